This design comes from an exercise in tuning for small area, a short achievable clock period and few clock cycles on the open sky130 flow, not from production work.
RTL that was checked went through simulation tests only; none was proved equivalent to the original.
Runs are listed by start time; runs that overlapped did not see each other's results, and the first one shown may already differ from the original design.
Some runs may be left out. An edit can pass the tests and still lose a function that they never use.
No functional check of the RTL was part of runs 2 to 5.
Power figures rest on the tool's default switching activity, not on a simulated workload.

**flow/design.v**
```verilog
module police_meter #(
    parameter M  = 8,            
    parameter MW = 3             
) (
    input  wire        clk,
    input  wire        rst,
    input  wire        req_valid,
    output wire        req_ready,
    input  wire [1:0]  req_op,         
    input  wire [MW-1:0] req_meter,
    input  wire [47:0] req_time,       
    input  wire [13:0] req_len,        
    input  wire [7:0]  req_event,      
    input  wire [23:0] req_rate,       
    input  wire [20:0] req_burst,      
    input  wire        req_mode,       
    input  wire [5:0]  req_overhead,   
    input  wire [7:0]  req_open_id,    
    input  wire [7:0]  req_close_id,   
    input  wire [2:0]  req_flags,      
    output reg         resp_valid,
    output reg  [1:0]  resp_code,      
    output reg  [71:0] resp_tat,
    output reg  [M-1:0] resp_gates
);
    localparam OP_FRAME  = 2'd0;
    localparam OP_EVENT  = 2'd1;
    localparam OP_COMMIT = 2'd2;
    localparam OP_REMOVE = 2'd3;
    localparam [47:0] NUM = 48'd107374182400000;
    reg          present  [0:M-1];
    reg          gate     [0:M-1];
    reg  [71:0]  tat      [0:M-1];
    reg  [46:0]  tper     [0:M-1];    
    reg  [23:0]  rate     [0:M-1];
    reg  [20:0]  burst    [0:M-1];
    reg          mode     [0:M-1];
    reg  [5:0]   overhead [0:M-1];
    reg  [7:0]   open_id  [0:M-1];
    reg  [7:0]   close_id [0:M-1];
    reg          gate_ctl [0:M-1];
    localparam DIV_BITS = 48;
    reg          busy;
    reg  [5:0]   div_cnt;
    reg  [47:0]  div_rem;
    reg  [47:0]  div_num;
    reg  [47:0]  div_quo;
    reg  [24:0]  div_den;
    reg  [MW-1:0] c_meter;
    reg  [47:0]  c_time;
    reg  [23:0]  c_rate;
    reg  [20:0]  c_burst;
    reg          c_mode;
    reg  [5:0]   c_overhead;
    reg  [7:0]   c_open_id;
    reg  [7:0]   c_close_id;
    reg  [2:0]   c_flags;
    assign req_ready = !busy;
    wire accept = req_valid && req_ready;
    wire [MW-1:0] fm      = req_meter;
    wire [14:0]   x_len   = {1'b0, req_len} + (mode[fm] ? {9'd0, overhead[fm]} : 15'd0);
    wire [71:0]   now_u   = {req_time, 24'd0};
    wire [71:0]   base    = (tat[fm] > now_u) ? tat[fm] : now_u;
    wire [71:0]   xt      = x_len * tper[fm];
    wire [71:0]   bt      = burst[fm] * tper[fm];
    wire [71:0]   new_tat = base + xt;
    wire          conform = (new_tat - now_u) <= bt;
    wire [48:0]   div_trial = {div_rem, div_num[47]} - {24'd0, div_den};
    wire [46:0]   c_tper    = div_quo[46:0];
    wire [71:0]   c_now_u   = {c_time, 24'd0};
    wire [71:0]   c_bt      = c_burst * c_tper;
    wire [71:0]   c_tat_new = c_flags[2] ? c_now_u : (c_now_u + c_bt);
    wire          c_changed = (rate[c_meter] != c_rate) || (burst[c_meter] != c_burst);
    reg  [M-1:0] gates_now;     
    reg  [M-1:0] gate_ev;       
    reg  [M-1:0] gates_ev;      
    integer k;
    always @* begin
        for (k = 0; k < M; k = k + 1) begin
            gates_now[k] = present[k] && gate[k];
            if (!present[k] || !gate_ctl[k])
                gate_ev[k] = gate[k];
            else if (open_id[k] == req_event && close_id[k] == req_event)
                gate_ev[k] = !gate[k];
            else if (open_id[k] == req_event)
                gate_ev[k] = 1'b1;
            else if (close_id[k] == req_event)
                gate_ev[k] = 1'b0;
            else
                gate_ev[k] = gate[k];
            gates_ev[k] = present[k] && gate_ev[k];
        end
    end
    wire gate_next_c = !present[c_meter]  ? (c_flags[0] ? c_flags[1] : 1'b1) :
                       !c_flags[0]        ? 1'b1 :
                       !gate_ctl[c_meter] ? c_flags[1] :
                                            gate[c_meter];
    wire [M-1:0] c_sel = {{(M-1){1'b0}}, 1'b1} << c_meter;
    wire [M-1:0] r_sel = {{(M-1){1'b0}}, 1'b1} << req_meter;
    integer i;
    always @(posedge clk) begin
        if (rst) begin
            busy       <= 1'b0;
            resp_valid <= 1'b0;
            resp_code  <= 2'd0;
            resp_tat   <= 72'd0;
            resp_gates <= {M{1'b0}};
            div_cnt    <= 6'd0;
            for (i = 0; i < M; i = i + 1) begin
                present[i] <= 1'b0;
                gate[i]    <= 1'b0;
            end
        end else begin
            resp_valid <= 1'b0;
            if (busy) begin
                if (div_cnt != 0) begin
                    if (!div_trial[48]) begin
                        div_rem <= div_trial[47:0];
                        div_quo <= {div_quo[46:0], 1'b1};
                    end else begin
                        div_rem <= {div_rem[46:0], div_num[47]};
                        div_quo <= {div_quo[46:0], 1'b0};
                    end
                    div_num <= {div_num[46:0], 1'b0};
                    div_cnt <= div_cnt - 6'd1;
                end else begin
                    busy <= 1'b0;
                    rate[c_meter]     <= c_rate;
                    burst[c_meter]    <= c_burst;
                    tper[c_meter]     <= c_tper;
                    mode[c_meter]     <= c_mode;
                    overhead[c_meter] <= c_overhead;
                    open_id[c_meter]  <= c_open_id;
                    close_id[c_meter] <= c_close_id;
                    gate_ctl[c_meter] <= c_flags[0];
                    present[c_meter]  <= 1'b1;
                    resp_valid <= 1'b1;
                    resp_code  <= 2'd0;
                    resp_gates <= (gates_now & ~c_sel) | (gate_next_c ? c_sel : {M{1'b0}});
                    if (!present[c_meter] || c_changed) begin
                        tat[c_meter] <= c_tat_new;
                        resp_tat     <= c_tat_new;
                    end else begin
                        resp_tat     <= tat[c_meter];
                    end
                    gate[c_meter] <= gate_next_c;
                end
            end else if (accept) begin
                case (req_op)
                    OP_FRAME: begin
                        resp_valid <= 1'b1;
                        resp_gates <= gates_now;
                        if (!present[fm]) begin
                            resp_code <= 2'd3;
                            resp_tat  <= 72'd0;
                        end else if (!gate[fm]) begin
                            resp_code <= 2'd1;
                            resp_tat  <= tat[fm];
                        end else if (conform) begin
                            resp_code <= 2'd0;
                            resp_tat  <= new_tat;
                            tat[fm]   <= new_tat;
                        end else begin
                            resp_code <= 2'd2;
                            resp_tat  <= tat[fm];
                        end
                    end
                    OP_EVENT: begin
                        resp_valid <= 1'b1;
                        resp_code  <= 2'd0;
                        resp_tat   <= 72'd0;
                        resp_gates <= gates_ev;
                        for (i = 0; i < M; i = i + 1)
                            gate[i] <= gate_ev[i];
                    end
                    OP_COMMIT: begin
                        busy       <= 1'b1;
                        c_meter    <= req_meter;
                        c_time     <= req_time;
                        c_rate     <= req_rate;
                        c_burst    <= req_burst;
                        c_mode     <= req_mode;
                        c_overhead <= req_overhead;
                        c_open_id  <= req_open_id;
                        c_close_id <= req_close_id;
                        c_flags    <= req_flags;
                        div_cnt    <= DIV_BITS;
                        div_rem    <= 48'd0;
                        div_quo    <= 48'd0;
                        div_num    <= {NUM[46:0], 1'b0} + {24'd0, req_rate};
                        div_den    <= {req_rate, 1'b0};
                    end
                    OP_REMOVE: begin
                        resp_valid <= 1'b1;
                        resp_code  <= 2'd0;
                        resp_tat   <= 72'd0;
                        present[req_meter] <= 1'b0;
                        gate[req_meter]    <= 1'b0;
                        resp_gates <= gates_now & ~r_sel;
                    end
                endcase
            end
        end
    end
endmodule
```
**flow/run.sh**
```bash
#!/bin/bash
# synth_recipe.tcl (not shown) runs the flow's synth.tcl, then flattens the netlist and writes it again
# the make line also repeats each setting of config.mk as NAME=value (left out here)
make -C /OpenROAD-flow-scripts/flow DESIGN_CONFIG=/design/flow/config.mk WORK_HOME=/design/flow/orfs CLKGATE_MAP_FILE= SYNTH_SCRIPT=/design/flow/synth_recipe.tcl finish
```
**flow/config.mk**
```make
export PLATFORM = sky130hd
export DESIGN_NAME = police_meter
export DESIGN_NICKNAME = police_meter
export VERILOG_FILES = /design/flow/design.v
export SDC_FILE = /design/flow/constraint.sdc
export NUM_CORES = 4
export LEC_CHECK = 0
export CAP_MARGIN = 20
export CORE_MARGIN = 2
export CORE_UTILIZATION = 40
export SLEW_MARGIN = 20
```
**flow/constraint.sdc**
```tcl
create_clock -name core_clock -period 22.0 [get_ports {clk}]
set_input_delay 4.4000 -clock core_clock [delete_from_list [all_inputs] [get_ports {clk}]]
set_output_delay 4.4000 -clock core_clock [all_outputs]
set_load 0.01 [all_outputs]
```
==> results of run 1 <==
## worst reg2reg max path: cells and delay by family, from the launching register on
family          cells  cell delay, ns
simple gates        9            1.73
fa+ha+maj          10            4.37
buf+inv             8            1.76
flops               1            0.38
compound gates     29            7.63
mux                 2            0.91
xor+xnor            2            0.60
## layout make-up
cell class                 count  share of cell area
inverter                    2504             0.04941
antenna                       44           0.0005777
sequential                  1878              0.2911
tap                         5710             0.03749
clock buffer                 236             0.02680
multi-input combinational  10540              0.5545
timing repair buffer         699             0.03265
clock inverter               115            0.007523
## cells in the mapped netlist (84+ instances only)
| master | count |
|---|---|
| sky130_fd_sc_hd__a211oi_1 | 84 |
| sky130_fd_sc_hd__nand4_1 | 105 |
| sky130_fd_sc_hd__nand3_1 | 121 |
| sky130_fd_sc_hd__nor3_1 | 90 |
| sky130_fd_sc_hd__and2_1 | 335 |
| sky130_fd_sc_hd__ha_1 | 710 |
| sky130_fd_sc_hd__clkbuf_1 | 737 |
| sky130_fd_sc_hd__a21o_1 | 204 |
| sky130_fd_sc_hd__nor2b_1 | 90 |
| sky130_fd_sc_hd__fa_1 | 2396 |
| sky130_fd_sc_hd__xnor2_1 | 278 |
| sky130_fd_sc_hd__a21oi_1 | 507 |
| sky130_fd_sc_hd__inv_1 | 2502 |
| sky130_fd_sc_hd__mux2i_1 | 188 |
| sky130_fd_sc_hd__edfxtp_1 | 1785 |
| sky130_fd_sc_hd__mux4_2 | 510 |
| sky130_fd_sc_hd__dfxtp_1 | 93 |
| sky130_fd_sc_hd__o21ai_0 | 255 |
| sky130_fd_sc_hd__xor2_1 | 177 |
| sky130_fd_sc_hd__nand2_1 | 2717 |
| sky130_fd_sc_hd__nor2_1 | 842 |
## metal layers
metal / vias up / track usage / share of wire / wire length (µm)
li1: 51700 / - / - / -
met1: 64080 / 0.3711 / 0.39 / 239100
met2: 6628 / 0.4207 / 0.44 / 267300
met3: 1329 / 0.06657 / 0.11 / 64650
met4: 16 / 0.1615 / 0.070 / 43240
met5: - / 0 / 0.00013 / 77
## what timing repair did
item                                    in CTS  in global routing
gates resized for setup                      0                  2
endpoints found under the hold margin        0                  0
setup buffers                                0                  0
endpoints found under the setup margin       0                179
## placed cells by master (no fill, tap or decap), types with 81 or more instances in the layout
cell type                         netlist  layout
sky130_fd_sc_hd__dfxtp_1               93      89
sky130_fd_sc_hd__nand3_1              121     121
sky130_fd_sc_hd__xnor2_1              278     257
sky130_fd_sc_hd__and2_1               335     334
sky130_fd_sc_hd__nor2b_1               90      89
sky130_fd_sc_hd__edfxtp_1            1785    1785
sky130_fd_sc_hd__a21o_1               204     204
sky130_fd_sc_hd__mux4_2               510     510
sky130_fd_sc_hd__clkbuf_16              0     198
sky130_fd_sc_hd__a21oi_1              507     506
sky130_fd_sc_hd__xor2_1               177     172
sky130_fd_sc_hd__o21ai_0              255     255
sky130_fd_sc_hd__clkdlybuf4s50_1        0     228
sky130_fd_sc_hd__a211oi_1              84      81
sky130_fd_sc_hd__fa_1                2396    2395
sky130_fd_sc_hd__inv_1               2502    2499
sky130_fd_sc_hd__nor2_1               842     833
sky130_fd_sc_hd__ha_1                 710     709
sky130_fd_sc_hd__nand2_1             2717    2702
sky130_fd_sc_hd__buf_4                 23     436
sky130_fd_sc_hd__nor3_1                90      87
sky130_fd_sc_hd__mux2i_1              188     183
sky130_fd_sc_hd__nand4_1              105     105
## final timing paths
kind	cells after the start	start	end
worst max-delay path	61	req_meter[0]	tat[5][33]$_DFFE_PP_
worst min-delay path	2	resp_code[0]$_SDFFE_PP0P_	resp_code[0]$_SDFFE_PP0P_
worst max register to register	60	mode[7]$_DFFE_PP_	tat[5][33]$_DFFE_PP_
worst min register to register	2	resp_code[0]$_SDFFE_PP0P_	resp_code[0]$_SDFFE_PP0P_
## through the flow
stage          area [µm²]  cells
2_1_floorplan      173600  15820
3_3_place_gp       183900  21330
3_5_place_dp       183900  21330
4_1_cts            190400  21680
5_1_grt            190500  21700
6_report           190600  21730
## logic make-up (layout without fill, tap and decap cells)
family                   count (synthesis)  in the layout
buffers and inverters                 3399           3554
XOR/XNOR                               457            457
flip-flops                            1878           1878
other                                    0             44
AND/OR/NAND/NOR                       4613           4613
adder cells (fa/ha/maj)               3106           3106
multiplexers                           762            762
AO/OA/AOI/OAI                         1601           1601
## registers in the layout, summed over array words and instances (netlist names), 21 cells and up, named ones only
register,cells
div_num,48
burst,168
c_rate,24
c_time,48
tat,576
close_id,64
div_rem,48
open_id,64
tper,376
c_burst,21
overhead,48
resp_tat,72
rate,192
div_quo,47
==> report_table.html, run 1 <==
<table>
<tr><th>Metric</th><th>Value</th></tr>
<tr><th colspan="2">Status</th></tr>
<tr><td>Outcome</td><td>timing/DRC/antenna clean</td></tr>
<tr><th colspan="2">Layout</th></tr>
<tr><td>Sequential Area</td><td>55480 µm²</td></tr>
<tr><td>Fillers</td><td>39990</td></tr>
<tr><td>Total area of multi-input combinational cells</td><td>105700 µm²</td></tr>
<tr><td>P&amp;R area growth vs syn</td><td>9.847%</td></tr>
<tr><td>Share of the core filled with cells in the final layout</td><td>0.4417</td></tr>
<tr><td>Final net count</td><td>19070</td></tr>
<tr><td>Ratio of cells with drive above 1 in the final layout</td><td>0.09555</td></tr>
<tr><th colspan="2">Setup path</th></tr>
<tr><td>Worst path slowest cell</td><td>sky130_fd_sc_hd__a21oi_1</td></tr>
<tr><td>Required @ worst endpoint</td><td>22.53 ns</td></tr>
<tr><td>Worst-path maximum fanout</td><td>37</td></tr>
<tr><td>Kind of start point of the critical path</td><td>primary input</td></tr>
<tr><td>Data arrival time of the critical path</td><td>21.78 ns</td></tr>
<tr><td>Slowest stage delay, CP</td><td>0.62 ns</td></tr>
<tr><td>Crit-path most repeated cell</td><td>sky130_fd_sc_hd__fa_1</td></tr>
<tr><td>Critical Path Sink Type</td><td>flop</td></tr>
<tr><td>Buffers &amp; Inverters on Critical Path</td><td>9</td></tr>
<tr><td>CP top delay family</td><td>compound AO/OA/AOI/OAI gates</td></tr>
<tr><td>Critical path start-end classification</td><td>in -&gt; reg</td></tr>
<tr><td>Worst R2R Setup Slack</td><td>4.28 ns</td></tr>
<tr><th colspan="2">Clock tree</th></tr>
<tr><td>Clock-pin transition on the worst setup and hold timing paths</td><td>0.07 ns</td></tr>
<tr><td>Number of buffers created by CTS</td><td>197</td></tr>
<tr><td>Clock Root Buffer</td><td>sky130_fd_sc_hd__clkbuf_16</td></tr>
<tr><td>Total of hold buffers inserted after clock tree synthesis</td><td>0</td></tr>
<tr><td>Bufs on Longest Clock Path</td><td>4</td></tr>
<tr><td>Sink Count</td><td>1878</td></tr>
<tr><td>H-tree lvl count</td><td>4</td></tr>
<tr><td>CTS tree</td><td>built</td></tr>
<tr><td>Latest clock arrival within the worst-skew pair</td><td>0.91 ns</td></tr>
<tr><th colspan="2">Timing</th></tr>
<tr><td>Maximum clock frequency</td><td>0.04705 GHz</td></tr>
<tr><td>Actual transition at the worst max-transition pin</td><td>1.289 ns</td></tr>
<tr><td>Crit share post-route</td><td>0.9660</td></tr>
<tr><td>Fin. Hold Viols</td><td>0</td></tr>
<tr><td>Setup violations, final</td><td>0</td></tr>
<tr><td>Worst Skew</td><td>0.09443 ns</td></tr>
<tr><td>Max-slew violations</td><td>0</td></tr>
<tr><td>Max-Slew Margin vs Limit</td><td>0.1164</td></tr>
<tr><td>Worst slack on hold paths</td><td>0.4725 ns</td></tr>
<tr><td>Setup tns final</td><td>0 ns</td></tr>
<tr><td>Shortest period the worst path allows</td><td>21.25 ns</td></tr>
<tr><td>Worst setup slack after layout</td><td>0.7475 ns</td></tr>
<tr><td>RSZ-0062 raised after global routing</td><td>no</td></tr>
<tr><th colspan="2">GRT</th></tr>
<tr><td>GRT overflow</td><td>0</td></tr>
<tr><td>Overall track demand over capacity in global routing</td><td>0.2798</td></tr>
<tr><td>Largest net degree at the start of global routing</td><td>144</td></tr>
<tr><td>Antenna violations before repair</td><td>53</td></tr>
<tr><td>Wire length of the first global-routing pass</td><td>899000 µm</td></tr>
<tr><td>Number of global-route vias before repair</td><td>127400</td></tr>
<tr><th colspan="2">Synthesis</th></tr>
<tr><td>Count of flip-flops with a built-in enable after synthesis</td><td>1785</td></tr>
<tr><td>Count of synthesis-stage warnings from yosys</td><td>1</td></tr>
<tr><td>Multiplexer share of the synthesized area</td><td>0.08120</td></tr>
<tr><td>Cell types occupying the most area after synthesis</td><td>sky130_fd_sc_hd__edfxtp_1, sky130_fd_sc_hd__fa_1, sky130_fd_sc_hd__mux4_2</td></tr>
<tr><td>Portion of the post-synthesis area used by sequential elements</td><td>0.3197</td></tr>
<tr><td>Yosys cell types</td><td>97</td></tr>
<tr><td>Mean Syn Cell Area</td><td>10.97 µm²</td></tr>
<tr><td>Post-synthesis register bit count</td><td>1878</td></tr>
<tr><td>Share of flip-flops with an asynchronous set or reset after synthesis</td><td>0</td></tr>
<tr><td>Netlist area before placement</td><td>173500 µm²</td></tr>
<tr><td>Main combinational cell family by area after synthesis</td><td>adder cells</td></tr>
<tr><td>Post-synth top area cell</td><td>sky130_fd_sc_hd__edfxtp_1</td></tr>
<tr><td>Fraction of the mapped netlist area in adder cells</td><td>0.3277</td></tr>
<tr><td>Fraction of synthesized cell area taken by the top area cell type</td><td>0.3089</td></tr>
<tr><td>Simple logic cell fraction of the synthesized area</td><td>0.1142</td></tr>
<tr><td>Net Count, Synth</td><td>19070</td></tr>
<tr><td>Leading register cell type out of synthesis</td><td>sky130_fd_sc_hd__edfxtp_1</td></tr>
<tr><td>Compound-cell area share of the yosys netlist</td><td>0.05902</td></tr>
<tr><td>Parity-gate share of the synthesized area counting xor and xnor cells</td><td>0.02322</td></tr>
<tr><td>Gate count of the mapped netlist</td><td>15820</td></tr>
<tr><th colspan="2">Route</th></tr>
<tr><td>Router iterations before antenna repair</td><td>8</td></tr>
<tr><td>DRC marker count from the first detailed-route iteration</td><td>13480</td></tr>
<tr><td>Wire per inst</td><td>28.28 µm</td></tr>
<tr><td>Avg Vias per Cell</td><td>5.696</td></tr>
<tr><td>Final routed DRC violation total</td><td>0</td></tr>
<tr><td>Via count of the routed design</td><td>123700</td></tr>
<tr><td>ANT nets after route</td><td>0</td></tr>
<tr><td>WL final</td><td>614300 µm</td></tr>
<tr><th colspan="2">Placed design</th></tr>
<tr><td>DPL Wire Length</td><td>470100 µm</td></tr>
<tr><td>IO buf count</td><td>232</td></tr>
<tr><td>Placer congestion estimate</td><td>1.006</td></tr>
<tr><td>Worst slack at placement</td><td>0.2427 ns</td></tr>
<tr><th colspan="2">Floorplanning</th></tr>
<tr><td>Height of the die</td><td>662.6 µm</td></tr>
<tr><td>Die X-Extent</td><td>662.6 µm</td></tr>
<tr><td>Overall die area</td><td>439000 µm²</td></tr>
<tr><td>I/O pin count</td><td>233</td></tr>
<tr><td>Area of the placeable core</td><td>431500 µm²</td></tr>
<tr><td>Initial Utilization</td><td>0.4021</td></tr>
<tr><td># rows</td><td>241</td></tr>
<tr><th colspan="2">Flow run</th></tr>
<tr><td>Count of max-cap constraint violations</td><td>0</td></tr>
<tr><th colspan="2">Hold path</th></tr>
<tr><td>Type of the tightest min-delay check</td><td>reg -&gt; reg</td></tr>
</table>
Testbench counts, summed over its fixed seeds: cycles 32,500.
Power of run 1 is left out: the tool's default activity adds up to more than one toggle a clock period on the data nets, which glitch-free logic cannot reach.
==> run 2, diff against run 1 <==
==> flow/design.v (replaced) <==
module police_meter #(
    parameter M  = 8,            
    parameter MW = 3             
) (
    input  wire        clk,
    input  wire        rst,
    input  wire        req_valid,
    output wire        req_ready,
    input  wire [1:0]  req_op,         
    input  wire [MW-1:0] req_meter,
    input  wire [47:0] req_time,       
    input  wire [13:0] req_len,        
    input  wire [7:0]  req_event,      
    input  wire [23:0] req_rate,       
    input  wire [20:0] req_burst,      
    input  wire        req_mode,       
    input  wire [5:0]  req_overhead,   
    input  wire [7:0]  req_open_id,    
    input  wire [7:0]  req_close_id,   
    input  wire [2:0]  req_flags,      
    output reg         resp_valid,
    output reg  [1:0]  resp_code,      
    output reg  [71:0] resp_tat,
    output reg  [M-1:0] resp_gates
);
    localparam OP_FRAME  = 2'd0;
    localparam OP_EVENT  = 2'd1;
    localparam OP_COMMIT = 2'd2;
    localparam OP_REMOVE = 2'd3;
    reg  [71:0]  tat   [0:M-1];
    reg  [46:0]  tper  [0:M-1];    
    reg  [66:0]  btv   [0:M-1];    
    reg  [5:0]   xoh   [0:M-1];    
    reg  [7:0]   oid   [0:M-1];
    reg  [7:0]   cid   [0:M-1];
    reg  [M-1:0] gctl;
    reg  [M-1:0] present;
    reg  [M-1:0] gate;             
    reg          rdy;
    reg          s0_v;
    reg  [1:0]   s0_op;
    reg  [MW-1:0] s0_m;
    reg  [47:0]  s0_time;
    reg  [13:0]  s0_len;
    reg  [7:0]   s0_ev;
    reg  [23:0]  s0_rate;
    reg  [20:0]  s0_burst;
    reg          s0_mode;
    reg  [5:0]   s0_oh;
    reg  [7:0]   s0_oid;
    reg  [7:0]   s0_cid;
    reg  [2:0]   s0_flags;
    assign req_ready = rdy;
    wire acc_commit = req_valid && rdy && req_op == OP_COMMIT;
    always @(posedge clk) begin
        if (rdy) begin
            s0_op    <= req_op;
            s0_m     <= req_meter;
            s0_time  <= req_time;
            s0_len   <= req_len;
            s0_ev    <= req_event;
            s0_rate  <= req_rate;
            s0_burst <= req_burst;
            s0_mode  <= req_mode;
            s0_oh    <= req_overhead;
            s0_oid   <= req_open_id;
            s0_cid   <= req_close_id;
            s0_flags <= req_flags;
        end
    end
    reg          dv_first;         
    reg          dv_run;           
    reg          dv_fin;           
    reg  [4:0]   dv_cnt;           
    reg  [23:0]  dv_rem;
    reg  [47:0]  dv_q;             
    reg  [66:0]  dv_p;             
    wire [47:0]  dv_n48 = {1'b0, 23'd6400000, 1'b0, s0_rate[23:1]};
    reg  [23:0]  dv_rem0;
    reg  [47:0]  dv_q0;
    reg  [4:0]   dv_n0;
    always @* begin
        if (s0_rate > 24'd6400000) begin
            dv_rem0 = dv_n48[47:24]; dv_q0 = {dv_n48[23:0], 24'd0}; dv_n0 = 5'd10;
        end else if (s0_rate > 24'd25000) begin
            dv_rem0 = {8'd0, dv_n48[47:32]}; dv_q0 = {dv_n48[31:0], 16'd0}; dv_n0 = 5'd14;
        end else if (s0_rate > 24'd97) begin
            dv_rem0 = {16'd0, dv_n48[47:40]}; dv_q0 = {dv_n48[39:0], 8'd0}; dv_n0 = 5'd18;
        end else begin
            dv_rem0 = 24'd0; dv_q0 = dv_n48; dv_n0 = 5'd22;
        end
    end
    wire [23:0]  st_rem = dv_first ? dv_rem0 : dv_rem;
    wire [47:0]  st_q   = dv_first ? dv_q0   : dv_q;
    wire [24:0]  st_t1  = {st_rem, st_q[47]} - {1'b0, s0_rate};
    wire [23:0]  st_r1  = st_t1[24] ? {st_rem[22:0], st_q[47]} : st_t1[23:0];
    wire [24:0]  st_t2  = {st_r1, st_q[46]} - {1'b0, s0_rate};
    wire [23:0]  st_r2  = st_t2[24] ? {st_r1[22:0], st_q[46]} : st_t2[23:0];
    wire [47:0]  st_qn  = {st_q[45:0], !st_t1[24], !st_t2[24]};
    wire [22:0]  pp_add = (dv_q[1] ? {1'b0, s0_burst, 1'b0} : 23'd0) +
                          (dv_q[0] ? {2'b0, s0_burst}       : 23'd0);
    wire [23:0]  pp_lo  = {dv_p[20:0], 2'b00} + {1'b0, pp_add};
    wire [43:0]  pp_hi  = dv_p[64:21] + {43'd0, pp_lo[23]};
    wire [66:0]  pp_next = {pp_hi, pp_lo[22:0]};
    wire [46:0]  c_tper = dv_q[46:0];
    wire         c_chg  = (c_tper != tper[s0_m]) || (pp_next != btv[s0_m]);
    wire         c_ogc  = gctl[s0_m];
    always @(posedge clk) begin
        if (rst) begin
            rdy      <= 1'b1;
            s0_v     <= 1'b0;
            dv_first <= 1'b0;
            dv_run   <= 1'b0;
            dv_fin   <= 1'b0;
        end else begin
            if (rdy) begin
                s0_v <= req_valid;
                if (acc_commit) begin
                    rdy      <= 1'b0;
                    dv_first <= 1'b1;
                end
            end
            dv_fin <= 1'b0;
            if (dv_first || dv_run) begin
                dv_first <= 1'b0;
                dv_rem   <= st_r2;
                dv_q     <= st_qn;
                dv_p     <= dv_first ? 67'd0 : pp_next;
                if (dv_first) begin
                    dv_run <= 1'b1;
                    dv_cnt <= dv_n0;
                end else begin
                    dv_cnt <= dv_cnt - 5'd1;
                    if (dv_cnt == 5'd0) begin
                        dv_run <= 1'b0;
                        dv_fin <= 1'b1;
                        rdy    <= 1'b1;
                    end
                end
            end
            if (dv_fin) begin
                tper[s0_m] <= c_tper;
                btv[s0_m]  <= pp_next;
                xoh[s0_m]  <= s0_mode ? s0_oh : 6'd0;
                oid[s0_m]  <= s0_oid;
                cid[s0_m]  <= s0_cid;
                gctl[s0_m] <= s0_flags[0];
            end
        end
    end
    reg          s1_v;
    reg  [1:0]   s1_op;
    reg  [MW-1:0] s1_m;
    reg  [47:0]  s1_time;
    reg  [7:0]   s1_ev;            
    reg  [14:0]  s1_x;
    reg  [46:0]  s1_t;
    always @(posedge clk) begin
        if (rst)
            s1_v <= 1'b0;
        else
            s1_v <= s0_v && (s0_op != OP_COMMIT || dv_fin);
        s1_op   <= s0_op;
        s1_m    <= s0_m;
        s1_time <= s0_time;
        s1_ev   <= (s0_op == OP_COMMIT) ? {3'd0, c_ogc, c_chg, s0_flags} : s0_ev;
        s1_x    <= (s0_op == OP_COMMIT) ? 15'd0 : {1'b0, s0_len} + {9'd0, xoh[s0_m]};
        s1_t    <= tper[s0_m];
    end
    reg          s2_v;
    reg  [1:0]   s2_op;
    reg  [MW-1:0] s2_m;
    reg  [47:0]  s2_time;
    reg  [7:0]   s2_ev;
    reg  [61:0]  s2_xt;
    always @(posedge clk) begin
        if (rst)
            s2_v <= 1'b0;
        else
            s2_v <= s1_v;
        s2_op   <= s1_op;
        s2_m    <= s1_m;
        s2_time <= s1_time;
        s2_ev   <= s1_ev;
        s2_xt   <= s1_x * s1_t;
    end
    reg          s3_v;
    reg  [1:0]   s3_op;
    reg  [MW-1:0] s3_m;
    reg  [47:0]  s3_time;
    reg  [4:0]   s3_cf;            
    reg  [M-1:0] s3_eo;            
    reg  [M-1:0] s3_ec;            
    reg  [61:0]  s3_xt;
    reg  [71:0]  s3_d;             
    reg          s3_c2;            
    reg  [71:0]  s3_tat;           
    wire [66:0]  s2_bt  = btv[s2_m];
    wire [71:0]  s2_now = {s2_time, 24'd0};
    reg  [71:0]  s4_result;
    integer k;
    always @(posedge clk) begin
        if (rst)
            s3_v <= 1'b0;
        else
            s3_v <= s2_v;
        s3_op   <= s2_op;
        s3_m    <= s2_m;
        s3_time <= s2_time;
        s3_cf   <= s2_ev[4:0];
        for (k = 0; k < M; k = k + 1) begin
            s3_eo[k] <= gctl[k] && oid[k] == s2_ev;
            s3_ec[k] <= gctl[k] && cid[k] == s2_ev;
        end
        s3_xt   <= s2_xt;
        s3_d    <= s2_now + {5'd0, s2_bt} - {10'd0, s2_xt};
        s3_c2   <= {5'd0, s2_xt} <= s2_bt;
        s3_tat  <= (s3_v && s3_m == s2_m) ? s4_result : tat[s2_m];
    end
    wire [71:0]  s3_now   = {s3_time, 24'd0};
    wire         s4_ge    = s3_tat[71:24] >= s3_time;
    wire         s4_le    = s3_tat <= s3_d;
    wire         s4_conf  = s3_c2 && (!s4_ge || s4_le);
    wire [71:0]  s4_base  = s4_ge ? s3_tat : s3_now;
    wire [71:0]  s4_new   = s4_base + {10'd0, s3_xt};
    wire         s4_pres  = present[s3_m];
    wire         s4_gate  = gate[s3_m];
    wire         s4_pass  = s4_pres && s4_gate && s4_conf;
    wire         s4_cwr   = !s4_pres || s3_cf[3];
    wire [71:0]  s4_ctat  = s3_cf[2] ? s3_now : s3_d;
    wire         s4_cgate = !s4_pres      ? (s3_cf[0] ? s3_cf[1] : 1'b1) :
                            !s3_cf[0]     ? 1'b1 :
                            !s3_cf[4]     ? s3_cf[1] :
                                            s4_gate;
    wire [M-1:0] s4_sel   = {{(M-1){1'b0}}, 1'b1} << s3_m;
    reg  [M-1:0] gate_nx;
    reg  [M-1:0] present_nx;
    reg  [1:0]   code_nx;
    reg  [71:0]  rtat_nx;
    always @* begin
        gate_nx    = gate;
        present_nx = present;
        code_nx    = 2'd0;
        rtat_nx    = 72'd0;
        s4_result  = s3_tat;
        case (s3_op)
            OP_FRAME: begin
                code_nx = !s4_pres ? 2'd3 : !s4_gate ? 2'd1 : s4_conf ? 2'd0 : 2'd2;
                if (s4_pass)
                    s4_result = s4_new;
                rtat_nx = s4_pres ? s4_result : 72'd0;
            end
            OP_EVENT: begin
                for (k = 0; k < M; k = k + 1)
                    if (present[k]) begin
                        if (s3_eo[k] && s3_ec[k])
                            gate_nx[k] = !gate[k];
                        else if (s3_eo[k])
                            gate_nx[k] = 1'b1;
                        else if (s3_ec[k])
                            gate_nx[k] = 1'b0;
                    end
            end
            OP_COMMIT: begin
                if (s4_cwr)
                    s4_result = s4_ctat;
                rtat_nx    = s4_result;
                present_nx = present | s4_sel;
                gate_nx    = s4_cgate ? (gate | s4_sel) : (gate & ~s4_sel);
            end
            default: begin
                present_nx = present & ~s4_sel;
                gate_nx    = gate & ~s4_sel;
            end
        endcase
    end
    always @(posedge clk) begin
        if (rst) begin
            resp_valid <= 1'b0;
            present    <= {M{1'b0}};
            gate       <= {M{1'b0}};
        end else begin
            resp_valid <= s3_v;
            if (s3_v) begin
                present <= present_nx;
                gate    <= gate_nx;
                tat[s3_m] <= s4_result;
            end
        end
        resp_code  <= code_nx;
        resp_tat   <= rtat_nx;
        resp_gates <= gate_nx;
    end
endmodule
==> report_table.html, run 2 <==
<table>
<tr><th>Metric</th><th>Value</th></tr>
<tr><th colspan="2">Synthesis</th></tr>
<tr><td>Leading register cell type out of synthesis</td><td>sky130_fd_sc_hd__edfxtp_1</td></tr>
<tr><td>Netlist area before placement</td><td>140000 µm²</td></tr>
<tr><td>Portion of the post-synthesis area used by sequential elements</td><td>0.5114</td></tr>
<tr><td>Post-synthesis register bit count</td><td>2597</td></tr>
<tr><td>Cell types occupying the most area after synthesis</td><td>sky130_fd_sc_hd__edfxtp_1, sky130_fd_sc_hd__fa_1, sky130_fd_sc_hd__dfxtp_1</td></tr>
<tr><td>Yosys cell types</td><td>112</td></tr>
<tr><td>Count of flip-flops with a built-in enable after synthesis</td><td>1960</td></tr>
<tr><td>Most common library cells after synthesis</td><td>sky130_fd_sc_hd__edfxtp_1, sky130_fd_sc_hd__inv_1, sky130_fd_sc_hd__nand2_1, sky130_fd_sc_hd__fa_1, sky130_fd_sc_hd__dfxtp_1</td></tr>
<tr><td>Count of synthesis-stage warnings from yosys</td><td>1</td></tr>
<tr><td>Post-synth top area cell</td><td>sky130_fd_sc_hd__edfxtp_1</td></tr>
<tr><td>Net Count, Synth</td><td>12190</td></tr>
<tr><td>Fraction of synthesized cell area taken by the top area cell type</td><td>0.4203</td></tr>
<tr><td>Share of flip-flops with an asynchronous set or reset after synthesis</td><td>0</td></tr>
<tr><td>Most numerous cell in the Yosys netlist</td><td>sky130_fd_sc_hd__edfxtp_1</td></tr>
<tr><td>Mean Syn Cell Area</td><td>12.91 µm²</td></tr>
<tr><td>Gate count of the mapped netlist</td><td>10850</td></tr>
<tr><th colspan="2">Timing</th></tr>
<tr><td>Crit share post-route</td><td>0.4517</td></tr>
<tr><td>Setup violations, final</td><td>0</td></tr>
<tr><td>Max-slew violations</td><td>0</td></tr>
<tr><td>Worst Skew</td><td>0.04658 ns</td></tr>
<tr><td>Shortest period the worst path allows</td><td>9.936 ns</td></tr>
<tr><td>Fin. Hold Viols</td><td>0</td></tr>
<tr><td>RSZ-0062 raised after global routing</td><td>no</td></tr>
<tr><td>Setup tns final</td><td>0 ns</td></tr>
<tr><td>Maximum clock frequency</td><td>0.1006 GHz</td></tr>
<tr><td>Actual transition at the worst max-transition pin</td><td>1.244 ns</td></tr>
<tr><td>Max-Slew Margin vs Limit</td><td>0.1473</td></tr>
<tr><th colspan="2">GRT</th></tr>
<tr><td>Antenna violations before repair</td><td>38</td></tr>
<tr><td>Number of global-route vias before repair</td><td>90990</td></tr>
<tr><td>Wire length of the first global-routing pass</td><td>606600 µm</td></tr>
<tr><td>Overall track demand over capacity in global routing</td><td>0.2284</td></tr>
<tr><td>Largest net degree at the start of global routing</td><td>129</td></tr>
<tr><td>GRT overflow</td><td>0</td></tr>
<tr><th colspan="2">Route</th></tr>
<tr><td>Avg Vias per Cell</td><td>5.645</td></tr>
<tr><td>Via count of the routed design</td><td>89590</td></tr>
<tr><td>DRC marker count from the first detailed-route iteration</td><td>8369</td></tr>
<tr><td>Wire per inst</td><td>25.84 µm</td></tr>
<tr><td>Final routed DRC violation total</td><td>0</td></tr>
<tr><td>ANT nets after route</td><td>0</td></tr>
<tr><td>WL final</td><td>410200 µm</td></tr>
<tr><td>Router iterations before antenna repair</td><td>6</td></tr>
<tr><th colspan="2">Layout</th></tr>
<tr><td>Largest register by flop count</td><td>tat</td></tr>
<tr><td>Ratio of cells with drive above 1 in the final layout</td><td>0.1160</td></tr>
<tr><td>Max FFs per register</td><td>576</td></tr>
<tr><td>Biggest registers after layout</td><td>tat x576, btv x536, tper x376</td></tr>
<tr><td>Sequential Area</td><td>71650 µm²</td></tr>
<tr><td>Total area of multi-input combinational cells</td><td>62620 µm²</td></tr>
<tr><td>Final net count</td><td>12380</td></tr>
<tr><td>P&amp;R area growth vs syn</td><td>12.29%</td></tr>
<tr><td>Fillers</td><td>30980</td></tr>
<tr><td>Leading cell type in the layout, fill and taps excluded</td><td>sky130_fd_sc_hd__edfxtp_1</td></tr>
<tr><td>Highest-count cells in the layout ignoring fill and taps</td><td>sky130_fd_sc_hd__edfxtp_1, sky130_fd_sc_hd__inv_1, sky130_fd_sc_hd__nand2_1</td></tr>
<tr><td>Final Non-Filler Cells</td><td>15870</td></tr>
<tr><th colspan="2">Floorplanning</th></tr>
<tr><td>Overall die area</td><td>354800 µm²</td></tr>
<tr><td>I/O pin count</td><td>233</td></tr>
<tr><td>Die X-Extent</td><td>595.7 µm</td></tr>
<tr><td>Height of the die</td><td>595.7 µm</td></tr>
<tr><td>Area of the placeable core</td><td>348900 µm²</td></tr>
<tr><td>Initial Utilization</td><td>0.4014</td></tr>
<tr><td># rows</td><td>217</td></tr>
<tr><th colspan="2">Clock tree</th></tr>
<tr><td>Clock Root Buffer</td><td>sky130_fd_sc_hd__clkbuf_16</td></tr>
<tr><td>Number of gates resized after cts</td><td>0</td></tr>
<tr><td>Sink Count</td><td>2597</td></tr>
<tr><td>Setup Buffers After CTS</td><td>0</td></tr>
<tr><td>Total of hold buffers inserted after clock tree synthesis</td><td>0</td></tr>
<tr><td>Clock-pin transition on the worst setup and hold timing paths</td><td>0.06 ns</td></tr>
<tr><td>H-tree lvl count</td><td>5</td></tr>
<tr><td>Latest clock arrival within the worst-skew pair</td><td>0.92 ns</td></tr>
<tr><td>Bufs on Longest Clock Path</td><td>4</td></tr>
<tr><td>Number of buffers created by CTS</td><td>288</td></tr>
<tr><td>CTS tree</td><td>built</td></tr>
<tr><th colspan="2">Placed design</th></tr>
<tr><td>DPL Wire Length</td><td>294400 µm</td></tr>
<tr><td>Inst Count DP</td><td>15330</td></tr>
<tr><td>IO buf count</td><td>232</td></tr>
<tr><td>Placer congestion estimate</td><td>0.9303</td></tr>
<tr><th colspan="2">Status</th></tr>
<tr><td>Outcome</td><td>timing/DRC/antenna clean</td></tr>
<tr><th colspan="2">Setup path</th></tr>
<tr><td>Required @ worst endpoint</td><td>22.65 ns</td></tr>
<tr><td>Kind of start point of the critical path</td><td>flop</td></tr>
<tr><td>Slowest stage delay, CP</td><td>0.82 ns</td></tr>
<tr><td>Critical path start-end classification</td><td>reg -&gt; reg</td></tr>
<tr><td>Data arrival time of the critical path</td><td>10.59 ns</td></tr>
<tr><td>Worst-path maximum fanout</td><td>27</td></tr>
<tr><td>Worst path slowest cell</td><td>sky130_fd_sc_hd__xor2_4</td></tr>
<tr><td>Source of the worst register-to-register timing path</td><td>s0_rate[20]$_DFFE_PP_</td></tr>
<tr><td>Crit-path most repeated cell</td><td>sky130_fd_sc_hd__nor2_1</td></tr>
<tr><td>Critical Path Source</td><td>s0_rate[20]$_DFFE_PP_</td></tr>
<tr><td>Critical Path Sink Type</td><td>flop</td></tr>
<tr><th colspan="2">Hold path</th></tr>
<tr><td>Beginning of the worst hold path</td><td>s1_time[30]$_DFF_P_</td></tr>
<tr><td>Type of the tightest min-delay check</td><td>reg -&gt; reg</td></tr>
<tr><th colspan="2">Flow run</th></tr>
<tr><td>Count of max-cap constraint violations</td><td>0</td></tr>
</table>
-- run 2: stage by stage --
step / worst slack, ns / hold WS [ns] / utilization / instance area, µm²
2_1_floorplan: 6.791 / 0.3096 / - / 140000
3_3_place_gp: 12.00 / 0.3111 / 0.4229 / 147500
3_5_place_dp: 12.18 / 0.3121 / 0.4230 / 147600
4_1_cts: 12.11 / 0.3097 / 0.4504 / 157100
5_1_grt: 11.37 / 0.3142 / 0.4506 / 157200
6_report: 12.06 / 0.3098 / 0.4507 / 157200
-- run 2: critical path, delay by kind of cell, from the launching register on --
kind	cells	cell delay, ns
XOR/XNOR	2	1.17
AND/OR/NAND/NOR	9	2.00
buffers and inverters	2	0.58
flip-flops	1	0.40
AO/OA/AOI/OAI	15	4.03
multiplexers	1	0.42
adder cells (fa/ha/maj)	3	1.06
-- run 2: layout make-up --
type,instances,area share
diodes,14,0.0002228
clock buffers,364,0.05015
clock inverters,157,0.01069
inverters,1024,0.02446
multi-input cells,6707,0.3982
flip-flops and latches,2597,0.4557
well taps,4599,0.03659
repair buffers,409,0.02397
-- run 2: final timing paths --
check	cells after the start	to	slack, ns
setup / recovery	32	dv_rem[4]$_DFFE_PP_	12.06
hold / removal	0	s2_time[30]$_DFF_P_	0.31
setup reg to reg	32	dv_rem[4]$_DFFE_PP_	12.06
hold reg to reg	0	s2_time[30]$_DFF_P_	0.31
-- run 2: cells by family (layout without fill, tap and decap cells) --
group	Yosys count	after routing	share of synthesized area
mux	914	914	0.1099
compound gates	1584	1584	0.07350
xor+xnor	521	521	0.03346
buf+inv	1541	1954	0.04326
fa+ha+maj	1199	1199	0.1418
flops	2597	2597	0.5114
other cells	0	14	0
simple gates	2489	2489	0.08672
-- run 2: metal layers --
| metal | up-vias | wire, µm | global-route usage |
|---|---|---|---|
| met5 | - | 26 | 0 |
| met4 | 4 | 13090 | 0.06941 |
| met3 | 640 | 30480 | 0.03283 |
| met2 | 3540 | 186500 | 0.3587 |
| met1 | 46030 | 180000 | 0.3282 |
| li1 | 39370 | - | - |
Power of run 2 is not shown: the default activity estimate is doubtful for this run.
==> run 3, diff against run 2 <==
==> flow/design.v (replaced) <==
module police_meter #(
    parameter M  = 8,            
    parameter MW = 3             
) (
    input  wire        clk,
    input  wire        rst,
    input  wire        req_valid,
    output wire        req_ready,
    input  wire [1:0]  req_op,         
    input  wire [MW-1:0] req_meter,
    input  wire [47:0] req_time,       
    input  wire [13:0] req_len,        
    input  wire [7:0]  req_event,      
    input  wire [23:0] req_rate,       
    input  wire [20:0] req_burst,      
    input  wire        req_mode,       
    input  wire [5:0]  req_overhead,   
    input  wire [7:0]  req_open_id,    
    input  wire [7:0]  req_close_id,   
    input  wire [2:0]  req_flags,      
    output reg         resp_valid,
    output reg  [1:0]  resp_code,      
    output reg  [71:0] resp_tat,
    output reg  [M-1:0] resp_gates
);
    localparam OP_FRAME  = 2'd0;
    localparam OP_EVENT  = 2'd1;
    localparam OP_COMMIT = 2'd2;
    localparam OP_REMOVE = 2'd3;
    integer k;
    reg  [71:0]  tat   [0:M-1];
    reg  [46:0]  tper  [0:M-1];    
    reg  [66:0]  btv   [0:M-1];    
    reg  [5:0]   xoh   [0:M-1];    
    reg  [7:0]   oid   [0:M-1];
    reg  [7:0]   cid   [0:M-1];
    reg  [M-1:0] gctl;
    reg  [M-1:0] present;
    reg  [M-1:0] gate;             
    reg          rdy;
    reg          s1_v;
    reg  [1:0]   s1_op;
    reg  [MW-1:0] s1_m;
    reg  [47:0]  s1_time;
    reg  [7:0]   s1_ev;            
    reg  [14:0]  s1_x;             
    reg  [46:0]  s1_t;             
    reg  [23:0]  s1_rate;
    reg  [20:0]  s1_burst;
    reg  [5:0]   s1_xoh;
    reg  [7:0]   s1_oid;
    reg  [7:0]   s1_cid;
    assign req_ready = rdy;
    wire         acc_commit = req_valid && rdy && req_op == OP_COMMIT;
    reg          dv_run;
    reg          dv_fin;
    reg  [4:0]   dv_cnt;
    reg  [23:0]  dv_rem;
    reg  [47:0]  dv_q;
    reg  [66:0]  dv_p;
    wire         in_byp  = dv_fin && req_meter == s1_m;
    wire [46:0]  in_t    = in_byp ? dv_q[46:0] : tper[req_meter];
    wire [5:0]   in_xoh  = in_byp ? s1_xoh     : xoh[req_meter];
    wire [24:0]  in_r3   = {1'b0, req_rate} + {req_rate, 1'b0};
    wire [21:0]  in_b3   = {1'b0, req_burst} + {req_burst, 1'b0};
    always @(posedge clk) begin
        if (rdy) begin
            s1_op    <= req_op;
            s1_m     <= req_meter;
            s1_time  <= req_time;
            s1_ev    <= (req_op == OP_COMMIT) ? {5'd0, req_flags} : req_event;
            s1_x     <= (req_op == OP_COMMIT) ? 15'd0 : {1'b0, req_len} + {9'd0, in_xoh};
            s1_t     <= (req_op == OP_COMMIT) ? {in_r3, in_b3} : in_t;
            s1_rate  <= req_rate;
            s1_burst <= req_burst;
            s1_xoh   <= req_mode ? req_overhead : 6'd0;
            s1_oid   <= req_open_id;
            s1_cid   <= req_close_id;
        end
    end
    wire [47:0]  n48 = {1'b0, 23'd6400000, 1'b0, req_rate[23:1]};
    reg  [23:0]  dv_rem0;
    reg  [47:0]  dv_q0;
    reg  [4:0]   dv_n0;            
    always @* begin
        if (req_rate > 24'd6400000) begin
            dv_rem0 = n48[47:24]; dv_q0 = {n48[23:0], 24'd0}; dv_n0 = 5'd11;
        end else if (req_rate > 24'd25000) begin
            dv_rem0 = {8'd0, n48[47:32]}; dv_q0 = {n48[31:0], 16'd0}; dv_n0 = 5'd15;
        end else if (req_rate > 24'd97) begin
            dv_rem0 = {16'd0, n48[47:40]}; dv_q0 = {n48[39:0], 8'd0}; dv_n0 = 5'd19;
        end else begin
            dv_rem0 = 24'd0; dv_q0 = n48; dv_n0 = 5'd23;
        end
    end
    wire [24:0]  dv_r3   = s1_t[46:22];
    wire [21:0]  dv_b3   = s1_t[21:0];
    wire [25:0]  dv_x    = {dv_rem, dv_q[47:46]};
    wire [26:0]  dv_d1   = {1'b0, dv_x} - {3'd0, s1_rate};
    wire [26:0]  dv_d2   = {1'b0, dv_x} - {2'd0, s1_rate, 1'b0};
    wire [26:0]  dv_d3   = {1'b0, dv_x} - {2'd0, dv_r3};
    wire [1:0]   dv_dig  = !dv_d3[26] ? 2'd3 : !dv_d2[26] ? 2'd2 : !dv_d1[26] ? 2'd1 : 2'd0;
    wire [23:0]  dv_remn = !dv_d3[26] ? dv_d3[23:0] : !dv_d2[26] ? dv_d2[23:0] :
                           !dv_d1[26] ? dv_d1[23:0] : dv_x[23:0];
    wire [21:0]  dv_db   = (dv_dig == 2'd3) ? dv_b3 :
                           (dv_dig == 2'd2) ? {s1_burst, 1'b0} :
                           (dv_dig == 2'd1) ? {1'b0, s1_burst} : 22'd0;
    wire [23:0]  dv_plo  = {1'b0, dv_p[20:0], 2'b00} + {2'b0, dv_db};
    wire [43:0]  dv_phi  = dv_p[64:21] + {43'd0, dv_plo[23]};
    wire         c_chg   = (dv_q[46:0] != tper[s1_m]) || (dv_p != btv[s1_m]);
    wire         c_ogc   = gctl[s1_m];
    always @(posedge clk) begin
        if (rst) begin
            rdy    <= 1'b1;
            s1_v   <= 1'b0;
            dv_run <= 1'b0;
            dv_fin <= 1'b0;
        end else begin
            dv_fin <= 1'b0;
            if (rdy) begin
                s1_v <= req_valid;
                if (acc_commit) begin
                    rdy    <= 1'b0;
                    dv_run <= 1'b1;
                end
            end
            if (dv_run) begin
                if (dv_cnt == 5'd0) begin
                    dv_run <= 1'b0;
                    dv_fin <= 1'b1;
                    rdy    <= 1'b1;
                end
            end
        end
        if (acc_commit) begin
            dv_rem <= dv_rem0;
            dv_q   <= dv_q0;
            dv_p   <= 67'd0;
            dv_cnt <= dv_n0;
        end else if (dv_run) begin
            dv_rem <= dv_remn;
            dv_q   <= {dv_q[45:0], dv_dig};
            dv_p   <= {dv_phi, dv_plo[22:0]};
            dv_cnt <= dv_cnt - 5'd1;
        end
        if (dv_fin) begin
            tper[s1_m] <= dv_q[46:0];
            btv[s1_m]  <= dv_p;
            xoh[s1_m]  <= s1_xoh;
            oid[s1_m]  <= s1_oid;
            cid[s1_m]  <= s1_cid;
            gctl[s1_m] <= s1_ev[0];
        end
    end
    reg          s2_v;
    reg  [1:0]   s2_op;
    reg  [MW-1:0] s2_m;
    reg  [47:0]  s2_time;
    reg  [7:0]   s2_ev;            
    reg  [61:0]  s2_xt;
    always @(posedge clk) begin
        if (rst)
            s2_v <= 1'b0;
        else
            s2_v <= s1_v && (s1_op != OP_COMMIT || dv_fin);
        s2_op   <= s1_op;
        s2_m    <= s1_m;
        s2_time <= s1_time;
        s2_ev   <= (s1_op == OP_COMMIT) ? {3'd0, c_ogc, c_chg, s1_ev[2:0]} : s1_ev;
        s2_xt   <= s1_x * s1_t;
    end
    wire [71:0]  tc       = tat[s2_m];            
    wire [66:0]  bt       = btv[s2_m];
    wire [71:0]  now      = {s2_time, 24'd0};
    wire [71:0]  s3_sum   = tc + {10'd0, s2_xt};                        
    wire [71:0]  s3_nb    = {s2_time + {5'd0, bt[66:24]}, bt[23:0]};    
    wire [71:0]  s3_nx    = {s2_time + {10'd0, s2_xt[61:24]}, s2_xt[23:0]};  
    wire         s3_ge    = tc[71:24] >= s2_time;                       
    wire         s3_conf  = s3_ge ? (s3_sum <= s3_nb) : ({5'd0, s2_xt} <= bt);
    wire [71:0]  s3_new   = s3_ge ? s3_sum : s3_nx;
    wire         s3_pres  = present[s2_m];
    wire         s3_gate  = gate[s2_m];
    wire         s3_pass  = s3_pres && s3_gate && s3_conf;
    wire [4:0]   s3_cf    = s2_ev[4:0];           
    wire         s3_cwr   = !s3_pres || s3_cf[3];
    wire [71:0]  s3_ctat  = s3_cf[2] ? now : s3_nb;
    wire         s3_cgate = !s3_pres      ? (s3_cf[0] ? s3_cf[1] : 1'b1) :
                            !s3_cf[0]     ? 1'b1 :
                            !s3_cf[4]     ? s3_cf[1] :
                                            s3_gate;
    wire [M-1:0] s3_sel   = {{(M-1){1'b0}}, 1'b1} << s2_m;
    reg  [M-1:0] gate_nx;
    reg  [M-1:0] present_nx;
    reg  [1:0]   code_nx;
    reg  [71:0]  rtat_nx;
    reg  [71:0]  result;                          
    reg          ev_o, ev_c;
    always @* begin
        gate_nx    = gate;
        present_nx = present;
        code_nx    = 2'd0;
        rtat_nx    = 72'd0;
        result     = tc;
        case (s2_op)
            OP_FRAME: begin
                code_nx = !s3_pres ? 2'd3 : !s3_gate ? 2'd1 : s3_conf ? 2'd0 : 2'd2;
                if (s3_pass)
                    result = s3_new;
                rtat_nx = s3_pres ? result : 72'd0;
            end
            OP_EVENT: begin
                for (k = 0; k < M; k = k + 1) begin
                    ev_o = oid[k] == s2_ev;
                    ev_c = cid[k] == s2_ev;
                    if (present[k] && gctl[k]) begin
                        if (ev_o && ev_c)
                            gate_nx[k] = !gate[k];
                        else if (ev_o)
                            gate_nx[k] = 1'b1;
                        else if (ev_c)
                            gate_nx[k] = 1'b0;
                    end
                end
            end
            OP_COMMIT: begin
                if (s3_cwr)
                    result = s3_ctat;
                rtat_nx    = result;
                present_nx = present | s3_sel;
                gate_nx    = s3_cgate ? (gate | s3_sel) : (gate & ~s3_sel);
            end
            default: begin
                present_nx = present & ~s3_sel;
                gate_nx    = gate & ~s3_sel;
            end
        endcase
    end
    always @(posedge clk) begin
        if (rst) begin
            resp_valid <= 1'b0;
            present    <= {M{1'b0}};
            gate       <= {M{1'b0}};
        end else begin
            resp_valid <= s2_v;
            if (s2_v) begin
                present <= present_nx;
                gate    <= gate_nx;
            end
        end
        if (s2_v && (s2_op == OP_FRAME || s2_op == OP_COMMIT))
            tat[s2_m] <= result;
        resp_code  <= code_nx;
        resp_tat   <= rtat_nx;
        resp_gates <= gate_nx;
    end
endmodule
--- a/flow/config.mk
+++ b/flow/config.mk
@@ -6,4 +6,5 @@
 export NUM_CORES = 4
 export LEC_CHECK = 0
+export ABC_CLOCK_PERIOD_IN_PS = 5000
 export CAP_MARGIN = 20
 export CORE_MARGIN = 2
==> report_table.html, run 3 <==
<table>
<tr><th>Metric</th><th>Value</th></tr>
<tr><th colspan="2">Layout</th></tr>
<tr><td>Highest-count cells in the layout ignoring fill and taps</td><td>sky130_fd_sc_hd__edfxtp_1, sky130_fd_sc_hd__nand2_1, sky130_fd_sc_hd__inv_1</td></tr>
<tr><td>Sequential Area</td><td>64210 µm²</td></tr>
<tr><td>Final net count</td><td>12450</td></tr>
<tr><td>Biggest registers after layout</td><td>tat x576, btv x536, tper x376</td></tr>
<tr><td>Final Non-Filler Cells</td><td>15850</td></tr>
<tr><td>Largest register by flop count</td><td>tat</td></tr>
<tr><td>Share of the core filled with cells in the final layout</td><td>0.4484</td></tr>
<tr><td>Fillers</td><td>30480</td></tr>
<tr><td>P&amp;R area growth vs syn</td><td>11.58%</td></tr>
<tr><td>Max FFs per register</td><td>576</td></tr>
<tr><td>Total area of multi-input combinational cells</td><td>67640 µm²</td></tr>
<tr><td>Leading cell type in the layout, fill and taps excluded</td><td>sky130_fd_sc_hd__edfxtp_1</td></tr>
<tr><td>Ratio of cells with drive above 1 in the final layout</td><td>0.1152</td></tr>
<tr><th colspan="2">Route</th></tr>
<tr><td>Final routed DRC violation total</td><td>0</td></tr>
<tr><td>Wire per inst</td><td>28.37 µm</td></tr>
<tr><td>Router iterations before antenna repair</td><td>6</td></tr>
<tr><td>Via count of the routed design</td><td>94530</td></tr>
<tr><td>Avg Vias per Cell</td><td>5.962</td></tr>
<tr><td>DRC marker count from the first detailed-route iteration</td><td>9758</td></tr>
<tr><td>WL final</td><td>449800 µm</td></tr>
<tr><td>ANT nets after route</td><td>0</td></tr>
<tr><th colspan="2">Status</th></tr>
<tr><td>Outcome</td><td>timing/DRC/antenna clean</td></tr>
<tr><th colspan="2">Synthesis</th></tr>
<tr><td>Post-synthesis register bit count</td><td>2236</td></tr>
<tr><td>Count of flip-flops with a built-in enable after synthesis</td><td>1939</td></tr>
<tr><td>Most common library cells after synthesis</td><td>sky130_fd_sc_hd__edfxtp_1, sky130_fd_sc_hd__nand2_1, sky130_fd_sc_hd__inv_1, sky130_fd_sc_hd__ha_1, sky130_fd_sc_hd__mux4_2</td></tr>
<tr><td>Netlist area before placement</td><td>136500 µm²</td></tr>
<tr><td>Most numerous cell in the Yosys netlist</td><td>sky130_fd_sc_hd__edfxtp_1</td></tr>
<tr><td>Portion of the post-synthesis area used by sequential elements</td><td>0.4700</td></tr>
<tr><td>Yosys cell types</td><td>97</td></tr>
<tr><td>Count of synthesis-stage warnings from yosys</td><td>1</td></tr>
<tr><td>Fraction of synthesized cell area taken by the top area cell type</td><td>0.4264</td></tr>
<tr><td>Gate count of the mapped netlist</td><td>10990</td></tr>
<tr><td>Mean Syn Cell Area</td><td>12.43 µm²</td></tr>
<tr><td>Share of flip-flops with an asynchronous set or reset after synthesis</td><td>0</td></tr>
<tr><td>Post-synth top area cell</td><td>sky130_fd_sc_hd__edfxtp_1</td></tr>
<tr><td>Net Count, Synth</td><td>12360</td></tr>
<tr><td>Cell types occupying the most area after synthesis</td><td>sky130_fd_sc_hd__edfxtp_1, sky130_fd_sc_hd__mux4_2, sky130_fd_sc_hd__fa_1</td></tr>
<tr><td>Leading register cell type out of synthesis</td><td>sky130_fd_sc_hd__edfxtp_1</td></tr>
<tr><th colspan="2">Clock tree</th></tr>
<tr><td>Sink Count</td><td>2236</td></tr>
<tr><td>Latest clock arrival within the worst-skew pair</td><td>0.98 ns</td></tr>
<tr><td>H-tree lvl count</td><td>4</td></tr>
<tr><td>Number of buffers created by CTS</td><td>238</td></tr>
<tr><td>Clock-pin transition on the worst setup and hold timing paths</td><td>0.06 ns</td></tr>
<tr><td>Clock Root Buffer</td><td>sky130_fd_sc_hd__clkbuf_16</td></tr>
<tr><td>CTS tree</td><td>built</td></tr>
<tr><td>Bufs on Longest Clock Path</td><td>4</td></tr>
<tr><td>Number of gates resized after cts</td><td>0</td></tr>
<tr><td>Setup Buffers After CTS</td><td>0</td></tr>
<tr><td>Total of hold buffers inserted after clock tree synthesis</td><td>0</td></tr>
<tr><th colspan="2">Timing</th></tr>
<tr><td>Crit share post-route</td><td>0.5139</td></tr>
<tr><td>Worst slack on hold paths</td><td>0.3359 ns</td></tr>
<tr><td>Setup tns final</td><td>0 ns</td></tr>
<tr><td>RSZ-0062 raised after global routing</td><td>no</td></tr>
<tr><td>Maximum clock frequency</td><td>0.08845 GHz</td></tr>
<tr><td>Actual transition at the worst max-transition pin</td><td>1.216 ns</td></tr>
<tr><td>Worst Skew</td><td>0.1272 ns</td></tr>
<tr><td>Shortest period the worst path allows</td><td>11.31 ns</td></tr>
<tr><td>Setup violations, final</td><td>0</td></tr>
<tr><td>Fin. Hold Viols</td><td>0</td></tr>
<tr><td>Max-Slew Margin vs Limit</td><td>0.1658</td></tr>
<tr><td>Max-slew violations</td><td>0</td></tr>
<tr><th colspan="2">Flow run</th></tr>
<tr><td>Count of max-cap constraint violations</td><td>0</td></tr>
<tr><th colspan="2">Placed design</th></tr>
<tr><td>Placer congestion estimate</td><td>0.9565</td></tr>
<tr><td>Inst Count DP</td><td>15370</td></tr>
<tr><td>DPL Wire Length</td><td>319300 µm</td></tr>
<tr><td>IO buf count</td><td>232</td></tr>
<tr><th colspan="2">Setup path</th></tr>
<tr><td>Data arrival time of the critical path</td><td>11.87 ns</td></tr>
<tr><td>Worst-path maximum fanout</td><td>89</td></tr>
<tr><td>Crit-path most repeated cell</td><td>sky130_fd_sc_hd__buf_4</td></tr>
<tr><td>Critical path start-end classification</td><td>reg -&gt; reg</td></tr>
<tr><td>Critical Path Sink Type</td><td>flop</td></tr>
<tr><td>Required @ worst endpoint</td><td>22.56 ns</td></tr>
<tr><td>Slowest stage delay, CP</td><td>0.75 ns</td></tr>
<tr><td>Kind of start point of the critical path</td><td>flop</td></tr>
<tr><td>Worst path slowest cell</td><td>sky130_fd_sc_hd__buf_4</td></tr>
<tr><th colspan="2">GRT</th></tr>
<tr><td>GRT overflow</td><td>0</td></tr>
<tr><td>Largest net degree at the start of global routing</td><td>120</td></tr>
<tr><td>Wire length of the first global-routing pass</td><td>653400 µm</td></tr>
<tr><td>Overall track demand over capacity in global routing</td><td>0.2559</td></tr>
<tr><td>Number of global-route vias before repair</td><td>95290</td></tr>
<tr><td>Antenna violations before repair</td><td>45</td></tr>
<tr><th colspan="2">Floorplanning</th></tr>
<tr><td>I/O pin count</td><td>233</td></tr>
<tr><td>Initial Utilization</td><td>0.4019</td></tr>
<tr><td>Area of the placeable core</td><td>339800 µm²</td></tr>
<tr><td>Height of the die</td><td>588.3 µm</td></tr>
<tr><td># rows</td><td>214</td></tr>
<tr><td>Overall die area</td><td>346100 µm²</td></tr>
<tr><td>Die X-Extent</td><td>588.3 µm</td></tr>
<tr><th colspan="2">Hold path</th></tr>
<tr><td>Type of the tightest min-delay check</td><td>reg -&gt; reg</td></tr>
</table>
[run 3: through the flow]
step / worst slack [ns] / instance area [µm²]
6_report: 10.69 / 152400
5_1_grt: 10.20 / 152300
4_1_cts: 10.74 / 152200
3_5_place_dp: 10.77 / 144100
3_3_place_gp: 10.97 / 144100
2_1_floorplan: 11.02 / 136500
[run 3: cell type report]
class                   instances  area share
clock inverters               131     0.01007
inverters                     697     0.01720
clock buffers                 317     0.04336
diodes                         36   0.0005913
repair buffers                434     0.02612
well taps                    4536     0.03725
flip-flops and latches       2236      0.4214
multi-input cells            7467      0.4440
[run 3: kinds of logic (layout without fill, tap and decap cells)]
group | Yosys count | after routing | synth area share
xor+xnor | 584 | 584 | 0.03751
other cells | 0 | 36 | 0
mux | 898 | 898 | 0.1215
simple gates | 2786 | 2786 | 0.09482
fa+ha+maj | 1230 | 1230 | 0.1453
flops | 2236 | 2236 | 0.4700
compound gates | 1969 | 1969 | 0.09433
buf+inv | 1282 | 1579 | 0.03654
[run 3: per-layer routing]
layer,track usage,vias up,share of wire
met5,0,-,0.000076
met4,0.1087,6,0.044
met3,0.03941,704,0.082
met2,0.3977,4246,0.45
met1,0.3572,48760,0.42
li1,-,40810,-
[run 3: final timing paths]
kind                     endpoint  slack (ns)  depth (start not counted)                  start
max          tat[7][28]$_DFFE_PP_       10.69                         27        s2_m[1]$_DFF_P_
min reg2reg   s2_time[47]$_DFF_P_        0.34                          0  s1_time[47]$_DFFE_PP_
min           s2_time[47]$_DFF_P_        0.34                          0  s1_time[47]$_DFFE_PP_
max reg2reg  tat[7][28]$_DFFE_PP_       10.69                         27        s2_m[1]$_DFF_P_
[run 3: critical path, delay by kind of cell (launching register included)]
family          cells  cell delay [ns]
simple gates        8             2.36
compound gates      8             2.89
mux                 3             1.05
xor+xnor            1             0.18
fa+ha+maj           2             0.81
buf+inv             5             2.68
flops               1             0.71
Power of run 3 is not shown: the default activity estimate is doubtful for this run.
==> run 4, diff against run 3 <==
==> flow/flow/run.sh (new file) <==
#!/bin/bash
set -euo pipefail
export SETUP_SLACK_MARGIN=15
bash standard.sh > flow_make.log 2>&1
==> flow/standard.sh (new file) <==
#!/bin/bash
# synth_recipe.tcl (not shown) runs the flow's synth.tcl, then flattens the netlist and writes it again
# the make line also repeats each setting of config.mk as NAME=value (left out here)
make -C /OpenROAD-flow-scripts/flow DESIGN_CONFIG=/design/flow/config.mk WORK_HOME=/design/flow/orfs CLKGATE_MAP_FILE= SYNTH_SCRIPT=/design/flow/synth_recipe.tcl "${@:-finish}"
removed: flow/run.sh
==> report_table.html, run 4 <==
<table>
<tr><th>Metric</th><th>Value</th></tr>
<tr><th colspan="2">Synthesis</th></tr>
<tr><td>Netlist area before placement</td><td>136500 µm²</td></tr>
<tr><td>Main combinational cell family by area after synthesis</td><td>adder cells</td></tr>
<tr><td>Yosys cell types</td><td>97</td></tr>
<tr><td>Parity-gate share of the synthesized area counting xor and xnor cells</td><td>0.03751</td></tr>
<tr><td>Net Count, Synth</td><td>12360</td></tr>
<tr><td>Portion of the post-synthesis area used by sequential elements</td><td>0.4700</td></tr>
<tr><td>Simple logic cell fraction of the synthesized area</td><td>0.09482</td></tr>
<tr><td>Count of synthesis-stage warnings from yosys</td><td>1</td></tr>
<tr><td>Multiplexer share of the synthesized area</td><td>0.1215</td></tr>
<tr><td>Fraction of synthesized cell area taken by the top area cell type</td><td>0.4264</td></tr>
<tr><td>Count of flip-flops with a built-in enable after synthesis</td><td>1939</td></tr>
<tr><td>Most numerous cell in the Yosys netlist</td><td>sky130_fd_sc_hd__edfxtp_1</td></tr>
<tr><td>Post-synthesis register bit count</td><td>2236</td></tr>
<tr><td>Mean Syn Cell Area</td><td>12.43 µm²</td></tr>
<tr><td>Share of flip-flops with an asynchronous set or reset after synthesis</td><td>0</td></tr>
<tr><td>Gate count of the mapped netlist</td><td>10990</td></tr>
<tr><td>Most common library cells after synthesis</td><td>sky130_fd_sc_hd__edfxtp_1, sky130_fd_sc_hd__nand2_1, sky130_fd_sc_hd__inv_1, sky130_fd_sc_hd__ha_1, sky130_fd_sc_hd__mux4_2</td></tr>
<tr><td>Fraction of the mapped netlist area in adder cells</td><td>0.1453</td></tr>
<tr><td>Leading register cell type out of synthesis</td><td>sky130_fd_sc_hd__edfxtp_1</td></tr>
<tr><td>Cell types occupying the most area after synthesis</td><td>sky130_fd_sc_hd__edfxtp_1, sky130_fd_sc_hd__mux4_2, sky130_fd_sc_hd__fa_1</td></tr>
<tr><td>Compound-cell area share of the yosys netlist</td><td>0.09433</td></tr>
<tr><td>Post-synth top area cell</td><td>sky130_fd_sc_hd__edfxtp_1</td></tr>
<tr><th colspan="2">Timing</th></tr>
<tr><td>Fin. Hold Viols</td><td>0</td></tr>
<tr><td>Setup violations, final</td><td>0</td></tr>
<tr><td>Max-Slew Margin vs Limit</td><td>0.1642</td></tr>
<tr><td>Worst Skew</td><td>0.1118 ns</td></tr>
<tr><td>RSZ-0062 raised after global routing</td><td>yes</td></tr>
<tr><td>Maximum clock frequency</td><td>0.1233 GHz</td></tr>
<tr><td>Actual transition at the worst max-transition pin</td><td>1.219 ns</td></tr>
<tr><td>Setup tns final</td><td>0 ns</td></tr>
<tr><td>Shortest period the worst path allows</td><td>8.112 ns</td></tr>
<tr><td>Max-slew violations</td><td>0</td></tr>
<tr><td>Crit share post-route</td><td>0.3687</td></tr>
<tr><th colspan="2">Setup path</th></tr>
<tr><td>Kind of start point of the critical path</td><td>flop</td></tr>
<tr><td>Worst path slowest cell</td><td>sky130_fd_sc_hd__mux4_2</td></tr>
<tr><td>Critical path start-end classification</td><td>reg -&gt; reg</td></tr>
<tr><td>Critical Path Sink Type</td><td>flop</td></tr>
<tr><td>Data arrival time of the critical path</td><td>8.84 ns</td></tr>
<tr><td>Worst-path maximum fanout</td><td>8</td></tr>
<tr><td>Required @ worst endpoint</td><td>22.72 ns</td></tr>
<tr><td>Crit-path most repeated cell</td><td>sky130_fd_sc_hd__buf_6</td></tr>
<tr><td>Slowest stage delay, CP</td><td>0.55 ns</td></tr>
<tr><th colspan="2">Route</th></tr>
<tr><td>DRC marker count from the first detailed-route iteration</td><td>10960</td></tr>
<tr><td>Via count of the routed design</td><td>98170</td></tr>
<tr><td>Final routed DRC violation total</td><td>0</td></tr>
<tr><td>Wire per inst</td><td>29.46 µm</td></tr>
<tr><td>Avg Vias per Cell</td><td>6.019</td></tr>
<tr><td>WL final</td><td>480500 µm</td></tr>
<tr><td>Router iterations before antenna repair</td><td>6</td></tr>
<tr><td>ANT nets after route</td><td>0</td></tr>
<tr><th colspan="2">GRT</th></tr>
<tr><td>Antenna violations before repair</td><td>47</td></tr>
<tr><td>Largest net degree at the start of global routing</td><td>121</td></tr>
<tr><td>Number of global-route vias before repair</td><td>97820</td></tr>
<tr><td>Wire length of the first global-routing pass</td><td>683400 µm</td></tr>
<tr><td>GRT overflow</td><td>0</td></tr>
<tr><td>Overall track demand over capacity in global routing</td><td>0.2694</td></tr>
<tr><th colspan="2">Floorplanning</th></tr>
<tr><td>Initial Utilization</td><td>0.4019</td></tr>
<tr><td>Area of the placeable core</td><td>339800 µm²</td></tr>
<tr><td># rows</td><td>214</td></tr>
<tr><td>Die X-Extent</td><td>588.3 µm</td></tr>
<tr><td>Height of the die</td><td>588.3 µm</td></tr>
<tr><td>Overall die area</td><td>346100 µm²</td></tr>
<tr><td>I/O pin count</td><td>233</td></tr>
<tr><th colspan="2">Layout</th></tr>
<tr><td>Highest-count cells in the layout ignoring fill and taps</td><td>sky130_fd_sc_hd__edfxtp_1, sky130_fd_sc_hd__nand2_1, sky130_fd_sc_hd__inv_1</td></tr>
<tr><td>Leading cell type in the layout, fill and taps excluded</td><td>sky130_fd_sc_hd__edfxtp_1</td></tr>
<tr><td>Final net count</td><td>12930</td></tr>
<tr><td>Biggest registers after layout</td><td>tat x576, btv x536, tper x376</td></tr>
<tr><td>P&amp;R area growth vs syn</td><td>19.78%</td></tr>
<tr><td>Largest register by flop count</td><td>tat</td></tr>
<tr><td>Ratio of cells with drive above 1 in the final layout</td><td>0.2054</td></tr>
<tr><td>Fillers</td><td>29450</td></tr>
<tr><td>Max FFs per register</td><td>576</td></tr>
<tr><th colspan="2">Clock tree</th></tr>
<tr><td>Latest clock arrival within the worst-skew pair</td><td>0.98 ns</td></tr>
<tr><td>Number of buffers created by CTS</td><td>239</td></tr>
<tr><td>H-tree lvl count</td><td>4</td></tr>
<tr><td>Clock Root Buffer</td><td>sky130_fd_sc_hd__clkbuf_16</td></tr>
<tr><td>CTS tree</td><td>built</td></tr>
<tr><td>Sink Count</td><td>2236</td></tr>
<tr><td>Total of hold buffers inserted after clock tree synthesis</td><td>0</td></tr>
<tr><td>Clock-pin transition on the worst setup and hold timing paths</td><td>0.06 ns</td></tr>
<tr><td>Bufs on Longest Clock Path</td><td>4</td></tr>
<tr><th colspan="2">Hold path</th></tr>
<tr><td>Type of the tightest min-delay check</td><td>reg -&gt; reg</td></tr>
<tr><th colspan="2">Placed design</th></tr>
<tr><td>Placer congestion estimate</td><td>0.9458</td></tr>
<tr><td>DPL Wire Length</td><td>315800 µm</td></tr>
<tr><td>IO buf count</td><td>232</td></tr>
<tr><th colspan="2">Flow run</th></tr>
<tr><td>Count of max-cap constraint violations</td><td>0</td></tr>
<tr><th colspan="2">Status</th></tr>
<tr><td>Outcome</td><td>timing/DRC/antenna clean</td></tr>
</table>
-- run 4: cell counts after synthesis --
Identical to the previous run, type by type.
-- run 4: per-stage QoR --
stage	setup slack, ns	utilization	hold WS (ns)	instance area (µm²)	instances
5_1_grt	13.81	0.4813	0.3453	163500	16300
3_5_place_dp	10.32	0.4268	0.3259	145000	15360
4_1_cts	13.92	0.4732	0.3354	160800	16170
3_3_place_gp	10.52	0.4267	0.3278	145000	15360
6_report	13.89	0.4813	0.3335	163600	16310
2_1_floorplan	11.02	-	0.3233	138000	10990
-- run 4: worst paths after layout --
kind | from | endpoint | slack [ns] | cells past startpoint
max | s2_m[0]$_DFF_P_ | tat[5][63]$_DFFE_PP_ | 13.89 | 48
min | s1_ev[2]$_DFFE_PP_ | s2_ev[2]$_DFF_P_ | 0.33 | 0
max reg2reg | s2_m[0]$_DFF_P_ | tat[5][63]$_DFFE_PP_ | 13.89 | 48
min reg2reg | s1_ev[2]$_DFFE_PP_ | s2_ev[2]$_DFF_P_ | 0.33 | 0
-- run 4: repair_timing --
action / 4_1_cts / 5_1_grt
setup buffers: 307 / 105
setup endpoints to repair: 785 / 741
pin swaps: 175 / 164
gates cloned: 57 / 13
resized for setup: 687 / 363
-- run 4: kinds of logic (layout without fill, tap and decap cells) --
kind of cell	after synthesis	after routing
simple gates	2786	2791
flops	2236	2236
compound gates	1969	1970
buf+inv	1282	2045
fa+ha+maj	1230	1230
mux	898	898
xor+xnor	584	584
other cells	0	20
-- run 4: worst max-delay path: cells and delay by family (launching register included) --
family / cells / cell delay (ns)
adder cells (fa/ha/maj): 1 / 0.29
multiplexers: 2 / 0.77
AO/OA/AOI/OAI: 6 / 1.46
buffers and inverters: 34 / 3.79
AND/OR/NAND/NOR: 5 / 0.99
flip-flops: 1 / 0.47
-- run 4: layout make-up --
type | count | area (µm²) | area share
repair buffers | 902 | 10420 | 0.06373
multi-input cells | 7473 | 72240 | 0.4417
well taps | 4536 | 5675 | 0.03470
clock inverters | 123 | 1523 | 0.009310
inverters | 697 | 2644 | 0.01616
clock buffers | 323 | 6780 | 0.04146
diodes | 20 | 50.05 | 0.0003060
flip-flops and latches | 2236 | 64210 | 0.3926
-- run 4: per-layer routing --
layer,vias to the layer above,part of all wire,GRT usage
met3,871,0.089,0.04203
met2,4831,0.45,0.4231
met1,50660,0.41,0.3700
met4,14,0.050,0.1195
met5,-,0.00020,0
li1,41790,-,-
Power of run 4 is not shown: the default activity estimate is doubtful for this run.
==> run 5, diff against run 4 <==
==> flow/design.v (replaced) <==
module police_meter #(
    parameter M  = 8,            
    parameter MW = 3             
) (
    input  wire        clk,
    input  wire        rst,
    input  wire        req_valid,
    output wire        req_ready,
    input  wire [1:0]  req_op,         
    input  wire [MW-1:0] req_meter,
    input  wire [47:0] req_time,       
    input  wire [13:0] req_len,        
    input  wire [7:0]  req_event,      
    input  wire [23:0] req_rate,       
    input  wire [20:0] req_burst,      
    input  wire        req_mode,       
    input  wire [5:0]  req_overhead,   
    input  wire [7:0]  req_open_id,    
    input  wire [7:0]  req_close_id,   
    input  wire [2:0]  req_flags,      
    output reg         resp_valid,
    output reg  [1:0]  resp_code,      
    output reg  [71:0] resp_tat,
    output reg  [M-1:0] resp_gates
);
    localparam OP_FRAME  = 2'd0;
    localparam OP_EVENT  = 2'd1;
    localparam OP_COMMIT = 2'd2;
    localparam OP_REMOVE = 2'd3;
    integer k;
    reg  [71:0]  tat   [0:M-1];
    reg  [46:0]  tper  [0:M-1];    
    reg  [66:0]  btv   [0:M-1];    
    reg  [5:0]   xoh   [0:M-1];    
    reg  [7:0]   oid   [0:M-1];
    reg  [7:0]   cid   [0:M-1];
    reg  [M-1:0] gctl;
    reg  [M-1:0] present;
    reg  [M-1:0] gate;             
    reg          rdy;
    reg          s0_v;
    reg  [1:0]   s0_op;
    reg  [MW-1:0] s0_m;
    reg  [47:0]  s0_time;
    reg  [13:0]  s0_len;
    reg  [7:0]   s0_ev;
    reg  [23:0]  s0_rate;
    reg  [20:0]  s0_burst;
    reg          s0_mode;
    reg  [5:0]   s0_oh;
    reg  [7:0]   s0_oid;
    reg  [7:0]   s0_cid;
    reg  [2:0]   s0_flags;
    assign req_ready = rdy;
    wire acc_commit = req_valid && rdy && req_op == OP_COMMIT;
    always @(posedge clk) begin
        if (rdy) begin
            s0_op    <= req_op;
            s0_m     <= req_meter;
            s0_time  <= req_time;
            s0_rate  <= req_rate;
            s0_burst <= req_burst;
            s0_mode  <= req_mode;
            s0_oh    <= req_overhead;
            s0_oid   <= req_open_id;
            s0_cid   <= req_close_id;
            s0_flags <= req_flags;
        end
        s0_len <= req_len;
        s0_ev  <= req_event;
    end
    reg          dv_first;         
    reg          dv_run;           
    reg          dv_fin;           
    reg  [1:0]   dv_cls;           
    reg  [4:0]   dv_cnt;           
    reg  [23:0]  dv_rem;
    reg  [47:0]  dv_q;             
    reg  [66:0]  dv_p;             
    reg  [1:0]   dv_d;             
    wire [1:0]   in_cls = (req_rate > 24'd6400000) ? 2'd3 :
                          (req_rate > 24'd25000)   ? 2'd2 :
                          (req_rate > 24'd97)      ? 2'd1 : 2'd0;
    wire [47:0]  dv_n48 = {1'b0, 23'd6400000, 1'b0, s0_rate[23:1]};
    reg  [23:0]  dv_rem0;
    reg  [47:0]  dv_q0;
    always @* begin
        case (dv_cls)
            2'd3:    begin dv_rem0 = dv_n48[47:24];         dv_q0 = {dv_n48[23:0], 24'd0}; end
            2'd2:    begin dv_rem0 = {8'd0, dv_n48[47:32]};  dv_q0 = {dv_n48[31:0], 16'd0}; end
            2'd1:    begin dv_rem0 = {16'd0, dv_n48[47:40]}; dv_q0 = {dv_n48[39:0], 8'd0};  end
            default: begin dv_rem0 = 24'd0;                 dv_q0 = dv_n48;                end
        endcase
    end
    wire [23:0]  st_rem = dv_first ? dv_rem0 : dv_rem;
    wire [47:0]  st_q   = dv_first ? dv_q0   : dv_q;
    wire [26:0]  dv_x   = {1'b0, st_rem, st_q[47:46]};
    wire [26:0]  dv_d1  = dv_x - {3'd0, s0_rate};
    wire [26:0]  dv_d2  = dv_x - {2'd0, s0_rate, 1'b0};
    wire [26:0]  dv_d3  = dv_x - {3'd0, s0_rate} - {2'd0, s0_rate, 1'b0};
    wire [1:0]   dv_dig = !dv_d3[26] ? 2'd3 : !dv_d2[26] ? 2'd2 : !dv_d1[26] ? 2'd1 : 2'd0;
    wire [23:0]  dv_remn = !dv_d3[26] ? dv_d3[23:0] : !dv_d2[26] ? dv_d2[23:0] :
                           !dv_d1[26] ? dv_d1[23:0] : dv_x[23:0];
    wire [23:0]  dv_plo = {1'b0, dv_p[20:0], 2'b00} +
                          (dv_d[1] ? {2'b0, s0_burst, 1'b0} : 24'd0) +
                          (dv_d[0] ? {3'b0, s0_burst}       : 24'd0);
    wire [43:0]  dv_phi = dv_p[64:21] + {43'd0, dv_plo[23]};
    wire [66:0]  dv_pn  = {dv_phi, dv_plo[22:0]};
    always @(posedge clk) begin
        if (rst) begin
            rdy      <= 1'b1;
            s0_v     <= 1'b0;
            dv_first <= 1'b0;
            dv_run   <= 1'b0;
            dv_fin   <= 1'b0;
        end else begin
            dv_first <= 1'b0;
            dv_fin   <= 1'b0;
            if (rdy) begin
                s0_v <= req_valid;
                if (acc_commit) begin
                    rdy      <= 1'b0;
                    dv_first <= 1'b1;
                    dv_run   <= 1'b1;
                end
            end
            if (dv_run && dv_cnt == 5'd0) begin
                dv_run <= 1'b0;
                dv_fin <= 1'b1;
                rdy    <= 1'b1;
            end
        end
        if (acc_commit) begin
            dv_cls <= in_cls;
            dv_cnt <= (in_cls == 2'd3) ? 5'd11 : (in_cls == 2'd2) ? 5'd15 : (in_cls == 2'd1) ? 5'd19 : 5'd23;
            dv_p   <= 67'd0;
            dv_d   <= 2'd0;
        end else if (dv_run) begin
            dv_cnt <= dv_cnt - 5'd1;
            dv_rem <= dv_remn;
            dv_q   <= {st_q[45:0], dv_dig};
            dv_p   <= dv_pn;
            dv_d   <= dv_dig;
        end
    end
    reg          s1_v;
    reg  [1:0]   s1_op;
    reg  [MW-1:0] s1_m;
    reg  [47:0]  s1_time;
    reg  [7:0]   s1_ev;            
    reg  [14:0]  s1_x;
    reg  [46:0]  s1_t;
    wire [46:0]  rd_t   = tper[s0_m];       
    wire [66:0]  rd_bt;                     
    wire         c_chg  = (dv_q[46:0] != rd_t) || (dv_pn != rd_bt);
    wire         c_ogc  = gctl[s0_m];
    always @(posedge clk) begin
        if (rst)
            s1_v <= 1'b0;
        else
            s1_v <= s0_v && (s0_op != OP_COMMIT || dv_fin);
        s1_op   <= s0_op;
        s1_m    <= s0_m;
        s1_time <= s0_time;
        s1_ev   <= (s0_op == OP_COMMIT) ? {3'd0, c_ogc, c_chg, s0_flags} : s0_ev;
        s1_x    <= (s0_op == OP_COMMIT) ? 15'd0 : {1'b0, s0_len} + {9'd0, xoh[s0_m]};
        s1_t    <= rd_t;
        if (dv_fin) begin
            tper[s0_m] <= dv_q[46:0];
            btv[s0_m]  <= dv_pn;
            xoh[s0_m]  <= s0_mode ? s0_oh : 6'd0;
            oid[s0_m]  <= s0_oid;
            cid[s0_m]  <= s0_cid;
            gctl[s0_m] <= s0_flags[0];
        end
    end
    function [123:0] csa;          
        input [61:0] a, b, c;
        reg   [61:0] mj;
        begin
            mj  = (a & b) | (a & c) | (b & c);
            csa = {mj[60:0], 1'b0, a ^ b ^ c};
        end
    endfunction
    wire [61:0]  pp [0:14];
    genvar gi;
    generate
        for (gi = 0; gi < 15; gi = gi + 1) begin : g_pp
            assign pp[gi] = s1_x[gi] ? ({15'd0, s1_t} << gi) : 62'd0;
        end
    endgenerate
    wire [123:0] l1a = csa(pp[0],  pp[1],  pp[2]);
    wire [123:0] l1b = csa(pp[3],  pp[4],  pp[5]);
    wire [123:0] l1c = csa(pp[6],  pp[7],  pp[8]);
    wire [123:0] l1d = csa(pp[9],  pp[10], pp[11]);
    wire [123:0] l1e = csa(pp[12], pp[13], pp[14]);
    wire [123:0] l2a = csa(l1a[61:0], l1a[123:62], l1b[61:0]);
    wire [123:0] l2b = csa(l1b[123:62], l1c[61:0], l1c[123:62]);
    wire [123:0] l2c = csa(l1d[61:0], l1d[123:62], l1e[61:0]);
    wire [123:0] l3a = csa(l2a[61:0], l2a[123:62], l2b[61:0]);
    wire [123:0] l3b = csa(l2b[123:62], l2c[61:0], l2c[123:62]);
    wire [123:0] l4a = csa(l3a[61:0], l3a[123:62], l3b[61:0]);
    wire [123:0] l5a = csa(l4a[61:0], l4a[123:62], l3b[123:62]);
    wire [123:0] l6a = csa(l5a[61:0], l5a[123:62], l1e[123:62]);
    reg          s2_v;
    reg  [1:0]   s2_op;
    reg  [MW-1:0] s2_m;
    reg  [47:0]  s2_time;
    reg  [7:0]   s2_ev;
    reg  [61:0]  s2_xs;            
    reg  [61:0]  s2_xc;
    always @(posedge clk) begin
        if (rst)
            s2_v <= 1'b0;
        else
            s2_v <= s1_v;
        s2_op   <= s1_op;
        s2_m    <= s1_m;
        s2_time <= s1_time;
        s2_ev   <= s1_ev;
        s2_xs   <= l6a[61:0];
        s2_xc   <= l6a[123:62];
    end
    reg          s3_v;
    reg  [1:0]   s3_op;
    reg  [MW-1:0] s3_m;
    reg  [47:0]  s3_time;
    reg  [M-1:0] s3_eo;            
    reg  [M-1:0] s3_ec;            
    reg  [61:0]  s3_xt;
    reg  [72:0]  s3_d;             
    reg  [71:0]  s3_tat;           
    assign       rd_bt  = btv[dv_fin ? s0_m : s2_m];
    wire [71:0]  s2_now = {s2_time, 24'd0};
    reg  [71:0]  s4_result;
    always @(posedge clk) begin
        if (rst)
            s3_v <= 1'b0;
        else
            s3_v <= s2_v;
        s3_op   <= s2_op;
        s3_m    <= s2_m;
        s3_time <= s2_time;
        for (k = 0; k < M; k = k + 1) begin
            s3_eo[k] <= (s2_op == OP_COMMIT) ? s2_ev[k] : gctl[k] && oid[k] == s2_ev;
            s3_ec[k] <= gctl[k] && cid[k] == s2_ev;
        end
        s3_xt   <= s2_xs + s2_xc;
        s3_d    <= {1'b0, s2_now} + {6'd0, rd_bt} - {11'd0, s2_xs} - {11'd0, s2_xc};
        s3_tat  <= (s3_v && s3_m == s2_m) ? s4_result : tat[s2_m];
    end
    wire [4:0]   s3_cf    = s3_eo[4:0];
    wire [71:0]  s3_now   = {s3_time, 24'd0};
    wire         s4_c2    = !s3_d[72] && s3_d[71:24] >= s3_time;    
    wire         s4_ge    = s3_tat[71:24] >= s3_time;               
    wire         s4_le    = s3_tat <= s3_d[71:0];
    wire         s4_conf  = s4_c2 && (!s4_ge || s4_le);
    wire [71:0]  s4_sum   = s3_tat + {10'd0, s3_xt};
    wire [71:0]  s4_nx    = {s3_time + {10'd0, s3_xt[61:24]}, s3_xt[23:0]};
    wire [71:0]  s4_new   = s4_ge ? s4_sum : s4_nx;
    wire         s4_pres  = present[s3_m];
    wire         s4_gate  = gate[s3_m];
    wire         s4_pass  = s4_pres && s4_gate && s4_conf;
    wire         s4_cwr   = !s4_pres || s3_cf[3];
    wire [71:0]  s4_ctat  = s3_cf[2] ? s3_now : s3_d[71:0];
    wire         s4_cgate = !s4_pres      ? (s3_cf[0] ? s3_cf[1] : 1'b1) :
                            !s3_cf[0]     ? 1'b1 :
                            !s3_cf[4]     ? s3_cf[1] :
                                            s4_gate;
    wire [M-1:0] s4_sel   = {{(M-1){1'b0}}, 1'b1} << s3_m;
    reg  [M-1:0] gate_nx;
    reg  [M-1:0] present_nx;
    reg  [1:0]   code_nx;
    reg  [71:0]  rtat_nx;
    always @* begin
        gate_nx    = gate;
        present_nx = present;
        code_nx    = 2'd0;
        rtat_nx    = 72'd0;
        s4_result  = s3_tat;
        case (s3_op)
            OP_FRAME: begin
                code_nx = !s4_pres ? 2'd3 : !s4_gate ? 2'd1 : s4_conf ? 2'd0 : 2'd2;
                if (s4_pass)
                    s4_result = s4_new;
                rtat_nx = s4_pres ? s4_result : 72'd0;
            end
            OP_EVENT: begin
                for (k = 0; k < M; k = k + 1)
                    if (present[k]) begin
                        if (s3_eo[k] && s3_ec[k])
                            gate_nx[k] = !gate[k];
                        else if (s3_eo[k])
                            gate_nx[k] = 1'b1;
                        else if (s3_ec[k])
                            gate_nx[k] = 1'b0;
                    end
            end
            OP_COMMIT: begin
                if (s4_cwr)
                    s4_result = s4_ctat;
                rtat_nx    = s4_result;
                present_nx = present | s4_sel;
                gate_nx    = s4_cgate ? (gate | s4_sel) : (gate & ~s4_sel);
            end
            default: begin
                present_nx = present & ~s4_sel;
                gate_nx    = gate & ~s4_sel;
            end
        endcase
    end
    always @(posedge clk) begin
        if (rst) begin
            resp_valid <= 1'b0;
            present    <= {M{1'b0}};
            gate       <= {M{1'b0}};
        end else begin
            resp_valid <= s3_v;
            if (s3_v) begin
                present <= present_nx;
                gate    <= gate_nx;
            end
        end
        if (s3_v && (s3_op == OP_FRAME || s3_op == OP_COMMIT))
            tat[s3_m] <= s4_result;
        resp_code  <= code_nx;
        resp_tat   <= rtat_nx;
        resp_gates <= gate_nx;
    end
endmodule
==> flow/flow/run.sh (replaced) <==
#!/bin/bash
set -euo pipefail
export SETUP_SLACK_MARGIN=16
bash standard.sh > flow_make.log 2>&1
--- a/flow/config.mk
+++ b/flow/config.mk
@@ -9,4 +9,4 @@
 export CAP_MARGIN = 20
 export CORE_MARGIN = 2
-export CORE_UTILIZATION = 40
+export CORE_UTILIZATION = 60
 export SLEW_MARGIN = 20
==> report_table.html, run 5 <==
<table>
<tr><th>Metric</th><th>Value</th></tr>
<tr><th colspan="2">Synthesis</th></tr>
<tr><td>Gate count of the mapped netlist</td><td>11280</td></tr>
<tr><td>Cell types occupying the most area after synthesis</td><td>sky130_fd_sc_hd__edfxtp_1, sky130_fd_sc_hd__dfxtp_1, sky130_fd_sc_hd__fa_1</td></tr>
<tr><td>Net Count, Synth</td><td>12780</td></tr>
<tr><td>Portion of the post-synthesis area used by sequential elements</td><td>0.5047</td></tr>
<tr><td>Count of flip-flops with a built-in enable after synthesis</td><td>1875</td></tr>
<tr><td>Count of synthesis-stage warnings from yosys</td><td>1</td></tr>
<tr><td>Post-synth top area cell</td><td>sky130_fd_sc_hd__edfxtp_1</td></tr>
<tr><td>Post-synthesis register bit count</td><td>2650</td></tr>
<tr><td>Fraction of synthesized cell area taken by the top area cell type</td><td>0.3956</td></tr>
<tr><td>Most numerous cell in the Yosys netlist</td><td>sky130_fd_sc_hd__edfxtp_1</td></tr>
<tr><td>Leading register cell type out of synthesis</td><td>sky130_fd_sc_hd__edfxtp_1</td></tr>
<tr><td>Share of flip-flops with an asynchronous set or reset after synthesis</td><td>0</td></tr>
<tr><td>Netlist area before placement</td><td>142300 µm²</td></tr>
<tr><td>Mean Syn Cell Area</td><td>12.62 µm²</td></tr>
<tr><td>Yosys cell types</td><td>115</td></tr>
<tr><td>Most common library cells after synthesis</td><td>sky130_fd_sc_hd__edfxtp_1, sky130_fd_sc_hd__inv_1, sky130_fd_sc_hd__dfxtp_1, sky130_fd_sc_hd__fa_1, sky130_fd_sc_hd__ha_1</td></tr>
<tr><th colspan="2">Clock tree</th></tr>
<tr><td>Number of buffers created by CTS</td><td>290</td></tr>
<tr><td>H-tree lvl count</td><td>5</td></tr>
<tr><td>Bufs on Longest Clock Path</td><td>4</td></tr>
<tr><td>Latest clock arrival within the worst-skew pair</td><td>0.99 ns</td></tr>
<tr><td>CTS tree</td><td>built</td></tr>
<tr><td>Clock-pin transition on the worst setup and hold timing paths</td><td>0.06 ns</td></tr>
<tr><td>Sink Count</td><td>2650</td></tr>
<tr><td>Clock Root Buffer</td><td>sky130_fd_sc_hd__clkbuf_16</td></tr>
<tr><th colspan="2">Timing</th></tr>
<tr><td>Shortest period the worst path allows</td><td>6.015 ns</td></tr>
<tr><td>Actual transition at the worst max-transition pin</td><td>1.209 ns</td></tr>
<tr><td>RSZ-0062 raised after global routing</td><td>yes</td></tr>
<tr><td>Worst Skew</td><td>0.1188 ns</td></tr>
<tr><td>Max-slew violations</td><td>0</td></tr>
<tr><td>Fin. Hold Viols</td><td>0</td></tr>
<tr><td>Crit share post-route</td><td>0.2734</td></tr>
<tr><td>Max-Slew Margin vs Limit</td><td>0.1911</td></tr>
<tr><td>Setup violations, final</td><td>0</td></tr>
<tr><td>Setup tns final</td><td>0 ns</td></tr>
<tr><td>Maximum clock frequency</td><td>0.1663 GHz</td></tr>
<tr><th colspan="2">Layout</th></tr>
<tr><td>Leading cell type in the layout, fill and taps excluded</td><td>sky130_fd_sc_hd__edfxtp_1</td></tr>
<tr><td>Ratio of cells with drive above 1 in the final layout</td><td>0.1265</td></tr>
<tr><td>Fillers</td><td>16860</td></tr>
<tr><td>Max FFs per register</td><td>576</td></tr>
<tr><td>Final design instance area without fill</td><td>160700 µm²</td></tr>
<tr><td>P&amp;R area growth vs syn</td><td>12.95%</td></tr>
<tr><td>Final net count</td><td>13110</td></tr>
<tr><td>Highest-count cells in the layout ignoring fill and taps</td><td>sky130_fd_sc_hd__edfxtp_1, sky130_fd_sc_hd__inv_1, sky130_fd_sc_hd__dfxtp_1</td></tr>
<tr><td>Sequential Area</td><td>71880 µm²</td></tr>
<tr><td>Total area of multi-input combinational cells</td><td>66170 µm²</td></tr>
<tr><td>Largest register by flop count</td><td>tat</td></tr>
<tr><td>Biggest registers after layout</td><td>tat x576, btv x536, tper x376</td></tr>
<tr><th colspan="2">GRT</th></tr>
<tr><td>Largest net degree at the start of global routing</td><td>105</td></tr>
<tr><td>Antenna violations before repair</td><td>36</td></tr>
<tr><td>Number of global-route vias before repair</td><td>93080</td></tr>
<tr><td>GRT overflow</td><td>0</td></tr>
<tr><td>Overall track demand over capacity in global routing</td><td>0.3449</td></tr>
<tr><td>Wire length of the first global-routing pass</td><td>616300 µm</td></tr>
<tr><th colspan="2">Setup path</th></tr>
<tr><td>Required @ worst endpoint</td><td>22.78 ns</td></tr>
<tr><td>Kind of start point of the critical path</td><td>flop</td></tr>
<tr><td>Data arrival time of the critical path</td><td>6.79 ns</td></tr>
<tr><td>Worst-path maximum fanout</td><td>7</td></tr>
<tr><td>Critical Path Sink Type</td><td>flop</td></tr>
<tr><td>Critical path start-end classification</td><td>reg -&gt; reg</td></tr>
<tr><th colspan="2">Route</th></tr>
<tr><td>Final routed DRC violation total</td><td>0</td></tr>
<tr><td>Avg Vias per Cell</td><td>6.266</td></tr>
<tr><td>DRC marker count from the first detailed-route iteration</td><td>10110</td></tr>
<tr><td>ANT nets after route</td><td>0</td></tr>
<tr><td>Via count of the routed design</td><td>93930</td></tr>
<tr><td>WL final</td><td>420300 µm</td></tr>
<tr><td>Wire per inst</td><td>28.04 µm</td></tr>
<tr><td>Router iterations before antenna repair</td><td>9</td></tr>
<tr><th colspan="2">Flow run</th></tr>
<tr><td>Count of max-cap constraint violations</td><td>0</td></tr>
<tr><th colspan="2">Status</th></tr>
<tr><td>Outcome</td><td>timing/DRC/antenna clean</td></tr>
<tr><th colspan="2">Floorplanning</th></tr>
<tr><td># rows</td><td>178</td></tr>
<tr><td>Height of the die</td><td>491.0 µm</td></tr>
<tr><td>Initial Utilization</td><td>0.6039</td></tr>
<tr><td>Die X-Extent</td><td>491.0 µm</td></tr>
<tr><td>Area of the placeable core</td><td>235600 µm²</td></tr>
<tr><td>I/O pin count</td><td>233</td></tr>
<tr><td>Overall die area</td><td>241100 µm²</td></tr>
<tr><th colspan="2">Pwr</th></tr>
<tr><td>Peak supply drop</td><td>0.1893 mV</td></tr>
<tr><td>Leakage</td><td>0.06294 µW</td></tr>
<tr><td>PD cells</td><td>145.2 nW/µm²</td></tr>
<tr><td>Total power draw</td><td>23330 µW</td></tr>
<tr><th colspan="2">Placed design</th></tr>
<tr><td>DPL Wire Length</td><td>296500 µm</td></tr>
<tr><td>Placer congestion estimate</td><td>0.9826</td></tr>
<tr><td>Instance area after placement</td><td>147900 µm²</td></tr>
<tr><td>IO buf count</td><td>232</td></tr>
<tr><th colspan="2">Hold path</th></tr>
<tr><td>Type of the tightest min-delay check</td><td>reg -&gt; reg</td></tr>
</table>
## run 5: changes by cell type in the layout (fill, tap and decap cells not counted), moves of 104 or more
cell	change
sky130_fd_sc_hd__inv_1	+396
sky130_fd_sc_hd__and2_1	+261
sky130_fd_sc_hd__nand2_1	-532
sky130_fd_sc_hd__o211ai_1	-104
sky130_fd_sc_hd__dfxtp_1	+465
sky130_fd_sc_hd__buf_4	-154
sky130_fd_sc_hd__mux4_2	-269
sky130_fd_sc_hd__fa_1	+123
## run 5: power by group
group	switching, µW	internal [µW]	total [µW]
clock network	1960	2830	4790
registers	600	6090	6690
logic	7300	4560	11900
## run 5: cell families (layout without fill, tap and decap cells)
group,after synthesis,count (layout),synth area share
AO/OA/AOI/OAI,1874,1874,0.08746
buffers and inverters,1590,2133,0.04368
flip-flops,2650,2650,0.5047
XOR/XNOR,576,576,0.03545
AND/OR/NAND/NOR,2471,2471,0.08799
multiplexers,767,769,0.08455
adder cells (fa/ha/maj),1350,1350,0.1562
other,0,16,0
## run 5: final timing paths
kind	start	to	slack, ns	cells after the start
setup reg to reg	dv_d[0]$_SDFFE_PP0P_	s1_ev[3]$_DFF_P_	15.99	26
hold / removal	s1_ev[5]$_SDFF_PP0_	s2_ev[5]$_DFF_P_	0.31	0
hold reg to reg	s1_ev[5]$_SDFF_PP0_	s2_ev[5]$_DFF_P_	0.31	0
setup / recovery	dv_d[0]$_SDFFE_PP0P_	s1_ev[3]$_DFF_P_	15.99	26
## run 5: critical path: stages (launching register included)
cell	delay, ns
sky130_fd_sc_hd__dfxtp_4	0.41
sky130_fd_sc_hd__nand2_2	0.08
sky130_fd_sc_hd__fa_1	0.51
sky130_fd_sc_hd__inv_2	0.05
sky130_fd_sc_hd__ha_4	0.26
sky130_fd_sc_hd__a2111oi_4	0.38
sky130_fd_sc_hd__o31ai_4	0.14
sky130_fd_sc_hd__a31o_4	0.28
sky130_fd_sc_hd__a211oi_4	0.20
sky130_fd_sc_hd__o21ai_1	0.11
sky130_fd_sc_hd__a21oi_2	0.19
sky130_fd_sc_hd__o21bai_1	0.12
sky130_fd_sc_hd__a21oi_2	0.17
sky130_fd_sc_hd__o21bai_1	0.09
sky130_fd_sc_hd__a21o_1	0.19
sky130_fd_sc_hd__ha_4	0.19
sky130_fd_sc_hd__ha_4	0.16
sky130_fd_sc_hd__and3_4	0.20
sky130_fd_sc_hd__nand3_1	0.12
sky130_fd_sc_hd__xor2_2	0.20
sky130_fd_sc_hd__xnor2_1	0.14
sky130_fd_sc_hd__nand4_1	0.25
sky130_fd_sc_hd__a2111oi_2	0.37
sky130_fd_sc_hd__nand4_1	0.22
sky130_fd_sc_hd__or4_1	0.58
sky130_fd_sc_hd__nor3_2	0.11
sky130_fd_sc_hd__a31oi_1	0.10
## run 5: final cells by class
type                       count  share of cell area
tap                         3150             0.02452
clock buffer                 382             0.04938
antenna                       16           0.0002491
multi-input combinational   7040              0.4117
inverter                    1085             0.02536
timing repair buffer         543             0.03317
clock inverter               123            0.008477
sequential                  2650              0.4472
## run 5: repair_timing
item / 4_1_cts / 5_1_grt
gates resized for setup: 299 / 169
setup buffers: 78 / 71
endpoints found under the setup margin: 343 / 55
cloned: 13 / 4
pin swaps: 40 / 66
hold buffers: 0 / 0
## run 5: metrics by stage
stage	setup slack (ns)	instances	utilization	hold slack, ns
after CTS	15.99	14900	0.6753	0.3095
after global placement	14.32	14300	0.6276	0.3110
after global routing	15.79	14970	0.6820	0.3262
after detailed placement	14.21	14300	0.6277	0.3121
after floorplan	14.80	11280	-	0.3096
final	15.99	14990	0.6821	0.3056
## run 5: routing by layer
metal	global-route usage	vias to the layer above	routed length (µm)
met5	0	-	208
met4	0.1340	28	19020
met3	0.06500	773	39580
met2	0.5292	4606	188800
met1	0.4910	47650	172700
li1	-	40870	-
## Run 6: large edit since run 5, in outline
flow/design.v: 330 -> 1628 lines; modules unchanged: 0
  police_meter: edited, 330 -> 1628 lines, shown in part
==> module police_meter, changes in run 6, first 41 of 1489 lines <==
@@ -52,4 +52,5 @@
     reg  [7:0]   s0_cid;
     reg  [2:0]   s0_flags;
+    reg  [24:0]  s0_r3;            
     assign req_ready = rdy;
     wire acc_commit = req_valid && rdy && req_op == OP_COMMIT;
@@ -66,12 +67,11 @@
             s0_cid   <= req_close_id;
             s0_flags <= req_flags;
+            s0_r3    <= {1'b0, req_rate} + {req_rate, 1'b0};
         end
         s0_len <= req_len;
         s0_ev  <= req_event;
     end
-    reg          dv_first;         
     reg          dv_run;           
     reg          dv_fin;           
-    reg  [1:0]   dv_cls;           
     reg  [4:0]   dv_cnt;           
     reg  [23:0]  dv_rem;
@@ -79,24 +79,23 @@
     reg  [66:0]  dv_p;             
     reg  [1:0]   dv_d;             
-    wire [1:0]   in_cls = (req_rate > 24'd6400000) ? 2'd3 :
-                          (req_rate > 24'd25000)   ? 2'd2 :
-                          (req_rate > 24'd97)      ? 2'd1 : 2'd0;
-    wire [47:0]  dv_n48 = {1'b0, 23'd6400000, 1'b0, s0_rate[23:1]};
+    wire [1:0]   in_cls = req_rate[23]      ? 2'd3 :
+                          |req_rate[22:15]  ? 2'd2 :
+                          |req_rate[14:7]   ? 2'd1 : 2'd0;
+    wire [47:0]  in_n48 = {1'b0, 23'd6400000, 1'b0, req_rate[23:1]};
     reg  [23:0]  dv_rem0;
     reg  [47:0]  dv_q0;
+    reg  [4:0]   dv_n0;            
     always @* begin
-        case (dv_cls)
-            2'd3:    begin dv_rem0 = dv_n48[47:24];         dv_q0 = {dv_n48[23:0], 24'd0}; end
-            2'd2:    begin dv_rem0 = {8'd0, dv_n48[47:32]};  dv_q0 = {dv_n48[31:0], 16'd0}; end
-            2'd1:    begin dv_rem0 = {16'd0, dv_n48[47:40]}; dv_q0 = {dv_n48[39:0], 8'd0};  end
-            default: begin dv_rem0 = 24'd0;                 dv_q0 = dv_n48;                end
+        case (in_cls)
==> report_table.html, run 6 <==
<table>
<tr><th>Metric</th><th>Value</th></tr>
<tr><th colspan="2">Clock tree</th></tr>
<tr><td>Bufs on Longest Clock Path</td><td>4</td></tr>
<tr><td>Clock Root Buffer</td><td>sky130_fd_sc_hd__clkbuf_16</td></tr>
<tr><td>Latest clock arrival within the worst-skew pair</td><td>0.95 ns</td></tr>
<tr><td>Number of buffers created by CTS</td><td>291</td></tr>
<tr><td>CTS tree</td><td>built</td></tr>
<tr><td>Clock-pin transition on the worst setup and hold timing paths</td><td>0.06 ns</td></tr>
<tr><td>H-tree lvl count</td><td>5</td></tr>
<tr><td>Sink Count</td><td>2629</td></tr>
<tr><th colspan="2">Route</th></tr>
<tr><td>Avg Vias per Cell</td><td>6.164</td></tr>
<tr><td>Wire per inst</td><td>27.99 µm</td></tr>
<tr><td>Router iterations before antenna repair</td><td>6</td></tr>
<tr><td>Via count of the routed design</td><td>92760</td></tr>
<tr><td>DRC marker count from the first detailed-route iteration</td><td>9118</td></tr>
<tr><td>Final routed DRC violation total</td><td>0</td></tr>
<tr><td>WL final</td><td>421200 µm</td></tr>
<tr><td>ANT nets after route</td><td>0</td></tr>
<tr><th colspan="2">Floorplanning</th></tr>
<tr><td>Die X-Extent</td><td>490.3 µm</td></tr>
<tr><td>Overall die area</td><td>240400 µm²</td></tr>
<tr><td>Initial Utilization</td><td>0.6033</td></tr>
<tr><td># rows</td><td>178</td></tr>
<tr><td>I/O pin count</td><td>233</td></tr>
<tr><td>Height of the die</td><td>490.3 µm</td></tr>
<tr><td>Area of the placeable core</td><td>235200 µm²</td></tr>
<tr><th colspan="2">Pwr</th></tr>
<tr><td>Sw Pwr</td><td>10120 µW</td></tr>
<tr><td>Proportion of power drawn by combinational gates</td><td>0.506</td></tr>
<tr><td>Flop pwr share</td><td>0.291</td></tr>
<tr><td>Proportion of power drawn by the clock network</td><td>0.203</td></tr>
<tr><td>Switching share of total power</td><td>0.4215</td></tr>
<tr><td>Peak supply drop</td><td>0.1346 mV</td></tr>
<tr><td>PD cells</td><td>150.3 nW/µm²</td></tr>
<tr><td>Internal</td><td>13880 µW</td></tr>
<tr><td>Leakage</td><td>0.06314 µW</td></tr>
<tr><th colspan="2">Layout</th></tr>
<tr><td>Max FFs per register</td><td>576</td></tr>
<tr><td>Share of the core filled with cells in the final layout</td><td>0.6790</td></tr>
<tr><td>Highest-count cells in the layout ignoring fill and taps</td><td>sky130_fd_sc_hd__edfxtp_1, sky130_fd_sc_hd__inv_1, sky130_fd_sc_hd__dfxtp_1</td></tr>
<tr><td>Largest register by flop count</td><td>tat</td></tr>
<tr><td>P&amp;R area growth vs syn</td><td>12.54%</td></tr>
<tr><td>Ratio of cells with drive above 1 in the final layout</td><td>0.1206</td></tr>
<tr><td>Final net count</td><td>13240</td></tr>
<tr><td>Leading cell type in the layout, fill and taps excluded</td><td>sky130_fd_sc_hd__edfxtp_1</td></tr>
<tr><td>Biggest registers after layout</td><td>tat x576, btv x536, tper x376</td></tr>
<tr><th colspan="2">Timing</th></tr>
<tr><td>Setup violations, final</td><td>0</td></tr>
<tr><td>Maximum clock frequency</td><td>0.1523 GHz</td></tr>
<tr><td>Max-Slew Margin vs Limit</td><td>0.08309</td></tr>
<tr><td>Worst setup slack after layout</td><td>15.43 ns</td></tr>
<tr><td>Fin. Hold Viols</td><td>0</td></tr>
<tr><td>Shortest period the worst path allows</td><td>6.565 ns</td></tr>
<tr><td>Actual transition at the worst max-transition pin</td><td>1.371 ns</td></tr>
<tr><td>Crit share post-route</td><td>0.2984</td></tr>
<tr><td>RSZ-0062 raised after global routing</td><td>yes</td></tr>
<tr><td>Setup tns final</td><td>0 ns</td></tr>
<tr><td>Max-slew violations</td><td>0</td></tr>
<tr><td>Worst Skew</td><td>0.09070 ns</td></tr>
<tr><th colspan="2">Setup path</th></tr>
<tr><td>Critical Path Sink Type</td><td>flop</td></tr>
<tr><td>Required @ worst endpoint</td><td>22.63 ns</td></tr>
<tr><td>Crit-path most repeated cell</td><td>sky130_fd_sc_hd__o21ai_2</td></tr>
<tr><td>Critical path start-end classification</td><td>in -&gt; reg</td></tr>
<tr><td>Worst-path maximum fanout</td><td>5</td></tr>
<tr><td>Kind of start point of the critical path</td><td>primary input</td></tr>
<tr><td>Worst path slowest cell</td><td>sky130_fd_sc_hd__o41ai_4</td></tr>
<tr><td>Slowest stage delay, CP</td><td>0.36 ns</td></tr>
<tr><td>Cell chain of the critical path</td><td>buf_12, ha_4, inv_2, fa_2, inv_2, a21oi_2, nor2_2, o21ai_2, a21oi_2, o21a_1, o21a_1, o41ai_4, o21ai_2, o41ai_4, o21ai_2, o41ai_2, xnor2_1</td></tr>
<tr><td>Data arrival time of the critical path</td><td>7.20 ns</td></tr>
<tr><th colspan="2">Placed design</th></tr>
<tr><td>DPL Wire Length</td><td>297800 µm</td></tr>
<tr><td>Worst slack at placement</td><td>13.72 ns</td></tr>
<tr><td>IO buf count</td><td>232</td></tr>
<tr><td>Placer congestion estimate</td><td>1.024</td></tr>
<tr><th colspan="2">GRT</th></tr>
<tr><td>GRT overflow</td><td>0</td></tr>
<tr><td>Overall track demand over capacity in global routing</td><td>0.3448</td></tr>
<tr><td>Antenna violations before repair</td><td>37</td></tr>
<tr><td>Wire length of the first global-routing pass</td><td>612800 µm</td></tr>
<tr><td>Largest net degree at the start of global routing</td><td>103</td></tr>
<tr><td>Number of global-route vias before repair</td><td>93340</td></tr>
<tr><th colspan="2">Synthesis</th></tr>
<tr><td>Fraction of synthesized cell area taken by the top area cell type</td><td>0.3852</td></tr>
<tr><td>Most common library cells after synthesis</td><td>sky130_fd_sc_hd__edfxtp_1, sky130_fd_sc_hd__inv_1, sky130_fd_sc_hd__dfxtp_1, sky130_fd_sc_hd__fa_1, sky130_fd_sc_hd__ha_1</td></tr>
<tr><td>Mean Syn Cell Area</td><td>12.45 µm²</td></tr>
<tr><td>Post-synth top area cell</td><td>sky130_fd_sc_hd__edfxtp_1</td></tr>
<tr><td>Leading register cell type out of synthesis</td><td>sky130_fd_sc_hd__edfxtp_1</td></tr>
<tr><td>Portion of the post-synthesis area used by sequential elements</td><td>0.4993</td></tr>
<tr><td>Count of synthesis-stage warnings from yosys</td><td>1</td></tr>
<tr><td>Net Count, Synth</td><td>12960</td></tr>
<tr><td>Gate count of the mapped netlist</td><td>11400</td></tr>
<tr><td>Post-synthesis register bit count</td><td>2629</td></tr>
<tr><td>Netlist area before placement</td><td>141900 µm²</td></tr>
<tr><td>Cell types occupying the most area after synthesis</td><td>sky130_fd_sc_hd__edfxtp_1, sky130_fd_sc_hd__dfxtp_1, sky130_fd_sc_hd__fa_1</td></tr>
<tr><td>Count of flip-flops with a built-in enable after synthesis</td><td>1820</td></tr>
<tr><td>Most numerous cell in the Yosys netlist</td><td>sky130_fd_sc_hd__edfxtp_1</td></tr>
<tr><td>Share of flip-flops with an asynchronous set or reset after synthesis</td><td>0</td></tr>
<tr><td>Yosys cell types</td><td>96</td></tr>
<tr><th colspan="2">Hold path</th></tr>
<tr><td>Type of the tightest min-delay check</td><td>reg -&gt; reg</td></tr>
<tr><th colspan="2">Status</th></tr>
<tr><td>Outcome</td><td>timing/DRC/antenna clean</td></tr>
<tr><th colspan="2">Flow run</th></tr>
<tr><td>Count of max-cap constraint violations</td><td>0</td></tr>
</table>
-- run 6: cell type report --
type	count	area, µm²
well taps	3150	3941
inverters	1314	4965
repair buffers	475	4679
multi-input cells	6957	65580
flip-flops and latches	2629	70950
clock inverters	117	1456
clock buffers	394	8090
diodes	13	32.53
fillers	17100	75490
-- run 6: timing repair --
| item | 4_1_cts | 5_1_grt |
|---|---|---|
| resized for setup | 363 | 142 |
| hold buffers | 0 | 0 |
| pin swaps | 37 | 55 |
| setup buffers | 57 | 27 |
| setup endpoints to repair | 788 | 519 |
| cloned | 6 | 6 |
-- run 6: final timing paths --
kind | slack, ns | cells after the start | to | startpoint
max | 15.43 | 17 | s0_r3[23]$_DFFE_PP_ | req_rate[1]
min | 0.27 | 0 | s2_time[27]$_DFF_P_ | s1_time[27]$_DFF_P_
max reg2reg | 16.06 | 14 | tat[2][11]$_DFFE_PP_ | s3_tat[71]$_DFF_P_
min reg2reg | 0.27 | 0 | s2_time[27]$_DFF_P_ | s1_time[27]$_DFF_P_
-- run 6: metrics by stage --
stage / cells / area (µm²) / power, µW / hold WS [ns]
6_report: 15050 / 159700 / 24000 / 0.2747
5_1_grt: 15040 / 159700 / 25350 / 0.2873
4_1_cts: 15000 / 158700 / 23630 / 0.2762
3_5_place_dp: 14430 / 147900 / 18640 / 0.3121
3_3_place_gp: 14430 / 147800 / 18420 / 0.3106
2_1_floorplan: 11400 / 142200 / 14350 / 0.3096
-- run 6: critical path, delay by kind of cell --
kind,cells,cell delay [ns]
buffers and inverters,3,0.20
AOI/OAI and AO/OA,10,2.09
adders and majority gates,2,0.36
and+or+nand+nor,1,0.06
xor gates and xnor gates,1,0.10
-- run 6: power by group through the flow --
stage               clock, µW  sequential, µW  combinational, µW
floorplan                   0            6710               7640
global placement            0            7080              11300
detailed placement          0            7090              11500
CTS                      4930            6980              11700
global route             5110            7010              13200
finish                   4880            6990              12100
-- run 6: routing by layer --
metal / vias up / wire (µm) / GRT usage / part of all wire
met4: 22 / 26020 / 0.1770 / 0.062
li1: 40640 / - / - / -
met5: - / 274 / 0 / 0.00065
met1: 46680 / 160700 / 0.4457 / 0.38
met2: 4351 / 198100 / 0.5552 / 0.47
met3: 1068 / 36190 / 0.06970 / 0.086
-- run 6: kinds of logic (layout without fill, tap and decap cells) --
kind of cell / after synthesis / count (layout) / share of synthesized area
flip-flops: 2629 / 2629 / 0.4993
XOR/XNOR: 579 / 581 / 0.03574
AND/OR/NAND/NOR: 2450 / 2450 / 0.08697
multiplexers: 642 / 642 / 0.08007
adder cells (fa/ha/maj): 1419 / 1419 / 0.1638
other: 0 / 13 / 0
AO/OA/AOI/OAI: 1865 / 1865 / 0.08580
buffers and inverters: 1811 / 2300 / 0.04828
Testbench counts for the RTL of run 6, summed over its fixed seeds: cycles 26,348.
--- run 7: outline of the changes from run 6 ---
flow/design.v: 1628 -> 1512 lines; modules unchanged: 0
  police_meter: edited, 1628 -> 1512 lines, shown in part
==> module police_meter as of run 7, first 57 of 1512 lines <==
module police_meter #(
    parameter M  = 8,            
    parameter MW = 3             
) (
    input  wire        clk,
    input  wire        rst,
    input  wire        req_valid,
    output wire        req_ready,
    input  wire [1:0]  req_op,         
    input  wire [MW-1:0] req_meter,
    input  wire [47:0] req_time,       
    input  wire [13:0] req_len,        
    input  wire [7:0]  req_event,      
    input  wire [23:0] req_rate,       
    input  wire [20:0] req_burst,      
    input  wire        req_mode,       
    input  wire [5:0]  req_overhead,   
    input  wire [7:0]  req_open_id,    
    input  wire [7:0]  req_close_id,   
    input  wire [2:0]  req_flags,      
    output reg         resp_valid,
    output reg  [1:0]  resp_code,      
    output reg  [71:0] resp_tat,
    output reg  [M-1:0] resp_gates
);
    localparam OP_FRAME  = 2'd0;
    localparam OP_EVENT  = 2'd1;
    localparam OP_COMMIT = 2'd2;
    localparam OP_REMOVE = 2'd3;
    integer k;
    reg  [71:0]  tat   [0:M-1];
    reg  [46:0]  tper  [0:M-1];    
    reg  [66:0]  btv   [0:M-1];    
    reg  [5:0]   xoh   [0:M-1];    
    reg  [7:0]   oid   [0:M-1];
    reg  [7:0]   cid   [0:M-1];
    reg  [M-1:0] gctl;
    reg  [M-1:0] present;
    reg  [M-1:0] gate;             
    reg          rdy;
    reg          s0_v;
    reg  [1:0]   s0_op;
    reg  [MW-1:0] s0_m;
    reg  [47:0]  s0_time;
    reg  [13:0]  s0_len;
    reg  [7:0]   s0_ev;
    reg  [23:0]  s0_rate;
    reg  [20:0]  s0_burst;
    reg          s0_mode;
    reg  [5:0]   s0_oh;
    reg  [7:0]   s0_oid;
    reg  [7:0]   s0_cid;
    reg  [2:0]   s0_flags;
    assign req_ready = rdy;
    wire acc_commit = req_valid && rdy && req_op == OP_COMMIT;
    always @(posedge clk) begin
        if (rdy) begin
==> report_table.html, run 7 <==
<table>
<tr><th>Metric</th><th>Value</th></tr>
<tr><th colspan="2">Status</th></tr>
<tr><td>Outcome</td><td>timing/DRC/antenna clean</td></tr>
<tr><th colspan="2">Setup path</th></tr>
<tr><td>Required @ worst endpoint</td><td>22.75 ns</td></tr>
<tr><td>Worst R2R End</td><td>s1_ev[3]$_DFF_P_</td></tr>
<tr><td>Crit-path most repeated cell</td><td>sky130_fd_sc_hd__nand4_1</td></tr>
<tr><td>Cell count of the worst reg-to-reg path</td><td>14</td></tr>
<tr><td>Critical Path Sink Type</td><td>flop</td></tr>
<tr><td>Critical path start-end classification</td><td>reg -&gt; reg</td></tr>
<tr><td>Slowest stage delay, CP</td><td>0.88 ns</td></tr>
<tr><td>Worst path slowest cell</td><td>sky130_fd_sc_hd__a2111oi_1</td></tr>
<tr><td>Source of the worst register-to-register timing path</td><td>s2_m[0]$_DFF_P_</td></tr>
<tr><td>Worst R2R Setup Slack</td><td>15.92 ns</td></tr>
<tr><td>CP top delay family</td><td>compound AO/OA/AOI/OAI gates</td></tr>
<tr><td>Kind of start point of the critical path</td><td>flop</td></tr>
<tr><td>Cell chain of the critical path</td><td>buf_12, buf_4, bufbuf_16, mux4_2, mux2i_1, ha_1, o21ai_0, nor4_1, nand4_1, a2111oi_1, nand4_1, a2111oi_0, nand4_1, o32a_1</td></tr>
<tr><td>Worst-path maximum fanout</td><td>25</td></tr>
<tr><td>Data arrival time of the critical path</td><td>6.83 ns</td></tr>
<tr><td>Critical Path Source</td><td>s2_m[0]$_DFF_P_</td></tr>
<tr><td>Buffers &amp; Inverters on Critical Path</td><td>3</td></tr>
<tr><th colspan="2">Clock tree</th></tr>
<tr><td>Sink Count</td><td>2607</td></tr>
<tr><td>Latest clock arrival within the worst-skew pair</td><td>0.95 ns</td></tr>
<tr><td>Bufs on Longest Clock Path</td><td>4</td></tr>
<tr><td>Clock-pin transition on the worst setup and hold timing paths</td><td>0.06 ns</td></tr>
<tr><td>CTS tree</td><td>built</td></tr>
<tr><td>Number of buffers created by CTS</td><td>283</td></tr>
<tr><td>H-tree lvl count</td><td>5</td></tr>
<tr><td>Clock Root Buffer</td><td>sky130_fd_sc_hd__clkbuf_16</td></tr>
<tr><td>Total of hold buffers inserted after clock tree synthesis</td><td>0</td></tr>
<tr><th colspan="2">Hold path</th></tr>
<tr><td>Min-Delay Endpoint</td><td>s2_time[46]$_DFF_P_</td></tr>
<tr><td>Min-Delay Path Depth</td><td>0</td></tr>
<tr><td>Beginning of the worst hold path</td><td>s1_time[46]$_DFF_P_</td></tr>
<tr><td>Type of the tightest min-delay check</td><td>reg -&gt; reg</td></tr>
<tr><th colspan="2">Timing</th></tr>
<tr><td>RSZ-0062 raised after global routing</td><td>yes</td></tr>
<tr><td>Shortest period the worst path allows</td><td>6.079 ns</td></tr>
<tr><td>Worst Skew</td><td>0.1017 ns</td></tr>
<tr><td>Setup violations, final</td><td>0</td></tr>
<tr><td>Maximum clock frequency</td><td>0.1645 GHz</td></tr>
<tr><td>Crit share post-route</td><td>0.2763</td></tr>
<tr><td>Setup tns final</td><td>0 ns</td></tr>
<tr><td>Max-Slew Margin vs Limit</td><td>0.1340</td></tr>
<tr><td>Fin. Hold Viols</td><td>0</td></tr>
<tr><td>Max-slew violations</td><td>0</td></tr>
<tr><td>Actual transition at the worst max-transition pin</td><td>1.290 ns</td></tr>
<tr><th colspan="2">Floorplanning</th></tr>
<tr><td>Die X-Extent</td><td>481.2 µm</td></tr>
<tr><td>Area of the placeable core</td><td>226800 µm²</td></tr>
<tr><td># rows</td><td>175</td></tr>
<tr><td>Overall die area</td><td>231500 µm²</td></tr>
<tr><td>Height of the die</td><td>481.2 µm</td></tr>
<tr><td>Initial Utilization</td><td>0.6023</td></tr>
<tr><td>I/O pin count</td><td>233</td></tr>
<tr><th colspan="2">Synthesis</th></tr>
<tr><td>Count of flip-flops with a built-in enable after synthesis</td><td>1796</td></tr>
<tr><td>Most numerous cell in the Yosys netlist</td><td>sky130_fd_sc_hd__edfxtp_1</td></tr>
<tr><td>Yosys cell types</td><td>101</td></tr>
<tr><td>Cell types occupying the most area after synthesis</td><td>sky130_fd_sc_hd__edfxtp_1, sky130_fd_sc_hd__dfxtp_1, sky130_fd_sc_hd__ha_1</td></tr>
<tr><td>Fraction of synthesized cell area taken by the top area cell type</td><td>0.3947</td></tr>
<tr><td>Leading register cell type out of synthesis</td><td>sky130_fd_sc_hd__edfxtp_1</td></tr>
<tr><td>Share of flip-flops with an asynchronous set or reset after synthesis</td><td>0</td></tr>
<tr><td>Netlist area before placement</td><td>136600 µm²</td></tr>
<tr><td>Post-synthesis register bit count</td><td>2607</td></tr>
<tr><td>Count of synthesis-stage warnings from yosys</td><td>1</td></tr>
<tr><td>Post-synth top area cell</td><td>sky130_fd_sc_hd__edfxtp_1</td></tr>
<tr><td>Portion of the post-synthesis area used by sequential elements</td><td>0.5136</td></tr>
<tr><td>Net Count, Synth</td><td>12130</td></tr>
<tr><td>Mean Syn Cell Area</td><td>12.66 µm²</td></tr>
<tr><td>Most common library cells after synthesis</td><td>sky130_fd_sc_hd__edfxtp_1, sky130_fd_sc_hd__inv_1, sky130_fd_sc_hd__dfxtp_1, sky130_fd_sc_hd__ha_1, sky130_fd_sc_hd__xnor2_1</td></tr>
<tr><td>Gate count of the mapped netlist</td><td>10790</td></tr>
<tr><th colspan="2">Placed design</th></tr>
<tr><td>IO buf count</td><td>232</td></tr>
<tr><td>DPL Wire Length</td><td>278900 µm</td></tr>
<tr><td>Placer congestion estimate</td><td>1.021</td></tr>
<tr><td>Instance area after placement</td><td>142000 µm²</td></tr>
<tr><th colspan="2">Layout</th></tr>
<tr><td>Total area of multi-input combinational cells</td><td>62290 µm²</td></tr>
<tr><td>Leading cell type in the layout, fill and taps excluded</td><td>sky130_fd_sc_hd__edfxtp_1</td></tr>
<tr><td>Ratio of cells with drive above 1 in the final layout</td><td>0.1205</td></tr>
<tr><td>Max FFs per register</td><td>576</td></tr>
<tr><td>Sequential Area</td><td>70220 µm²</td></tr>
<tr><td>Largest register by flop count</td><td>tat</td></tr>
<tr><td>Final net count</td><td>12320</td></tr>
<tr><td>P&amp;R area growth vs syn</td><td>12.07%</td></tr>
<tr><td>Fillers</td><td>16110</td></tr>
<tr><td>Biggest registers after layout</td><td>tat x576, btv x536, tper x376</td></tr>
<tr><td>Final design instance area without fill</td><td>153100 µm²</td></tr>
<tr><td>Highest-count cells in the layout ignoring fill and taps</td><td>sky130_fd_sc_hd__edfxtp_1, sky130_fd_sc_hd__inv_1, sky130_fd_sc_hd__dfxtp_1</td></tr>
<tr><th colspan="2">Route</th></tr>
<tr><td>ANT nets after route</td><td>0</td></tr>
<tr><td>Router iterations before antenna repair</td><td>6</td></tr>
<tr><td>Avg Vias per Cell</td><td>6.412</td></tr>
<tr><td>DRC marker count from the first detailed-route iteration</td><td>10270</td></tr>
<tr><td>Wire per inst</td><td>28.45 µm</td></tr>
<tr><td>Final routed DRC violation total</td><td>0</td></tr>
<tr><td>WL final</td><td>403900 µm</td></tr>
<tr><td>Via count of the routed design</td><td>91030</td></tr>
<tr><th colspan="2">GRT</th></tr>
<tr><td>Overall track demand over capacity in global routing</td><td>0.3452</td></tr>
<tr><td>GRT overflow</td><td>0</td></tr>
<tr><td>Global routing met2 resource utilization</td><td>0.5402</td></tr>
<tr><td>Wire length of the first global-routing pass</td><td>590200 µm</td></tr>
<tr><td>Number of global-route vias before repair</td><td>89740</td></tr>
<tr><td>Global Route met3 Usage</td><td>0.05319</td></tr>
<tr><td>Layer carrying the most global-route usage</td><td>met2</td></tr>
<tr><td>Antenna violations before repair</td><td>15</td></tr>
<tr><td>Met1 usage</td><td>0.4830</td></tr>
<tr><td>Largest net degree at the start of global routing</td><td>163</td></tr>
<tr><th colspan="2">Flow run</th></tr>
<tr><td>Count of max-cap constraint violations</td><td>0</td></tr>
</table>
run 7: kinds of logic after synthesis:
logic type	synth area share
DFF	0.5136
AOI/OAI and AO/OA	0.1090
and+or+nand+nor	0.06194
buffers and inverters	0.03865
adders and majority gates	0.1327
xor gates and xnor gates	0.05692
muxes	0.08717
run 7: worst max-delay path by stage:
stage	end	slack, ns	cells after the start
2_1_floorplan	btv[4][0]$_DFFE_PP_	14.88	4
3_3_place_gp	s3_d[71]$_DFF_P_	13.71	21
3_5_place_dp	s3_d[71]$_DFF_P_	13.70	21
4_1_cts	s3_d[71]$_DFF_P_	15.96	22
5_1_grt	btv[6][63]$_DFFE_PP_	15.97	27
6_report	s1_ev[3]$_DFF_P_	15.92	14
run 7: final cells by class:
class / count / area share
Sequential cell: 2607 / 0.4586
Timing Repair Buffer: 438 / 0.02970
Inverter: 854 / 0.02094
Clock buffer: 372 / 0.05214
Tap cell: 3009 / 0.02459
Multi-Input combinational cell: 6790 / 0.4068
Clock inverter: 123 / 0.007175
Antenna cell: 3 / 0.00004903
run 7: worst register-to-register path, cell delays in order (launching register included):
cell and delay, ns:
sky130_fd_sc_hd__dfxtp_4 0.42, sky130_fd_sc_hd__buf_12 0.16, sky130_fd_sc_hd__buf_4 0.13, sky130_fd_sc_hd__bufbuf_16 0.35
sky130_fd_sc_hd__mux4_2 0.54, sky130_fd_sc_hd__mux2i_1 0.52, sky130_fd_sc_hd__ha_1 0.33, sky130_fd_sc_hd__o21ai_0 0.36
sky130_fd_sc_hd__nor4_1 0.42, sky130_fd_sc_hd__nand4_1 0.15, sky130_fd_sc_hd__a2111oi_1 0.88, sky130_fd_sc_hd__nand4_1 0.52
sky130_fd_sc_hd__a2111oi_0 0.54, sky130_fd_sc_hd__nand4_1 0.18, sky130_fd_sc_hd__o32a_1 0.43
run 7: what timing repair did:
action                                  4_1_cts  5_1_grt
endpoints found under the setup margin      612      337
gates resized for setup                     246      135
gates cloned                                 12        2
setup buffers                                29       31
pin swaps                                    12       20
run 7: through the flow:
stage                     utilization  std cells  setup slack [ns]  hold slack [ns]
after CTS                      0.6708      14160             15.96           0.2894
after detailed placement       0.6262      13620             13.70           0.3121
after floorplan                     -      10790             14.88           0.3096
final                          0.6750      14200             15.92           0.2853
after global placement         0.6262      13620             13.71           0.3113
after global routing           0.6750      14190             15.97           0.3023
run 7: layer usage:
layer	vias up	wire, µm
li1	39960	-
met2	4691	183900
met4	6	19730
met3	851	35980
met5	-	45
met1	45520	164200
Testbench counts for the RTL of run 7, summed over its fixed seeds: cycles 26,348.
Power of run 7 is not shown: the default activity estimate is doubtful for this run.
==> run 8, diff against run 7 <==
==> flow/run.sh (new file) <==
#!/bin/bash
# synth_recipe.tcl (not shown) runs the flow's synth.tcl, then flattens the netlist and writes it again
# the make line also repeats each setting of config.mk as NAME=value (left out here)
make -C /OpenROAD-flow-scripts/flow DESIGN_CONFIG=/design/flow/config.mk WORK_HOME=/design/flow/orfs CLKGATE_MAP_FILE= SYNTH_SCRIPT=/design/flow/synth_recipe.tcl finish
removed: flow/flow/run.sh
removed: flow/standard.sh
==> report_table.html, run 8 <==
<table>
<tr><th>Metric</th><th>Value</th></tr>
<tr><th colspan="2">GRT</th></tr>
<tr><td>Antenna violations before repair</td><td>22</td></tr>
<tr><td>Number of global-route vias before repair</td><td>89340</td></tr>
<tr><td>Wire length of the first global-routing pass</td><td>583900 µm</td></tr>
<tr><td>Largest net degree at the start of global routing</td><td>163</td></tr>
<tr><td>Overall track demand over capacity in global routing</td><td>0.3405</td></tr>
<tr><td>GRT overflow</td><td>0</td></tr>
<tr><th colspan="2">Placed design</th></tr>
<tr><td>Instance area after placement</td><td>142000 µm²</td></tr>
<tr><td>DPL Wire Length</td><td>282500 µm</td></tr>
<tr><td>IO buf count</td><td>232</td></tr>
<tr><td>Placer congestion estimate</td><td>0.9874</td></tr>
<tr><td>Worst slack at placement</td><td>14.13 ns</td></tr>
<tr><th colspan="2">Layout</th></tr>
<tr><td>Ratio of cells with drive above 1 in the final layout</td><td>0.1020</td></tr>
<tr><td>Leading cell type in the layout, fill and taps excluded</td><td>sky130_fd_sc_hd__edfxtp_1</td></tr>
<tr><td>Highest-count cells in the layout ignoring fill and taps</td><td>sky130_fd_sc_hd__edfxtp_1, sky130_fd_sc_hd__inv_1, sky130_fd_sc_hd__dfxtp_1</td></tr>
<tr><td>Largest register by flop count</td><td>tat</td></tr>
<tr><td>P&amp;R area growth vs syn</td><td>10.72%</td></tr>
<tr><td>Biggest registers after layout</td><td>tat x576, btv x536, tper x376</td></tr>
<tr><td>Final net count</td><td>12260</td></tr>
<tr><td>Max FFs per register</td><td>576</td></tr>
<tr><td>Final design instance area without fill</td><td>151300 µm²</td></tr>
<tr><th colspan="2">Timing</th></tr>
<tr><td>Worst Skew</td><td>0.06622 ns</td></tr>
<tr><td>Setup tns final</td><td>0 ns</td></tr>
<tr><td>Shortest period the worst path allows</td><td>7.890 ns</td></tr>
<tr><td>Actual transition at the worst max-transition pin</td><td>1.272 ns</td></tr>
<tr><td>RSZ-0062 raised after global routing</td><td>no</td></tr>
<tr><td>Worst setup slack after layout</td><td>14.11 ns</td></tr>
<tr><td>Max-Slew Margin vs Limit</td><td>0.1299</td></tr>
<tr><td>Setup violations, final</td><td>0</td></tr>
<tr><td>Crit share post-route</td><td>0.3586</td></tr>
<tr><td>Maximum clock frequency</td><td>0.1267 GHz</td></tr>
<tr><td>Max-slew violations</td><td>0</td></tr>
<tr><td>Fin. Hold Viols</td><td>0</td></tr>
<tr><th colspan="2">Hold path</th></tr>
<tr><td>Type of the tightest min-delay check</td><td>reg -&gt; reg</td></tr>
<tr><th colspan="2">Floorplanning</th></tr>
<tr><td># rows</td><td>175</td></tr>
<tr><td>Overall die area</td><td>231500 µm²</td></tr>
<tr><td>Area of the placeable core</td><td>226800 µm²</td></tr>
<tr><td>Die X-Extent</td><td>481.2 µm</td></tr>
<tr><td>Height of the die</td><td>481.2 µm</td></tr>
<tr><td>Initial Utilization</td><td>0.6023</td></tr>
<tr><td>I/O pin count</td><td>233</td></tr>
<tr><th colspan="2">Clock tree</th></tr>
<tr><td>Clock-pin transition on the worst setup and hold timing paths</td><td>0.06 ns</td></tr>
<tr><td>CTS tree</td><td>built</td></tr>
<tr><td>H-tree lvl count</td><td>5</td></tr>
<tr><td>Total of hold buffers inserted after clock tree synthesis</td><td>0</td></tr>
<tr><td>Number of gates resized after cts</td><td>0</td></tr>
<tr><td>Number of buffers created by CTS</td><td>287</td></tr>
<tr><td>Setup Buffers After CTS</td><td>0</td></tr>
<tr><td>Latest clock arrival within the worst-skew pair</td><td>0.95 ns</td></tr>
<tr><td>Clock Root Buffer</td><td>sky130_fd_sc_hd__clkbuf_16</td></tr>
<tr><td>Bufs on Longest Clock Path</td><td>4</td></tr>
<tr><td>Sink Count</td><td>2607</td></tr>
<tr><th colspan="2">Status</th></tr>
<tr><td>Outcome</td><td>timing/DRC/antenna clean</td></tr>
<tr><th colspan="2">Setup path</th></tr>
<tr><td>Kind of start point of the critical path</td><td>flop</td></tr>
<tr><td>Required @ worst endpoint</td><td>22.78 ns</td></tr>
<tr><td>Critical path start-end classification</td><td>reg -&gt; reg</td></tr>
<tr><td>Worst-path maximum fanout</td><td>30</td></tr>
<tr><td>Data arrival time of the critical path</td><td>8.67 ns</td></tr>
<tr><td>Critical Path Sink Type</td><td>flop</td></tr>
<tr><th colspan="2">Route</th></tr>
<tr><td>ANT nets after route</td><td>0</td></tr>
<tr><td>DRC marker count from the first detailed-route iteration</td><td>10020</td></tr>
<tr><td>WL final</td><td>395700 µm</td></tr>
<tr><td>Avg Vias per Cell</td><td>6.371</td></tr>
<tr><td>Final routed DRC violation total</td><td>0</td></tr>
<tr><td>Router iterations before antenna repair</td><td>7</td></tr>
<tr><td>Wire per inst</td><td>27.99 µm</td></tr>
<tr><td>Via count of the routed design</td><td>90090</td></tr>
<tr><th colspan="2">Synthesis</th></tr>
<tr><td>Count of synthesis-stage warnings from yosys</td><td>1</td></tr>
<tr><td>Netlist area before placement</td><td>136600 µm²</td></tr>
<tr><td>Leading register cell type out of synthesis</td><td>sky130_fd_sc_hd__edfxtp_1</td></tr>
<tr><td>Most common library cells after synthesis</td><td>sky130_fd_sc_hd__edfxtp_1, sky130_fd_sc_hd__inv_1, sky130_fd_sc_hd__dfxtp_1, sky130_fd_sc_hd__ha_1, sky130_fd_sc_hd__xnor2_1</td></tr>
<tr><td>Count of flip-flops with a built-in enable after synthesis</td><td>1796</td></tr>
<tr><td>Fraction of synthesized cell area taken by the top area cell type</td><td>0.3947</td></tr>
<tr><td>Portion of the post-synthesis area used by sequential elements</td><td>0.5136</td></tr>
<tr><td>Mean Syn Cell Area</td><td>12.66 µm²</td></tr>
<tr><td>Post-synth top area cell</td><td>sky130_fd_sc_hd__edfxtp_1</td></tr>
<tr><td>Net Count, Synth</td><td>12130</td></tr>
<tr><td>Yosys cell types</td><td>101</td></tr>
<tr><td>Gate count of the mapped netlist</td><td>10790</td></tr>
<tr><td>Share of flip-flops with an asynchronous set or reset after synthesis</td><td>0</td></tr>
<tr><td>Post-synthesis register bit count</td><td>2607</td></tr>
<tr><td>Most numerous cell in the Yosys netlist</td><td>sky130_fd_sc_hd__edfxtp_1</td></tr>
<tr><td>Cell types occupying the most area after synthesis</td><td>sky130_fd_sc_hd__edfxtp_1, sky130_fd_sc_hd__dfxtp_1, sky130_fd_sc_hd__ha_1</td></tr>
<tr><th colspan="2">Flow run</th></tr>
<tr><td>Count of max-cap constraint violations</td><td>0</td></tr>
</table>
[run 8: logic make-up after synthesis]
family	synth area share
DFF	0.5136
and+or+nand+nor	0.06194
xor gates and xnor gates	0.05692
buffers and inverters	0.03865
muxes	0.08717
AOI/OAI and AO/OA	0.1090
adders and majority gates	0.1327
[run 8: layout make-up]
| class | count | area (µm²) |
|---|---|---|
| sequential | 2607 | 70200 |
| fill | 16500 | 75580 |
| timing repair buffer | 371 | 3403 |
| clock buffer | 394 | 8237 |
| inverter | 854 | 3206 |
| tap | 3009 | 3765 |
| clock inverter | 111 | 1005 |
| multi-input combinational | 6790 | 61440 |
| antenna | 3 | 7.507 |
[run 8: worst paths after layout]
| check | slack (ns) | to | startpoint | depth (start not counted) |
|---|---|---|---|---|
| max | 14.11 | s3_d[71]$_DFF_P_ | s2_m[0]$_DFF_P_ | 22 |
| min | 0.32 | s1_time[47]$_DFF_P_ | s0_time[47]$_DFFE_PP_ | 0 |
| max reg2reg | 14.11 | s3_d[71]$_DFF_P_ | s2_m[0]$_DFF_P_ | 22 |
| min reg2reg | 0.32 | s1_time[47]$_DFF_P_ | s0_time[47]$_DFFE_PP_ | 0 |
[run 8: critical path: stages, from the launching register on]
cell	delay [ns]
sky130_fd_sc_hd__dfxtp_4	0.71
sky130_fd_sc_hd__buf_4	0.52
sky130_fd_sc_hd__buf_4	0.61
sky130_fd_sc_hd__mux4_2	0.58
sky130_fd_sc_hd__mux2_2	0.32
sky130_fd_sc_hd__fa_1	0.44
sky130_fd_sc_hd__ha_1	0.30
sky130_fd_sc_hd__ha_1	0.28
sky130_fd_sc_hd__ha_1	0.23
sky130_fd_sc_hd__fa_1	0.49
sky130_fd_sc_hd__a211oi_1	0.38
sky130_fd_sc_hd__o21ai_0	0.19
sky130_fd_sc_hd__a21oi_1	0.32
sky130_fd_sc_hd__a2111oi_2	0.17
sky130_fd_sc_hd__buf_4	0.20
sky130_fd_sc_hd__o211ai_1	0.38
sky130_fd_sc_hd__a21oi_1	0.12
sky130_fd_sc_hd__nor3_1	0.47
sky130_fd_sc_hd__a22oi_1	0.22
sky130_fd_sc_hd__a21o_1	0.24
sky130_fd_sc_hd__a31oi_1	0.27
sky130_fd_sc_hd__o21ai_1	0.11
sky130_fd_sc_hd__xor2_1	0.14
[run 8: metrics by stage]
stage          hold slack [ns]    util  std cells
2_1_floorplan           0.3096       -      10790
3_3_place_gp            0.3095  0.6260      13630
3_5_place_dp            0.3121  0.6260      13630
4_1_cts                 0.3179  0.6667      14140
5_1_grt                 0.3249  0.6668      14140
6_report                0.3171  0.6668      14140
[run 8: metal layers]
layer | GRT usage | part of all wire | wire length, µm | vias to the layer above
met4 | 0.1340 | 0.043 | 16870 | 8
li1 | - | - | - | 39840
met5 | 0 | 0.00015 | 59 | -
met1 | 0.4838 | 0.42 | 164500 | 45040
met3 | 0.05386 | 0.086 | 34150 | 746
met2 | 0.5289 | 0.46 | 180200 | 4450
Power of run 8 is not shown: the default activity estimate is doubtful for this run.
==> run 9, diff against run 8 <==
--- a/flow/design.v
+++ b/flow/design.v
@@ -70,5 +70,7 @@
         s0_ev  <= req_event;
     end
+    reg          dv_first;         
     reg          dv_run;           
+    reg          dv_wbt;           
     reg          dv_fin;           
     reg  [4:0]   dv_cnt;           
@@ -99,8 +101,9 @@
     wire [23:0]  dv_remn = !dv_d3[26] ? dv_d3[23:0] : !dv_d2[26] ? dv_d2[23:0] :
                            !dv_d1[26] ? dv_d1[23:0] : dv_x[23:0];
-    wire [23:0]  dv_plo = {1'b0, dv_p[20:0], 2'b00} +
+    wire [66:0]  dv_pp  = dv_first ? 67'd0 : dv_p;
+    wire [23:0]  dv_plo = {1'b0, dv_pp[20:0], 2'b00} +
                           (dv_d[1] ? {2'b0, s0_burst, 1'b0} : 24'd0) +
                           (dv_d[0] ? {3'b0, s0_burst}       : 24'd0);
-    wire [43:0]  dv_phi = dv_p[64:21] + {43'd0, dv_plo[23]};
+    wire [43:0]  dv_phi = dv_pp[64:21] + {43'd0, dv_plo[23]};
     wire [66:0]  dv_pn  = {dv_phi, dv_plo[22:0]};
     always @(posedge clk) begin
@@ -108,7 +111,11 @@
             rdy      <= 1'b1;
             s0_v     <= 1'b0;
+            dv_first <= 1'b0;
             dv_run   <= 1'b0;
             dv_fin   <= 1'b0;
+            dv_wbt   <= 1'b0;
         end else begin
+            dv_first <= 1'b0;
+            dv_wbt   <= dv_fin;
             dv_fin   <= 1'b0;
             if (rdy) begin
@@ -116,4 +123,5 @@
                 if (acc_commit) begin
                     rdy      <= 1'b0;
+                    dv_first <= 1'b1;
                     dv_run   <= 1'b1;
                 end
@@ -129,5 +137,4 @@
             dv_q   <= dv_q0;
             dv_cnt <= dv_n0;
-            dv_p   <= 67'd0;
             dv_d   <= 2'd0;
         end else begin
@@ -135,7 +142,7 @@
             dv_q   <= {dv_q[45:0], dv_dig};
             dv_cnt <= dv_cnt - 5'd1;
-            dv_p   <= dv_pn;
             dv_d   <= dv_dig;
         end
+        dv_p <= dv_pn;
     end
     reg          s1_v;
@@ -170,5 +177,4 @@
         if (dv_fin) begin
             tper[s0_m] <= dv_q[46:0];
-            btv[s0_m]  <= dv_pn;
             xoh[s0_m]  <= s0_mode ? s0_oh : 6'd0;
             oid[s0_m]  <= s0_oid;
@@ -176,4 +182,6 @@
             gctl[s0_m] <= s0_flags[0];
         end
+        if (dv_wbt)
+            btv[s1_m] <= dv_p;
     end
     wire [61:0]  s2_ms;
==> flow/flow/run.sh (new file) <==
#!/bin/bash
set -euo pipefail
export SETUP_SLACK_MARGIN=16
bash standard.sh > flow_make.log 2>&1
==> flow/standard.sh (new file) <==
#!/bin/bash
# synth_recipe.tcl (not shown) runs the flow's synth.tcl, then flattens the netlist and writes it again
# the make line also repeats each setting of config.mk as NAME=value (left out here)
make -C /OpenROAD-flow-scripts/flow DESIGN_CONFIG=/design/flow/config.mk WORK_HOME=/design/flow/orfs CLKGATE_MAP_FILE= SYNTH_SCRIPT=/design/flow/synth_recipe.tcl "${@:-finish}"
removed: flow/run.sh
==> report_table.html, run 9 <==
<table>
<tr><th>Metric</th><th>Value</th></tr>
<tr><th colspan="2">Floorplanning</th></tr>
<tr><td>I/O pin count</td><td>233</td></tr>
<tr><td># rows</td><td>175</td></tr>
<tr><td>Die X-Extent</td><td>483.2 µm</td></tr>
<tr><td>Initial Utilization</td><td>0.6046</td></tr>
<tr><td>Height of the die</td><td>483.2 µm</td></tr>
<tr><td>Area of the placeable core</td><td>227900 µm²</td></tr>
<tr><td>Overall die area</td><td>233500 µm²</td></tr>
<tr><th colspan="2">Setup path</th></tr>
<tr><td>Required @ worst endpoint</td><td>22.80 ns</td></tr>
<tr><td>Critical path start-end classification</td><td>reg -&gt; reg</td></tr>
<tr><td>Kind of start point of the critical path</td><td>flop</td></tr>
<tr><td>Worst-path maximum fanout</td><td>7</td></tr>
<tr><td>Critical Path Source</td><td>s2_xs[37]$_DFF_P_</td></tr>
<tr><td>Critical Path Sink Type</td><td>flop</td></tr>
<tr><td>Data arrival time of the critical path</td><td>6.77 ns</td></tr>
<tr><td>Source of the worst register-to-register timing path</td><td>s2_xs[37]$_DFF_P_</td></tr>
<tr><th colspan="2">Placed design</th></tr>
<tr><td>DPL Wire Length</td><td>301200 µm</td></tr>
<tr><td>Worst slack at placement</td><td>13.77 ns</td></tr>
<tr><td>Placer congestion estimate</td><td>1.004</td></tr>
<tr><td>IO buf count</td><td>232</td></tr>
<tr><th colspan="2">Clock tree</th></tr>
<tr><td>Sink Count</td><td>2611</td></tr>
<tr><td>Total of hold buffers inserted after clock tree synthesis</td><td>0</td></tr>
<tr><td>Clock-pin transition on the worst setup and hold timing paths</td><td>0.06 ns</td></tr>
<tr><td>Number of buffers created by CTS</td><td>286</td></tr>
<tr><td>Latest clock arrival within the worst-skew pair</td><td>0.95 ns</td></tr>
<tr><td>Bufs on Longest Clock Path</td><td>4</td></tr>
<tr><td>CTS tree</td><td>built</td></tr>
<tr><td>Clock Root Buffer</td><td>sky130_fd_sc_hd__clkbuf_16</td></tr>
<tr><td>H-tree lvl count</td><td>5</td></tr>
<tr><th colspan="2">GRT</th></tr>
<tr><td>Number of global-route vias before repair</td><td>92420</td></tr>
<tr><td>Layer carrying the most global-route usage</td><td>met2</td></tr>
<tr><td>Antenna violations before repair</td><td>29</td></tr>
<tr><td>Overall track demand over capacity in global routing</td><td>0.3594</td></tr>
<tr><td>GRT overflow</td><td>0</td></tr>
<tr><td>Global routing met2 resource utilization</td><td>0.5795</td></tr>
<tr><td>Largest net degree at the start of global routing</td><td>92</td></tr>
<tr><td>Wire length of the first global-routing pass</td><td>621000 µm</td></tr>
<tr><td>Global Route met3 Usage</td><td>0.05833</td></tr>
<tr><td>Met1 usage</td><td>0.4724</td></tr>
<tr><th colspan="2">Synthesis</th></tr>
<tr><td>Share of flip-flops with an asynchronous set or reset after synthesis</td><td>0</td></tr>
<tr><td>Gate count of the mapped netlist</td><td>10990</td></tr>
<tr><td>Post-synthesis register bit count</td><td>2611</td></tr>
<tr><td>Mean Syn Cell Area</td><td>12.54 µm²</td></tr>
<tr><td>Leading register cell type out of synthesis</td><td>sky130_fd_sc_hd__edfxtp_1</td></tr>
<tr><td>Yosys cell types</td><td>108</td></tr>
<tr><td>Cell types occupying the most area after synthesis</td><td>sky130_fd_sc_hd__edfxtp_1, sky130_fd_sc_hd__dfxtp_1, sky130_fd_sc_hd__ha_1</td></tr>
<tr><td>Portion of the post-synthesis area used by sequential elements</td><td>0.5098</td></tr>
<tr><td>Post-synth top area cell</td><td>sky130_fd_sc_hd__edfxtp_1</td></tr>
<tr><td>Most common library cells after synthesis</td><td>sky130_fd_sc_hd__edfxtp_1, sky130_fd_sc_hd__inv_1, sky130_fd_sc_hd__dfxtp_1, sky130_fd_sc_hd__ha_1, sky130_fd_sc_hd__xnor2_1</td></tr>
<tr><td>Net Count, Synth</td><td>12350</td></tr>
<tr><td>Count of synthesis-stage warnings from yosys</td><td>1</td></tr>
<tr><td>Fraction of synthesized cell area taken by the top area cell type</td><td>0.3914</td></tr>
<tr><td>Count of flip-flops with a built-in enable after synthesis</td><td>1796</td></tr>
<tr><td>Most numerous cell in the Yosys netlist</td><td>sky130_fd_sc_hd__edfxtp_1</td></tr>
<tr><td>Netlist area before placement</td><td>137800 µm²</td></tr>
<tr><th colspan="2">Layout</th></tr>
<tr><td>Share of the core filled with cells in the final layout</td><td>0.6760</td></tr>
<tr><td>Largest register by flop count</td><td>tat</td></tr>
<tr><td>Biggest registers after layout</td><td>tat x576, btv x536, tper x376</td></tr>
<tr><td>Final net count</td><td>12540</td></tr>
<tr><td>Leading cell type in the layout, fill and taps excluded</td><td>sky130_fd_sc_hd__edfxtp_1</td></tr>
<tr><td>Fillers</td><td>16180</td></tr>
<tr><td>Ratio of cells with drive above 1 in the final layout</td><td>0.1251</td></tr>
<tr><td>Max FFs per register</td><td>576</td></tr>
<tr><td>Highest-count cells in the layout ignoring fill and taps</td><td>sky130_fd_sc_hd__edfxtp_1, sky130_fd_sc_hd__inv_1, sky130_fd_sc_hd__dfxtp_1</td></tr>
<tr><td>P&amp;R area growth vs syn</td><td>11.82%</td></tr>
<tr><th colspan="2">Timing</th></tr>
<tr><td>Max-slew violations</td><td>0</td></tr>
<tr><td>Fin. Hold Viols</td><td>0</td></tr>
<tr><td>Maximum clock frequency</td><td>0.1674 GHz</td></tr>
<tr><td>Worst setup slack after layout</td><td>16.03 ns</td></tr>
<tr><td>RSZ-0062 raised after global routing</td><td>yes</td></tr>
<tr><td>Max-Slew Margin vs Limit</td><td>0.1827</td></tr>
<tr><td>Setup tns final</td><td>0 ns</td></tr>
<tr><td>Worst Skew</td><td>0.09131 ns</td></tr>
<tr><td>Shortest period the worst path allows</td><td>5.974 ns</td></tr>
<tr><td>Crit share post-route</td><td>0.2716</td></tr>
<tr><td>Actual transition at the worst max-transition pin</td><td>1.226 ns</td></tr>
<tr><td>Setup violations, final</td><td>0</td></tr>
<tr><th colspan="2">Route</th></tr>
<tr><td>Avg Vias per Cell</td><td>6.477</td></tr>
<tr><td>Router iterations before antenna repair</td><td>6</td></tr>
<tr><td>Via count of the routed design</td><td>93370</td></tr>
<tr><td>DRC marker count from the first detailed-route iteration</td><td>10440</td></tr>
<tr><td>ANT nets after route</td><td>0</td></tr>
<tr><td>Final routed DRC violation total</td><td>0</td></tr>
<tr><td>WL final</td><td>426900 µm</td></tr>
<tr><td>Wire per inst</td><td>29.62 µm</td></tr>
<tr><th colspan="2">Hold path</th></tr>
<tr><td>Beginning of the worst hold path</td><td>s1_time[0]$_DFF_P_</td></tr>
<tr><td>Type of the tightest min-delay check</td><td>reg -&gt; reg</td></tr>
<tr><th colspan="2">Status</th></tr>
<tr><td>Outcome</td><td>timing/DRC/antenna clean</td></tr>
<tr><th colspan="2">Flow run</th></tr>
<tr><td>Count of max-cap constraint violations</td><td>0</td></tr>
</table>
run 9: cell count changes after synthesis, sizes merged, moves of 27 or more:
cell / change
nand2: +112
o211ai: +32
nor2b: +27
and2: -83
xnor2: -33
a21o: -27
mux2i: -47
nor2: +31
run 9: cell families after synthesis:
family                     Yosys count  synth area share
AOI/OAI and AO/OA                 2317            0.1116
xor gates and xnor gates           877           0.05574
adders and majority gates         1217            0.1344
buffers and inverters             1411           0.03929
DFF                               2611            0.5098
muxes                              666           0.08468
and+or+nand+nor                   1887           0.06447
run 9: path summary, 6_finish.rpt:
| kind | to | slack (ns) | depth (start not counted) |
|---|---|---|---|
| max | s3_d[72]$_DFF_P_ | 16.03 | 25 |
| max reg2reg | s3_d[72]$_DFF_P_ | 16.03 | 25 |
| min reg2reg | s2_time[0]$_DFF_P_ | 0.31 | 0 |
| min | s2_time[0]$_DFF_P_ | 0.31 | 0 |
run 9: cell type report:
type,count,area [µm²],area share
multi-input combinational,6965,63380,0.4113
clock buffer,395,8140,0.05283
tap,3009,3765,0.02443
timing repair buffer,442,4245,0.02755
inverter,872,3273,0.02124
antenna,12,30.03,0.0001949
clock inverter,109,932.1,0.006049
sequential,2611,70320,0.4564
run 9: repair_timing:
| item | in CTS | in global routing |
|---|---|---|
| pin swaps | 17 | 26 |
| cloned | 7 | 5 |
| setup buffers | 27 | 31 |
| gates resized for setup | 240 | 154 |
| setup endpoints to repair | 423 | 181 |
run 9: worst max-delay path: stages, from the launching register on:
cell	delay [ns]
sky130_fd_sc_hd__dfxtp_2	0.46
sky130_fd_sc_hd__inv_1	0.07
sky130_fd_sc_hd__ha_1	0.39
sky130_fd_sc_hd__a21oi_1	0.25
sky130_fd_sc_hd__o21ai_0	0.16
sky130_fd_sc_hd__a21oi_2	0.20
sky130_fd_sc_hd__nor2_1	0.07
sky130_fd_sc_hd__a211o_1	0.32
sky130_fd_sc_hd__a21o_1	0.23
sky130_fd_sc_hd__a31oi_4	0.18
sky130_fd_sc_hd__o211ai_1	0.13
sky130_fd_sc_hd__buf_4	0.18
sky130_fd_sc_hd__a221o_1	0.38
sky130_fd_sc_hd__a221oi_4	0.31
sky130_fd_sc_hd__o21ai_2	0.11
sky130_fd_sc_hd__fa_1	0.54
sky130_fd_sc_hd__ha_2	0.31
sky130_fd_sc_hd__nor2b_1	0.14
sky130_fd_sc_hd__o21ai_0	0.19
sky130_fd_sc_hd__nand2b_1	0.14
sky130_fd_sc_hd__a221oi_2	0.29
sky130_fd_sc_hd__o21ai_0	0.11
sky130_fd_sc_hd__a21o_1	0.19
sky130_fd_sc_hd__a211oi_1	0.25
sky130_fd_sc_hd__o31ai_1	0.12
sky130_fd_sc_hd__xor2_1	0.15
run 9: stage by stage:
stage / instances / hold slack, ns / cell area [µm²]
2_1_floorplan: 10990 / 0.3096 / 137900
3_3_place_gp: 13830 / 0.3118 / 143200
3_5_place_dp: 13830 / 0.3121 / 143200
4_1_cts: 14370 / 0.2979 / 153100
5_1_grt: 14400 / 0.3041 / 154100
6_report: 14420 / 0.3061 / 154100
run 9: metal layers:
| layer | routed length (µm) | up-vias |
|---|---|---|
| met1 | 165400 | 46620 |
| met5 | 137 | - |
| met4 | 25790 | 22 |
| li1 | - | 40680 |
| met2 | 200200 | 4995 |
| met3 | 35400 | 1063 |
Testbench counts for the RTL of run 9, summed over its fixed seeds: cycles 26,348.
Power of run 9 is not shown: the default activity estimate is doubtful for this run.
==> run 10, diff against run 9 <==
--- a/flow/config.mk
+++ b/flow/config.mk
@@ -10,3 +10,5 @@
 export CORE_MARGIN = 2
 export CORE_UTILIZATION = 60
+export CTS_CLUSTER_DIAMETER = 100
+export CTS_CLUSTER_SIZE = 20
 export SLEW_MARGIN = 20
==> report_table.html, run 10 <==
<table>
<tr><th>Metric</th><th>Value</th></tr>
<tr><th colspan="2">Route</th></tr>
<tr><td>Wire per inst</td><td>29.75 µm</td></tr>
<tr><td>ANT nets after route</td><td>0</td></tr>
<tr><td>DRC marker count from the first detailed-route iteration</td><td>10350</td></tr>
<tr><td>Router iterations before antenna repair</td><td>6</td></tr>
<tr><td>Avg Vias per Cell</td><td>6.495</td></tr>
<tr><td>Via count of the routed design</td><td>92030</td></tr>
<tr><td>WL final</td><td>421500 µm</td></tr>
<tr><td>Final routed DRC violation total</td><td>0</td></tr>
<tr><th colspan="2">Synthesis</th></tr>
<tr><td>Cell types occupying the most area after synthesis</td><td>sky130_fd_sc_hd__edfxtp_1, sky130_fd_sc_hd__dfxtp_1, sky130_fd_sc_hd__ha_1</td></tr>
<tr><td>Gate count of the mapped netlist</td><td>10990</td></tr>
<tr><td>Post-synth top area cell</td><td>sky130_fd_sc_hd__edfxtp_1</td></tr>
<tr><td>Net Count, Synth</td><td>12350</td></tr>
<tr><td>Netlist area before placement</td><td>137800 µm²</td></tr>
<tr><td>Count of synthesis-stage warnings from yosys</td><td>1</td></tr>
<tr><td>Post-synthesis register bit count</td><td>2611</td></tr>
<tr><td>Most numerous cell in the Yosys netlist</td><td>sky130_fd_sc_hd__edfxtp_1</td></tr>
<tr><td>Mean Syn Cell Area</td><td>12.54 µm²</td></tr>
<tr><td>Count of flip-flops with a built-in enable after synthesis</td><td>1796</td></tr>
<tr><td>Fraction of synthesized cell area taken by the top area cell type</td><td>0.3914</td></tr>
<tr><td>Yosys cell types</td><td>108</td></tr>
<tr><td>Portion of the post-synthesis area used by sequential elements</td><td>0.5098</td></tr>
<tr><td>Share of flip-flops with an asynchronous set or reset after synthesis</td><td>0</td></tr>
<tr><td>Most common library cells after synthesis</td><td>sky130_fd_sc_hd__edfxtp_1, sky130_fd_sc_hd__inv_1, sky130_fd_sc_hd__dfxtp_1, sky130_fd_sc_hd__ha_1, sky130_fd_sc_hd__xnor2_1</td></tr>
<tr><td>Leading register cell type out of synthesis</td><td>sky130_fd_sc_hd__edfxtp_1</td></tr>
<tr><th colspan="2">Layout</th></tr>
<tr><td>P&amp;R area growth vs syn</td><td>8.623%</td></tr>
<tr><td>Max FFs per register</td><td>576</td></tr>
<tr><td>Fillers</td><td>16720</td></tr>
<tr><td>Leading cell type in the layout, fill and taps excluded</td><td>sky130_fd_sc_hd__edfxtp_1</td></tr>
<tr><td>Biggest registers after layout</td><td>tat x576, btv x536, tper x376</td></tr>
<tr><td>Final net count</td><td>12400</td></tr>
<tr><td>Largest register by flop count</td><td>tat</td></tr>
<tr><td>Total area of multi-input combinational cells</td><td>63440 µm²</td></tr>
<tr><td>Ratio of cells with drive above 1 in the final layout</td><td>0.1080</td></tr>
<tr><td>Sequential Area</td><td>70350 µm²</td></tr>
<tr><td>Highest-count cells in the layout ignoring fill and taps</td><td>sky130_fd_sc_hd__edfxtp_1, sky130_fd_sc_hd__inv_1, sky130_fd_sc_hd__dfxtp_1</td></tr>
<tr><th colspan="2">Setup path</th></tr>
<tr><td>Kind of start point of the critical path</td><td>flop</td></tr>
<tr><td>CP top delay family</td><td>flip-flops</td></tr>
<tr><td>Critical path start-end classification</td><td>reg -&gt; out</td></tr>
<tr><td>Slowest stage delay, CP</td><td>0.38 ns</td></tr>
<tr><td>Required @ worst endpoint</td><td>17.60 ns</td></tr>
<tr><td>Buffers &amp; Inverters on Critical Path</td><td>1</td></tr>
<tr><td>Worst-path maximum fanout</td><td>1</td></tr>
<tr><td>Cell count of the worst reg-to-reg path</td><td>21</td></tr>
<tr><td>Cell chain of the critical path</td><td>clkdlybuf4s15_2</td></tr>
<tr><td>Number of cells on the critical path</td><td>1</td></tr>
<tr><td>Data arrival time of the critical path</td><td>1.55 ns</td></tr>
<tr><td>Worst path slowest cell</td><td>sky130_fd_sc_hd__dfxtp_1</td></tr>
<tr><td>Critical Path Sink Type</td><td>primary output</td></tr>
<tr><th colspan="2">GRT</th></tr>
<tr><td>GRT overflow</td><td>0</td></tr>
<tr><td>Antenna violations before repair</td><td>27</td></tr>
<tr><td>Wire length of the first global-routing pass</td><td>613000 µm</td></tr>
<tr><td>Overall track demand over capacity in global routing</td><td>0.3550</td></tr>
<tr><td>Largest net degree at the start of global routing</td><td>92</td></tr>
<tr><td>Number of global-route vias before repair</td><td>90640</td></tr>
<tr><th colspan="2">Timing</th></tr>
<tr><td>Shortest period the worst path allows</td><td>5.953 ns</td></tr>
<tr><td>Fin. Hold Viols</td><td>0</td></tr>
<tr><td>RSZ-0062 raised after global routing</td><td>yes</td></tr>
<tr><td>Maximum clock frequency</td><td>0.1680 GHz</td></tr>
<tr><td>Crit share post-route</td><td>0.2706</td></tr>
<tr><td>Setup tns final</td><td>0 ns</td></tr>
<tr><td>Max-slew violations</td><td>0</td></tr>
<tr><td>Actual transition at the worst max-transition pin</td><td>1.189 ns</td></tr>
<tr><td>Worst Skew</td><td>0.07832 ns</td></tr>
<tr><td>Setup violations, final</td><td>0</td></tr>
<tr><td>Max-Slew Margin vs Limit</td><td>0.2073</td></tr>
<tr><th colspan="2">Floorplanning</th></tr>
<tr><td>I/O pin count</td><td>233</td></tr>
<tr><td># rows</td><td>175</td></tr>
<tr><td>Die X-Extent</td><td>483.2 µm</td></tr>
<tr><td>Overall die area</td><td>233500 µm²</td></tr>
<tr><td>Initial Utilization</td><td>0.6046</td></tr>
<tr><td>Area of the placeable core</td><td>227900 µm²</td></tr>
<tr><td>Height of the die</td><td>483.2 µm</td></tr>
<tr><th colspan="2">Hold path</th></tr>
<tr><td>Min-Delay Path Depth</td><td>0</td></tr>
<tr><td>Type of the tightest min-delay check</td><td>reg -&gt; reg</td></tr>
<tr><th colspan="2">Clock tree</th></tr>
<tr><td>Clock Root Buffer</td><td>sky130_fd_sc_hd__clkbuf_16</td></tr>
<tr><td>CTS tree</td><td>built</td></tr>
<tr><td>H-tree lvl count</td><td>4</td></tr>
<tr><td>Latest clock arrival within the worst-skew pair</td><td>0.88 ns</td></tr>
<tr><td>Bufs on Longest Clock Path</td><td>3</td></tr>
<tr><td>Number of buffers created by CTS</td><td>153</td></tr>
<tr><td>Clock-pin transition on the worst setup and hold timing paths</td><td>0.08 ns</td></tr>
<tr><td>Sink Count</td><td>2611</td></tr>
<tr><th colspan="2">Status</th></tr>
<tr><td>Outcome</td><td>timing/DRC/antenna clean</td></tr>
<tr><th colspan="2">Placed design</th></tr>
<tr><td>DPL Wire Length</td><td>301200 µm</td></tr>
<tr><td>Placer congestion estimate</td><td>1.004</td></tr>
<tr><td>IO buf count</td><td>232</td></tr>
<tr><th colspan="2">Flow run</th></tr>
<tr><td>Count of max-cap constraint violations</td><td>0</td></tr>
</table>
run 10: changes by cell type in the layout (fill, tap and decap cells not counted), moves of 9 or more:
cell,previous run,this run
sky130_fd_sc_hd__dlygate4sd2_1,74,83
sky130_fd_sc_hd__clkinv_2,48,0
sky130_fd_sc_hd__bufinv_16,11,0
sky130_fd_sc_hd__clkinvlp_4,10,0
sky130_fd_sc_hd__clkbuf_1,64,93
sky130_fd_sc_hd__clkbuf_8,34,1
sky130_fd_sc_hd__clkbuf_16,301,156
sky130_fd_sc_hd__clkinv_1,20,1
sky130_fd_sc_hd__dfxtp_1,784,775
sky130_fd_sc_hd__inv_1,865,854
sky130_fd_sc_hd__inv_6,13,2
sky130_fd_sc_hd__inv_2,6,17
run 10: routing by layer:
metal	vias up	share of wire	GRT usage
met5	-	0.00031	0.0008165
met4	20	0.056	0.1635
met3	922	0.081	0.05317
met2	4642	0.47	0.5792
met1	46200	0.39	0.4719
li1	40240	-	-
run 10: repair_timing:
| action | CTS | global route |
|---|---|---|
| pin swaps | 13 | 28 |
| cloned | 7 | 2 |
| endpoints found under the hold margin | 0 | 0 |
| setup buffers | 25 | 26 |
| resized for setup | 224 | 189 |
| hold buffers | 0 | 0 |
| setup endpoints to repair | 409 | 172 |
run 10: final cells by class:
type,count,area share
well taps,3009,0.02515
clock buffers,248,0.02817
diodes,7,0.0001170
inverters,872,0.02187
multi-input cells,6965,0.4238
flip-flops and latches,2611,0.4700
repair buffers,432,0.02766
clock inverters,25,0.003226
run 10: stage by stage:
stage	std cells	setup slack [ns]	instance area, µm²	hold slack [ns]	util
3_5_place_dp	13830	13.77	143200	0.3121	0.6283
4_1_cts	14130	15.95	148800	0.2994	0.6526
6_report	14170	16.05	149700	0.2958	0.6567
3_3_place_gp	13830	13.83	143200	0.3118	0.6283
2_1_floorplan	10990	15.83	137900	0.3096	-
5_1_grt	14170	15.97	149700	0.3222	0.6567
run 10: kinds of logic after synthesis:
group,count (synthesis),share of synthesized area
DFF,2611,0.5098
AOI/OAI and AO/OA,2317,0.1116
and+or+nand+nor,1887,0.06447
buffers and inverters,1411,0.03929
adders and majority gates,1217,0.1344
xor gates and xnor gates,877,0.05574
muxes,666,0.08468
run 10: path summary, 6_finish.rpt:
path	start	end	slack [ns]
max reg2reg	s2_m[0]$_DFF_P_	s3_d[63]$_DFF_P_	16.08
min reg2reg	s0_time[4]$_DFFE_PP_	s1_time[4]$_DFF_P_	0.30
min	s0_time[4]$_DFFE_PP_	s1_time[4]$_DFF_P_	0.30
max	resp_tat[66]$_DFF_P_	resp_tat[66]	16.05
Power of run 10 is not shown: the default activity estimate is doubtful for this run.
==> run 11, diff against run 10 <==
--- a/flow/design.v
+++ b/flow/design.v
@@ -70,7 +70,5 @@
         s0_ev  <= req_event;
     end
-    reg          dv_first;         
     reg          dv_run;           
-    reg          dv_wbt;           
     reg          dv_fin;           
     reg  [4:0]   dv_cnt;           
@@ -101,9 +99,8 @@
     wire [23:0]  dv_remn = !dv_d3[26] ? dv_d3[23:0] : !dv_d2[26] ? dv_d2[23:0] :
                            !dv_d1[26] ? dv_d1[23:0] : dv_x[23:0];
-    wire [66:0]  dv_pp  = dv_first ? 67'd0 : dv_p;
-    wire [23:0]  dv_plo = {1'b0, dv_pp[20:0], 2'b00} +
+    wire [23:0]  dv_plo = {1'b0, dv_p[20:0], 2'b00} +
                           (dv_d[1] ? {2'b0, s0_burst, 1'b0} : 24'd0) +
                           (dv_d[0] ? {3'b0, s0_burst}       : 24'd0);
-    wire [43:0]  dv_phi = dv_pp[64:21] + {43'd0, dv_plo[23]};
+    wire [43:0]  dv_phi = dv_p[64:21] + {43'd0, dv_plo[23]};
     wire [66:0]  dv_pn  = {dv_phi, dv_plo[22:0]};
     always @(posedge clk) begin
@@ -111,11 +108,7 @@
             rdy      <= 1'b1;
             s0_v     <= 1'b0;
-            dv_first <= 1'b0;
             dv_run   <= 1'b0;
             dv_fin   <= 1'b0;
-            dv_wbt   <= 1'b0;
         end else begin
-            dv_first <= 1'b0;
-            dv_wbt   <= dv_fin;
             dv_fin   <= 1'b0;
             if (rdy) begin
@@ -123,5 +116,4 @@
                 if (acc_commit) begin
                     rdy      <= 1'b0;
-                    dv_first <= 1'b1;
                     dv_run   <= 1'b1;
                 end
@@ -137,4 +129,5 @@
             dv_q   <= dv_q0;
             dv_cnt <= dv_n0;
+            dv_p   <= 67'd0;
             dv_d   <= 2'd0;
         end else begin
@@ -142,7 +135,7 @@
             dv_q   <= {dv_q[45:0], dv_dig};
             dv_cnt <= dv_cnt - 5'd1;
+            dv_p   <= dv_pn;
             dv_d   <= dv_dig;
         end
-        dv_p <= dv_pn;
     end
     reg          s1_v;
@@ -177,4 +170,5 @@
         if (dv_fin) begin
             tper[s0_m] <= dv_q[46:0];
+            btv[s0_m]  <= dv_pn;
             xoh[s0_m]  <= s0_mode ? s0_oh : 6'd0;
             oid[s0_m]  <= s0_oid;
@@ -182,6 +176,4 @@
             gctl[s0_m] <= s0_flags[0];
         end
-        if (dv_wbt)
-            btv[s1_m] <= dv_p;
     end
     wire [61:0]  s2_ms;
--- a/flow/config.mk
+++ b/flow/config.mk
@@ -11,4 +11,4 @@
 export CORE_UTILIZATION = 60
 export CTS_CLUSTER_DIAMETER = 100
-export CTS_CLUSTER_SIZE = 20
+export CTS_CLUSTER_SIZE = 25
 export SLEW_MARGIN = 20
==> report_table.html, run 11 <==
<table>
<tr><th>Metric</th><th>Value</th></tr>
<tr><th colspan="2">Setup path</th></tr>
<tr><td>End point of the critical path</td><td>tat[4][63]$_DFFE_PP_</td></tr>
<tr><td>Worst R2R End</td><td>tat[4][63]$_DFFE_PP_</td></tr>
<tr><td>Source of the worst register-to-register timing path</td><td>s3_tat[37]$_DFF_P_</td></tr>
<tr><td>Kind of start point of the critical path</td><td>flop</td></tr>
<tr><td>Cell count of the worst reg-to-reg path</td><td>14</td></tr>
<tr><td>Critical Path Sink Type</td><td>flop</td></tr>
<tr><td>Critical path start-end classification</td><td>reg -&gt; reg</td></tr>
<tr><td>Worst-path maximum fanout</td><td>50</td></tr>
<tr><td>Worst R2R Setup Slack</td><td>15.96 ns</td></tr>
<tr><td>Critical Path Source</td><td>s3_tat[37]$_DFF_P_</td></tr>
<tr><td>Data arrival time of the critical path</td><td>6.56 ns</td></tr>
<tr><td>Required @ worst endpoint</td><td>22.52 ns</td></tr>
<tr><th colspan="2">Synthesis</th></tr>
<tr><td>Gate count of the mapped netlist</td><td>10790</td></tr>
<tr><td>Fraction of synthesized cell area taken by the top area cell type</td><td>0.3947</td></tr>
<tr><td>Netlist area before placement</td><td>136600 µm²</td></tr>
<tr><td>Count of flip-flops with a built-in enable after synthesis</td><td>1796</td></tr>
<tr><td>Leading register cell type out of synthesis</td><td>sky130_fd_sc_hd__edfxtp_1</td></tr>
<tr><td>Share of flip-flops with an asynchronous set or reset after synthesis</td><td>0</td></tr>
<tr><td>Most numerous cell in the Yosys netlist</td><td>sky130_fd_sc_hd__edfxtp_1</td></tr>
<tr><td>Post-synthesis register bit count</td><td>2607</td></tr>
<tr><td>Count of synthesis-stage warnings from yosys</td><td>1</td></tr>
<tr><td>Post-synth top area cell</td><td>sky130_fd_sc_hd__edfxtp_1</td></tr>
<tr><td>Mean Syn Cell Area</td><td>12.66 µm²</td></tr>
<tr><td>Portion of the post-synthesis area used by sequential elements</td><td>0.5136</td></tr>
<tr><td>Yosys cell types</td><td>101</td></tr>
<tr><td>Net Count, Synth</td><td>12130</td></tr>
<tr><td>Cell types occupying the most area after synthesis</td><td>sky130_fd_sc_hd__edfxtp_1, sky130_fd_sc_hd__dfxtp_1, sky130_fd_sc_hd__ha_1</td></tr>
<tr><td>Most common library cells after synthesis</td><td>sky130_fd_sc_hd__edfxtp_1, sky130_fd_sc_hd__inv_1, sky130_fd_sc_hd__dfxtp_1, sky130_fd_sc_hd__ha_1, sky130_fd_sc_hd__xnor2_1</td></tr>
<tr><th colspan="2">Route</th></tr>
<tr><td>ANT nets after route</td><td>0</td></tr>
<tr><td>DRC marker count from the first detailed-route iteration</td><td>10030</td></tr>
<tr><td>Router iterations before antenna repair</td><td>6</td></tr>
<tr><td>WL final</td><td>396900 µm</td></tr>
<tr><td>Avg Vias per Cell</td><td>6.435</td></tr>
<tr><td>Wire per inst</td><td>28.51 µm</td></tr>
<tr><td>Final routed DRC violation total</td><td>0</td></tr>
<tr><td>Via count of the routed design</td><td>89590</td></tr>
<tr><th colspan="2">Timing</th></tr>
<tr><td>Max-slew violations</td><td>0</td></tr>
<tr><td>RSZ-0062 raised after global routing</td><td>no</td></tr>
<tr><td>Actual transition at the worst max-transition pin</td><td>1.268 ns</td></tr>
<tr><td>Setup tns final</td><td>0 ns</td></tr>
<tr><td>Fin. Hold Viols</td><td>0</td></tr>
<tr><td>Worst Skew</td><td>0.07081 ns</td></tr>
<tr><td>Shortest period the worst path allows</td><td>6.039 ns</td></tr>
<tr><td>Setup violations, final</td><td>0</td></tr>
<tr><td>Crit share post-route</td><td>0.2745</td></tr>
<tr><td>Max-Slew Margin vs Limit</td><td>0.1471</td></tr>
<tr><td>Maximum clock frequency</td><td>0.1656 GHz</td></tr>
<tr><th colspan="2">Clock tree</th></tr>
<tr><td>Latest clock arrival within the worst-skew pair</td><td>0.87 ns</td></tr>
<tr><td>Number of buffers created by CTS</td><td>121</td></tr>
<tr><td>Sink Count</td><td>2607</td></tr>
<tr><td>Bufs on Longest Clock Path</td><td>3</td></tr>
<tr><td>Total of hold buffers inserted after clock tree synthesis</td><td>0</td></tr>
<tr><td>CTS tree</td><td>built</td></tr>
<tr><td>Clock Root Buffer</td><td>sky130_fd_sc_hd__clkbuf_16</td></tr>
<tr><td>H-tree lvl count</td><td>3</td></tr>
<tr><td>Clock-pin transition on the worst setup and hold timing paths</td><td>0.10 ns</td></tr>
<tr><th colspan="2">Layout</th></tr>
<tr><td>Max FFs per register</td><td>576</td></tr>
<tr><td>Share of the core filled with cells in the final layout</td><td>0.6511</td></tr>
<tr><td>P&amp;R area growth vs syn</td><td>8.110%</td></tr>
<tr><td>Fillers</td><td>16710</td></tr>
<tr><td>Biggest registers after layout</td><td>tat x576, btv x536, tper x376</td></tr>
<tr><td>Leading cell type in the layout, fill and taps excluded</td><td>sky130_fd_sc_hd__edfxtp_1</td></tr>
<tr><td>Final Non-Filler Cells</td><td>13920</td></tr>
<tr><td>Final net count</td><td>12150</td></tr>
<tr><td>Ratio of cells with drive above 1 in the final layout</td><td>0.09599</td></tr>
<tr><td>Largest register by flop count</td><td>tat</td></tr>
<tr><td>Final design instance area without fill</td><td>147700 µm²</td></tr>
<tr><td>Highest-count cells in the layout ignoring fill and taps</td><td>sky130_fd_sc_hd__edfxtp_1, sky130_fd_sc_hd__inv_1, sky130_fd_sc_hd__dfxtp_1</td></tr>
<tr><th colspan="2">Floorplanning</th></tr>
<tr><td>Overall die area</td><td>231500 µm²</td></tr>
<tr><td>Die X-Extent</td><td>481.2 µm</td></tr>
<tr><td>I/O pin count</td><td>233</td></tr>
<tr><td># rows</td><td>175</td></tr>
<tr><td>Height of the die</td><td>481.2 µm</td></tr>
<tr><td>Initial Utilization</td><td>0.6023</td></tr>
<tr><td>Area of the placeable core</td><td>226800 µm²</td></tr>
<tr><th colspan="2">Placed design</th></tr>
<tr><td>Instance area after placement</td><td>142000 µm²</td></tr>
<tr><td>IO buf count</td><td>232</td></tr>
<tr><td>Inst Count DP</td><td>13620</td></tr>
<tr><td>Placer congestion estimate</td><td>1.021</td></tr>
<tr><td>DPL Wire Length</td><td>278900 µm</td></tr>
<tr><th colspan="2">GRT</th></tr>
<tr><td>GRT overflow</td><td>0</td></tr>
<tr><td>Largest net degree at the start of global routing</td><td>163</td></tr>
<tr><td>Wire length of the first global-routing pass</td><td>579400 µm</td></tr>
<tr><td>Number of global-route vias before repair</td><td>87560</td></tr>
<tr><td>Overall track demand over capacity in global routing</td><td>0.3379</td></tr>
<tr><td>Antenna violations before repair</td><td>15</td></tr>
<tr><th colspan="2">Hold path</th></tr>
<tr><td>Type of the tightest min-delay check</td><td>reg -&gt; reg</td></tr>
<tr><th colspan="2">Flow run</th></tr>
<tr><td>Count of max-cap constraint violations</td><td>0</td></tr>
<tr><th colspan="2">Status</th></tr>
<tr><td>Outcome</td><td>timing/DRC/antenna clean</td></tr>
</table>
run 11: area by class of cell:
| type | count | area [µm²] | share of cell area |
|---|---|---|---|
| sequential | 2607 | 70210 | 0.4754 |
| antenna | 6 | 15.01 | 0.0001017 |
| inverter | 854 | 3206 | 0.02170 |
| timing repair buffer | 425 | 4369 | 0.02958 |
| multi-input combinational | 6792 | 62370 | 0.4222 |
| clock buffer | 204 | 3382 | 0.02290 |
| clock inverter | 25 | 389.1 | 0.002634 |
| tap | 3009 | 3765 | 0.02549 |
run 11: metal layers:
layer,share of wire,global-route usage
met1,0.41,0.4814
met2,0.46,0.5295
met3,0.082,0.04458
met4,0.049,0.1348
met5,0.00012,0
run 11: cells by family (layout without fill, tap and decap cells):
| logic type | Yosys count | in the layout | share of synthesized area |
|---|---|---|---|
| AOI/OAI and AO/OA | 2251 | 2251 | 0.1090 |
| xor gates and xnor gates | 887 | 889 | 0.05692 |
| adders and majority gates | 1197 | 1197 | 0.1327 |
| buffers and inverters | 1393 | 1508 | 0.03865 |
| DFF | 2607 | 2607 | 0.5136 |
| muxes | 693 | 693 | 0.08717 |
| other | 0 | 6 | 0 |
| and+or+nand+nor | 1762 | 1762 | 0.06194 |
run 11: worst min-delay path by stage:
stage                              from                  end  slack (ns)  cells after the start
floorplan              s1_ev[0]$_DFF_P_     s2_ev[0]$_DFF_P_        0.31                      0
detailed placement  s1_time[40]$_DFF_P_  s2_time[40]$_DFF_P_        0.31                      0
global placement       s1_ev[1]$_DFF_P_     s2_ev[1]$_DFF_P_        0.31                      0
finish              s1_time[41]$_DFF_P_  s2_time[41]$_DFF_P_        0.30                      0
global route        s1_time[41]$_DFF_P_  s2_time[41]$_DFF_P_        0.33                      0
CTS                 s1_time[41]$_DFF_P_  s2_time[41]$_DFF_P_        0.32                      0
run 11: critical path, cell delays in order, from the launching register on:
cell and delay (ns):
sky130_fd_sc_hd__dfxtp_1 0.47, sky130_fd_sc_hd__ha_1 0.41, sky130_fd_sc_hd__nand4_1 0.11, sky130_fd_sc_hd__or4_1 0.54, sky130_fd_sc_hd__nor2_2 0.30, sky130_fd_sc_hd__and4_1 0.39
sky130_fd_sc_hd__nand4_1 0.37, sky130_fd_sc_hd__or3_4 0.58, sky130_fd_sc_hd__o211ai_2 0.15, sky130_fd_sc_hd__buf_4 0.34, sky130_fd_sc_hd__nand2_2 0.16, sky130_fd_sc_hd__buf_4 0.33
sky130_fd_sc_hd__nor2_2 0.51, sky130_fd_sc_hd__o211ai_1 0.16, sky130_fd_sc_hd__a32oi_1 0.76
run 11: repair_timing:
action / CTS / global route
gates resized for setup: 220 / 121
endpoints found under the setup margin: 630 / 331
setup buffers: 27 / 22
gates cloned: 11 / 3
pin swaps: 15 / 29
run 11: through the flow:
step	setup WS, ns	hold slack [ns]
detailed placement	13.70	0.3121
finish	15.96	0.3019
CTS	15.93	0.3151
global route	15.91	0.3301
global placement	13.71	0.3113
floorplan	14.88	0.3096
Testbench counts for the RTL of run 11, summed over its fixed seeds: cycles 26,348.
Power of run 11 is not shown: the default activity estimate is doubtful for this run.
==> run 12, diff against run 11 <==
--- a/flow/design.v
+++ b/flow/design.v
@@ -70,5 +70,7 @@
         s0_ev  <= req_event;
     end
+    reg          dv_first;         
     reg          dv_run;           
+    reg          dv_wbt;           
     reg          dv_fin;           
     reg  [4:0]   dv_cnt;           
@@ -99,8 +101,9 @@
     wire [23:0]  dv_remn = !dv_d3[26] ? dv_d3[23:0] : !dv_d2[26] ? dv_d2[23:0] :
                            !dv_d1[26] ? dv_d1[23:0] : dv_x[23:0];
-    wire [23:0]  dv_plo = {1'b0, dv_p[20:0], 2'b00} +
+    wire [66:0]  dv_pp  = dv_first ? 67'd0 : dv_p;
+    wire [23:0]  dv_plo = {1'b0, dv_pp[20:0], 2'b00} +
                           (dv_d[1] ? {2'b0, s0_burst, 1'b0} : 24'd0) +
                           (dv_d[0] ? {3'b0, s0_burst}       : 24'd0);
-    wire [43:0]  dv_phi = dv_p[64:21] + {43'd0, dv_plo[23]};
+    wire [43:0]  dv_phi = dv_pp[64:21] + {43'd0, dv_plo[23]};
     wire [66:0]  dv_pn  = {dv_phi, dv_plo[22:0]};
     always @(posedge clk) begin
@@ -108,7 +111,11 @@
             rdy      <= 1'b1;
             s0_v     <= 1'b0;
+            dv_first <= 1'b0;
             dv_run   <= 1'b0;
             dv_fin   <= 1'b0;
+            dv_wbt   <= 1'b0;
         end else begin
+            dv_first <= 1'b0;
+            dv_wbt   <= dv_fin;
             dv_fin   <= 1'b0;
             if (rdy) begin
@@ -116,4 +123,5 @@
                 if (acc_commit) begin
                     rdy      <= 1'b0;
+                    dv_first <= 1'b1;
                     dv_run   <= 1'b1;
                 end
@@ -129,5 +137,4 @@
             dv_q   <= dv_q0;
             dv_cnt <= dv_n0;
-            dv_p   <= 67'd0;
             dv_d   <= 2'd0;
         end else begin
@@ -135,7 +142,7 @@
             dv_q   <= {dv_q[45:0], dv_dig};
             dv_cnt <= dv_cnt - 5'd1;
-            dv_p   <= dv_pn;
             dv_d   <= dv_dig;
         end
+        dv_p <= dv_pn;
     end
     reg          s1_v;
@@ -170,5 +177,4 @@
         if (dv_fin) begin
             tper[s0_m] <= dv_q[46:0];
-            btv[s0_m]  <= dv_pn;
             xoh[s0_m]  <= s0_mode ? s0_oh : 6'd0;
             oid[s0_m]  <= s0_oid;
@@ -176,4 +182,6 @@
             gctl[s0_m] <= s0_flags[0];
         end
+        if (dv_wbt)
+            btv[s1_m] <= dv_p;
     end
     wire [61:0]  s2_ms;
==> flow/flow/run.sh (replaced) <==
#!/bin/bash
set -euo pipefail
export SETUP_SLACK_MARGIN=16.3
bash standard.sh > flow_make.log 2>&1
--- a/flow/config.mk
+++ b/flow/config.mk
@@ -11,4 +11,4 @@
 export CORE_UTILIZATION = 60
 export CTS_CLUSTER_DIAMETER = 100
-export CTS_CLUSTER_SIZE = 25
+export CTS_CLUSTER_SIZE = 20
 export SLEW_MARGIN = 20
==> report_table.html, run 12 <==
<table>
<tr><th>Metric</th><th>Value</th></tr>
<tr><th colspan="2">Timing</th></tr>
<tr><td>Actual transition at the worst max-transition pin</td><td>1.178 ns</td></tr>
<tr><td>Max-Slew Margin vs Limit</td><td>0.2062</td></tr>
<tr><td>Maximum clock frequency</td><td>0.1734 GHz</td></tr>
<tr><td>Shortest period the worst path allows</td><td>5.767 ns</td></tr>
<tr><td>Fin. Hold Viols</td><td>0</td></tr>
<tr><td>Setup tns final</td><td>0 ns</td></tr>
<tr><td>Worst setup slack after layout</td><td>16.23 ns</td></tr>
<tr><td>Worst Skew</td><td>0.07588 ns</td></tr>
<tr><td>Setup violations, final</td><td>0</td></tr>
<tr><td>RSZ-0062 raised after global routing</td><td>yes</td></tr>
<tr><td>Crit share post-route</td><td>0.2621</td></tr>
<tr><td>Max-slew violations</td><td>0</td></tr>
<tr><th colspan="2">Setup path</th></tr>
<tr><td>Critical path start-end classification</td><td>reg -&gt; out</td></tr>
<tr><td>Worst-path maximum fanout</td><td>1</td></tr>
<tr><td>Required @ worst endpoint</td><td>17.60 ns</td></tr>
<tr><td>Cell chain of the critical path</td><td>buf_6</td></tr>
<tr><td>CP top delay family</td><td>flip-flops</td></tr>
<tr><td>Kind of start point of the critical path</td><td>flop</td></tr>
<tr><td>Slowest stage delay, CP</td><td>0.41 ns</td></tr>
<tr><td>Data arrival time of the critical path</td><td>1.37 ns</td></tr>
<tr><td>Critical Path Sink Type</td><td>primary output</td></tr>
<tr><td>Buffers &amp; Inverters on Critical Path</td><td>1</td></tr>
<tr><td>Worst path slowest cell</td><td>sky130_fd_sc_hd__dfxtp_4</td></tr>
<tr><th colspan="2">Synthesis</th></tr>
<tr><td>Net Count, Synth</td><td>12350</td></tr>
<tr><td>Count of flip-flops with a built-in enable after synthesis</td><td>1796</td></tr>
<tr><td>Compound-cell area share of the yosys netlist</td><td>0.1116</td></tr>
<tr><td>Gate count of the mapped netlist</td><td>10990</td></tr>
<tr><td>Mean Syn Cell Area</td><td>12.54 µm²</td></tr>
<tr><td>Most numerous cell in the Yosys netlist</td><td>sky130_fd_sc_hd__edfxtp_1</td></tr>
<tr><td>Simple logic cell fraction of the synthesized area</td><td>0.06447</td></tr>
<tr><td>Portion of the post-synthesis area used by sequential elements</td><td>0.5098</td></tr>
<tr><td>Post-synthesis register bit count</td><td>2611</td></tr>
<tr><td>Cell types occupying the most area after synthesis</td><td>sky130_fd_sc_hd__edfxtp_1, sky130_fd_sc_hd__dfxtp_1, sky130_fd_sc_hd__ha_1</td></tr>
<tr><td>Fraction of the mapped netlist area in adder cells</td><td>0.1344</td></tr>
<tr><td>Fraction of synthesized cell area taken by the top area cell type</td><td>0.3914</td></tr>
<tr><td>Leading register cell type out of synthesis</td><td>sky130_fd_sc_hd__edfxtp_1</td></tr>
<tr><td>Multiplexer share of the synthesized area</td><td>0.08468</td></tr>
<tr><td>Netlist area before placement</td><td>137800 µm²</td></tr>
<tr><td>Parity-gate share of the synthesized area counting xor and xnor cells</td><td>0.05574</td></tr>
<tr><td>Count of synthesis-stage warnings from yosys</td><td>1</td></tr>
<tr><td>Share of flip-flops with an asynchronous set or reset after synthesis</td><td>0</td></tr>
<tr><td>Post-synth top area cell</td><td>sky130_fd_sc_hd__edfxtp_1</td></tr>
<tr><td>Most common library cells after synthesis</td><td>sky130_fd_sc_hd__edfxtp_1, sky130_fd_sc_hd__inv_1, sky130_fd_sc_hd__dfxtp_1, sky130_fd_sc_hd__ha_1, sky130_fd_sc_hd__xnor2_1</td></tr>
<tr><td>Yosys cell types</td><td>108</td></tr>
<tr><td>Main combinational cell family by area after synthesis</td><td>adder cells</td></tr>
<tr><th colspan="2">Layout</th></tr>
<tr><td>Fillers</td><td>16440</td></tr>
<tr><td>Ratio of cells with drive above 1 in the final layout</td><td>0.1402</td></tr>
<tr><td>Leading cell type in the layout, fill and taps excluded</td><td>sky130_fd_sc_hd__edfxtp_1</td></tr>
<tr><td>Largest register by flop count</td><td>tat</td></tr>
<tr><td>Biggest registers after layout</td><td>tat x576, btv x536, tper x376</td></tr>
<tr><td>P&amp;R area growth vs syn</td><td>10.17%</td></tr>
<tr><td>Highest-count cells in the layout ignoring fill and taps</td><td>sky130_fd_sc_hd__edfxtp_1, sky130_fd_sc_hd__inv_1, sky130_fd_sc_hd__ha_1</td></tr>
<tr><td>Final net count</td><td>12470</td></tr>
<tr><td>Max FFs per register</td><td>576</td></tr>
<tr><th colspan="2">GRT</th></tr>
<tr><td>Largest net degree at the start of global routing</td><td>79</td></tr>
<tr><td>GRT overflow</td><td>0</td></tr>
<tr><td>Wire length of the first global-routing pass</td><td>616500 µm</td></tr>
<tr><td>Number of global-route vias before repair</td><td>91700</td></tr>
<tr><td>Overall track demand over capacity in global routing</td><td>0.3569</td></tr>
<tr><td>Antenna violations before repair</td><td>28</td></tr>
<tr><th colspan="2">Clock tree</th></tr>
<tr><td>Total of hold buffers inserted after clock tree synthesis</td><td>0</td></tr>
<tr><td>Number of buffers created by CTS</td><td>157</td></tr>
<tr><td>H-tree lvl count</td><td>4</td></tr>
<tr><td>Clock Root Buffer</td><td>sky130_fd_sc_hd__clkbuf_16</td></tr>
<tr><td>Latest clock arrival within the worst-skew pair</td><td>0.87 ns</td></tr>
<tr><td>Clock-pin transition on the worst setup and hold timing paths</td><td>0.09 ns</td></tr>
<tr><td>Bufs on Longest Clock Path</td><td>3</td></tr>
<tr><td>CTS tree</td><td>built</td></tr>
<tr><td>Sink Count</td><td>2611</td></tr>
<tr><th colspan="2">Floorplanning</th></tr>
<tr><td>Height of the die</td><td>483.2 µm</td></tr>
<tr><td>I/O pin count</td><td>233</td></tr>
<tr><td># rows</td><td>175</td></tr>
<tr><td>Initial Utilization</td><td>0.6046</td></tr>
<tr><td>Overall die area</td><td>233500 µm²</td></tr>
<tr><td>Area of the placeable core</td><td>227900 µm²</td></tr>
<tr><td>Die X-Extent</td><td>483.2 µm</td></tr>
<tr><th colspan="2">Status</th></tr>
<tr><td>Outcome</td><td>timing/DRC/antenna clean</td></tr>
<tr><th colspan="2">Route</th></tr>
<tr><td>Avg Vias per Cell</td><td>6.499</td></tr>
<tr><td>Final routed DRC violation total</td><td>0</td></tr>
<tr><td>DRC marker count from the first detailed-route iteration</td><td>10680</td></tr>
<tr><td>Via count of the routed design</td><td>92630</td></tr>
<tr><td>Wire per inst</td><td>29.68 µm</td></tr>
<tr><td>Router iterations before antenna repair</td><td>9</td></tr>
<tr><td>WL final</td><td>423100 µm</td></tr>
<tr><td>ANT nets after route</td><td>0</td></tr>
<tr><th colspan="2">Hold path</th></tr>
<tr><td>Type of the tightest min-delay check</td><td>reg -&gt; reg</td></tr>
<tr><th colspan="2">Placed design</th></tr>
<tr><td>Placer congestion estimate</td><td>0.9925</td></tr>
<tr><td>Worst slack at placement</td><td>13.51 ns</td></tr>
<tr><td>IO buf count</td><td>232</td></tr>
<tr><td>DPL Wire Length</td><td>299700 µm</td></tr>
<tr><th colspan="2">Flow run</th></tr>
<tr><td>Count of max-cap constraint violations</td><td>0</td></tr>
</table>
-- run 12: cell type report --
| class | count | area (µm²) | share of cell area |
|---|---|---|---|
| flip-flops and latches | 2611 | 70490 | 0.4642 |
| diodes | 13 | 32.53 | 0.0002143 |
| multi-input cells | 6964 | 64430 | 0.4244 |
| clock inverters | 30 | 473.0 | 0.003115 |
| clock buffers | 251 | 4365 | 0.02875 |
| inverters | 872 | 3278 | 0.02159 |
| repair buffers | 502 | 4997 | 0.03291 |
| well taps | 3009 | 3765 | 0.02480 |
-- run 12: logic make-up after synthesis --
logic type / Yosys count
multiplexers: 666
buffers and inverters: 1411
adder cells (fa/ha/maj): 1217
AND/OR/NAND/NOR: 1887
XOR/XNOR: 877
AO/OA/AOI/OAI: 2317
flip-flops: 2611
-- run 12: metal layers --
metal | vias up | track usage | wire length (µm) | share of wire
li1 | 40380 | - | - | -
met1 | 46470 | 0.4770 | 165800 | 0.39
met2 | 4763 | 0.5693 | 196100 | 0.46
met3 | 1004 | 0.05219 | 33980 | 0.080
met4 | 16 | 0.1892 | 27050 | 0.064
met5 | - | 0 | 96 | 0.00023
-- run 12: stage by stage --
step                cells  cell area, µm²  hold WS [ns]  utilization
floorplan           10990          138300        0.3096            -
finish              14250          151800        0.3095       0.6661
detailed placement  13820          143500        0.3121       0.6293
global placement    13820          143500        0.3110       0.6293
CTS                 14190          150600        0.3083       0.6607
global route        14240          151800        0.3255       0.6660
-- run 12: worst reg2reg max path: stages, from the launching register on --
cell and delay [ns]:
sky130_fd_sc_hd__dfxtp_4 0.42, sky130_fd_sc_hd__buf_16 0.16, sky130_fd_sc_hd__buf_12 0.15, sky130_fd_sc_hd__buf_16 0.15, sky130_fd_sc_hd__buf_4 0.14, sky130_fd_sc_hd__mux4_2 0.49, sky130_fd_sc_hd__mux2_4 0.32, sky130_fd_sc_hd__fa_1 0.44
sky130_fd_sc_hd__ha_1 0.30, sky130_fd_sc_hd__ha_1 0.28, sky130_fd_sc_hd__ha_2 0.21, sky130_fd_sc_hd__fa_2 0.36, sky130_fd_sc_hd__a211oi_2 0.24, sky130_fd_sc_hd__o21ai_2 0.10, sky130_fd_sc_hd__nand3_2 0.12, sky130_fd_sc_hd__a211oi_4 0.08
sky130_fd_sc_hd__o211a_4 0.30, sky130_fd_sc_hd__buf_12 0.14, sky130_fd_sc_hd__a31o_4 0.23, sky130_fd_sc_hd__a31oi_4 0.19, sky130_fd_sc_hd__o31a_1 0.27, sky130_fd_sc_hd__o31ai_4 0.11, sky130_fd_sc_hd__a221oi_2 0.29, sky130_fd_sc_hd__xnor2_1 0.12
-- run 12: worst paths after layout --
path                         from                to  slack [ns]  depth (start not counted)
max          resp_tat[67]$_DFF_P_      resp_tat[67]       16.23                          1
max reg2reg       s2_m[0]$_DFF_P_  s3_d[71]$_DFF_P_       16.27                         23
min              s1_ev[3]$_DFF_P_  s2_ev[3]$_DFF_P_        0.31                          0
min reg2reg      s1_ev[3]$_DFF_P_  s2_ev[3]$_DFF_P_        0.31                          0
-- run 12: repair_timing --
action | 4_1_cts | 5_1_grt
cloned | 12 | 2
endpoints found under the setup margin | 585 | 352
setup buffers | 72 | 51
resized for setup | 793 | 212
pin swaps | 42 | 55
Testbench counts for the RTL of run 12, summed over its fixed seeds: cycles 26,348.
Power of run 12 is not shown: the default activity estimate is doubtful for this run.
==> run 13, diff against run 12 <==
--- a/flow/design.v
+++ b/flow/design.v
@@ -70,7 +70,5 @@
         s0_ev  <= req_event;
     end
-    reg          dv_first;         
     reg          dv_run;           
-    reg          dv_wbt;           
     reg          dv_fin;           
     reg  [4:0]   dv_cnt;           
@@ -101,9 +99,8 @@
     wire [23:0]  dv_remn = !dv_d3[26] ? dv_d3[23:0] : !dv_d2[26] ? dv_d2[23:0] :
                            !dv_d1[26] ? dv_d1[23:0] : dv_x[23:0];
-    wire [66:0]  dv_pp  = dv_first ? 67'd0 : dv_p;
-    wire [23:0]  dv_plo = {1'b0, dv_pp[20:0], 2'b00} +
+    wire [23:0]  dv_plo = {1'b0, dv_p[20:0], 2'b00} +
                           (dv_d[1] ? {2'b0, s0_burst, 1'b0} : 24'd0) +
                           (dv_d[0] ? {3'b0, s0_burst}       : 24'd0);
-    wire [43:0]  dv_phi = dv_pp[64:21] + {43'd0, dv_plo[23]};
+    wire [43:0]  dv_phi = dv_p[64:21] + {43'd0, dv_plo[23]};
     wire [66:0]  dv_pn  = {dv_phi, dv_plo[22:0]};
     always @(posedge clk) begin
@@ -111,11 +108,7 @@
             rdy      <= 1'b1;
             s0_v     <= 1'b0;
-            dv_first <= 1'b0;
             dv_run   <= 1'b0;
             dv_fin   <= 1'b0;
-            dv_wbt   <= 1'b0;
         end else begin
-            dv_first <= 1'b0;
-            dv_wbt   <= dv_fin;
             dv_fin   <= 1'b0;
             if (rdy) begin
@@ -123,5 +116,4 @@
                 if (acc_commit) begin
                     rdy      <= 1'b0;
-                    dv_first <= 1'b1;
                     dv_run   <= 1'b1;
                 end
@@ -137,4 +129,5 @@
             dv_q   <= dv_q0;
             dv_cnt <= dv_n0;
+            dv_p   <= 67'd0;
             dv_d   <= 2'd0;
         end else begin
@@ -142,7 +135,7 @@
             dv_q   <= {dv_q[45:0], dv_dig};
             dv_cnt <= dv_cnt - 5'd1;
+            dv_p   <= dv_pn;
             dv_d   <= dv_dig;
         end
-        dv_p <= dv_pn;
     end
     reg          s1_v;
@@ -177,4 +170,5 @@
         if (dv_fin) begin
             tper[s0_m] <= dv_q[46:0];
+            btv[s0_m]  <= dv_pn;
             xoh[s0_m]  <= s0_mode ? s0_oh : 6'd0;
             oid[s0_m]  <= s0_oid;
@@ -182,6 +176,4 @@
             gctl[s0_m] <= s0_flags[0];
         end
-        if (dv_wbt)
-            btv[s1_m] <= dv_p;
     end
     wire [61:0]  s2_ms;
--- a/flow/config.mk
+++ b/flow/config.mk
@@ -11,4 +11,4 @@
 export CORE_UTILIZATION = 60
 export CTS_CLUSTER_DIAMETER = 100
-export CTS_CLUSTER_SIZE = 20
+export CTS_CLUSTER_SIZE = 25
 export SLEW_MARGIN = 20
==> report_table.html, run 13 <==
<table>
<tr><th>Metric</th><th>Value</th></tr>
<tr><th colspan="2">Setup path</th></tr>
<tr><td>Required @ worst endpoint</td><td>17.60 ns</td></tr>
<tr><td>Critical path start-end classification</td><td>reg -&gt; out</td></tr>
<tr><td>Worst path slowest cell</td><td>sky130_fd_sc_hd__dfxtp_4</td></tr>
<tr><td>Critical Path Source</td><td>rdy$_SDFF_PP1_</td></tr>
<tr><td>Source of the worst register-to-register timing path</td><td>s2_m[0]$_DFF_P_</td></tr>
<tr><td>Data arrival time of the critical path</td><td>1.46 ns</td></tr>
<tr><td>Cell chain of the critical path</td><td>buf_6</td></tr>
<tr><td>Worst R2R Setup Slack</td><td>16.21 ns</td></tr>
<tr><td>Worst R2R End</td><td>s3_d[57]$_DFF_P_</td></tr>
<tr><td>Slowest stage delay, CP</td><td>0.46 ns</td></tr>
<tr><td>CP top delay family</td><td>flip-flops</td></tr>
<tr><td>Kind of start point of the critical path</td><td>flop</td></tr>
<tr><td>Number of cells on the critical path</td><td>1</td></tr>
<tr><td>Cell count of the worst reg-to-reg path</td><td>25</td></tr>
<tr><td>Critical Path Sink Type</td><td>primary output</td></tr>
<tr><td>Buffers &amp; Inverters on Critical Path</td><td>1</td></tr>
<tr><td>Worst-path maximum fanout</td><td>2</td></tr>
<tr><th colspan="2">Status</th></tr>
<tr><td>Outcome</td><td>timing/DRC/antenna clean</td></tr>
<tr><th colspan="2">Timing</th></tr>
<tr><td>Max-slew violations</td><td>0</td></tr>
<tr><td>Setup tns final</td><td>0 ns</td></tr>
<tr><td>RSZ-0062 raised after global routing</td><td>yes</td></tr>
<tr><td>Worst setup slack after layout</td><td>16.14 ns</td></tr>
<tr><td>Maximum clock frequency</td><td>0.1707 GHz</td></tr>
<tr><td>Shortest period the worst path allows</td><td>5.860 ns</td></tr>
<tr><td>Actual transition at the worst max-transition pin</td><td>1.150 ns</td></tr>
<tr><td>Max-Slew Margin vs Limit</td><td>0.2261</td></tr>
<tr><td>Setup violations, final</td><td>0</td></tr>
<tr><td>Worst Skew</td><td>0.05606 ns</td></tr>
<tr><td>Crit share post-route</td><td>0.2663</td></tr>
<tr><td>Fin. Hold Viols</td><td>0</td></tr>
<tr><th colspan="2">Clock tree</th></tr>
<tr><td>Total of hold buffers inserted after clock tree synthesis</td><td>0</td></tr>
<tr><td>Clock Root Buffer</td><td>sky130_fd_sc_hd__clkbuf_16</td></tr>
<tr><td>Latest clock arrival within the worst-skew pair</td><td>0.88 ns</td></tr>
<tr><td>CTS tree</td><td>built</td></tr>
<tr><td>Bufs on Longest Clock Path</td><td>3</td></tr>
<tr><td>H-tree lvl count</td><td>4</td></tr>
<tr><td>Sink Count</td><td>2607</td></tr>
<tr><td>Clock-pin transition on the worst setup and hold timing paths</td><td>0.10 ns</td></tr>
<tr><td>Number of buffers created by CTS</td><td>130</td></tr>
<tr><th colspan="2">Synthesis</th></tr>
<tr><td>Most common library cells after synthesis</td><td>sky130_fd_sc_hd__edfxtp_1, sky130_fd_sc_hd__inv_1, sky130_fd_sc_hd__dfxtp_1, sky130_fd_sc_hd__ha_1, sky130_fd_sc_hd__xnor2_1</td></tr>
<tr><td>Yosys cell types</td><td>101</td></tr>
<tr><td>Count of synthesis-stage warnings from yosys</td><td>1</td></tr>
<tr><td>Gate count of the mapped netlist</td><td>10790</td></tr>
<tr><td>Net Count, Synth</td><td>12130</td></tr>
<tr><td>Post-synthesis register bit count</td><td>2607</td></tr>
<tr><td>Leading register cell type out of synthesis</td><td>sky130_fd_sc_hd__edfxtp_1</td></tr>
<tr><td>Fraction of synthesized cell area taken by the top area cell type</td><td>0.3947</td></tr>
<tr><td>Count of flip-flops with a built-in enable after synthesis</td><td>1796</td></tr>
<tr><td>Share of flip-flops with an asynchronous set or reset after synthesis</td><td>0</td></tr>
<tr><td>Post-synth top area cell</td><td>sky130_fd_sc_hd__edfxtp_1</td></tr>
<tr><td>Netlist area before placement</td><td>136600 µm²</td></tr>
<tr><td>Mean Syn Cell Area</td><td>12.66 µm²</td></tr>
<tr><td>Most numerous cell in the Yosys netlist</td><td>sky130_fd_sc_hd__edfxtp_1</td></tr>
<tr><td>Cell types occupying the most area after synthesis</td><td>sky130_fd_sc_hd__edfxtp_1, sky130_fd_sc_hd__dfxtp_1, sky130_fd_sc_hd__ha_1</td></tr>
<tr><td>Portion of the post-synthesis area used by sequential elements</td><td>0.5136</td></tr>
<tr><th colspan="2">Floorplanning</th></tr>
<tr><td>Area of the placeable core</td><td>226800 µm²</td></tr>
<tr><td># rows</td><td>175</td></tr>
<tr><td>Die X-Extent</td><td>481.2 µm</td></tr>
<tr><td>Height of the die</td><td>481.2 µm</td></tr>
<tr><td>Overall die area</td><td>231500 µm²</td></tr>
<tr><td>Initial Utilization</td><td>0.6023</td></tr>
<tr><td>I/O pin count</td><td>233</td></tr>
<tr><th colspan="2">Hold path</th></tr>
<tr><td>Type of the tightest min-delay check</td><td>reg -&gt; reg</td></tr>
<tr><td>Min-Delay Path Depth</td><td>0</td></tr>
<tr><td>Beginning of the worst hold path</td><td>s1_ev[1]$_DFF_P_</td></tr>
<tr><td>Min-Delay Endpoint</td><td>s2_ev[1]$_DFF_P_</td></tr>
<tr><th colspan="2">Placed design</th></tr>
<tr><td>Placer congestion estimate</td><td>1.038</td></tr>
<tr><td>IO buf count</td><td>232</td></tr>
<tr><td>DPL Wire Length</td><td>281000 µm</td></tr>
<tr><td>Worst slack at placement</td><td>13.88 ns</td></tr>
<tr><th colspan="2">GRT</th></tr>
<tr><td>Largest net degree at the start of global routing</td><td>98</td></tr>
<tr><td>Wire length of the first global-routing pass</td><td>586100 µm</td></tr>
<tr><td>Number of global-route vias before repair</td><td>88020</td></tr>
<tr><td>Antenna violations before repair</td><td>19</td></tr>
<tr><td>Overall track demand over capacity in global routing</td><td>0.3436</td></tr>
<tr><td>GRT overflow</td><td>0</td></tr>
<tr><th colspan="2">Route</th></tr>
<tr><td>Via count of the routed design</td><td>90370</td></tr>
<tr><td>ANT nets after route</td><td>0</td></tr>
<tr><td>Wire per inst</td><td>28.77 µm</td></tr>
<tr><td>WL final</td><td>402700 µm</td></tr>
<tr><td>Final routed DRC violation total</td><td>0</td></tr>
<tr><td>Router iterations before antenna repair</td><td>9</td></tr>
<tr><td>Avg Vias per Cell</td><td>6.456</td></tr>
<tr><td>DRC marker count from the first detailed-route iteration</td><td>10450</td></tr>
<tr><th colspan="2">Layout</th></tr>
<tr><td>Sequential Area</td><td>70280 µm²</td></tr>
<tr><td>Max FFs per register</td><td>576</td></tr>
<tr><td>Biggest registers after layout</td><td>tat x576, btv x536, tper x376</td></tr>
<tr><td>Total area of multi-input combinational cells</td><td>63190 µm²</td></tr>
<tr><td>Final net count</td><td>12220</td></tr>
<tr><td>Largest register by flop count</td><td>tat</td></tr>
<tr><td>Fillers</td><td>16730</td></tr>
<tr><td>Leading cell type in the layout, fill and taps excluded</td><td>sky130_fd_sc_hd__edfxtp_1</td></tr>
<tr><td>Highest-count cells in the layout ignoring fill and taps</td><td>sky130_fd_sc_hd__edfxtp_1, sky130_fd_sc_hd__inv_1, sky130_fd_sc_hd__ha_1</td></tr>
<tr><td>P&amp;R area growth vs syn</td><td>9.448%</td></tr>
<tr><td>Ratio of cells with drive above 1 in the final layout</td><td>0.1247</td></tr>
<tr><th colspan="2">Flow run</th></tr>
<tr><td>Count of max-cap constraint violations</td><td>0</td></tr>
</table>
run 13: stage by stage:
stage          utilization  cell area, µm²  hold WS (ns)  std cells
3_3_place_gp        0.6273          142300        0.3098      13630
2_1_floorplan            -          137100        0.3096      10790
5_1_grt             0.6591          149500        0.3212      13990
3_5_place_dp        0.6273          142300        0.3121      13630
6_report            0.6592          149500        0.3163      14000
4_1_cts             0.6534          148200        0.3180      13930
run 13: cell families after synthesis:
group	synth area share
flip-flops	0.5136
AO/OA/AOI/OAI	0.1090
AND/OR/NAND/NOR	0.06194
buffers and inverters	0.03865
adder cells (fa/ha/maj)	0.1327
XOR/XNOR	0.05692
multiplexers	0.08717
run 13: what timing repair did:
item / CTS / global route
setup buffers: 45 / 51
pin swaps: 32 / 59
gates cloned: 16 / 6
hold endpoints to repair: 0 / 0
resized for setup: 673 / 171
endpoints found under the setup margin: 1141 / 460
run 13: final cells by class:
cell class	count	area share
Sequential cell	2607	0.4700
Multi-Input combinational cell	6793	0.4226
Timing Repair Buffer	487	0.03303
Tap cell	3009	0.02518
Clock buffer	203	0.02380
Inverter	854	0.02150
Clock inverter	34	0.003732
Antenna cell	9	0.0001506
run 13: worst max-delay path by stage:
stage                                     end  slack (ns)
after floorplan           btv[4][0]$_DFFE_PP_       14.88
after global placement       s3_d[71]$_DFF_P_       13.77
after detailed placement     s3_d[71]$_DFF_P_       13.88
after CTS                           req_ready       16.06
after global routing         s3_d[71]$_DFF_P_       16.05
final                               req_ready       16.14
run 13: routing by layer:
metal  wire length, µm  GRT usage  share of wire
met1            166300     0.4893           0.41
met2            183500     0.5364           0.46
met3             34790    0.05138          0.086
met4             18090     0.1322          0.045
met5                40          0       0.000099
Testbench counts for the RTL of run 13, summed over its fixed seeds: cycles 26,348.
Power of run 13 is not shown: the default activity estimate is doubtful for this run.

-- re-timing with driven ports --
No port has a modelled driver above. Below, the same layouts with a new extraction and two added sets of constraints. Step 1: set_driving_cell puts a clkbuf_16 on clk and a buf_2 on each other input, an assumption about the parent block. Step 2 adds t to the input delays and takes it off the output delays; t is the mean of the earliest and latest rising clock arrival at the registers after step 1. Input paths then give back, and output paths get back, about the clock's delay inside the block. Slacks: no drivers / after step 1 / after step 2; pairs: no drivers / after step 1.
run	t, ns	slack for setup (ns)	worst setup path at the end	slew at the worst register clock pin (ns)
run 1	0.947	0.748 / 0.778 / -0.168	input to register	0.07 / 0.07
run 2	1.013	12.064 / 12.064 / 12.064	register to register	0.07 / 0.07
run 3	1.013	10.694 / 10.694 / 10.694	register to register	0.07 / 0.07
run 4	1.024	13.888 / 13.888 / 13.888	register to register	0.07 / 0.07
run 5	1.026	15.986 / 15.955 / 15.118	input to register	0.07 / 0.07
run 6	1.001	15.435 / 15.482 / 14.481	input to register	0.07 / 0.07
run 7	1.008	15.921 / 15.921 / 15.159	input to register	0.07 / 0.07
run 8	1.026	14.110 / 14.110 / 14.110	register to register	0.07 / 0.07
run 9	1.016	16.026 / 15.940 / 15.159	input to register	0.07 / 0.07
run 10	0.939	16.047 / 15.949 / 15.222	input to register	0.09 / 0.09
run 11	0.939	15.961 / 15.961 / 15.142	input to register	0.11 / 0.11
run 12	0.939	16.233 / 16.127 / 15.529	input to register	0.09 / 0.09
run 13	0.949	16.140 / 16.044 / 15.430	input to register	0.11 / 0.11
With both steps, setup timing fails in run 1, where it was met with ideal ports. The setup slack of run 6, which loses most, moves by +0.047 ns with the drivers and by -0.954 ns with both steps.
